This design comes from an exercise in tuning for small area and a short achievable clock period on the open sky130 flow, not from production work. At most, simulation tests tie the RTL to the original design; equivalence was not proved. Runs are listed by start time; runs that overlapped did not see each other's results, and the first one shown may already differ from the original design. The series may have gaps, and a smaller design here may also do less where the tests do not look. No functional check of the RTL was part of runs 3, 4, 6, 7, 9 to 11 and 22.

File: design.v
module gx_codec_lane (
    input  wire        clk,
    input  wire        rst,          
    input  wire        in_valid,
    input  wire        in_op,        
    input  wire [30:0] in_word,      
    input  wire [15:0] in_row,       
    output reg         out_valid,
    output reg  [2:0]  out_status,   
    output reg  [19:0] out_data,     
    output reg  [10:0] out_syn,      
    output reg  [30:0] out_word      
);
    localparam [2:0] ST_CLEAN  = 3'd0;
    localparam [2:0] ST_CE1    = 3'd1;
    localparam [2:0] ST_CE2    = 3'd2;
    localparam [2:0] ST_UNCORR = 3'd3;
    localparam [2:0] ST_POISON = 3'd4;
    localparam [9:0] G_LOW = 10'h369;    
    localparam [9:0] PI    = 10'h383;    
    function [4:0] gf_mul(input [4:0] a, input [4:0] b);
        reg [4:0] r;
        reg [4:0] t;
        integer   i;
        begin
            r = 5'd0;
            t = a;
            for (i = 0; i < 5; i = i + 1) begin
                if (b[i])
                    r = r ^ t;
                t = {t[3:0], 1'b0} ^ (t[4] ? 5'b00101 : 5'b00000);
            end
            gf_mul = r;
        end
    endfunction
    function [4:0] alpha_pow(input integer n);
        reg [4:0] r;
        integer   i;
        begin
            r = 5'b00001;
            for (i = 0; i < n % 31; i = i + 1)
                r = {r[3:0], 1'b0} ^ (r[4] ? 5'b00101 : 5'b00000);
            alpha_pow = r;
        end
    endfunction
    function [4:0] gf_inv(input [4:0] a);
        reg [4:0] a2, a4, a8, a16;
        begin
            a2  = gf_mul(a, a);
            a4  = gf_mul(a2, a2);
            a8  = gf_mul(a4, a4);
            a16 = gf_mul(a8, a8);
            gf_inv = gf_mul(gf_mul(a2, a4), gf_mul(a8, a16));
        end
    endfunction
    function [9:0] fold(input [15:0] row);
        reg [9:0] r;
        reg [9:0] phi;
        integer   i, k;
        begin
            r = 10'd0;
            for (i = 0; i < 16; i = i + 1) begin
                phi = 10'd0;
                for (k = 0; k < 5; k = k + 1)
                    if ((((i + 1) >> k) & 1) != 0)
                        phi = phi ^ (10'h025 << k);
                if (row[i])
                    r = r ^ phi;
            end
            fold = r;
        end
    endfunction
    function [9:0] rem_g(input [19:0] d);
        reg [9:0] r;
        integer   i;
        begin
            r = 10'd0;
            for (i = 19; i >= 0; i = i - 1) begin
                if (r[9] ^ d[i])
                    r = {r[8:0], 1'b0} ^ G_LOW;
                else
                    r = {r[8:0], 1'b0};
            end
            rem_g = r;
        end
    endfunction
    function [30:0] encode(input [19:0] d, input [15:0] row, input poisoned);
        reg [9:0] k;
        reg       p;
        begin
            k = rem_g(d) ^ fold(row);
            p = ^{d, k};
            encode = {p, d, k ^ (poisoned ? PI : 10'd0)};
        end
    endfunction
    reg        s1_valid;
    reg        s1_op;
    reg [30:0] s1_word;
    reg [15:0] s1_row;
    always @(posedge clk) begin
        if (rst)
            s1_valid <= 1'b0;
        else
            s1_valid <= in_valid;
        s1_op   <= in_op;
        s1_word <= in_word;
        s1_row  <= in_row;
    end
    reg [29:0] c;
    reg        syn0;
    reg [4:0]  syn1, syn3;
    reg [4:0]  cube, cst;
    reg [29:0] loc1;         
    reg [29:0] root;         
    reg [4:0]  nroots;
    reg [29:0] flip;
    reg [2:0]  status;
    reg [29:0] fixed;
    integer    j;
    always @* begin
        c    = s1_word[29:0] ^ {20'd0, fold(s1_row)};
        syn0 = ^s1_word;
        syn1 = 5'd0;
        syn3 = 5'd0;
        for (j = 0; j < 30; j = j + 1) begin
            if (c[j]) begin
                syn1 = syn1 ^ alpha_pow(j);
                syn3 = syn3 ^ alpha_pow(3 * j);
            end
        end
        cube = gf_mul(syn1, gf_mul(syn1, syn1));
        cst  = gf_mul(syn3 ^ cube, gf_inv(syn1));
        nroots = 5'd0;
        for (j = 0; j < 30; j = j + 1) begin
            loc1[j] = (syn1 == alpha_pow(j));
            root[j] = ((alpha_pow(2 * j) ^ gf_mul(syn1, alpha_pow(j)) ^ cst) == 5'd0);
            nroots  = nroots + {4'd0, root[j]};
        end
        flip = 30'd0;
        if (syn1 == 5'd0) begin
            if (!syn0 && syn3 == 5'd0)
                status = ST_CLEAN;
            else if (syn0 && syn3 == 5'd0)
                status = ST_CE1;
            else if (syn0 && syn3 == alpha_pow(2))
                status = ST_POISON;
            else
                status = ST_UNCORR;
        end else if (syn3 == cube) begin
            if (loc1 != 30'd0) begin
                flip   = loc1;
                status = syn0 ? ST_CE1 : ST_CE2;
            end else begin
                status = ST_UNCORR;
            end
        end else if (syn0) begin
            status = ST_UNCORR;
        end else if (nroots == 5'd2) begin
            flip   = root;
            status = ST_CE2;
        end else begin
            status = ST_UNCORR;
        end
        fixed = s1_word[29:0] ^ flip;
    end
    wire [19:0] enc_data   = s1_op ? fixed[29:10] : s1_word[19:0];
    wire        enc_poison = s1_op && (status == ST_UNCORR || status == ST_POISON);
    always @(posedge clk) begin
        if (rst)
            out_valid <= 1'b0;
        else
            out_valid <= s1_valid;
        out_status <= status;
        out_data   <= fixed[29:10];
        out_syn    <= {syn0, syn1, syn3};
        out_word   <= encode(enc_data, s1_row, enc_poison);
    end
endmodule
module gx_word_codec #(
    parameter LANES = 4
) (
    input  wire                 clk,
    input  wire                 rst,           
    input  wire                 in_valid,
    input  wire [LANES-1:0]     in_op,         
    input  wire [31*LANES-1:0]  in_word,
    input  wire [16*LANES-1:0]  in_row,
    output wire                 out_valid,
    output wire [3*LANES-1:0]   out_status,
    output wire [20*LANES-1:0]  out_data,
    output wire [11*LANES-1:0]  out_syn,
    output wire [31*LANES-1:0]  out_word
);
    wire [LANES-1:0] lane_valid;
    genvar n;
    generate
        for (n = 0; n < LANES; n = n + 1) begin : g_lane
            gx_codec_lane u_lane (
                .clk        (clk),
                .rst        (rst),
                .in_valid   (in_valid),
                .in_op      (in_op[n]),
                .in_word    (in_word[31*n +: 31]),
                .in_row     (in_row[16*n +: 16]),
                .out_valid  (lane_valid[n]),
                .out_status (out_status[3*n +: 3]),
                .out_data   (out_data[20*n +: 20]),
                .out_syn    (out_syn[11*n +: 11]),
                .out_word   (out_word[31*n +: 31])
            );
        end
    endgenerate
    assign out_valid = lane_valid[0];
endmodule
File: config.mk
export PLATFORM = sky130hd
export DESIGN_NAME = gx_word_codec
export DESIGN_NICKNAME = gx_word_codec
export VERILOG_FILES = /design/flow/design.v
export SDC_FILE = /design/flow/constraint.sdc
export NUM_CORES = 4
export LEC_CHECK = 0
export CAP_MARGIN = 20
export CORE_MARGIN = 2
export CORE_UTILIZATION = 40
export SLEW_MARGIN = 20
File: run.sh
#!/bin/bash
# synth_recipe.tcl (not shown) runs the flow's synth.tcl, then flattens the netlist and writes it again
# the make line also repeats each setting of config.mk as NAME=value (left out here)
make -C /OpenROAD-flow-scripts/flow DESIGN_CONFIG=/design/flow/config.mk WORK_HOME=/design/flow/orfs CLKGATE_MAP_FILE= SYNTH_SCRIPT=/design/flow/synth_recipe.tcl finish
File: constraint.sdc
create_clock -name core_clock -period 26.0 [get_ports {clk}]
set_input_delay 5.2000 -clock core_clock [delete_from_list [all_inputs] [get_ports {clk}]]
set_output_delay 5.2000 -clock core_clock [all_outputs]
set_load 0.01 [all_outputs]
==> impl_metrics.yaml, run 1 <==
timing:
  max_freq_ghz: 0.0402
  maxSlewViolCount: 0
  min_period_ns: 24.88
  rsz0062_at_grt: "false"
  finalSetupViolCount: 0
  fin_crit_sh_pct: 95.7
  worst_pin_slew_ns: 1.09
  finClkSkew_ns: 0.0346
  finalHoldViolCount: 0
  maxSlewHeadroom_pct: 26.7
  finalSetupTns_ns: 0
synthesis:
  synthCells: 6095
  ys.flop_type: "dfxtp_1"
  ys_seq_area_share_pct: 17.0
  syn_area_per_cell_um2: 8.79
  netlist_area_mm2: 0.0536
  synth_nets: 6484
  ys_seq_elements: 454
  async_flop_share_pct: 0
  synth_edf_count: 0
  yosysUniqueCellTypes: 139
  yosys_warnings: 1
worst_setup_path:
  required_ns: 26.48
  slowest_stage: "ha_1"
  crit_family: "XOR/XNOR gates"
  startpoint: "g_lane[2].u_lane.s1_word[15]"
  crit_path_start_kind: "flip-flop"
  cp.depth: 68
  cp_data_arrival_time_ns: 25.36
  crit_buf_inv: 10
  reg2reg_from: "g_lane[2].u_lane.s1_word[15]"
  r2r_setup_slack_ns: 1.12
  crit_type: "reg2reg"
  worstPathMaxFanout: 26
  r2r_end: "g_lane[2].u_lane.out_word[6]"
  end_kind: "flip-flop"
  ff2ff_path_depth: 68
  cpPeakStageDelay_ns: 0.72
finish:
  instances_no_fill: 8183
  final_cell_mix: "xnor2_1 (1257), clkdlybuf4s50_1 (455), dfxtp_1 (452)"
  drive_gt1_share_pct: 7.90
  fillers: 12800
  layout.nets: 6762
  diodes: 0
  final_common_cell: "xnor2_1"
  areaGrowthSynthToFinish_pct: 14.9
hold_path:
  hold_path_depth: 1
  hp-start: "g_lane[0].u_lane.s1_valid"
  hold_path_class: "reg2reg"
  hold_end: "g_lane[0].u_lane.out_valid"
detailed_routing:
  ant_nets: 0
  drt-total-wl_um: 185000
  viasPerCell: 5.65
  first_pass_iters: 5
  wl_per_cell_um: 22.7
  num_vias: 46200
  first_iter_violations: 4423
  route.detailed.drc: 0
clock_network:
  cts_tree: "done"
  cts_root_buf: "clkbuf_16"
  insertion_delay_ns: 0.66
  numCtsBuffers: 50
  clock-sinks: 454
  clkTransAtPathRegs_ns: 0.07
  h-tree-depth: 2
  cts_buffer_depth: 3
global_route:
  grt_overflow: 0
  grt_use_total_pct: 26.1
  grt_pass1_wl_um: 278000
  antenna_found_initial: 2
  grt_start_max_net_pins: 44
  grt_pass1_vias: 44200
placed_design:
  gp_congestion: 0.950
  port_buffers: 455
  dp.final_hpwl_um: 145000
  dp_cells: 8089
floorplanning:
  die_w_um: 370
  rows: 134
  ios: 456
  die_y_um: 370
  core-area_mm2: 0.133
  die_area_mm2: 0.137
  start_util_pct: 40.2
outcome:
  status: "complete, no violations"
run:
  cap_viol_max_count: 0
what timing repair did:
action	4_1_cts	5_1_grt
endpoints found under the setup margin	0	6
setup buffers	0	0
hold buffers	0	0
endpoints found under the hold margin	0	0
resized for setup	0	4
worst max path at each step:
stage,to,slack [ns]
finish,g_lane[2].u_lane.out_word[6],1.12
global route,g_lane[3].u_lane.out_word[9],0.002
CTS,g_lane[2].u_lane.out_word[6],1.30
detailed placement,g_lane[2].u_lane.out_word[6],1.42
global placement,g_lane[2].u_lane.out_word[6],1.33
floorplan,g_lane[3].u_lane.out_word[9],4.58
cell usage after synthesis (all sizes together), types with 68 or more instances:
cell type,instances,area (µm²)
nand4,69,438
nor2,429,1680
buf,134,696
or3,68,430
and3,78,493
clkbuf,205,772
nand3,213,1070
xnor2,1323,12200
fa,88,1760
o21ai,177,890
dfxtp,454,9090
a21oi,256,1340
inv,263,995
mux2i,97,1040
nand2,387,1470
nor3,200,1050
xor2,329,3010
ha,106,1330
xnor3,234,5290
sequential cells by signal (all words and copies together) (netlist names):
| register | cells |
|---|---|
| g_lane.u_lane.out_data | 80 |
| g_lane.u_lane.out_status | 12 |
| g_lane.u_lane.out_syn | 44 |
| g_lane.u_lane.out_valid | 1 |
| g_lane.u_lane.out_word | 124 |
| g_lane.u_lane.s1_op | 4 |
| g_lane.u_lane.s1_row | 64 |
| g_lane.u_lane.s1_valid | 1 |
| g_lane.u_lane.s1_word | 124 |
cell families after synthesis:
kind of cell    share of synthesized area, %
fa+ha+maj                               5.79
simple gates                            16.3
buf+inv                                 4.68
flops                                   17.0
xor+xnor                                39.8
compound gates                          13.3
mux                                     3.15
routing by layer:
| layer | wire length, µm | GRT usage (%) | part of all wire, % |
|---|---|---|---|
| met5 | 0 | 0 | 0 |
| met4 | 5590 | 7.34 | 3.0 |
| met3 | 13400 | 3.47 | 7.3 |
| met2 | 84700 | 42.2 | 46 |
| met1 | 81700 | 36.3 | 44 |
per-stage QoR:
| step | worst slack [ns] | instance area [µm²] | hold WS [ns] | utilization [%] |
|---|---|---|---|---|
| 3_3_place_gp | 1.33 | 59800 | 0.427 | 44.9 |
| 3_5_place_dp | 1.42 | 59800 | 0.462 | 44.9 |
| 6_report | 1.12 | 61500 | 0.469 | 46.2 |
| 4_1_cts | 1.30 | 61500 | 0.467 | 46.2 |
| 5_1_grt | 0.00181 | 61500 | 0.473 | 46.2 |
| 2_1_floorplan | 4.58 | 53600 | 0.414 | - |
cell type report:
class | count | area, µm² | area share (%)
Tap cell | 1768 | 2210 | 3.59
Timing Repair Buffer | 565 | 5380 | 8.74
Inverter | 274 | 1040 | 1.68
Clock buffer | 62 | 1360 | 2.20
Clock inverter | 32 | 387 | 0.628
Multi-Input combinational cell | 5028 | 42100 | 68.4
Sequential cell | 454 | 9090 | 14.8
Power of run 1 is not shown: default switching activity piles up to over one toggle a cycle in this logic, so the estimate is an artifact.
==> run 2: changes to the inputs <==
==> design.v (replaced) <==
module gx_codec_lane (
    input  wire        clk,
    input  wire        in_op,
    input  wire [30:0] in_word,
    input  wire [15:0] in_row,
    output reg  [2:0]  out_status,
    output reg  [19:0] out_data,
    output reg  [10:0] out_syn,
    output reg  [10:0] out_wk       
);
    reg        s1_op;
    reg [30:0] s1_word;
    reg [15:0] s1_row;
    always @(posedge clk) begin
        s1_op   <= in_op;
        s1_word <= in_op ? in_word : {11'd0, in_word[19:0], 10'd0};
        s1_row  <= in_row;
    end
    wire [19:0] d   = s1_word[29:10];
    wire [9:0]  kr  = s1_word[9:0];
    wire [9:0]  kin = kr;
    wire [45:0] x   = {s1_row, d, kin};
    wire        s0  = ^s1_word;
    wire        xp  = ^{d, kin};
    wire [9:0]  r;
    wire [4:0]  s1, s3, sq;
    assign r[0]  = ^(x & 46'h1555549eac01);
    assign r[1]  = ^(x & 46'h1999a93d5802);
    assign r[2]  = ^(x & 46'h0b4b527ab004);
    assign r[3]  = ^(x & 46'h0679b06bcc08);
    assign r[4]  = ^(x & 46'h3e1e20d79810);
    assign r[5]  = ^(x & 46'h0ab555319c20);
    assign r[6]  = ^(x & 46'h3999befd9440);
    assign r[7]  = ^(x & 46'h1e1e3dfb2880);
    assign r[8]  = ^(x & 46'h1fe02f68fd00);
    assign r[9]  = ^(x & 46'h20000a4f5600);
    assign s1[0] = ^(x & 46'h00002ec7cd21);
    assign s1[1] = ^(x & 46'h00001d8f9a42);
    assign s1[2] = ^(x & 46'h000015d8f9a4);
    assign s1[3] = ^(x & 46'h00002bb1f348);
    assign s1[4] = ^(x & 46'h00001763e690);
    assign s3[0] = ^(x & 46'h0679b51df261);
    assign s3[1] = ^(x & 46'h3fe00c2d477c);
    assign s3[2] = ^(x & 46'h2b4b5a8ef930);
    assign s3[3] = ^(x & 46'h01fe2616a3be);
    assign s3[4] = ^(x & 46'h0d32f7c985a8);
    assign sq[0] = ^(s1 & 5'h11);
    assign sq[1] = ^(s1 & 5'h08);
    assign sq[2] = ^(s1 & 5'h12);
    assign sq[3] = ^(s1 & 5'h18);
    assign sq[4] = ^(s1 & 5'h04);
    function [4:0] gf_mul(input [4:0] a, input [4:0] b);
        reg [4:0] t;
        integer   i;
        begin
            gf_mul = 5'd0;
            t = a;
            for (i = 0; i < 5; i = i + 1) begin
                if (b[i])
                    gf_mul = gf_mul ^ t;
                t = {t[3:0], 1'b0} ^ (t[4] ? 5'b00101 : 5'b00000);
            end
        end
    endfunction
    wire [4:0]  u = s3 ^ gf_mul(s1, sq);
    wire [30:0] root;
    assign root[0] = ({^(s1 & 5'h14), ^(s1 & 5'h10), ^(s1 & 5'h16), ^(s1 & 5'h0a), ^(s1 & 5'h10)} == u);
    assign root[1] = ({^(s1 & 5'h1c), ^(s1 & 5'h00), ^(s1 & 5'h05), ^(s1 & 5'h01), ^(s1 & 5'h0c)} == u);
    assign root[2] = ({^(s1 & 5'h1b), ^(s1 & 5'h18), ^(s1 & 5'h13), ^(s1 & 5'h00), ^(s1 & 5'h0a)} == u);
    assign root[3] = ({^(s1 & 5'h16), ^(s1 & 5'h04), ^(s1 & 5'h10), ^(s1 & 5'h11), ^(s1 & 5'h06)} == u);
    assign root[4] = ({^(s1 & 5'h0f), ^(s1 & 5'h05), ^(s1 & 5'h0d), ^(s1 & 5'h08), ^(s1 & 5'h01)} == u);
    assign root[5] = ({^(s1 & 5'h0f), ^(s1 & 5'h08), ^(s1 & 5'h05), ^(s1 & 5'h0a), ^(s1 & 5'h1a)} == u);
    assign root[6] = ({^(s1 & 5'h0a), ^(s1 & 5'h04), ^(s1 & 5'h15), ^(s1 & 5'h10), ^(s1 & 5'h0a)} == u);
    assign root[7] = ({^(s1 & 5'h14), ^(s1 & 5'h1d), ^(s1 & 5'h1e), ^(s1 & 5'h08), ^(s1 & 5'h0b)} == u);
    assign root[8] = ({^(s1 & 5'h19), ^(s1 & 5'h0c), ^(s1 & 5'h15), ^(s1 & 5'h1b), ^(s1 & 5'h1c)} == u);
    assign root[9] = ({^(s1 & 5'h05), ^(s1 & 5'h01), ^(s1 & 5'h18), ^(s1 & 5'h18), ^(s1 & 5'h0b)} == u);
    assign root[10] = ({^(s1 & 5'h1b), ^(s1 & 5'h15), ^(s1 & 5'h1b), ^(s1 & 5'h02), ^(s1 & 5'h11)} == u);
    assign root[11] = ({^(s1 & 5'h13), ^(s1 & 5'h08), ^(s1 & 5'h00), ^(s1 & 5'h0b), ^(s1 & 5'h16)} == u);
    assign root[12] = ({^(s1 & 5'h11), ^(s1 & 5'h1c), ^(s1 & 5'h06), ^(s1 & 5'h10), ^(s1 & 5'h00)} == u);
    assign root[13] = ({^(s1 & 5'h02), ^(s1 & 5'h19), ^(s1 & 5'h0e), ^(s1 & 5'h19), ^(s1 & 5'h0d)} == u);
    assign root[14] = ({^(s1 & 5'h16), ^(s1 & 5'h09), ^(s1 & 5'h18), ^(s1 & 5'h13), ^(s1 & 5'h1d)} == u);
    assign root[15] = ({^(s1 & 5'h0a), ^(s1 & 5'h09), ^(s1 & 5'h1d), ^(s1 & 5'h12), ^(s1 & 5'h11)} == u);
    assign root[16] = ({^(s1 & 5'h11), ^(s1 & 5'h11), ^(s1 & 5'h0e), ^(s1 & 5'h12), ^(s1 & 5'h1b)} == u);
    assign root[17] = ({^(s1 & 5'h07), ^(s1 & 5'h15), ^(s1 & 5'h1e), ^(s1 & 5'h03), ^(s1 & 5'h1d)} == u);
    assign root[18] = ({^(s1 & 5'h08), ^(s1 & 5'h10), ^(s1 & 5'h13), ^(s1 & 5'h0b), ^(s1 & 5'h1c)} == u);
    assign root[19] = ({^(s1 & 5'h07), ^(s1 & 5'h18), ^(s1 & 5'h16), ^(s1 & 5'h01), ^(s1 & 5'h06)} == u);
    assign root[20] = ({^(s1 & 5'h0d), ^(s1 & 5'h1c), ^(s1 & 5'h03), ^(s1 & 5'h11), ^(s1 & 5'h0c)} == u);
    assign root[21] = ({^(s1 & 5'h19), ^(s1 & 5'h01), ^(s1 & 5'h1d), ^(s1 & 5'h19), ^(s1 & 5'h07)} == u);
    assign root[22] = ({^(s1 & 5'h00), ^(s1 & 5'h0d), ^(s1 & 5'h08), ^(s1 & 5'h02), ^(s1 & 5'h1b)} == u);
    assign root[23] = ({^(s1 & 5'h05), ^(s1 & 5'h0c), ^(s1 & 5'h10), ^(s1 & 5'h1a), ^(s1 & 5'h10)} == u);
    assign root[24] = ({^(s1 & 5'h1e), ^(s1 & 5'h19), ^(s1 & 5'h0b), ^(s1 & 5'h18), ^(s1 & 5'h01)} == u);
    assign root[25] = ({^(s1 & 5'h0d), ^(s1 & 5'h11), ^(s1 & 5'h0b), ^(s1 & 5'h13), ^(s1 & 5'h17)} == u);
    assign root[26] = ({^(s1 & 5'h1c), ^(s1 & 5'h0d), ^(s1 & 5'h0d), ^(s1 & 5'h03), ^(s1 & 5'h17)} == u);
    assign root[27] = ({^(s1 & 5'h1e), ^(s1 & 5'h14), ^(s1 & 5'h03), ^(s1 & 5'h1a), ^(s1 & 5'h1a)} == u);
    assign root[28] = ({^(s1 & 5'h08), ^(s1 & 5'h1d), ^(s1 & 5'h1b), ^(s1 & 5'h09), ^(s1 & 5'h07)} == u);
    assign root[29] = ({^(s1 & 5'h02), ^(s1 & 5'h14), ^(s1 & 5'h06), ^(s1 & 5'h1b), ^(s1 & 5'h16)} == u);
    assign root[30] = ({^(s1 & 5'h13), ^(s1 & 5'h05), ^(s1 & 5'h08), ^(s1 & 5'h09), ^(s1 & 5'h0d)} == u);
    wire z1   = (s1 == 5'd0);
    wire s3z  = (s3 == 5'd0);
    wire eq   = (u == 5'd0);
    wire any1 = |root[29:0];
    wire corr = s1_op & ~z1 & any1 & (eq | (~s0 & ~root[30]));
    wire good = z1 & s3z;                     
    wire uncp = ~corr & ~good;                
    wire [29:0] flip = root[29:0] & {30{corr}};
    reg [2:0] status;
    always @* begin
        if (corr)
            status = (eq & s0) ? 3'd1 : 3'd2;
        else if (good)
            status = s0 ? 3'd1 : 3'd0;
        else if (z1 & s0 & (s3 == 5'b00100))
            status = 3'd4;
        else
            status = 3'd3;
    end
    wire [9:0] k_dec = kr ^ flip[9:0] ^ ({10{uncp}} & (r ^ 10'h383));
    wire       p_dec = s1_word[30] ^ s0 ^ (corr & eq) ^ (uncp & ^r);
    wire [9:0] k_out = s1_op ? k_dec : r;
    wire       p_out = s1_op ? p_dec : (xp ^ ^r);
    always @(posedge clk) begin
        out_status <= status;
        out_data   <= d ^ flip[29:10];
        out_syn    <= {s0, s1, s3};
        out_wk     <= {p_out, k_out};
    end
endmodule
module gx_word_codec #(
    parameter LANES = 4
) (
    input  wire                 clk,
    input  wire                 rst,           
    input  wire                 in_valid,
    input  wire [LANES-1:0]     in_op,         
    input  wire [31*LANES-1:0]  in_word,
    input  wire [16*LANES-1:0]  in_row,
    output reg                  out_valid,
    output wire [3*LANES-1:0]   out_status,
    output wire [20*LANES-1:0]  out_data,
    output wire [11*LANES-1:0]  out_syn,
    output wire [31*LANES-1:0]  out_word
);
    reg s1_valid;
    always @(posedge clk) begin
        if (rst) begin
            s1_valid  <= 1'b0;
            out_valid <= 1'b0;
        end else begin
            s1_valid  <= in_valid;
            out_valid <= s1_valid;
        end
    end
    genvar n;
    generate
        for (n = 0; n < LANES; n = n + 1) begin : g_lane
            wire [10:0] wk;
            gx_codec_lane u_lane (
                .clk        (clk),
                .in_op      (in_op[n]),
                .in_word    (in_word[31*n +: 31]),
                .in_row     (in_row[16*n +: 16]),
                .out_status (out_status[3*n +: 3]),
                .out_data   (out_data[20*n +: 20]),
                .out_syn    (out_syn[11*n +: 11]),
                .out_wk     (wk)
            );
            assign out_word[31*n +: 31] = {wk[10], out_data[20*n +: 20], wk[9:0]};
        end
    endgenerate
endmodule
==> impl_metrics.yaml, run 2 <==
synthesis:
  synthCells: 3570
  synth_commonest_cells: "xnor2_1 (864), dfxtp_1 (374), xor2_1 (245)"
  yosysUniqueCellTypes: 101
  ys.flop_type: "dfxtp_1"
  syn_area_per_cell_um2: 9.24
  yosys.cell_count.top_type: "xnor2_1"
  synth_top_area_share_pct: 22.9
  ys_seq_area_share_pct: 22.7
  yosys_warnings: 2
  ys_seq_elements: 374
  netlist_area_mm2: 0.0330
  synth_area_leader_cell: "xnor2_1"
  ys_top_cells_by_area: "xnor2_1 (23%), dfxtp_1 (23%), xnor3_1 (8.7%)"
  synth_nets: 3777
  synth_edf_count: 0
  async_flop_share_pct: 0
outcome:
  status: "complete, no violations"
detailed_routing:
  viasPerCell: 5.48
  wl_per_cell_um: 23.8
  ant_nets: 0
  first_pass_iters: 6
  num_vias: 26800
  route.detailed.drc: 0
  drt-total-wl_um: 116000
  first_iter_violations: 2439
finish:
  fillers: 7803
  final_common_cell: "xnor2_1"
  layout.nets: 3998
  largest_register: "g_lane.u_lane.s1_word"
  reg_top3: "g_lane.u_lane.s1_word: 124 flops, g_lane.u_lane.out_data: 80 flops, g_lane.u_lane.s1_row: 64 flops"
  diodes: 0
  postLayoutCellArea_mm2: 0.0392
  drive_gt1_share_pct: 8.70
  final_cell_mix: "xnor2_1 (863), clkdlybuf4s50_1 (454), dfxtp_1 (374)"
  areaGrowthSynthToFinish_pct: 18.6
  instances_no_fill: 4898
  largest_reg_flops: 124
timing:
  finalSetupViolCount: 0
  min_period_ns: 8.12
  worst_pin_slew_ns: 1.17
  max_freq_ghz: 0.123
  finalSetupTns_ns: 0
  fin_crit_sh_pct: 31.2
  maxSlewViolCount: 0
  rsz0062_at_grt: "false"
  finClkSkew_ns: 0.0267
  finalHoldViolCount: 0
  maxSlewHeadroom_pct: 21.7
clock_network:
  cts_tree: "done"
  clkTransAtPathRegs_ns: 0.06
  insertion_delay_ns: 0.60
  cts_buffer_depth: 3
  clock-sinks: 374
  numCtsBuffers: 45
  hold_buffers: 0
  h-tree-depth: 2
  cts_root_buf: "clkbuf_16"
  post_cts_buffers: 0
  cts-resized-gates: 0
floorplanning:
  die_area_mm2: 0.0848
  die_y_um: 291
  ios: 456
  core-area_mm2: 0.0818
  start_util_pct: 40.3
  rows: 105
  die_w_um: 291
global_route:
  grt_pass1_wl_um: 171000
  grt_start_max_net_pins: 35
  grt_use_total_pct: 26.5
  grt_overflow: 0
  antenna_found_initial: 0
  grt_pass1_vias: 25800
placed_design:
  port_buffers: 455
  placed_area_mm2: 0.0376
  dp.final_hpwl_um: 91400
  gp_congestion: 0.968
  dp_cells: 4814
hold_path:
  hold_path_class: "reg2reg"
worst_setup_path:
  worstPathMaxFanout: 27
  required_ns: 26.43
  crit_type: "reg2reg"
  cp_data_arrival_time_ns: 8.55
  crit_path_start_kind: "flip-flop"
  end_kind: "flip-flop"
run:
  cap_viol_max_count: 0
run 2: cell types whose count changed in the layout (fill, tap and decap cells not counted), moves of 88 or more:
cell	delta
ha_1	-94
fa_1	-88
nand3_1	-133
xnor2_1	-394
nor2_1	-202
a21oi_1	-167
inv_1	-197
nand2_1	-228
run 2: per-layer routing:
metal	vias to the layer above	GRT usage, %	share of wire (%)
li1	12500	-	-
met1	13000	36.6	44
met2	1125	43.7	47
met3	170	2.51	6.2
met4	0	7.81	3.0
met5	-	0	0
run 2: kinds of logic (layout without fill, tap and decap cells):
logic type               count (synthesis)  count (layout)  synth area share, %
buffers and inverters                  400             658                 6.01
AO/OA/AOI/OAI                          462             462                 9.92
flip-flops                             374             374                 22.7
multiplexers                           151             151                 4.93
XOR/XNOR                              1311            1311                 42.8
AND/OR/NAND/NOR                        852             852                 13.0
adder cells (fa/ha/maj)                 20              20                0.705
run 2: stage by stage:
| step | worst slack, ns | util [%] | hold slack [ns] |
|---|---|---|---|
| 2_1_floorplan | 19.63 | - | 0.414 |
| 3_3_place_gp | 18.18 | 45.9 | 0.421 |
| 3_5_place_dp | 17.98 | 45.9 | 0.430 |
| 4_1_cts | 17.94 | 47.8 | 0.446 |
| 5_1_grt | 17.48 | 47.8 | 0.447 |
| 6_report | 17.88 | 47.8 | 0.443 |
run 2: critical path, cell delays in order, from the launching register on:
cell and delay, ns:
dfxtp_1 0.55, xor3_1 0.51, xor3_1 0.38, xor3_2 0.69, clkinv_1 0.89, ha_1 0.83, nand3_1 0.22, o31ai_4 0.15
xor2_2 0.80, nor2_1 0.18, mux2_2 0.31, o211ai_1 0.17, nand4_1 0.12, or4_1 0.57, nor4_2 0.34, or2b_2 0.47
o21ai_0 0.35, o221ai_1 0.27, a32oi_1 0.12
run 2: path summary, 6_finish.rpt:
kind         cells after the start  slack, ns                    endpoint                    startpoint
max reg2reg                     18      17.88  g_lane[1].u_lane.out_wk[2]  g_lane[1].u_lane.s1_word[26]
min reg2reg                      1       0.44                   out_valid                      s1_valid
min                              1       0.44                   out_valid                      s1_valid
max                             18      17.88  g_lane[1].u_lane.out_wk[2]  g_lane[1].u_lane.s1_word[26]
run 2: cell type report:
| cell class | instances | area [µm²] | share of cell area, % |
|---|---|---|---|
| Sequential cell | 374 | 7490 | 19.1 |
| Inverter | 65 | 244 | 0.623 |
| Tap cell | 1070 | 1340 | 3.42 |
| Clock buffer | 57 | 1200 | 3.07 |
| Clock inverter | 27 | 360 | 0.920 |
| Multi-Input combinational cell | 2796 | 23600 | 60.2 |
| Timing Repair Buffer | 509 | 4950 | 12.7 |
Power of run 2 is left out for the same reason.
==> run 3: changes to the inputs <==
==> design.v (replaced) <==
module gx_codec_lane (
    input  wire        clk,
    input  wire        in_op,
    input  wire [30:0] in_word,
    input  wire [15:0] in_row,
    output reg  [2:0]  out_status,
    output reg  [19:0] out_data,
    output reg  [10:0] out_syn,
    output reg  [10:0] out_wk       
);
    function [4:0] gf_mul(input [4:0] a, input [4:0] b);
        reg [4:0] t;
        integer   i;
        begin
            gf_mul = 5'd0;
            t = a;
            for (i = 0; i < 5; i = i + 1) begin
                if (b[i])
                    gf_mul = gf_mul ^ t;
                t = {t[3:0], 1'b0} ^ (t[4] ? 5'b00101 : 5'b00000);
            end
        end
    endfunction
    wire [4:0] u_row = {^(in_row & 16'h8000), ^(in_row & 16'h7f80), ^(in_row & 16'h7878), ^(in_row & 16'h6666), ^(in_row & 16'h5555)};
    reg        s1_op;
    reg [30:0] s1_word;
    reg [4:0]  s1_u;
    always @(posedge clk) begin
        s1_op   <= in_op;
        s1_word <= in_op ? in_word : {11'd0, in_word[19:0], 10'd0};
        s1_u    <= u_row;
    end
    wire [19:0] d  = s1_word[29:10];
    wire [9:0]  kr = s1_word[9:0];
    wire [34:0] x  = {s1_u, d, kr};
    wire        s0 = ^s1_word;
    wire        xp = ^{d, kr};
    wire [9:0]  r  = {^(x & 35'h40a4f5600), ^(x & 35'h22f68fd00), ^(x & 35'h13dfb2880), ^(x & 35'h4befd9440), ^(x & 35'h255319c20), ^(x & 35'h520d79810), ^(x & 35'h2b06bcc08), ^(x & 35'h1527ab004), ^(x & 35'h0a93d5802), ^(x & 35'h0549eac01)};
    wire [4:0]  s1 = {^(x & 35'h01763e690), ^(x & 35'h02bb1f348), ^(x & 35'h015d8f9a4), ^(x & 35'h01d8f9a42), ^(x & 35'h02ec7cd21)};
    wire [4:0]  s3 = {^(x & 35'h3f7c985a8), ^(x & 35'h32616a3be), ^(x & 35'h55a8ef930), ^(x & 35'h60c2d477c), ^(x & 35'h2b51df261)};
    reg [4:0] inv3;                           
    always @* begin
        case (s1)
            5'd0: inv3 = 5'd0;
            5'd1: inv3 = 5'd1;
            5'd2: inv3 = 5'd22;
            5'd3: inv3 = 5'd13;
            5'd4: inv3 = 5'd25;
            5'd5: inv3 = 5'd27;
            5'd6: inv3 = 5'd5;
            5'd7: inv3 = 5'd9;
            5'd8: inv3 = 5'd21;
            5'd9: inv3 = 5'd10;
            5'd10: inv3 = 5'd28;
            5'd11: inv3 = 5'd14;
            5'd12: inv3 = 5'd4;
            5'd13: inv3 = 5'd20;
            5'd14: inv3 = 5'd23;
            5'd15: inv3 = 5'd30;
            5'd16: inv3 = 5'd6;
            5'd17: inv3 = 5'd2;
            5'd18: inv3 = 5'd8;
            5'd19: inv3 = 5'd7;
            5'd20: inv3 = 5'd17;
            5'd21: inv3 = 5'd11;
            5'd22: inv3 = 5'd26;
            5'd23: inv3 = 5'd31;
            5'd24: inv3 = 5'd18;
            5'd25: inv3 = 5'd3;
            5'd26: inv3 = 5'd16;
            5'd27: inv3 = 5'd29;
            5'd28: inv3 = 5'd15;
            5'd29: inv3 = 5'd12;
            5'd30: inv3 = 5'd24;
            5'd31: inv3 = 5'd19;
            default: inv3 = 5'd0;
        endcase
    end
    wire [4:0]  q   = gf_mul(s3, inv3);
    wire [4:0]  t   = q ^ 5'd1;
    wire        trt = ^(t & 5'h09);
    wire [4:0]  y   = {^(t & 5'h08), ^(t & 5'h16), ^(t & 5'h18), ^(t & 5'h14), ^(t & 5'h00)};
    wire [4:0]  x1  = gf_mul(s1, y);
    wire [4:0]  x2  = x1 ^ s1;
    wire [30:0] h;                            
    assign h[0] = (x1 == 5'd1) | (x2 == 5'd1);
    assign h[1] = (x1 == 5'd2) | (x2 == 5'd2);
    assign h[2] = (x1 == 5'd4) | (x2 == 5'd4);
    assign h[3] = (x1 == 5'd8) | (x2 == 5'd8);
    assign h[4] = (x1 == 5'd16) | (x2 == 5'd16);
    assign h[5] = (x1 == 5'd5) | (x2 == 5'd5);
    assign h[6] = (x1 == 5'd10) | (x2 == 5'd10);
    assign h[7] = (x1 == 5'd20) | (x2 == 5'd20);
    assign h[8] = (x1 == 5'd13) | (x2 == 5'd13);
    assign h[9] = (x1 == 5'd26) | (x2 == 5'd26);
    assign h[10] = (x1 == 5'd17) | (x2 == 5'd17);
    assign h[11] = (x1 == 5'd7) | (x2 == 5'd7);
    assign h[12] = (x1 == 5'd14) | (x2 == 5'd14);
    assign h[13] = (x1 == 5'd28) | (x2 == 5'd28);
    assign h[14] = (x1 == 5'd29) | (x2 == 5'd29);
    assign h[15] = (x1 == 5'd31) | (x2 == 5'd31);
    assign h[16] = (x1 == 5'd27) | (x2 == 5'd27);
    assign h[17] = (x1 == 5'd19) | (x2 == 5'd19);
    assign h[18] = (x1 == 5'd3) | (x2 == 5'd3);
    assign h[19] = (x1 == 5'd6) | (x2 == 5'd6);
    assign h[20] = (x1 == 5'd12) | (x2 == 5'd12);
    assign h[21] = (x1 == 5'd24) | (x2 == 5'd24);
    assign h[22] = (x1 == 5'd21) | (x2 == 5'd21);
    assign h[23] = (x1 == 5'd15) | (x2 == 5'd15);
    assign h[24] = (x1 == 5'd30) | (x2 == 5'd30);
    assign h[25] = (x1 == 5'd25) | (x2 == 5'd25);
    assign h[26] = (x1 == 5'd23) | (x2 == 5'd23);
    assign h[27] = (x1 == 5'd11) | (x2 == 5'd11);
    assign h[28] = (x1 == 5'd22) | (x2 == 5'd22);
    assign h[29] = (x1 == 5'd9) | (x2 == 5'd9);
    assign h[30] = (x1 == 5'd18) | (x2 == 5'd18);
    wire z1   = (s1 == 5'd0);
    wire s3z  = (s3 == 5'd0);
    wire eq   = (q == 5'd1);                  
    wire corr = s1_op & ~z1 & ~trt & ~h[30] & (eq | ~s0);
    wire good = z1 & s3z;                     
    wire uncp = ~corr & ~good;                
    wire [29:0] flip = h[29:0] & {30{corr}};
    reg [2:0] status;
    always @* begin
        if (corr)
            status = (eq & s0) ? 3'd1 : 3'd2;
        else if (good)
            status = s0 ? 3'd1 : 3'd0;
        else if (z1 & s0 & (s3 == 5'b00100))
            status = 3'd4;
        else
            status = 3'd3;
    end
    wire [9:0] k_dec = kr ^ flip[9:0] ^ ({10{uncp}} & (r ^ 10'h383));
    wire       p_dec = s1_word[30] ^ s0 ^ (corr & eq) ^ (uncp & ^r);
    wire [9:0] k_out = s1_op ? k_dec : r;
    wire       p_out = s1_op ? p_dec : (xp ^ ^r);
    always @(posedge clk) begin
        out_status <= status;
        out_data   <= d ^ flip[29:10];
        out_syn    <= {s0, s1, s3};
        out_wk     <= {p_out, k_out};
    end
endmodule
module gx_word_codec #(
    parameter LANES = 4
) (
    input  wire                 clk,
    input  wire                 rst,           
    input  wire                 in_valid,
    input  wire [LANES-1:0]     in_op,         
    input  wire [31*LANES-1:0]  in_word,
    input  wire [16*LANES-1:0]  in_row,
    output reg                  out_valid,
    output wire [3*LANES-1:0]   out_status,
    output wire [20*LANES-1:0]  out_data,
    output wire [11*LANES-1:0]  out_syn,
    output wire [31*LANES-1:0]  out_word
);
    reg s1_valid;
    always @(posedge clk) begin
        if (rst) begin
            s1_valid  <= 1'b0;
            out_valid <= 1'b0;
        end else begin
            s1_valid  <= in_valid;
            out_valid <= s1_valid;
        end
    end
    genvar n;
    generate
        for (n = 0; n < LANES; n = n + 1) begin : g_lane
            wire [10:0] wk;
            gx_codec_lane u_lane (
                .clk        (clk),
                .in_op      (in_op[n]),
                .in_word    (in_word[31*n +: 31]),
                .in_row     (in_row[16*n +: 16]),
                .out_status (out_status[3*n +: 3]),
                .out_data   (out_data[20*n +: 20]),
                .out_syn    (out_syn[11*n +: 11]),
                .out_wk     (wk)
            );
            assign out_word[31*n +: 31] = {wk[10], out_data[20*n +: 20], wk[9:0]};
        end
    endgenerate
endmodule
==> impl_metrics.yaml, run 3 <==
timing:
  maxSlewViolCount: 0
  fin_crit_sh_pct: 34.7
  rsz0062_at_grt: "false"
  worst_slack_ns: 16.97
  max_freq_ghz: 0.111
  worst_pin_slew_ns: 1.11
  finalSetupTns_ns: 0
  maxSlewHeadroom_pct: 25.7
  finalHoldViolCount: 0
  finalSetupViolCount: 0
  finClkSkew_ns: 0.0271
  min_period_ns: 9.03
synthesis:
  netlist_area_mm2: 0.0282
  synth_area_leader_cell: "dfxtp_1"
  async_flop_share_pct: 0
  syn_area_per_cell_um2: 9.08
  synth_commonest_cells: "xnor2_1 (605), dfxtp_1 (330), nor2_1 (239)"
  yosys_warnings: 2
  ys_top_cells_by_area: "dfxtp_1 (23%), xnor2_1 (19%), xnor3_1 (8.3%)"
  synth_edf_count: 0
  ys_seq_elements: 330
  ys.flop_type: "dfxtp_1"
  synth_nets: 3329
  yosysUniqueCellTypes: 114
  synth_top_area_share_pct: 23.4
  synthCells: 3104
  ys_seq_area_share_pct: 23.4
  yosys.cell_count.top_type: "xnor2_1"
floorplanning:
  core-area_mm2: 0.0699
  rows: 97
  die_w_um: 269
  ios: 456
  die_area_mm2: 0.0726
  die_y_um: 269
  start_util_pct: 40.3
detailed_routing:
  viasPerCell: 5.36
  drt-total-wl_um: 88800
  first_iter_violations: 1843
  wl_per_cell_um: 20.6
  first_pass_iters: 7
  ant_nets: 0
  num_vias: 23100
  route.detailed.drc: 0
global_route:
  grt_pass1_vias: 22300
  grt_use_total_pct: 23.5
  antenna_found_initial: 5
  grt_pass1_wl_um: 135000
  grt_start_max_net_pins: 44
  grt_overflow: 0
clock_network:
  cts-resized-gates: 0
  cts_root_buf: "clkbuf_16"
  cts_tree: "done"
  insertion_delay_ns: 0.58
  hold_buffers: 0
  numCtsBuffers: 39
  cts_buffer_depth: 3
  h-tree-depth: 2
  clock-sinks: 330
  clkTransAtPathRegs_ns: 0.06
  post_cts_buffers: 0
worst_setup_path:
  worstPathMaxFanout: 31
  reg2reg_from: "g_lane[3].u_lane.s1_word[15]"
  required_ns: 26.41
  r2r_setup_slack_ns: 16.97
  r2r_end: "g_lane[3].u_lane.out_wk[5]"
  ff2ff_path_depth: 21
  crit_type: "reg2reg"
  end_kind: "flip-flop"
  cpPeakStageDelay_ns: 1.06
  slowest_stage: "xnor3_1"
  cp_data_arrival_time_ns: 9.43
  crit_chain: "xnor3_1 -> xnor2_1 -> xnor3_1 -> inv_1 -> and3_1 -> o21ai_0 -> o211ai_1 -> nor2_1 -> xnor3_1 -> xnor2_1 -> o21ai_0 -> a22oi_1 -> nor3_1 -> a2111oi_1 -> xor2_1 -> xnor2_1 -> o311a_1 -> buf_4 -> or2_1 -> o22ai_1 -> o221ai_1"
  crit_path_start_kind: "flip-flop"
run:
  cap_viol_max_count: 0
placed_design:
  place_ws_ns: 17.05
  port_buffers: 455
  dp_cells: 4237
  placed_area_mm2: 0.0326
  dp.final_hpwl_um: 68900
  gp_congestion: 0.942
finish:
  reg_top3: "g_lane.u_lane.s1_word: 124 flops, g_lane.u_lane.out_data: 80 flops"
  layout.nets: 3563
  instances_no_fill: 4307
  largest_register: "g_lane.u_lane.s1_word"
  largest_reg_flops: 124
  final_cell_mix: "xnor2_1 (604), clkdlybuf4s50_1 (455), dfxtp_1 (330)"
  drive_gt1_share_pct: 7.34
  postLayoutCellArea_mm2: 0.0339
  areaGrowthSynthToFinish_pct: 20.5
  final_common_cell: "xnor2_1"
outcome:
  status: "complete, no violations"
hold_path:
  hold_end: "out_valid"
  hold_path_depth: 1
  hp-start: "s1_valid"
  hold_path_class: "reg2reg"
==> run 3: layer usage <==
metal	GRT usage [%]	wire length, µm	vias to the layer above
li1	-	-	11100
met1	32.1	39800	11000
met2	38.5	41300	798
met3	3.30	5240	139
met4	6.80	2380	8
met5	0	43	-
==> run 3: logic make-up (layout without fill, tap and decap cells) <==
family	Yosys count	in the layout	share of synthesized area [%]
AO/OA/AOI/OAI	557	557	14.6
XOR/XNOR	957	957	36.8
adder cells (fa/ha/maj)	30	30	1.33
buffers and inverters	356	618	6.42
flip-flops	330	330	23.4
multiplexers	115	115	4.52
other	0	1	0
AND/OR/NAND/NOR	759	759	12.9
==> run 3: worst max path at each step <==
stage                                      start                          to  slack [ns]  depth (start not counted)
finish              g_lane[3].u_lane.s1_word[15]  g_lane[3].u_lane.out_wk[5]       16.97                         21
global route        g_lane[3].u_lane.s1_word[15]  g_lane[3].u_lane.out_wk[3]       16.44                         21
CTS                 g_lane[3].u_lane.s1_word[15]  g_lane[3].u_lane.out_wk[5]       16.98                         21
floorplan           g_lane[2].u_lane.s1_word[16]  g_lane[2].u_lane.out_wk[1]       19.30                         24
detailed placement  g_lane[3].u_lane.s1_word[15]  g_lane[3].u_lane.out_wk[5]       17.05                         21
global placement    g_lane[3].u_lane.s1_word[15]  g_lane[3].u_lane.out_wk[7]       16.87                         22
==> run 3: worst max-delay path, delay by kind of cell (launching register included) <==
family | cells | cell delay (ns)
XOR/XNOR | 7 | 4.24
AO/OA/AOI/OAI | 8 | 2.34
buffers and inverters | 2 | 0.71
flip-flops | 1 | 0.62
AND/OR/NAND/NOR | 4 | 0.94
==> run 3: metrics by stage <==
step | util, % | hold slack (ns)
2_1_floorplan | - | 0.414
3_3_place_gp | 46.6 | 0.434
3_5_place_dp | 46.6 | 0.432
4_1_cts | 48.5 | 0.445
5_1_grt | 48.6 | 0.475
6_report | 48.6 | 0.440
==> run 3: cell type report <==
class | instances | area (µm²)
Tap cell | 940 | 1180
Antenna cell | 1 | 2.50
Multi-Input combinational cell | 2418 | 19800
Timing Repair Buffer | 481 | 4750
Clock buffer | 46 | 1060
Inverter | 68 | 256
Clock inverter | 23 | 314
Sequential cell | 330 | 6610
Fill cell | 6693 | 36000
Power of run 3 is left out for the same reason.
==> run 4: changes to the inputs <==
==> flow/run.sh (new file) <==
#!/bin/bash
# Layout: the standard flow (standard.sh) with two changes:
#  - the port buffers are sky130_fd_sc_hd__buf_1 cells (one per port, as
#    standard) rather than the delay buffer buffer_ports picks by default;
#  - timing repair aims for SETUP_MARGIN ns of setup slack, so that it also
#    works on the period the design achieves. The clock, the period and the
#    I/O constraints are the standard flow's, unchanged.
set -euo pipefail
cd "$(dirname "$0")/.."
SETUP_MARGIN=$(cat flow/setup_margin)
bash standard.sh synth > flow_synth.log 2>&1
bash standard.sh "BUFFER_PORTS_ARGS=-buffer_cell sky130_fd_sc_hd__buf_1" \
    "SETUP_SLACK_MARGIN=$SETUP_MARGIN" finish > flow_layout.log 2>&1
==> flow/setup_margin (new file) <==
19
==> standard.sh (new file) <==
#!/bin/bash
# synth_recipe.tcl (not shown) runs the flow's synth.tcl, then flattens the netlist and writes it again
# the make line also repeats each setting of config.mk as NAME=value (left out here)
make -C /OpenROAD-flow-scripts/flow DESIGN_CONFIG=/design/flow/config.mk WORK_HOME=/design/flow/orfs CLKGATE_MAP_FILE= SYNTH_SCRIPT=/design/flow/synth_recipe.tcl "${@:-finish}"
removed: run.sh
==> impl_metrics.yaml, run 4 <==
outcome:
  status: "complete, no violations"
finish:
  final_common_cell: "xnor2_1"
  reg_top3: "g_lane.u_lane.s1_word: 124 flops, g_lane.u_lane.out_data: 80 flops"
  final_cell_mix: "xnor2_1 (550), buf_1 (454), dfxtp_1 (270)"
  largest_register: "g_lane.u_lane.s1_word"
  areaGrowthSynthToFinish_pct: 19.6
  diodes: 0
  layout.nets: 3691
  multi_input_area_mm2: 0.0213
  regArea_mm2: 0.00670
  fillers: 6696
  finish.utilization_pct: 48.2
  largest_reg_flops: 124
  drive_gt1_share_pct: 16.8
detailed_routing:
  wl_per_cell_um: 20.6
  ant_nets: 0
  first_pass_iters: 8
  num_vias: 24000
  drt-total-wl_um: 91300
  first_iter_violations: 2130
  viasPerCell: 5.41
  route.detailed.drc: 0
worst_setup_path:
  required_ns: 26.46
  crit_chain: "xnor3_1 -> xnor2_4 -> xor3_4 -> inv_4 -> nand2_1 -> a31o_1 -> o32a_1 -> and4_1 -> a41oi_1 -> nand4_1 -> nor2_4 -> buf_4 -> xnor2_1 -> buf_4 -> nor2_1 -> o311a_1 -> or3_4 -> xor2_4 -> and3_4 -> a221o_2 -> clkbuf_16 -> a311o_1 -> a31o_1"
  worstPathMaxFanout: 21
  slowest_stage: "xor3_4"
  cp_data_arrival_time_ns: 7.30
  end_kind: "flip-flop"
  cpPeakStageDelay_ns: 0.67
  crit_type: "reg2reg"
  crit_path_start_kind: "flip-flop"
synthesis:
  ys_top_cells_by_area: "dfxtp_1 (23%), xnor2_1 (19%), xnor3_1 (8.3%)"
  yosys.cell_count.top_type: "xnor2_1"
  ys_seq_area_share_pct: 23.4
  synthCells: 3104
  synth_edf_count: 0
  ys.flop_type: "dfxtp_1"
  ys_seq_elements: 330
  async_flop_share_pct: 0
  synth_commonest_cells: "xnor2_1 (605), dfxtp_1 (330), nor2_1 (239)"
  synth_top_area_share_pct: 23.4
  yosysUniqueCellTypes: 114
  syn_area_per_cell_um2: 9.08
  netlist_area_mm2: 0.0282
  synth_nets: 3329
  synth_area_leader_cell: "dfxtp_1"
  yosys_warnings: 2
timing:
  finClkSkew_ns: 0.0257
  fin_crit_sh_pct: 26.3
  finalHoldViolCount: 0
  finalSetupViolCount: 0
  maxSlewHeadroom_pct: 38.7
  worst_slack_ns: 19.16
  worst_pin_slew_ns: 0.913
  timing.hold.ws_ns: 0.447
  finalSetupTns_ns: 0
  max_freq_ghz: 0.146
  rsz0062_at_grt: "true"
  maxSlewViolCount: 0
  min_period_ns: 6.84
clock_network:
  numCtsBuffers: 40
  insertion_delay_ns: 0.57
  cts_root_buf: "clkbuf_16"
  cts_buffer_depth: 3
  cts_tree: "done"
  clkTransAtPathRegs_ns: 0.07
  clock-sinks: 330
  h-tree-depth: 2
global_route:
  met2_usage_pct: 39.1
  grt_start_max_net_pins: 44
  busiest_layer: "met2"
  antenna_found_initial: 5
  grt_pass1_vias: 22200
  use_met3_pct: 3.23
  grt_use_total_pct: 23.4
  grtUsageMet1_pct: 31.7
  grt_overflow: 0
  grt_pass1_wl_um: 134000
placed_design:
  gp_congestion: 0.950
  dp.final_hpwl_um: 67600
  port_buffers: 455
  place_ws_ns: 17.06
run:
  cap_viol_max_count: 0
floorplanning:
  die_y_um: 269
  start_util_pct: 40.3
  die_area_mm2: 0.0726
  ios: 456
  die_w_um: 269
  rows: 97
  core-area_mm2: 0.0699
hold_path:
  hold_path_class: "reg2reg"
==> run 4: final timing paths <==
| path | from | to | cells past startpoint | slack, ns |
|---|---|---|---|---|
| min reg2reg | s1_valid | out_valid | 1 | 0.45 |
| max | g_lane[2].u_lane.s1_word[13] | g_lane[2].u_lane.out_wk[0] | 23 | 19.16 |
| max reg2reg | g_lane[2].u_lane.s1_word[13] | g_lane[2].u_lane.out_wk[0] | 23 | 19.16 |
| min | s1_valid | out_valid | 1 | 0.45 |
==> run 4: what timing repair did <==
action / 4_1_cts / 5_1_grt
setup endpoints to repair: 132 / 112
resized for setup: 191 / 149
gates cloned: 2 / 7
pin swaps: 25 / 49
hold buffers: 0 / 0
setup buffers: 41 / 77
endpoints found under the hold margin: 0 / 0
==> run 4: worst max-delay path, delay by kind of cell, from the launching register on <==
kind,cells,cell delay (ns)
XOR/XNOR,5,1.86
buffers and inverters,4,0.78
flip-flops,1,0.42
AND/OR/NAND/NOR,7,1.42
AO/OA/AOI/OAI,7,2.23
==> run 4: kinds of logic (layout without fill, tap and decap cells) <==
| logic type | count (synthesis) | in the layout | synth area share (%) |
|---|---|---|---|
| fa+ha+maj | 30 | 30 | 1.33 |
| flops | 330 | 330 | 23.4 |
| mux | 115 | 115 | 4.52 |
| simple gates | 759 | 759 | 12.9 |
| compound gates | 557 | 559 | 14.6 |
| xor+xnor | 957 | 960 | 36.8 |
| buf+inv | 356 | 739 | 6.42 |
==> run 4: final cells by class <==
type,instances,area share (%)
multi-input cells,2423,63.1
repair inverters,2,0.0297
flip-flops and latches,330,19.9
repair buffers,601,8.59
clock inverters,16,0.709
clock buffers,52,3.25
inverters,68,0.969
well taps,940,3.49
==> run 4: metrics by stage <==
step	area (µm²)	instances
after global placement	29700	4235
after detailed placement	29700	4237
final	33700	4432
after CTS	32300	4348
after global routing	33700	4432
after floorplan	28200	3104
==> run 4: routing by layer <==
metal / wire length, µm / up-vias
li1: - / 11400
met1: 39500 / 11500
met2: 43700 / 965
met3: 6000 / 123
met4: 2000 / 8
met5: 53 / -
Power of run 4 is left out for the same reason.
==> run 5: changes to the inputs <==
--- a/design.v
+++ b/design.v
@@ -37,5 +37,117 @@
     wire        xp = ^{d, kr};
-    wire [9:0]  r  = {^(x & 35'h40a4f5600), ^(x & 35'h22f68fd00), ^(x & 35'h13dfb2880), ^(x & 35'h4befd9440), ^(x & 35'h255319c20), ^(x & 35'h520d79810), ^(x & 35'h2b06bcc08), ^(x & 35'h1527ab004), ^(x & 35'h0a93d5802), ^(x & 35'h0549eac01)};
-    wire [4:0]  s1 = {^(x & 35'h01763e690), ^(x & 35'h02bb1f348), ^(x & 35'h015d8f9a4), ^(x & 35'h01d8f9a42), ^(x & 35'h02ec7cd21)};
-    wire [4:0]  s3 = {^(x & 35'h3f7c985a8), ^(x & 35'h32616a3be), ^(x & 35'h55a8ef930), ^(x & 35'h60c2d477c), ^(x & 35'h2b51df261)};
+    wire [9:0]  r;
+    wire [4:0]  s1, s3;
+    wire [9:0] s13;
+    wire ls_35 = x[15] ^ x[26];
+    wire ls_36 = x[5] ^ x[8];
+    wire ls_37 = x[24] ^ ls_35;
+    wire ls_38 = x[14] ^ x[16];
+    wire ls_39 = x[28] ^ ls_37;
+    wire ls_40 = x[18] ^ x[27];
+    wire ls_41 = x[25] ^ x[29];
+    wire ls_42 = x[11] ^ x[23];
+    wire ls_43 = x[13] ^ x[20];
+    wire ls_44 = x[9] ^ ls_38;
+    wire ls_45 = x[19] ^ ls_36;
+    wire ls_46 = x[7] ^ x[22];
+    wire ls_47 = x[12] ^ ls_42;
+    wire ls_48 = x[4] ^ x[17];
+    wire ls_49 = x[21] ^ ls_44;
+    wire ls_50 = ls_39 ^ ls_46;
+    wire ls_51 = x[3] ^ x[33];
+    wire ls_52 = x[2] ^ ls_43;
+    wire ls_53 = ls_45 ^ ls_50;
+    wire ls_54 = ls_36 ^ ls_41;
+    wire ls_55 = x[34] ^ ls_40;
+    wire ls_56 = x[6] ^ x[19];
+    wire ls_57 = x[13] ^ ls_48;
+    wire ls_58 = x[1] ^ x[9];
+    wire ls_59 = ls_39 ^ ls_56;
+    wire ls_60 = ls_35 ^ ls_54;
+    wire ls_61 = x[30] ^ x[32];
+    wire ls_62 = x[14] ^ ls_47;
+    wire ls_63 = x[17] ^ ls_40;
+    wire ls_64 = x[6] ^ ls_49;
+    wire ls_65 = x[23] ^ ls_41;
+    wire ls_66 = x[10] ^ ls_51;
+    wire ls_67 = x[12] ^ ls_43;
+    wire ls_68 = x[25] ^ ls_57;
+    wire ls_69 = ls_45 ^ ls_55;
+    wire ls_70 = x[15] ^ x[24];
+    wire ls_71 = x[22] ^ ls_38;
+    wire ls_72 = ls_66 ^ ls_69;
+    wire ls_73 = x[27] ^ ls_70;
+    wire ls_74 = x[3] ^ ls_73;
+    wire ls_75 = ls_61 ^ ls_69;
+    wire ls_76 = ls_64 ^ ls_67;
+    wire ls_77 = x[10] ^ ls_71;
+    wire ls_78 = x[16] ^ ls_58;
+    wire ls_79 = x[0] ^ ls_59;
+    wire ls_80 = x[5] ^ x[31];
+    wire ls_81 = ls_74 ^ ls_76;
+    wire ls_82 = x[0] ^ ls_42;
+    wire ls_83 = x[7] ^ x[32];
+    wire ls_84 = ls_52 ^ ls_62;
+    wire ls_85 = x[33] ^ ls_80;
+    wire ls_86 = ls_44 ^ ls_85;
+    wire ls_87 = ls_63 ^ ls_78;
+    wire ls_88 = ls_53 ^ ls_66;
+    wire ls_89 = ls_59 ^ ls_87;
+    wire ls_90 = x[29] ^ ls_67;
+    wire ls_91 = ls_58 ^ ls_83;
+    wire ls_92 = x[18] ^ ls_48;
+    wire ls_93 = x[26] ^ ls_72;
+    wire ls_94 = ls_60 ^ ls_82;
+    wire ls_95 = ls_65 ^ ls_81;
+    wire ls_96 = ls_77 ^ ls_94;
+    wire ls_97 = ls_60 ^ ls_91;
+    wire ls_98 = x[8] ^ ls_95;
+    wire ls_99 = x[18] ^ ls_86;
+    wire ls_100 = ls_52 ^ ls_92;
+    wire ls_101 = ls_63 ^ ls_96;
+    wire ls_102 = ls_90 ^ ls_99;
+    wire ls_103 = ls_97 ^ ls_100;
+    wire ls_104 = ls_65 ^ ls_88;
+    wire ls_105 = ls_53 ^ ls_84;
+    wire ls_106 = x[28] ^ ls_62;
+    wire ls_107 = x[2] ^ ls_93;
+    wire ls_108 = ls_49 ^ ls_50;
+    wire ls_109 = x[16] ^ ls_104;
+    wire ls_110 = x[10] ^ ls_68;
+    wire ls_111 = x[4] ^ ls_107;
+    wire ls_112 = ls_108 ^ ls_110;
+    wire ls_113 = x[31] ^ ls_61;
+    wire ls_114 = ls_51 ^ ls_103;
+    wire ls_115 = x[15] ^ ls_75;
+    wire ls_116 = ls_68 ^ ls_106;
+    wire ls_117 = ls_64 ^ ls_111;
+    wire ls_118 = ls_79 ^ ls_102;
+    wire ls_119 = ls_47 ^ ls_89;
+    wire ls_120 = ls_109 ^ ls_113;
+    wire ls_121 = ls_115 ^ ls_116;
+    assign s13 = {ls_120, ls_114, ls_121, ls_117, ls_118, ls_112, ls_98, ls_105, ls_119, ls_101};
+    assign s1 = s13[4:0];
+    assign s3 = s13[9:5];
+    wire lr_10 = s13[0] ^ s13[5];
+    wire lr_11 = s13[3] ^ lr_10;
+    wire lr_12 = s13[4] ^ s13[8];
+    wire lr_13 = s13[7] ^ s13[9];
+    wire lr_14 = s13[1] ^ lr_12;
+    wire lr_15 = s13[6] ^ lr_14;
+    wire lr_16 = s13[2] ^ s13[6];
+    wire lr_17 = s13[2] ^ s13[9];
+    wire lr_18 = lr_11 ^ lr_13;
+    wire lr_19 = lr_13 ^ lr_16;
+    wire lr_20 = lr_10 ^ lr_17;
+    wire lr_21 = s13[4] ^ lr_11;
+    wire lr_22 = s13[4] ^ lr_18;
+    wire lr_23 = lr_15 ^ lr_18;
+    wire lr_24 = lr_16 ^ lr_21;
+    wire lr_25 = s13[7] ^ lr_15;
+    wire lr_26 = s13[1] ^ lr_19;
+    wire lr_27 = lr_10 ^ lr_19;
+    wire lr_28 = lr_14 ^ lr_20;
+    wire lr_29 = s13[0] ^ lr_25;
+    wire lr_30 = lr_11 ^ lr_17;
+    assign r = {lr_22, lr_27, lr_23, lr_24, lr_28, lr_15, lr_11, lr_30, lr_26, lr_29};
     reg [4:0] inv3;                           
@@ -121,4 +233,2 @@
     wire good = z1 & s3z;                     
-    wire uncp = ~corr & ~good;                
-    wire [29:0] flip = h[29:0] & {30{corr}};
     reg [2:0] status;
@@ -134,11 +244,11 @@
     end
-    wire [9:0] k_dec = kr ^ flip[9:0] ^ ({10{uncp}} & (r ^ 10'h383));
-    wire       p_dec = s1_word[30] ^ s0 ^ (corr & eq) ^ (uncp & ^r);
-    wire [9:0] k_out = s1_op ? k_dec : r;
-    wire       p_out = s1_op ? p_dec : (xp ^ ^r);
+    wire [9:0] k_nc = s1_op ? (kr ^ ({10{~good}} & (r ^ 10'h383))) : r;
+    wire       p_nc = s1_op ? (s1_word[30] ^ s0 ^ (~good & ^r)) : (xp ^ ^r);
+    wire [9:0] k_c  = kr ^ h[9:0];
+    wire       p_c  = s1_word[30] ^ s0 ^ eq;
     always @(posedge clk) begin
         out_status <= status;
-        out_data   <= d ^ flip[29:10];
+        out_data   <= corr ? d ^ h[29:10] : d;
         out_syn    <= {s0, s1, s3};
-        out_wk     <= {p_out, k_out};
+        out_wk     <= corr ? {p_c, k_c} : {p_nc, k_nc};
     end
==> flow/setup_margin (replaced) <==
19.4
==> impl_metrics.yaml, run 5 <==
floorplanning:
  die_w_um: 260
  ios: 456
  core-area_mm2: 0.0647
  die_area_mm2: 0.0677
  rows: 93
  start_util_pct: 40.6
  die_y_um: 260
synthesis:
  yosysUniqueCellTypes: 116
  ys.flop_type: "dfxtp_1"
  synth_edf_count: 0
  synth_nets: 3136
  syn_area_per_cell_um2: 9.01
  synth_area_leader_cell: "dfxtp_1"
  yosys.cell_count.top_type: "xnor2_1"
  netlist_area_mm2: 0.0262
  ys_top_cells_by_area: "dfxtp_1 (25%), xnor2_1 (17%), xnor3_1 (5.2%)"
  synth_top_area_share_pct: 25.2
  yosys_warnings: 2
  async_flop_share_pct: 0
  synthCells: 2913
  ys_seq_elements: 330
  ys_seq_area_share_pct: 25.2
  synth_commonest_cells: "xnor2_1 (504), dfxtp_1 (330), nand2_1 (226)"
run:
  cap_viol_max_count: 0
detailed_routing:
  drt-total-wl_um: 86600
  num_vias: 24100
  route.detailed.drc: 0
  viasPerCell: 5.55
  first_iter_violations: 1950
  first_pass_iters: 6
  wl_per_cell_um: 20.0
  ant_nets: 0
timing:
  maxSlewViolCount: 0
  max_freq_ghz: 0.153
  finalSetupTns_ns: 0
  finalHoldViolCount: 0
  rsz0062_at_grt: "true"
  fin_crit_sh_pct: 25.1
  maxSlewHeadroom_pct: 38.5
  finClkSkew_ns: 0.0162
  min_period_ns: 6.53
  worst_pin_slew_ns: 0.920
  finalSetupViolCount: 0
hold_path:
  hold_path_class: "reg2reg"
  hold_path_depth: 1
clock_network:
  cts_root_buf: "clkbuf_16"
  h-tree-depth: 2
  clkTransAtPathRegs_ns: 0.06
  clock-sinks: 330
  cts_tree: "done"
  cts_buffer_depth: 3
  insertion_delay_ns: 0.57
  numCtsBuffers: 38
placed_design:
  port_buffers: 455
  dp.final_hpwl_um: 60300
  placed_area_mm2: 0.0279
  gp_congestion: 0.922
  dp_cells: 4017
finish:
  largest_register: "g_lane.u_lane.s1_word"
  diodes: 0
  drive_gt1_share_pct: 24.9
  layout.nets: 3676
  reg_top3: "g_lane.u_lane.s1_word: 124 flops, g_lane.u_lane.out_data: 80 flops"
  final_cell_mix: "xnor2_1 (456), buf_1 (455), dfxtp_1 (274)"
  largest_reg_flops: 124
  postLayoutCellArea_mm2: 0.0337
  final_common_cell: "xnor2_1"
  instances_no_fill: 4336
  areaGrowthSynthToFinish_pct: 28.4
worst_setup_path:
  slowest_stage: "xor3_2"
  r2r_setup_slack_ns: 19.47
  worstPathMaxFanout: 10
  startpoint: "g_lane[1].u_lane.s1_word[15]"
  required_ns: 26.47
  cp.depth: 25
  cp_data_arrival_time_ns: 6.99
  end_kind: "flip-flop"
  crit_family: "compound AO/OA/AOI/OAI gates"
  cpPeakStageDelay_ns: 0.53
  path_common_cell: "buf_4"
  crit_path_start_kind: "flip-flop"
  endpoint: "g_lane[1].u_lane.out_wk[0]"
  crit_type: "reg2reg"
  ff2ff_path_depth: 25
  crit_buf_inv: 5
  reg2reg_from: "g_lane[1].u_lane.s1_word[15]"
  r2r_end: "g_lane[1].u_lane.out_wk[0]"
global_route:
  grt_overflow: 0
  grt_pass1_vias: 22300
  grt_start_max_net_pins: 41
  antenna_found_initial: 0
  grt_use_total_pct: 23.6
  grt_pass1_wl_um: 127000
outcome:
  status: "complete, no violations"
==> run 5: cell count changes in the layout (fill, tap and decap cells not counted), sizes merged, moves of 12 or more <==
cell,before,now
buf,599,720
xnor2,614,520
xor2,211,136
nor2,240,195
nand2,187,229
xnor3,106,70
o22ai,44,72
nand3,54,77
a22oi,60,43
a32oi,15,2
nand4,10,23
a32o,12,0
o211ai,13,25
o21ai,84,96
==> run 5: layout make-up <==
class,count,area [µm²]
fillers,5980,31000
multi-input cells,2292,20100
flip-flops and latches,330,6710
repair buffers,725,4020
clock buffers,46,1070
well taps,855,1070
inverters,64,347
clock inverters,22,338
repair inverters,2,10.0
==> run 5: worst register-to-register path, delay by kind of cell, from the launching register on <==
family	cells	cell delay, ns
AO/OA/AOI/OAI	10	2.05
XOR/XNOR	6	2.04
AND/OR/NAND/NOR	4	1.02
buffers and inverters	5	0.93
flip-flops	1	0.41
==> run 5: worst min-delay path by stage <==
stage,from,endpoint,slack (ns)
floorplan,s1_valid,out_valid,0.41
global placement,s1_valid,out_valid,0.42
detailed placement,s1_valid,out_valid,0.45
CTS,s1_valid,out_valid,0.45
global route,s1_valid,out_valid,0.47
finish,s1_valid,out_valid,0.45
==> run 5: through the flow <==
step | worst slack, ns | hold WS [ns] | util (%)
3_3_place_gp | 17.55 | 0.418 | 43.1
6_report | 19.47 | 0.447 | 52.1
2_1_floorplan | 19.56 | 0.414 | -
4_1_cts | 19.40 | 0.446 | 48.5
3_5_place_dp | 17.33 | 0.445 | 43.1
5_1_grt | 19.28 | 0.471 | 52.1
==> run 5: metal layers <==
metal / global-route usage, % / routed length, µm
met3: 3.10 / 5780
met4: 5.75 / 2070
met5: 0 / 0
met2: 40.0 / 42400
met1: 31.7 / 36400
==> run 5: what timing repair did <==
item | in CTS | in global routing
hold buffers | 0 | 0
gates resized for setup | 222 | 277
cloned | 11 | 8
endpoints found under the setup margin | 132 | 132
setup buffers | 112 | 120
pin swaps | 55 | 111
==> run 5: kinds of logic (layout without fill, tap and decap cells) <==
kind of cell,count (synthesis),count (layout),share of synthesized area (%)
AOI/OAI and AO/OA,593,596,16.7
and+or+nand+nor,783,788,14.4
buffers and inverters,304,859,6.32
xor gates and xnor gates,744,748,30.3
DFF,330,330,25.2
adders and majority gates,28,28,1.34
muxes,131,132,5.76
Power of run 5 is left out for the same reason.
==> run 6: changes to the inputs <==
==> design.v (replaced) <==
module gx_codec_lane (
    input  wire        clk,
    input  wire        in_op,
    input  wire [30:0] in_word,
    input  wire [15:0] in_row,
    output reg  [2:0]  out_status,
    output reg  [19:0] out_data,
    output reg  [10:0] out_syn,
    output reg  [10:0] out_wk       
);
    function [4:0] gf_mul(input [4:0] a, input [4:0] b);
        reg [4:0] t;
        integer   i;
        begin
            gf_mul = 5'd0;
            t = a;
            for (i = 0; i < 5; i = i + 1) begin
                if (b[i])
                    gf_mul = gf_mul ^ t;
                t = {t[3:0], 1'b0} ^ (t[4] ? 5'b00101 : 5'b00000);
            end
        end
    endfunction
    wire [4:0] u_row = {^(in_row & 16'h8000), ^(in_row & 16'h7f80), ^(in_row & 16'h7878), ^(in_row & 16'h6666), ^(in_row & 16'h5555)};
    reg        s1_op;
    reg [30:0] s1_word;
    reg [4:0]  s1_u;
    always @(posedge clk) begin
        s1_op   <= in_op;
        s1_word <= in_op ? in_word : {11'd0, in_word[19:0], 10'd0};
        s1_u    <= u_row;
    end
    wire [19:0] d  = s1_word[29:10];
    wire [9:0]  kr = s1_word[9:0];
    wire [35:0] x  = {s1_word[30], s1_u, d, kr};
    wire [10:0] sy;                           
    wire ls_36 = x[15] ^ x[26];
    wire ls_37 = x[5] ^ x[8];
    wire ls_38 = x[9] ^ x[16];
    wire ls_39 = x[24] ^ ls_36;
    wire ls_40 = x[28] ^ ls_39;
    wire ls_41 = x[13] ^ x[14];
    wire ls_42 = x[17] ^ x[18];
    wire ls_43 = x[12] ^ ls_41;
    wire ls_44 = x[11] ^ x[23];
    wire ls_45 = x[6] ^ ls_38;
    wire ls_46 = x[19] ^ ls_37;
    wire ls_47 = x[25] ^ x[29];
    wire ls_48 = x[22] ^ ls_40;
    wire ls_49 = x[27] ^ ls_44;
    wire ls_50 = x[7] ^ ls_48;
    wire ls_51 = x[20] ^ ls_43;
    wire ls_52 = x[3] ^ ls_47;
    wire ls_53 = ls_42 ^ ls_49;
    wire ls_54 = x[21] ^ ls_45;
    wire ls_55 = x[2] ^ ls_46;
    wire ls_56 = x[10] ^ ls_50;
    wire ls_57 = x[1] ^ ls_52;
    wire ls_58 = x[4] ^ x[34];
    wire ls_59 = x[19] ^ ls_45;
    wire ls_60 = x[4] ^ ls_57;
    wire ls_61 = ls_51 ^ ls_55;
    wire ls_62 = ls_40 ^ ls_59;
    wire ls_63 = x[18] ^ x[33];
    wire ls_64 = x[10] ^ x[14];
    wire ls_65 = x[30] ^ x[32];
    wire ls_66 = ls_36 ^ ls_37;
    wire ls_67 = x[0] ^ ls_53;
    wire ls_68 = ls_46 ^ ls_65;
    wire ls_69 = x[23] ^ ls_52;
    wire ls_70 = x[27] ^ ls_54;
    wire ls_71 = ls_64 ^ ls_70;
    wire ls_72 = ls_69 ^ ls_70;
    wire ls_73 = ls_53 ^ ls_58;
    wire ls_74 = x[4] ^ x[21];
    wire ls_75 = x[5] ^ x[29];
    wire ls_76 = x[9] ^ ls_60;
    wire ls_77 = ls_62 ^ ls_75;
    wire ls_78 = x[24] ^ ls_51;
    wire ls_79 = ls_38 ^ ls_56;
    wire ls_80 = ls_53 ^ ls_62;
    wire ls_81 = ls_56 ^ ls_69;
    wire ls_82 = x[26] ^ ls_71;
    wire ls_83 = x[0] ^ x[31];
    wire ls_84 = x[28] ^ ls_73;
    wire ls_85 = x[8] ^ x[15];
    wire ls_86 = x[2] ^ ls_42;
    wire ls_87 = x[17] ^ ls_79;
    wire ls_88 = x[7] ^ x[32];
    wire ls_89 = ls_55 ^ ls_82;
    wire ls_90 = x[20] ^ ls_88;
    wire ls_91 = ls_56 ^ ls_61;
    wire ls_92 = ls_54 ^ ls_91;
    wire ls_93 = x[13] ^ x[33];
    wire ls_94 = x[12] ^ ls_80;
    wire ls_95 = x[3] ^ ls_58;
    wire ls_96 = x[16] ^ ls_47;
    wire ls_97 = ls_60 ^ ls_92;
    wire ls_98 = ls_66 ^ ls_93;
    wire ls_99 = ls_66 ^ ls_67;
    wire ls_100 = ls_44 ^ ls_50;
    wire ls_101 = x[31] ^ ls_81;
    wire ls_102 = x[33] ^ ls_68;
    wire ls_103 = ls_41 ^ ls_74;
    wire ls_104 = ls_63 ^ ls_83;
    wire ls_105 = ls_63 ^ ls_89;
    wire ls_106 = ls_64 ^ ls_99;
    wire ls_107 = ls_68 ^ ls_84;
    wire ls_108 = ls_87 ^ ls_103;
    wire ls_109 = x[35] ^ ls_67;
    wire ls_110 = x[15] ^ ls_107;
    wire ls_111 = ls_51 ^ ls_104;
    wire ls_112 = ls_97 ^ ls_109;
    wire ls_113 = x[25] ^ ls_43;
    wire ls_114 = ls_72 ^ ls_85;
    wire ls_115 = ls_77 ^ ls_111;
    wire ls_116 = ls_96 ^ ls_106;
    wire ls_117 = ls_61 ^ ls_100;
    wire ls_118 = ls_76 ^ ls_90;
    wire ls_119 = x[16] ^ ls_101;
    wire ls_120 = x[25] ^ ls_108;
    wire ls_121 = ls_98 ^ ls_118;
    wire ls_122 = ls_110 ^ ls_113;
    wire ls_123 = ls_86 ^ ls_121;
    wire ls_124 = x[22] ^ ls_116;
    wire ls_125 = x[1] ^ ls_94;
    wire ls_126 = ls_78 ^ ls_114;
    wire ls_127 = ls_102 ^ ls_119;
    wire ls_128 = ls_95 ^ ls_105;
    assign sy = {ls_112, ls_127, ls_123, ls_122, ls_128, ls_115, ls_120, ls_126, ls_117, ls_125, ls_124};
    wire [4:0]  s1 = sy[4:0];
    wire [4:0]  s3 = sy[9:5];
    wire        s0 = sy[10];
    wire [10:0] rp;                           
    wire lr_10 = sy[0] ^ sy[5];
    wire lr_11 = sy[3] ^ lr_10;
    wire lr_12 = sy[7] ^ sy[9];
    wire lr_13 = sy[1] ^ sy[4];
    wire lr_14 = sy[8] ^ lr_13;
    wire lr_15 = sy[2] ^ sy[6];
    wire lr_16 = sy[6] ^ lr_14;
    wire lr_17 = sy[2] ^ sy[9];
    wire lr_18 = lr_12 ^ lr_15;
    wire lr_19 = sy[4] ^ lr_11;
    wire lr_20 = lr_14 ^ lr_17;
    wire lr_21 = sy[3] ^ sy[7];
    wire lr_22 = sy[2] ^ lr_21;
    wire lr_23 = sy[0] ^ lr_16;
    wire lr_24 = lr_10 ^ lr_18;
    wire lr_25 = lr_11 ^ lr_16;
    wire lr_26 = lr_10 ^ lr_20;
    wire lr_27 = sy[7] ^ lr_23;
    wire lr_28 = lr_12 ^ lr_25;
    wire lr_29 = sy[1] ^ lr_22;
    wire lr_30 = lr_11 ^ lr_17;
    wire lr_31 = sy[5] ^ lr_29;
    wire lr_32 = sy[1] ^ lr_18;
    wire lr_33 = lr_15 ^ lr_19;
    wire lr_34 = lr_12 ^ lr_19;
    assign rp = {lr_31, lr_34, lr_24, lr_28, lr_33, lr_26, lr_16, lr_11, lr_30, lr_32, lr_27};
    wire [9:0]  r  = rp[9:0];
    wire        rpar = rp[10];
    reg [4:0] inv3;                           
    always @* begin
        case (s1)
            5'd0: inv3 = 5'd0;
            5'd1: inv3 = 5'd1;
            5'd2: inv3 = 5'd22;
            5'd3: inv3 = 5'd13;
            5'd4: inv3 = 5'd25;
            5'd5: inv3 = 5'd27;
            5'd6: inv3 = 5'd5;
            5'd7: inv3 = 5'd9;
            5'd8: inv3 = 5'd21;
            5'd9: inv3 = 5'd10;
            5'd10: inv3 = 5'd28;
            5'd11: inv3 = 5'd14;
            5'd12: inv3 = 5'd4;
            5'd13: inv3 = 5'd20;
            5'd14: inv3 = 5'd23;
            5'd15: inv3 = 5'd30;
            5'd16: inv3 = 5'd6;
            5'd17: inv3 = 5'd2;
            5'd18: inv3 = 5'd8;
            5'd19: inv3 = 5'd7;
            5'd20: inv3 = 5'd17;
            5'd21: inv3 = 5'd11;
            5'd22: inv3 = 5'd26;
            5'd23: inv3 = 5'd31;
            5'd24: inv3 = 5'd18;
            5'd25: inv3 = 5'd3;
            5'd26: inv3 = 5'd16;
            5'd27: inv3 = 5'd29;
            5'd28: inv3 = 5'd15;
            5'd29: inv3 = 5'd12;
            5'd30: inv3 = 5'd24;
            5'd31: inv3 = 5'd19;
            default: inv3 = 5'd0;
        endcase
    end
    wire [4:0]  q   = gf_mul(s3, inv3);
    wire [4:0]  t   = q ^ 5'd1;
    wire        trt = ^(t & 5'h09);
    wire [4:0]  y   = {^(t & 5'h08), ^(t & 5'h16), ^(t & 5'h18), ^(t & 5'h14), ^(t & 5'h00)};
    wire [4:0]  x1  = gf_mul(s1, y);
    wire [4:0]  x2  = x1 ^ s1;
    wire z1   = (s1 == 5'd0);
    wire s3z  = (s3 == 5'd0);
    wire eq   = (q == 5'd1);                  
    wire h30  = (x1 == 5'd18) | (x2 == 5'd18);
    wire corr = s1_op & ~z1 & ~trt & ~h30 & (eq | ~s0);
    wire good = z1 & s3z;                     
    wire [3:0]  lo1 = 4'd1 << x1[1:0];
    wire [3:0]  lo2 = 4'd1 << x2[1:0];
    wire [7:0]  hi1 = {8{corr}} & (8'd1 << x1[4:2]);
    wire [7:0]  hi2 = {8{corr}} & (8'd1 << x2[4:2]);
    wire [29:0] flip;
    assign flip[0] = (lo1[1] & hi1[0]) | (lo2[1] & hi2[0]);
    assign flip[1] = (lo1[2] & hi1[0]) | (lo2[2] & hi2[0]);
    assign flip[2] = (lo1[0] & hi1[1]) | (lo2[0] & hi2[1]);
    assign flip[3] = (lo1[0] & hi1[2]) | (lo2[0] & hi2[2]);
    assign flip[4] = (lo1[0] & hi1[4]) | (lo2[0] & hi2[4]);
    assign flip[5] = (lo1[1] & hi1[1]) | (lo2[1] & hi2[1]);
    assign flip[6] = (lo1[2] & hi1[2]) | (lo2[2] & hi2[2]);
    assign flip[7] = (lo1[0] & hi1[5]) | (lo2[0] & hi2[5]);
    assign flip[8] = (lo1[1] & hi1[3]) | (lo2[1] & hi2[3]);
    assign flip[9] = (lo1[2] & hi1[6]) | (lo2[2] & hi2[6]);
    assign flip[10] = (lo1[1] & hi1[4]) | (lo2[1] & hi2[4]);
    assign flip[11] = (lo1[3] & hi1[1]) | (lo2[3] & hi2[1]);
    assign flip[12] = (lo1[2] & hi1[3]) | (lo2[2] & hi2[3]);
    assign flip[13] = (lo1[0] & hi1[7]) | (lo2[0] & hi2[7]);
    assign flip[14] = (lo1[1] & hi1[7]) | (lo2[1] & hi2[7]);
    assign flip[15] = (lo1[3] & hi1[7]) | (lo2[3] & hi2[7]);
    assign flip[16] = (lo1[3] & hi1[6]) | (lo2[3] & hi2[6]);
    assign flip[17] = (lo1[3] & hi1[4]) | (lo2[3] & hi2[4]);
    assign flip[18] = (lo1[3] & hi1[0]) | (lo2[3] & hi2[0]);
    assign flip[19] = (lo1[2] & hi1[1]) | (lo2[2] & hi2[1]);
    assign flip[20] = (lo1[0] & hi1[3]) | (lo2[0] & hi2[3]);
    assign flip[21] = (lo1[0] & hi1[6]) | (lo2[0] & hi2[6]);
    assign flip[22] = (lo1[1] & hi1[5]) | (lo2[1] & hi2[5]);
    assign flip[23] = (lo1[3] & hi1[3]) | (lo2[3] & hi2[3]);
    assign flip[24] = (lo1[2] & hi1[7]) | (lo2[2] & hi2[7]);
    assign flip[25] = (lo1[1] & hi1[6]) | (lo2[1] & hi2[6]);
    assign flip[26] = (lo1[3] & hi1[5]) | (lo2[3] & hi2[5]);
    assign flip[27] = (lo1[3] & hi1[2]) | (lo2[3] & hi2[2]);
    assign flip[28] = (lo1[2] & hi1[5]) | (lo2[2] & hi2[5]);
    assign flip[29] = (lo1[1] & hi1[2]) | (lo2[1] & hi2[2]);
    reg [2:0] status;
    always @* begin
        if (corr)
            status = (eq & s0) ? 3'd1 : 3'd2;
        else if (good)
            status = s0 ? 3'd1 : 3'd0;
        else if (z1 & s0 & (s3 == 5'b00100))
            status = 3'd4;
        else
            status = 3'd3;
    end
    wire       sel    = ~s1_op | (~corr & ~good);
    wire [9:0] kbase  = kr ^ ({10{sel}} & (r ^ (10'h383 & {10{s1_op}})));
    wire       p_out  = s1_word[30] ^ s0 ^ (corr ? eq : (sel & rpar));
    always @(posedge clk) begin
        out_status <= status;
        out_data   <= d ^ flip[29:10];
        out_syn    <= {s0, s1, s3};
        out_wk     <= {p_out, kbase ^ flip[9:0]};
    end
endmodule
module gx_word_codec #(
    parameter LANES = 4
) (
    input  wire                 clk,
    input  wire                 rst,           
    input  wire                 in_valid,
    input  wire [LANES-1:0]     in_op,         
    input  wire [31*LANES-1:0]  in_word,
    input  wire [16*LANES-1:0]  in_row,
    output reg                  out_valid,
    output wire [3*LANES-1:0]   out_status,
    output wire [20*LANES-1:0]  out_data,
    output wire [11*LANES-1:0]  out_syn,
    output wire [31*LANES-1:0]  out_word
);
    reg s1_valid;
    always @(posedge clk) begin
        if (rst) begin
            s1_valid  <= 1'b0;
            out_valid <= 1'b0;
        end else begin
            s1_valid  <= in_valid;
            out_valid <= s1_valid;
        end
    end
    genvar n;
    generate
        for (n = 0; n < LANES; n = n + 1) begin : g_lane
            wire [10:0] wk;
            gx_codec_lane u_lane (
                .clk        (clk),
                .in_op      (in_op[n]),
                .in_word    (in_word[31*n +: 31]),
                .in_row     (in_row[16*n +: 16]),
                .out_status (out_status[3*n +: 3]),
                .out_data   (out_data[20*n +: 20]),
                .out_syn    (out_syn[11*n +: 11]),
                .out_wk     (wk)
            );
            assign out_word[31*n +: 31] = {wk[10], out_data[20*n +: 20], wk[9:0]};
        end
    endgenerate
endmodule
==> flow/setup_margin (replaced) <==
19.0
==> impl_metrics.yaml, run 6 <==
finish:
  layout.nets: 3430
  multi_input_area_mm2: 0.0187
  drive_gt1_share_pct: 17.3
  final_common_cell: "xnor2_1"
  final_cell_mix: "xnor2_1 (495), buf_1 (455), dfxtp_1 (305)"
  largest_reg_flops: 124
  areaGrowthSynthToFinish_pct: 20.5
  finish.utilization_pct: 48.9
  fillers: 5992
  regArea_mm2: 0.00664
  reg_top3: "g_lane.u_lane.s1_word: 124 flops, g_lane.u_lane.out_data: 80 flops"
  largest_register: "g_lane.u_lane.s1_word"
synthesis:
  synth_top_area_share_pct: 25.8
  synth_nets: 2998
  yosysUniqueCellTypes: 116
  yosys.cell_count.top_type: "xnor2_1"
  ys.flop_type: "dfxtp_1"
  synth_area_leader_cell: "dfxtp_1"
  synth_edf_count: 0
  yosys_warnings: 2
  async_flop_share_pct: 0
  ys_seq_area_share_pct: 25.8
  synth_commonest_cells: "xnor2_1 (527), dfxtp_1 (330), nand2_1 (188)"
  ys_top_cells_by_area: "dfxtp_1 (26%), xnor2_1 (18%), xnor3_1 (6.3%)"
  syn_area_per_cell_um2: 9.18
  synthCells: 2792
  ys_seq_elements: 330
  netlist_area_mm2: 0.0256
detailed_routing:
  ant_nets: 0
  wl_met3_um: 4930
  first_pass_iters: 7
  num_vias: 22300
  drt-total-wl_um: 80800
  route.detailed.drc: 0
  wl_per_cell_um: 19.7
  wl_met2_um: 38900
  highest_layer: "met4"
  wl_met1_um: 35500
  first_iter_violations: 2023
  viasPerCell: 5.44
clock_network:
  cts_root_buf: "clkbuf_16"
  cts_buffer_depth: 3
  clock-sinks: 330
  hold_buffers: 0
  h-tree-depth: 2
  cts_tree: "done"
  insertion_delay_ns: 0.57
  clkTransAtPathRegs_ns: 0.06
  numCtsBuffers: 39
placed_design:
  dp.final_hpwl_um: 61000
  port_buffers: 455
  gp_congestion: 0.959
worst_setup_path:
  required_ns: 26.44
  crit_path_start_kind: "flip-flop"
  r2r_setup_slack_ns: 19.05
  worstPathMaxFanout: 10
  end_kind: "flip-flop"
  reg2reg_from: "g_lane[1].u_lane.s1_word[22]"
  r2r_end: "g_lane[1].u_lane.out_data[17]"
  crit_type: "reg2reg"
  cp_data_arrival_time_ns: 7.39
  ff2ff_path_depth: 23
floorplanning:
  rows: 92
  start_util_pct: 40.6
  die_w_um: 257
  die_y_um: 257
  die_area_mm2: 0.0661
  ios: 456
  core-area_mm2: 0.0632
global_route:
  grt_pass1_vias: 20600
  grt_pass1_wl_um: 121000
  grt_start_max_net_pins: 33
  grt_use_total_pct: 23.0
  grt_overflow: 0
  antenna_found_initial: 2
timing:
  maxSlewHeadroom_pct: 42.4
  maxSlewViolCount: 0
  min_period_ns: 6.95
  max_freq_ghz: 0.144
  finalHoldViolCount: 0
  worst_pin_slew_ns: 0.858
  fin_crit_sh_pct: 26.7
  rsz0062_at_grt: "false"
  finalSetupTns_ns: 0
  finalSetupViolCount: 0
  finClkSkew_ns: 0.0129
hold_path:
  hold_end: "out_valid"
  hold_path_class: "reg2reg"
  hp-start: "s1_valid"
  hold_path_depth: 1
run:
  cap_viol_max_count: 0
outcome:
  status: "complete, no violations"
==> run 6: kinds of logic (layout without fill, tap and decap cells) <==
logic type,count (synthesis),after routing,share of synthesized area [%]
compound gates,523,524,15.0
xor+xnor,813,817,34.3
fa+ha+maj,11,11,0.537
buf+inv,272,729,5.57
flops,330,330,25.8
mux,117,117,5.05
other cells,0,1,0
simple gates,726,726,13.8
==> run 6: worst max path at each step <==
stage,start,end,slack (ns),cells after the start
2_1_floorplan,g_lane[2].u_lane.s1_word[11],g_lane[2].u_lane.out_wk[1],19.55,26
3_3_place_gp,g_lane[2].u_lane.s1_word[11],g_lane[2].u_lane.out_wk[2],17.62,21
3_5_place_dp,g_lane[2].u_lane.s1_word[23],g_lane[2].u_lane.out_wk[7],17.45,23
4_1_cts,g_lane[2].u_lane.s1_word[23],g_lane[2].u_lane.out_wk[8],19.01,24
5_1_grt,g_lane[1].u_lane.s1_word[22],g_lane[1].u_lane.out_wk[3],18.93,23
6_report,g_lane[1].u_lane.s1_word[22],g_lane[1].u_lane.out_data[17],19.05,23
==> run 6: layout make-up <==
type	instances	share of cell area [%]
Tap cell	846	3.43
Clock buffer	49	3.48
Sequential cell	330	21.5
Timing Repair inverter	1	0.0162
Timing Repair Buffer	591	8.99
Antenna cell	1	0.00810
Inverter	66	1.08
Clock inverter	22	1.06
Multi-Input combinational cell	2195	60.4
==> run 6: metrics by stage <==
stage	cell area, µm²	cells	setup WS (ns)	hold slack [ns]
after floorplan	25600	2792	19.55	0.414
after global placement	27500	3918	17.62	0.430
after detailed placement	27500	3918	17.45	0.447
after CTS	29700	4023	19.01	0.460
after global routing	30900	4100	18.93	0.475
final	30900	4101	19.05	0.464
==> run 6: timing repair <==
action,4_1_cts,5_1_grt
setup endpoints to repair,132,121
pin swaps,20,49
gates resized for setup,98,143
setup buffers,29,75
gates cloned,5,2
==> run 6: critical path: stages (launching register included) <==
cell      delay, ns
dfxtp_4        0.37
xnor3_2        0.42
xor3_1         0.38
xnor3_4        0.49
inv_1          0.05
ha_1           0.31
mux2i_1        0.09
a221oi_2       0.36
o22ai_2        0.20
mux2_4         0.32
a221oi_4       0.28
xor3_2         0.59
xnor3_2        0.32
buf_12         0.16
xnor2_4        0.26
buf_6          0.15
nor2_4         0.04
xnor3_2        0.43
or3_4          0.39
o31ai_4        0.31
nor2_4         0.09
buf_6          0.16
a21oi_1        0.36
xnor2_1        0.27
==> run 6: per-layer routing <==
layer  up-vias  GRT usage [%]
li1      10600              -
met1     10700           31.8
met5         -              0
met2       844           38.6
met3       112           2.56
met4         0           4.99
Power of run 6 is left out for the same reason.
==> run 7: changes to the inputs <==
==> flow/setup_margin (replaced) <==
18.5
==> impl_metrics.yaml, run 7 <==
timing:
  fin_crit_sh_pct: 27.8
  finalSetupViolCount: 0
  worst_pin_slew_ns: 0.877
  worst_slack_ns: 18.77
  finalSetupTns_ns: 0
  maxSlewViolCount: 0
  min_period_ns: 7.23
  finalHoldViolCount: 0
  rsz0062_at_grt: "false"
  finClkSkew_ns: 0.0115
  maxSlewHeadroom_pct: 41.4
  max_freq_ghz: 0.138
detailed_routing:
  wl_per_cell_um: 19.7
  num_vias: 21900
  drt-total-wl_um: 79300
  wl_met3_um: 4880
  wl_met2_um: 38100
  viasPerCell: 5.43
  route.detailed.drc: 0
  first_iter_violations: 1795
  highest_layer: "met4"
  wl_met1_um: 34900
  ant_nets: 0
  first_pass_iters: 6
hold_path:
  hold_path_class: "reg2reg"
  hp-start: "s1_valid"
finish:
  finish.utilization_pct: 47.2
  regArea_mm2: 0.00661
  multi_input_area_mm2: 0.0183
  drive_gt1_share_pct: 12.9
  largest_reg_flops: 124
  fillers: 6128
  final_common_cell: "xnor2_1"
  reg_top3: "g_lane.u_lane.s1_word: 124 flops, g_lane.u_lane.out_data: 80 flops"
  final_cell_mix: "xnor2_1 (506), buf_1 (455), dfxtp_1 (330)"
  areaGrowthSynthToFinish_pct: 16.4
  layout.nets: 3362
  largest_register: "g_lane.u_lane.s1_word"
  instances_no_fill: 4033
clock_network:
  insertion_delay_ns: 0.57
  cts_root_buf: "clkbuf_16"
  cts_tree: "done"
  clkTransAtPathRegs_ns: 0.06
  cts_buffer_depth: 3
  numCtsBuffers: 39
  hold_buffers: 0
  h-tree-depth: 2
  clock-sinks: 330
worst_setup_path:
  crit_path_start_kind: "flip-flop"
  reg2reg_from: "g_lane[1].u_lane.s1_word[8]"
  required_ns: 26.45
  crit_chain: "xnor3_1 -> xnor3_2 -> xnor3_4 -> inv_6 -> nor2_2 -> o31a_1 -> a221o_1 -> and3_4 -> o31a_1 -> or3_4 -> nand4_1 -> o22ai_1 -> a221oi_2 -> o221a_2 -> xnor3_1 -> or3_4 -> o31ai_2 -> nor2_1 -> buf_4 -> a21oi_1 -> xnor2_1"
  slowest_stage: "xnor3_4"
  cpPeakStageDelay_ns: 0.65
  crit_type: "reg2reg"
  crit_buf_inv: 2
  worstPathMaxFanout: 21
  startpoint: "g_lane[1].u_lane.s1_word[8]"
  cp_data_arrival_time_ns: 7.67
  end_kind: "flip-flop"
  crit_family: "compound AO/OA/AOI/OAI gates"
floorplanning:
  die_area_mm2: 0.0661
  die_y_um: 257
  ios: 456
  die_w_um: 257
  core-area_mm2: 0.0632
  rows: 92
  start_util_pct: 40.6
placed_design:
  dp_cells: 3918
  place_ws_ns: 17.45
  gp_congestion: 0.959
  dp.final_hpwl_um: 61000
  port_buffers: 455
outcome:
  status: "complete, no violations"
synthesis:
  netlist_area_mm2: 0.0256
  yosys.cell_count.top_type: "xnor2_1"
  synth_edf_count: 0
  ys_seq_elements: 330
  synthCells: 2792
  ys.flop_type: "dfxtp_1"
  synth_top_area_share_pct: 25.8
  ys_top_cells_by_area: "dfxtp_1 (26%), xnor2_1 (18%), xnor3_1 (6.3%)"
  ys_seq_area_share_pct: 25.8
  syn_area_per_cell_um2: 9.18
  synth_nets: 2998
  async_flop_share_pct: 0
  synth_commonest_cells: "xnor2_1 (527), dfxtp_1 (330), nand2_1 (188)"
  yosys_warnings: 2
  synth_area_leader_cell: "dfxtp_1"
  yosysUniqueCellTypes: 116
run:
  cap_viol_max_count: 0
global_route:
  grt_pass1_vias: 20400
  grt_overflow: 0
  grt_start_max_net_pins: 33
  grt_pass1_wl_um: 120000
  grt_use_total_pct: 22.8
  antenna_found_initial: 2
==> run 7: cell counts after synthesis <==
Identical to the previous run, type by type.
==> run 7: worst reg2reg max path: stages, from the launching register on <==
cell and delay (ns):
dfxtp_1 0.49, xnor3_1 0.52, xnor3_2 0.34, xnor3_4 0.65, inv_6 0.21, nor2_2 0.09, o31a_1 0.32, a221o_1 0.47
and3_4 0.24, o31a_1 0.37, or3_4 0.47, nand4_1 0.18, o22ai_1 0.12, a221oi_2 0.30, o221a_2 0.31, xnor3_1 0.40
or3_4 0.45, o31ai_2 0.22, nor2_1 0.11, buf_4 0.22, a21oi_1 0.38, xnor2_1 0.25
==> run 7: per-stage QoR <==
stage	area (µm²)	hold WS (ns)
finish	29800	0.464
global route	29800	0.475
CTS	29100	0.460
detailed placement	27500	0.447
global placement	27500	0.430
floorplan	25600	0.414
==> run 7: what timing repair did <==
| action | in CTS | in global routing |
|---|---|---|
| setup endpoints to repair | 121 | 128 |
| pin swaps | 4 | 17 |
| resized for setup | 29 | 84 |
| setup buffers | 7 | 31 |
| cloned | 2 | 3 |
==> run 7: per-layer routing <==
layer / GRT usage (%) / vias to the layer above
met3: 2.51 / 90
li1: - / 10500
met4: 4.89 / 0
met1: 31.5 / 10500
met5: 0 / -
met2: 38.1 / 829
==> run 7: cell type report <==
cell class                      instances  share of cell area (%)
Multi-Input combinational cell       2194                    61.2
Sequential cell                       330                    22.1
Timing Repair Buffer                  524                    7.46
Clock buffer                           49                    3.60
Tap cell                              846                    3.55
Clock inverter                         22                    1.10
Inverter                               66                   0.943
Timing Repair inverter                  1                  0.0168
Antenna cell                            1                 0.00838
==> run 7: worst paths after layout <==
check                           cells after the start  slack, ns                            end
worst max register to register                     21      18.77  g_lane[1].u_lane.out_data[17]
worst min-delay path                                1       0.46                      out_valid
worst max-delay path                               21      18.77  g_lane[1].u_lane.out_data[17]
worst min register to register                      1       0.46                      out_valid
==> run 7: cell families (layout without fill, tap and decap cells) <==
family	after synthesis	after routing	share of synthesized area (%)
AO/OA/AOI/OAI	523	523	15.0
adder cells (fa/ha/maj)	11	11	0.537
buffers and inverters	272	662	5.57
AND/OR/NAND/NOR	726	726	13.8
multiplexers	117	117	5.05
flip-flops	330	330	25.8
other	0	1	0
XOR/XNOR	813	817	34.3
Power of run 7 is left out for the same reason.
==> run 8: changes to the inputs <==
==> design.v: back to that of run 5 <==
==> flow/setup_margin (replaced) <==
19.0
==> impl_metrics.yaml, run 8 <==
synthesis:
  synth_area_leader_cell: "dfxtp_1"
  yosys_warnings: 2
  synth_fa_ha_area_share_pct: 1.34
  ys_seq_area_share_pct: 25.2
  synthCells: 2913
  synth_nets: 3136
  yosys.area_share.simple_pct: 14.4
  synth_top_area_share_pct: 25.2
  yosys-mux-area-fraction_pct: 5.76
  synth-xor-area-share_pct: 30.3
  ys_seq_elements: 330
  synth-compound-area-share_pct: 16.7
  yosys.cell_count.top_type: "xnor2_1"
  ys_top_cells_by_area: "dfxtp_1 (25%), xnor2_1 (17%), xnor3_1 (5.2%)"
  ys.flop_type: "dfxtp_1"
  synth_commonest_cells: "xnor2_1 (504), dfxtp_1 (330), nand2_1 (226)"
  synth_comb_area_leader: "XOR/XNOR gates"
  yosysUniqueCellTypes: 116
  syn_area_per_cell_um2: 9.01
  netlist_area_mm2: 0.0262
  async_flop_share_pct: 0
  synth_edf_count: 0
timing:
  maxSlewViolCount: 0
  max_freq_ghz: 0.147
  finClkSkew_ns: 0.00962
  fin_crit_sh_pct: 26.1
  finalSetupTns_ns: 0
  min_period_ns: 6.79
  worst_pin_slew_ns: 0.869
  maxSlewHeadroom_pct: 41.9
  rsz0062_at_grt: "true"
  finalSetupViolCount: 0
  finalHoldViolCount: 0
worst_setup_path:
  required_ns: 26.43
  worstPathMaxFanout: 20
  cp_data_arrival_time_ns: 7.22
  crit_type: "reg2reg"
  crit_path_start_kind: "flip-flop"
  end_kind: "flip-flop"
outcome:
  status: "complete, no violations"
clock_network:
  hold_buffers: 0
  cts_tree: "done"
  cts_root_buf: "clkbuf_16"
  clock-sinks: 330
  insertion_delay_ns: 0.56
  numCtsBuffers: 38
  h-tree-depth: 2
  cts_buffer_depth: 3
  clkTransAtPathRegs_ns: 0.06
run:
  cap_viol_max_count: 0
placed_design:
  dp.final_hpwl_um: 60400
  port_buffers: 455
  gp_congestion: 0.915
finish:
  fillers: 6256
  largest_reg_flops: 124
  final_common_cell: "xnor2_1"
  diodes: 0
  drive_gt1_share_pct: 17.6
  reg_top3: "g_lane.u_lane.s1_word: 124 flops, g_lane.u_lane.out_data: 80 flops"
  largest_register: "g_lane.u_lane.s1_word"
  areaGrowthSynthToFinish_pct: 19.1
  layout.nets: 3548
  final_cell_mix: "xnor2_1 (476), buf_1 (455), dfxtp_1 (313)"
global_route:
  antenna_found_initial: 0
  grt_pass1_wl_um: 123000
  grt_use_total_pct: 22.8
  grt_overflow: 0
  grt_start_max_net_pins: 41
  grt_pass1_vias: 21400
detailed_routing:
  wl_per_cell_um: 19.5
  drt-total-wl_um: 82100
  viasPerCell: 5.52
  first_pass_iters: 5
  ant_nets: 0
  num_vias: 23200
  first_iter_violations: 1902
  route.detailed.drc: 0
hold_path:
  hold_path_class: "reg2reg"
floorplanning:
  die_area_mm2: 0.0677
  core-area_mm2: 0.0647
  start_util_pct: 40.6
  die_y_um: 260
  rows: 93
  die_w_um: 260
  ios: 456
[run 8: cell types whose count changed after synthesis, sizes merged, moves of 15 or more]
| cell | previous run | this run |
|---|---|---|
| a22oi | 18 | 43 |
| o21ai | 81 | 96 |
| ha | 11 | 28 |
| xor2 | 168 | 136 |
| buf | 154 | 185 |
| nand2 | 191 | 228 |
| a21oi | 76 | 92 |
| xnor2 | 547 | 519 |
[run 8: layout make-up]
class / instances / area, µm² / area share, %
Multi-Input combinational cell: 2285 / 19100 / 61.2
Sequential cell: 330 / 6640 / 21.2
Timing Repair Buffer: 604 / 2870 / 9.17
Clock buffer: 52 / 1070 / 3.44
Tap cell: 855 / 1070 / 3.42
Inverter: 64 / 312 / 0.997
Clock inverter: 14 / 150 / 0.480
Timing Repair inverter: 2 / 10.0 / 0.0320
[run 8: final timing paths]
check                                             startpoint                          to  slack [ns]  cells past startpoint
worst max-delay path            g_lane[1].u_lane.s1_word[11]  g_lane[1].u_lane.out_wk[3]       19.21                     25
worst min-delay path                                s1_valid                   out_valid        0.44                      1
worst max register to register  g_lane[1].u_lane.s1_word[11]  g_lane[1].u_lane.out_wk[3]       19.21                     25
worst min register to register                      s1_valid                   out_valid        0.44                      1
[run 8: repair_timing]
| action | in CTS | in global routing |
|---|---|---|
| cloned | 4 | 4 |
| setup buffers | 58 | 59 |
| setup endpoints to repair | 132 | 130 |
| pin swaps | 22 | 36 |
| gates resized for setup | 122 | 125 |
[run 8: through the flow]
| stage | util (%) | area [µm²] | instances | worst slack [ns] | hold slack (ns) |
|---|---|---|---|---|---|
| 3_3_place_gp | 43.1 | 27900 | 4015 | 17.42 | 0.420 |
| 6_report | 48.3 | 31300 | 4206 | 19.21 | 0.441 |
| 4_1_cts | 46.7 | 30200 | 4143 | 19.00 | 0.441 |
| 5_1_grt | 48.3 | 31300 | 4206 | 18.96 | 0.460 |
| 3_5_place_dp | 43.1 | 27900 | 4015 | 17.56 | 0.431 |
| 2_1_floorplan | - | 26200 | 2913 | 19.37 | 0.414 |
[run 8: logic make-up (layout without fill, tap and decap cells)]
group,after synthesis,in the layout
simple gates,783,784
flops,330,330
fa+ha+maj,28,28
mux,131,131
xor+xnor,744,748
buf+inv,304,736
compound gates,593,594
[run 8: critical path, stage by stage, from the launching register on]
cell and delay (ns):
dfxtp_1 0.37, xnor2_4 0.29, xor3_2 0.34, xnor3_4 0.52, buf_4 0.19, ha_1 0.33
mux4_2 0.45, mux2_4 0.36, nand3_1 0.16, a211oi_2 0.08, o31a_1 0.35, buf_4 0.16
nor4_4 0.36, buf_4 0.17, o22ai_1 0.07, o32ai_1 0.40, nor4_2 0.12, buf_4 0.17
a21oi_4 0.19, o211ai_4 0.17, o41ai_2 0.40, o21ba_2 0.26, and2_4 0.23, nor4_2 0.28
o21ai_1 0.08, o211a_1 0.16
[run 8: routing by layer]
layer  routed length (µm)  up-vias  part of all wire (%)  global-route usage [%]
met5                    0        -                     0                       0
met4                 2230        0                   2.7                    6.63
met3                 5330      148                   6.5                    3.12
met2                39300      931                    48                    37.6
met1                35200    11100                    43                    30.9
li1                     -    11100                     -                       -
Power of run 8 is left out for the same reason.
==> run 9: changes to the inputs <==
==> design.v (replaced) <==
module gx_codec_lane (
    input  wire        clk,
    input  wire        in_op,
    input  wire [30:0] in_word,
    input  wire [15:0] in_row,
    output reg  [2:0]  out_status,
    output reg  [19:0] out_data,
    output reg  [10:0] out_syn,
    output reg  [10:0] out_wk       
);
    function [4:0] gf_mul(input [4:0] a, input [4:0] b);
        reg [4:0] t;
        integer   i;
        begin
            gf_mul = 5'd0;
            t = a;
            for (i = 0; i < 5; i = i + 1) begin
                if (b[i])
                    gf_mul = gf_mul ^ t;
                t = {t[3:0], 1'b0} ^ (t[4] ? 5'b00101 : 5'b00000);
            end
        end
    endfunction
    wire [4:0] u_row = {^(in_row & 16'h8000), ^(in_row & 16'h7f80), ^(in_row & 16'h7878), ^(in_row & 16'h6666), ^(in_row & 16'h5555)};
    reg        s1_op;
    reg [30:0] s1_word;
    reg [4:0]  s1_u;
    always @(posedge clk) begin
        s1_op   <= in_op;
        s1_word <= in_op ? in_word : {11'd0, in_word[19:0], 10'd0};
        s1_u    <= u_row;
    end
    wire [19:0] d  = s1_word[29:10];
    wire [9:0]  kr = s1_word[9:0];
    wire [35:0] x  = {s1_word[30], s1_u, d, kr};
    wire [10:0] sy;                           
    wire ls_36 = x[15] ^ x[26];
    wire ls_37 = x[5] ^ x[8];
    wire ls_38 = x[9] ^ x[16];
    wire ls_39 = x[24] ^ ls_36;
    wire ls_40 = x[28] ^ ls_39;
    wire ls_41 = x[13] ^ x[14];
    wire ls_42 = x[17] ^ x[18];
    wire ls_43 = x[12] ^ ls_41;
    wire ls_44 = x[11] ^ x[23];
    wire ls_45 = x[6] ^ ls_38;
    wire ls_46 = x[19] ^ ls_37;
    wire ls_47 = x[25] ^ x[29];
    wire ls_48 = x[22] ^ ls_40;
    wire ls_49 = x[27] ^ ls_44;
    wire ls_50 = x[7] ^ ls_48;
    wire ls_51 = x[20] ^ ls_43;
    wire ls_52 = x[3] ^ ls_47;
    wire ls_53 = ls_42 ^ ls_49;
    wire ls_54 = x[21] ^ ls_45;
    wire ls_55 = x[2] ^ ls_46;
    wire ls_56 = x[10] ^ ls_50;
    wire ls_57 = x[1] ^ ls_52;
    wire ls_58 = x[4] ^ x[34];
    wire ls_59 = x[19] ^ ls_45;
    wire ls_60 = x[4] ^ ls_57;
    wire ls_61 = ls_51 ^ ls_55;
    wire ls_62 = ls_40 ^ ls_59;
    wire ls_63 = x[18] ^ x[33];
    wire ls_64 = x[10] ^ x[14];
    wire ls_65 = x[30] ^ x[32];
    wire ls_66 = ls_36 ^ ls_37;
    wire ls_67 = x[0] ^ ls_53;
    wire ls_68 = ls_46 ^ ls_65;
    wire ls_69 = x[23] ^ ls_52;
    wire ls_70 = x[27] ^ ls_54;
    wire ls_71 = ls_64 ^ ls_70;
    wire ls_72 = ls_69 ^ ls_70;
    wire ls_73 = ls_53 ^ ls_58;
    wire ls_74 = x[4] ^ x[21];
    wire ls_75 = x[5] ^ x[29];
    wire ls_76 = x[9] ^ ls_60;
    wire ls_77 = ls_62 ^ ls_75;
    wire ls_78 = x[24] ^ ls_51;
    wire ls_79 = ls_38 ^ ls_56;
    wire ls_80 = ls_53 ^ ls_62;
    wire ls_81 = ls_56 ^ ls_69;
    wire ls_82 = x[26] ^ ls_71;
    wire ls_83 = x[0] ^ x[31];
    wire ls_84 = x[28] ^ ls_73;
    wire ls_85 = x[8] ^ x[15];
    wire ls_86 = x[2] ^ ls_42;
    wire ls_87 = x[17] ^ ls_79;
    wire ls_88 = x[7] ^ x[32];
    wire ls_89 = ls_55 ^ ls_82;
    wire ls_90 = x[20] ^ ls_88;
    wire ls_91 = ls_56 ^ ls_61;
    wire ls_92 = ls_54 ^ ls_91;
    wire ls_93 = x[13] ^ x[33];
    wire ls_94 = x[12] ^ ls_80;
    wire ls_95 = x[3] ^ ls_58;
    wire ls_96 = x[16] ^ ls_47;
    wire ls_97 = ls_60 ^ ls_92;
    wire ls_98 = ls_66 ^ ls_93;
    wire ls_99 = ls_66 ^ ls_67;
    wire ls_100 = ls_44 ^ ls_50;
    wire ls_101 = x[31] ^ ls_81;
    wire ls_102 = x[33] ^ ls_68;
    wire ls_103 = ls_41 ^ ls_74;
    wire ls_104 = ls_63 ^ ls_83;
    wire ls_105 = ls_63 ^ ls_89;
    wire ls_106 = ls_64 ^ ls_99;
    wire ls_107 = ls_68 ^ ls_84;
    wire ls_108 = ls_87 ^ ls_103;
    wire ls_109 = x[35] ^ ls_67;
    wire ls_110 = x[15] ^ ls_107;
    wire ls_111 = ls_51 ^ ls_104;
    wire ls_112 = ls_97 ^ ls_109;
    wire ls_113 = x[25] ^ ls_43;
    wire ls_114 = ls_72 ^ ls_85;
    wire ls_115 = ls_77 ^ ls_111;
    wire ls_116 = ls_96 ^ ls_106;
    wire ls_117 = ls_61 ^ ls_100;
    wire ls_118 = ls_76 ^ ls_90;
    wire ls_119 = x[16] ^ ls_101;
    wire ls_120 = x[25] ^ ls_108;
    wire ls_121 = ls_98 ^ ls_118;
    wire ls_122 = ls_110 ^ ls_113;
    wire ls_123 = ls_86 ^ ls_121;
    wire ls_124 = x[22] ^ ls_116;
    wire ls_125 = x[1] ^ ls_94;
    wire ls_126 = ls_78 ^ ls_114;
    wire ls_127 = ls_102 ^ ls_119;
    wire ls_128 = ls_95 ^ ls_105;
    assign sy = {ls_112, ls_127, ls_123, ls_122, ls_128, ls_115, ls_120, ls_126, ls_117, ls_125, ls_124};
    wire [4:0]  s1 = sy[4:0];
    wire [4:0]  s3 = sy[9:5];
    wire        s0 = sy[10];
    wire [10:0] rp;                           
    wire lr_10 = sy[0] ^ sy[5];
    wire lr_11 = sy[3] ^ lr_10;
    wire lr_12 = sy[7] ^ sy[9];
    wire lr_13 = sy[1] ^ sy[4];
    wire lr_14 = sy[8] ^ lr_13;
    wire lr_15 = sy[2] ^ sy[6];
    wire lr_16 = sy[6] ^ lr_14;
    wire lr_17 = sy[2] ^ sy[9];
    wire lr_18 = lr_12 ^ lr_15;
    wire lr_19 = sy[4] ^ lr_11;
    wire lr_20 = lr_14 ^ lr_17;
    wire lr_21 = sy[3] ^ sy[7];
    wire lr_22 = sy[2] ^ lr_21;
    wire lr_23 = sy[0] ^ lr_16;
    wire lr_24 = lr_10 ^ lr_18;
    wire lr_25 = lr_11 ^ lr_16;
    wire lr_26 = lr_10 ^ lr_20;
    wire lr_27 = sy[7] ^ lr_23;
    wire lr_28 = lr_12 ^ lr_25;
    wire lr_29 = sy[1] ^ lr_22;
    wire lr_30 = lr_11 ^ lr_17;
    wire lr_31 = sy[5] ^ lr_29;
    wire lr_32 = sy[1] ^ lr_18;
    wire lr_33 = lr_15 ^ lr_19;
    wire lr_34 = lr_12 ^ lr_19;
    assign rp = {lr_31, lr_34, lr_24, lr_28, lr_33, lr_26, lr_16, lr_11, lr_30, lr_32, lr_27};
    wire [9:0]  r  = rp[9:0];
    wire        rpar = rp[10];
    reg [4:0] inv3, tab30;
    always @* begin
        case (s1)
            5'd0: begin inv3 = 5'd0; tab30 = 5'd0; end
            5'd1: begin inv3 = 5'd1; tab30 = 5'd27; end
            5'd2: begin inv3 = 5'd22; tab30 = 5'd2; end
            5'd3: begin inv3 = 5'd13; tab30 = 5'd16; end
            5'd4: begin inv3 = 5'd25; tab30 = 5'd15; end
            5'd5: begin inv3 = 5'd27; tab30 = 5'd31; end
            5'd6: begin inv3 = 5'd5; tab30 = 5'd18; end
            5'd7: begin inv3 = 5'd9; tab30 = 5'd18; end
            5'd8: begin inv3 = 5'd21; tab30 = 5'd4; end
            5'd9: begin inv3 = 5'd10; tab30 = 5'd6; end
            5'd10: begin inv3 = 5'd28; tab30 = 5'd13; end
            5'd11: begin inv3 = 5'd14; tab30 = 5'd2; end
            5'd12: begin inv3 = 5'd4; tab30 = 5'd29; end
            5'd13: begin inv3 = 5'd20; tab30 = 5'd9; end
            5'd14: begin inv3 = 5'd23; tab30 = 5'd6; end
            5'd15: begin inv3 = 5'd30; tab30 = 5'd9; end
            5'd16: begin inv3 = 5'd6; tab30 = 5'd15; end
            5'd17: begin inv3 = 5'd2; tab30 = 5'd22; end
            5'd18: begin inv3 = 5'd8; tab30 = 5'd0; end
            5'd19: begin inv3 = 5'd7; tab30 = 5'd11; end
            5'd20: begin inv3 = 5'd17; tab30 = 5'd16; end
            5'd21: begin inv3 = 5'd11; tab30 = 5'd22; end
            5'd22: begin inv3 = 5'd26; tab30 = 5'd20; end
            5'd23: begin inv3 = 5'd31; tab30 = 5'd29; end
            5'd24: begin inv3 = 5'd18; tab30 = 5'd25; end
            5'd25: begin inv3 = 5'd3; tab30 = 5'd20; end
            5'd26: begin inv3 = 5'd16; tab30 = 5'd31; end
            5'd27: begin inv3 = 5'd29; tab30 = 5'd11; end
            5'd28: begin inv3 = 5'd15; tab30 = 5'd27; end
            5'd29: begin inv3 = 5'd12; tab30 = 5'd25; end
            5'd30: begin inv3 = 5'd24; tab30 = 5'd4; end
            5'd31: begin inv3 = 5'd19; tab30 = 5'd13; end
            default: begin inv3 = 5'd0; tab30 = 5'd0; end
        endcase
    end
    wire [4:0]  q   = gf_mul(s3, inv3);
    wire [4:0]  t   = q ^ 5'd1;
    wire        trt = ^(t & 5'h09);
    wire [24:0] pp;                           
    genvar ga, gb;
    generate
        for (ga = 0; ga < 5; ga = ga + 1) begin : g_pa
            for (gb = 0; gb < 5; gb = gb + 1) begin : g_pb
                assign pp[5*ga + gb] = s1[ga] & q[gb];
            end
        end
    endgenerate
    wire [4:0]  x1  = {^(pp & 25'h16e62c8), ^(pp & 25'h10b7316), ^(pp & 25'h0a85b98), ^(pp & 25'h18b2014), ^(pp & 25'h1cc5900)};    
    wire [4:0]  x2  = x1 ^ s1;
    wire z1   = (s1 == 5'd0);
    wire s3z  = (s3 == 5'd0);
    wire eq   = (q == 5'd1);                  
    wire h30  = (tab30 == t);                 
    wire corr = s1_op & ~z1 & ~trt & ~h30 & (eq | ~s0);
    wire good = z1 & s3z;                     
    wire [3:0]  lo1 = 4'd1 << x1[1:0];
    wire [3:0]  lo2 = 4'd1 << x2[1:0];
    wire [7:0]  hi1 = {8{corr}} & (8'd1 << x1[4:2]);
    wire [7:0]  hi2 = {8{corr}} & (8'd1 << x2[4:2]);
    wire [29:0] flip;
    assign flip[0] = (lo1[1] & hi1[0]) | (lo2[1] & hi2[0]);
    assign flip[1] = (lo1[2] & hi1[0]) | (lo2[2] & hi2[0]);
    assign flip[2] = (lo1[0] & hi1[1]) | (lo2[0] & hi2[1]);
    assign flip[3] = (lo1[0] & hi1[2]) | (lo2[0] & hi2[2]);
    assign flip[4] = (lo1[0] & hi1[4]) | (lo2[0] & hi2[4]);
    assign flip[5] = (lo1[1] & hi1[1]) | (lo2[1] & hi2[1]);
    assign flip[6] = (lo1[2] & hi1[2]) | (lo2[2] & hi2[2]);
    assign flip[7] = (lo1[0] & hi1[5]) | (lo2[0] & hi2[5]);
    assign flip[8] = (lo1[1] & hi1[3]) | (lo2[1] & hi2[3]);
    assign flip[9] = (lo1[2] & hi1[6]) | (lo2[2] & hi2[6]);
    assign flip[10] = (lo1[1] & hi1[4]) | (lo2[1] & hi2[4]);
    assign flip[11] = (lo1[3] & hi1[1]) | (lo2[3] & hi2[1]);
    assign flip[12] = (lo1[2] & hi1[3]) | (lo2[2] & hi2[3]);
    assign flip[13] = (lo1[0] & hi1[7]) | (lo2[0] & hi2[7]);
    assign flip[14] = (lo1[1] & hi1[7]) | (lo2[1] & hi2[7]);
    assign flip[15] = (lo1[3] & hi1[7]) | (lo2[3] & hi2[7]);
    assign flip[16] = (lo1[3] & hi1[6]) | (lo2[3] & hi2[6]);
    assign flip[17] = (lo1[3] & hi1[4]) | (lo2[3] & hi2[4]);
    assign flip[18] = (lo1[3] & hi1[0]) | (lo2[3] & hi2[0]);
    assign flip[19] = (lo1[2] & hi1[1]) | (lo2[2] & hi2[1]);
    assign flip[20] = (lo1[0] & hi1[3]) | (lo2[0] & hi2[3]);
    assign flip[21] = (lo1[0] & hi1[6]) | (lo2[0] & hi2[6]);
    assign flip[22] = (lo1[1] & hi1[5]) | (lo2[1] & hi2[5]);
    assign flip[23] = (lo1[3] & hi1[3]) | (lo2[3] & hi2[3]);
    assign flip[24] = (lo1[2] & hi1[7]) | (lo2[2] & hi2[7]);
    assign flip[25] = (lo1[1] & hi1[6]) | (lo2[1] & hi2[6]);
    assign flip[26] = (lo1[3] & hi1[5]) | (lo2[3] & hi2[5]);
    assign flip[27] = (lo1[3] & hi1[2]) | (lo2[3] & hi2[2]);
    assign flip[28] = (lo1[2] & hi1[5]) | (lo2[2] & hi2[5]);
    assign flip[29] = (lo1[1] & hi1[2]) | (lo2[1] & hi2[2]);
    reg [2:0] status;
    always @* begin
        if (corr)
            status = (eq & s0) ? 3'd1 : 3'd2;
        else if (good)
            status = s0 ? 3'd1 : 3'd0;
        else if (z1 & s0 & (s3 == 5'b00100))
            status = 3'd4;
        else
            status = 3'd3;
    end
    wire       sel    = ~s1_op | (~corr & ~good);
    wire [9:0] kbase  = kr ^ ({10{sel}} & (r ^ (10'h383 & {10{s1_op}})));
    wire       p_out  = s1_word[30] ^ s0 ^ (corr ? eq : (sel & rpar));
    always @(posedge clk) begin
        out_status <= status;
        out_data   <= d ^ flip[29:10];
        out_syn    <= {s0, s1, s3};
        out_wk     <= {p_out, kbase ^ flip[9:0]};
    end
endmodule
module gx_word_codec #(
    parameter LANES = 4
) (
    input  wire                 clk,
    input  wire                 rst,           
    input  wire                 in_valid,
    input  wire [LANES-1:0]     in_op,         
    input  wire [31*LANES-1:0]  in_word,
    input  wire [16*LANES-1:0]  in_row,
    output reg                  out_valid,
    output wire [3*LANES-1:0]   out_status,
    output wire [20*LANES-1:0]  out_data,
    output wire [11*LANES-1:0]  out_syn,
    output wire [31*LANES-1:0]  out_word
);
    reg s1_valid;
    always @(posedge clk) begin
        if (rst) begin
            s1_valid  <= 1'b0;
            out_valid <= 1'b0;
        end else begin
            s1_valid  <= in_valid;
            out_valid <= s1_valid;
        end
    end
    genvar n;
    generate
        for (n = 0; n < LANES; n = n + 1) begin : g_lane
            wire [10:0] wk;
            gx_codec_lane u_lane (
                .clk        (clk),
                .in_op      (in_op[n]),
                .in_word    (in_word[31*n +: 31]),
                .in_row     (in_row[16*n +: 16]),
                .out_status (out_status[3*n +: 3]),
                .out_data   (out_data[20*n +: 20]),
                .out_syn    (out_syn[11*n +: 11]),
                .out_wk     (wk)
            );
            assign out_word[31*n +: 31] = {wk[10], out_data[20*n +: 20], wk[9:0]};
        end
    endgenerate
endmodule
==> impl_metrics.yaml, run 9 <==
worst_setup_path:
  worstPathMaxFanout: 18
  required_ns: 26.42
  r2r_setup_slack_ns: 19.30
  ff2ff_path_depth: 21
  crit_type: "reg2reg"
  end_kind: "flip-flop"
  crit_path_start_kind: "flip-flop"
  cp_data_arrival_time_ns: 7.12
synthesis:
  async_flop_share_pct: 0
  yosys_warnings: 2
  synthCells: 2831
  ys_top_cells_by_area: "dfxtp_1 (25%), xnor2_1 (17%), xnor3_1 (7.4%)"
  syn_area_per_cell_um2: 9.52
  synth_top_area_share_pct: 24.5
  synth_commonest_cells: "xnor2_1 (521), dfxtp_1 (330), xor2_1 (190)"
  synth_area_leader_cell: "dfxtp_1"
  synth_nets: 3058
  ys.flop_type: "dfxtp_1"
  ys_seq_elements: 330
  yosys.cell_count.top_type: "xnor2_1"
  yosysUniqueCellTypes: 118
  synth_edf_count: 0
  ys_seq_area_share_pct: 24.5
  netlist_area_mm2: 0.0269
detailed_routing:
  wl_per_cell_um: 19.6
  num_vias: 21800
  drt-total-wl_um: 79800
  first_iter_violations: 1597
  route.detailed.drc: 0
  viasPerCell: 5.36
  first_pass_iters: 6
  ant_nets: 0
timing:
  worst_pin_slew_ns: 0.990
  finClkSkew_ns: 0.0285
  fin_crit_sh_pct: 25.8
  min_period_ns: 6.70
  finalSetupTns_ns: 0
  finalHoldViolCount: 0
  maxSlewViolCount: 0
  finalSetupViolCount: 0
  maxSlewHeadroom_pct: 33.5
  max_freq_ghz: 0.149
  rsz0062_at_grt: "false"
clock_network:
  cts_buffer_depth: 3
  clock-sinks: 330
  hold_buffers: 0
  cts_tree: "done"
  numCtsBuffers: 39
  insertion_delay_ns: 0.56
  cts_root_buf: "clkbuf_16"
  h-tree-depth: 2
  clkTransAtPathRegs_ns: 0.06
finish:
  final_common_cell: "xnor2_1"
  largest_reg_flops: 124
  areaGrowthSynthToFinish_pct: 14.2
  reg_top3: "g_lane.u_lane.s1_word: 124 flops, g_lane.u_lane.out_data: 80 flops"
  drive_gt1_share_pct: 12.5
  fillers: 6497
  final_cell_mix: "xnor2_1 (502), buf_1 (455), dfxtp_1 (330)"
  layout.nets: 3402
  largest_register: "g_lane.u_lane.s1_word"
floorplanning:
  rows: 95
  start_util_pct: 40.3
  die_w_um: 264
  die_y_um: 264
  die_area_mm2: 0.0695
  core-area_mm2: 0.0669
  ios: 456
global_route:
  antenna_found_initial: 0
  grt_overflow: 0
  grt_pass1_vias: 20800
  grt_start_max_net_pins: 37
  grt_pass1_wl_um: 121000
  grt_use_total_pct: 21.9
outcome:
  status: "complete, no violations"
placed_design:
  dp.final_hpwl_um: 61000
  port_buffers: 455
  gp_congestion: 0.918
run:
  cap_viol_max_count: 0
hold_path:
  hold_path_class: "reg2reg"
  hold_path_depth: 1
==> run 9: critical path: stages, from the launching register on <==
cell and delay (ns):
dfxtp_1 0.45, xnor3_1 0.49, xor3_1 0.39, xor3_1 0.39, buf_4 0.23, clkinvlp_4 0.15
buf_4 0.12, ha_1 0.24, nand2_1 0.08, a311oi_1 0.47, o21ai_0 0.20, xor2_1 0.26
xnor3_1 0.70, nor2_1 0.11, o31a_1 0.31, or4_1 0.54, nand3_1 0.22, a21o_1 0.17
nand4_1 0.21, or2_0 0.31, o22ai_1 0.24, xor2_1 0.29
==> run 9: cell type report <==
class                           instances  area, µm²  share of cell area (%)
Antenna cell                            1       2.50                 0.00813
Clock inverter                         14        239                   0.777
Multi-Input combinational cell       2230      19300                    62.7
Inverter                               51        224                   0.728
Tap cell                              873       1090                    3.55
Clock buffer                           52       1080                    3.53
Timing Repair Buffer                  523       2220                    7.22
Sequential cell                       330       6610                    21.5
==> run 9: cells by family after synthesis <==
| family | share of synthesized area, % |
|---|---|
| xor gates and xnor gates | 35.7 |
| and+or+nand+nor | 12.7 |
| AOI/OAI and AO/OA | 13.6 |
| DFF | 24.5 |
| buffers and inverters | 5.36 |
| muxes | 6.71 |
| adders and majority gates | 1.49 |
==> run 9: layer usage <==
| metal | vias up | wire (µm) | track usage [%] | share of wire (%) |
|---|---|---|---|---|
| li1 | 10500 | - | - | - |
| met1 | 10400 | 36900 | 30.8 | 46 |
| met2 | 803 | 37000 | 35.8 | 46 |
| met3 | 83 | 4480 | 2.77 | 5.6 |
| met4 | 0 | 1510 | 5.03 | 1.9 |
| met5 | - | 0 | 0 | 0 |
==> run 9: final timing paths <==
check	startpoint	endpoint
setup / recovery	g_lane[1].u_lane.s1_word[15]	g_lane[1].u_lane.out_data[16]
hold / removal	s1_valid	out_valid
setup reg to reg	g_lane[1].u_lane.s1_word[15]	g_lane[1].u_lane.out_data[16]
hold reg to reg	s1_valid	out_valid
==> run 9: stage by stage <==
stage	hold WS, ns	cell area [µm²]	std cells	util [%]	setup WS [ns]
after CTS	0.438	30300	4047	45.2	19.03
after global placement	0.432	28800	3975	43.0	18.51
after global routing	0.465	30800	4073	46.0	18.98
after detailed placement	0.425	28800	3975	43.0	18.55
after floorplan	0.414	26900	2831	-	19.82
final	0.437	30800	4074	46.0	19.30
==> run 9: repair_timing <==
item,in CTS,in global routing
resized for setup,16,63
cloned,1,0
pin swaps,2,9
setup buffers,5,26
endpoints found under the setup margin,86,121
Power of run 9 is left out for the same reason.
==> run 10: changes to the inputs <==
--- a/config.mk
+++ b/config.mk
@@ -9,3 +9,4 @@
 export CORE_MARGIN = 2
-export CORE_UTILIZATION = 40
+export CORE_UTILIZATION = 55
+export CTS_BUF_LIST = sky130_fd_sc_hd__clkbuf_4 sky130_fd_sc_hd__clkbuf_8
 export SLEW_MARGIN = 20
==> impl_metrics.yaml, run 10 <==
global_route:
  antenna_found_initial: 2
  grt_overflow: 0
  grt_use_total_pct: 30.8
  grt_start_max_net_pins: 37
  grt_pass1_wl_um: 122000
  grt_pass1_vias: 21100
detailed_routing:
  route.detailed.drc: 0
  drt-total-wl_um: 82000
  first_pass_iters: 6
  wl_per_cell_um: 21.3
  viasPerCell: 5.80
  num_vias: 22300
  first_iter_violations: 1735
  ant_nets: 0
timing:
  maxSlewViolCount: 0
  finalHoldViolCount: 0
  finalSetupViolCount: 0
  maxSlewHeadroom_pct: 37.5
  finClkSkew_ns: 0.0352
  finalSetupTns_ns: 0
  max_freq_ghz: 0.148
  min_period_ns: 6.73
  worst_pin_slew_ns: 0.933
  fin_crit_sh_pct: 25.9
  rsz0062_at_grt: "false"
synthesis:
  synth_area_leader_cell: "dfxtp_1"
  synth_nets: 3058
  synthCells: 2831
  syn_area_per_cell_um2: 9.52
  ys_top_cells_by_area: "dfxtp_1 (25%), xnor2_1 (17%), xnor3_1 (7.4%)"
  synth_commonest_cells: "xnor2_1 (521), dfxtp_1 (330), xor2_1 (190)"
  ys_seq_area_share_pct: 24.5
  ys.flop_type: "dfxtp_1"
  yosys_warnings: 2
  yosys.cell_count.top_type: "xnor2_1"
  synth_top_area_share_pct: 24.5
  netlist_area_mm2: 0.0269
  async_flop_share_pct: 0
  yosysUniqueCellTypes: 118
  synth_edf_count: 0
  ys_seq_elements: 330
clock_network:
  clkTransAtPathRegs_ns: 0.06
  h-tree-depth: 2
  clock-sinks: 330
  cts_root_buf: "clkbuf_8"
  cts_tree: "done"
  insertion_delay_ns: 0.66
  cts_buffer_depth: 3
  hold_buffers: 0
  numCtsBuffers: 55
worst_setup_path:
  cpPeakStageDelay_ns: 0.79
  crit_type: "reg2reg"
  worstPathMaxFanout: 18
  slowest_stage: "xnor3_1"
  path_common_cell: "xor2_1"
  crit_chain: "xor3_1 -> xor2_1 -> xor3_1 -> buf_4 -> clkinvlp_4 -> buf_4 -> ha_1 -> nand2_1 -> a311oi_2 -> o21ai_0 -> xor2_1 -> xnor3_1 -> nor2_1 -> o31a_1 -> or4_1 -> nand3_1 -> a21o_1 -> nand4_1 -> or2_0 -> o22ai_1 -> xor2_1"
  end_kind: "flip-flop"
  cp_data_arrival_time_ns: 7.28
  crit_path_start_kind: "flip-flop"
  required_ns: 26.55
outcome:
  status: "complete, no violations"
finish:
  final_common_cell: "xnor2_1"
  diodes: 0
  largest_reg_flops: 124
  areaGrowthSynthToFinish_pct: 13.4
  drive_gt1_share_pct: 14.1
  largest_register: "g_lane.u_lane.s1_word"
  layout.nets: 3412
  final_cell_mix: "xnor2_1 (503), buf_1 (455), dfxtp_1 (327)"
  reg_top3: "g_lane.u_lane.s1_word: 124 flops, g_lane.u_lane.out_data: 80 flops"
floorplanning:
  start_util_pct: 55.4
  die_y_um: 225
  core-area_mm2: 0.0486
  ios: 456
  die_area_mm2: 0.0508
  rows: 81
  die_w_um: 225
placed_design:
  dp.final_hpwl_um: 61900
  gp_congestion: 0.937
  port_buffers: 455
hold_path:
  hold_path_class: "reg2reg"
run:
  cap_viol_max_count: 0
==> run 10: cell count changes in the layout (fill, tap and decap cells not counted), sizes merged <==
| cell | delta |
|---|---|
| diode | -1 |
| xor2 | +2 |
| xnor2 | +3 |
| bufinv | -2 |
| clkbuf | +36 |
| buf | -11 |
==> run 10: worst paths after layout <==
check | start | endpoint | slack, ns | cells past startpoint
min reg2reg | s1_valid | out_valid | 0.46 | 1
min | s1_valid | out_valid | 0.46 | 1
max | g_lane[1].u_lane.s1_word[11] | g_lane[1].u_lane.out_data[16] | 19.27 | 21
max reg2reg | g_lane[1].u_lane.s1_word[11] | g_lane[1].u_lane.out_data[16] | 19.27 | 21
==> run 10: worst max-delay path, delay by kind of cell (launching register included) <==
kind / cells / cell delay, ns
buffers and inverters: 3 / 0.48
AND/OR/NAND/NOR: 6 / 1.51
flip-flops: 1 / 0.40
adder cells (fa/ha/maj): 1 / 0.31
XOR/XNOR: 6 / 2.51
AO/OA/AOI/OAI: 5 / 1.37
==> run 10: cell families after synthesis <==
| kind of cell | Yosys count | share of synthesized area (%) |
|---|---|---|
| compound gates | 499 | 13.6 |
| xor+xnor | 867 | 35.7 |
| fa+ha+maj | 32 | 1.49 |
| buf+inv | 272 | 5.36 |
| flops | 330 | 24.5 |
| mux | 161 | 6.71 |
| simple gates | 670 | 12.7 |
==> run 10: repair_timing <==
action,4_1_cts,5_1_grt
setup endpoints to repair,121,121
gates cloned,2,4
gates resized for setup,30,78
setup buffers,7,21
pin swaps,3,12
==> run 10: layer usage <==
metal  vias to the layer above  wire length [µm]  GRT usage [%]
met3                       158              4970           4.88
met2                       820             38600           50.8
met1                     10800             35800           41.2
met5                         -                20              0
met4                         4              2640           10.3
li1                      10600                 -              -
==> run 10: area by class of cell <==
cell class | instances | area (µm²)
Clock inverter | 12 | 174
Fill cell | 4258 | 18100
Multi-Input combinational cell | 2235 | 19500
Tap cell | 622 | 778
Timing Repair Buffer | 512 | 2180
Inverter | 51 | 225
Clock buffer | 88 | 1070
Sequential cell | 330 | 6610
==> run 10: metrics by stage <==
step / util [%] / hold slack [ns] / instance area, µm² / instances / worst slack, ns
6_report: 62.8 / 0.464 / 30600 / 3850 / 19.27
5_1_grt: 62.8 / 0.479 / 30600 / 3850 / 18.99
4_1_cts: 61.5 / 0.461 / 29900 / 3825 / 19.00
3_5_place_dp: 58.4 / 0.454 / 28400 / 3716 / 17.72
3_3_place_gp: 58.4 / 0.429 / 28400 / 3716 / 17.98
2_1_floorplan: - / 0.414 / 26900 / 2831 / 19.82
Power of run 10 is left out for the same reason.
==> run 11: changes to the inputs <==
==> flow/setup_margin (replaced) <==
18.7
--- a/config.mk
+++ b/config.mk
@@ -9,4 +9,3 @@
 export CORE_MARGIN = 2
-export CORE_UTILIZATION = 55
-export CTS_BUF_LIST = sky130_fd_sc_hd__clkbuf_4 sky130_fd_sc_hd__clkbuf_8
+export CORE_UTILIZATION = 40
 export SLEW_MARGIN = 20
==> impl_metrics.yaml, run 11 <==
worst_setup_path:
  endpoint: "g_lane[2].u_lane.out_data[6]"
  ff2ff_path_depth: 20
  end_kind: "flip-flop"
  r2r_end: "g_lane[2].u_lane.out_data[6]"
  crit_type: "reg2reg"
  crit_path_start_kind: "flip-flop"
  r2r_setup_slack_ns: 19.05
  cp_data_arrival_time_ns: 7.39
  worstPathMaxFanout: 24
  required_ns: 26.44
  startpoint: "g_lane[2].u_lane.s1_word[15]"
  reg2reg_from: "g_lane[2].u_lane.s1_word[15]"
floorplanning:
  die_y_um: 264
  start_util_pct: 40.3
  core-area_mm2: 0.0669
  die_area_mm2: 0.0695
  rows: 95
  die_w_um: 264
  ios: 456
timing:
  finClkSkew_ns: 0.0287
  max_freq_ghz: 0.144
  maxSlewHeadroom_pct: 27.8
  maxSlewViolCount: 0
  fin_crit_sh_pct: 26.7
  rsz0062_at_grt: "false"
  finalSetupViolCount: 0
  worst_pin_slew_ns: 1.07
  finalSetupTns_ns: 0
  finalHoldViolCount: 0
  min_period_ns: 6.95
  timing.hold.ws_ns: 0.437
clock_network:
  numCtsBuffers: 39
  cts_root_buf: "clkbuf_16"
  clock-sinks: 330
  cts_buffer_depth: 3
  cts_tree: "done"
  clkTransAtPathRegs_ns: 0.06
  h-tree-depth: 2
  insertion_delay_ns: 0.56
synthesis:
  synth_edf_count: 0
  ys_seq_elements: 330
  netlist_area_mm2: 0.0269
  synth_comb_area_leader: "XOR/XNOR gates"
  ys_top_cells_by_area: "dfxtp_1 (25%), xnor2_1 (17%), xnor3_1 (7.4%)"
  synth_fa_ha_area_share_pct: 1.49
  synth-compound-area-share_pct: 13.6
  yosys.area_share.simple_pct: 12.7
  synth_commonest_cells: "xnor2_1 (521), dfxtp_1 (330), xor2_1 (190)"
  yosysUniqueCellTypes: 118
  synthCells: 2831
  synth_nets: 3058
  yosys-mux-area-fraction_pct: 6.71
  async_flop_share_pct: 0
  yosys_warnings: 2
  synth_area_leader_cell: "dfxtp_1"
  ys_seq_area_share_pct: 24.5
  yosys.cell_count.top_type: "xnor2_1"
  synth-xor-area-share_pct: 35.7
  synth_top_area_share_pct: 24.5
  syn_area_per_cell_um2: 9.52
  ys.flop_type: "dfxtp_1"
detailed_routing:
  drt-total-wl_um: 79300
  first_iter_violations: 1574
  num_vias: 21600
  viasPerCell: 5.34
  ant_nets: 0
  wl_per_cell_um: 19.6
  first_pass_iters: 6
  route.detailed.drc: 0
outcome:
  status: "complete, no violations"
global_route:
  grt_start_max_net_pins: 37
  grt_use_total_pct: 21.9
  met2_usage_pct: 35.5
  grt_pass1_wl_um: 121000
  antenna_found_initial: 0
  grt_pass1_vias: 20700
  use_met3_pct: 2.92
  grt_overflow: 0
  busiest_layer: "met2"
  grtUsageMet1_pct: 30.7
finish:
  drive_gt1_share_pct: 11.2
  final_cell_mix: "xnor2_1 (511), buf_1 (455), dfxtp_1 (330)"
  largest_reg_flops: 124
  reg_top3: "g_lane.u_lane.s1_word: 124 flops, g_lane.u_lane.out_data: 80 flops"
  layout.nets: 3381
  fillers: 6521
  final_common_cell: "xnor2_1"
  areaGrowthSynthToFinish_pct: 12.8
  largest_register: "g_lane.u_lane.s1_word"
placed_design:
  gp_congestion: 0.918
  dp.final_hpwl_um: 61000
  port_buffers: 455
run:
  cap_viol_max_count: 0
hold_path:
  hold_path_class: "reg2reg"
run 11: cell counts after synthesis:
No cell type changed its count.
run 11: layer usage:
| layer | up-vias | part of all wire (%) |
|---|---|---|
| met3 | 91 | 5.9 |
| met1 | 10300 | 46 |
| met2 | 803 | 46 |
| met4 | 0 | 2.0 |
| li1 | 10500 | - |
| met5 | - | 0 |
run 11: final cells by class:
class                      count  area (µm²)  share of cell area, %
multi-input combinational   2230       19100                   62.8
sequential                   330        6610                   21.7
timing repair buffer         502        2070                   6.82
tap                          873        1090                   3.59
clock buffer                  52        1080                   3.57
clock inverter                14         239                  0.786
inverter                      51         205                  0.675
antenna                        1        2.50                0.00823
run 11: how the worst min path moves through the flow:
stage | from | end | slack (ns) | depth (start not counted)
after floorplan | s1_valid | out_valid | 0.41 | 1
after global placement | s1_valid | out_valid | 0.43 | 1
after global routing | s1_valid | out_valid | 0.47 | 1
after CTS | s1_valid | out_valid | 0.44 | 1
final | s1_valid | out_valid | 0.44 | 1
after detailed placement | s1_valid | out_valid | 0.42 | 1
run 11: logic make-up (layout without fill, tap and decap cells):
logic type	after synthesis	count (layout)
XOR/XNOR	867	868
AND/OR/NAND/NOR	670	670
AO/OA/AOI/OAI	499	499
flip-flops	330	330
buffers and inverters	272	619
multiplexers	161	161
adder cells (fa/ha/maj)	32	32
other	0	1
run 11: repair_timing:
item | CTS | global route
setup endpoints to repair | 16 | 117
gates resized for setup | 1 | 28
gates cloned | 0 | 1
hold buffers | 0 | 0
pin swaps | 0 | 3
setup buffers | 0 | 9
endpoints found under the hold margin | 0 | 0
run 11: stage by stage:
| stage | instance area [µm²] | util, % | worst slack (ns) | std cells |
|---|---|---|---|---|
| global route | 30400 | 45.4 | 18.70 | 4052 |
| CTS | 30100 | 45.0 | 18.71 | 4041 |
| detailed placement | 28800 | 43.0 | 18.55 | 3975 |
| finish | 30400 | 45.4 | 19.05 | 4053 |
| floorplan | 26900 | - | 19.82 | 2831 |
| global placement | 28800 | 43.0 | 18.51 | 3975 |
run 11: worst max-delay path, cell delays in order (launching register included):
cell     delay (ns)
dfxtp_1        0.45
xnor3_2        0.54
xnor3_1        0.41
xnor2_1        0.24
xnor2_2        0.13
buf_4          0.30
inv_2          0.19
ha_1           0.34
mux4_2         0.51
mux2i_4        0.25
nor2_1         0.09
xnor2_1        0.19
xnor3_2        0.50
xnor3_2        0.55
nand2_1        0.09
xnor2_1        0.17
xnor2_1        0.45
xnor2_1        0.20
nand2_1        0.25
o41ai_1        0.62
xor2_1         0.36
Power of run 11 is left out for the same reason.
==> run 12: changes to the inputs <==
--- a/design.v
+++ b/design.v
@@ -29,3 +29,3 @@
         s1_op   <= in_op;
-        s1_word <= in_op ? in_word : {11'd0, in_word[19:0], 10'd0};
+        s1_word <= {in_word[30], in_op ? in_word[29:10] : in_word[19:0], in_word[9:0]};
         s1_u    <= u_row;
==> flow/setup_margin (replaced) <==
19.2
==> impl_metrics.yaml, run 12 <==
outcome:
  status: "complete, no violations"
timing:
  finalHoldViolCount: 0
  maxSlewViolCount: 0
  maxSlewHeadroom_pct: 29.9
  worst_pin_slew_ns: 1.05
  max_freq_ghz: 0.152
  finalSetupTns_ns: 0
  rsz0062_at_grt: "true"
  finClkSkew_ns: 0.00952
  fin_crit_sh_pct: 25.2
  finalSetupViolCount: 0
  min_period_ns: 6.56
worst_setup_path:
  endpoint: "g_lane[2].u_lane.out_data[19]"
  crit_type: "reg2reg"
  r2r_setup_slack_ns: 19.44
  crit_chain: "xnor3_1 -> xnor3_1 -> xnor2_1 -> xnor2_1 -> buf_4 -> clkinvlp_4 -> ha_1 -> or3_1 -> a31oi_2 -> nor3_1 -> xnor2_1 -> xnor3_4 -> xnor2_4 -> mux2_2 -> o22ai_1 -> xnor2_1 -> xnor2_1 -> nor2b_4 -> nand2_1 -> o22ai_1 -> xor2_1"
  worstPathMaxFanout: 16
  crit_path_start_kind: "flip-flop"
  cpPeakStageDelay_ns: 0.62
  reg2reg_from: "g_lane[2].u_lane.s1_word[15]"
  slowest_stage: "xnor3_4"
  startpoint: "g_lane[2].u_lane.s1_word[15]"
  cp_data_arrival_time_ns: 6.99
  ff2ff_path_depth: 21
  path_common_cell: "xnor2_1"
  end_kind: "flip-flop"
  required_ns: 26.43
  r2r_end: "g_lane[2].u_lane.out_data[19]"
finish:
  largest_reg_flops: 124
  largest_register: "g_lane.u_lane.s1_word"
  fillers: 5984
  final_cell_mix: "xnor2_1 (556), buf_1 (452), dfxtp_1 (327)"
  areaGrowthSynthToFinish_pct: 17.4
  layout.nets: 3295
  final_common_cell: "xnor2_1"
  multi_input_area_mm2: 0.0178
  reg_top3: "g_lane.u_lane.s1_word: 124 flops, g_lane.u_lane.out_data: 80 flops"
  regArea_mm2: 0.00661
  diodes: 0
  drive_gt1_share_pct: 14.0
global_route:
  grt_use_total_pct: 22.2
  grt_overflow: 0
  grt_start_max_net_pins: 33
  antenna_found_initial: 0
  grt_pass1_wl_um: 113000
  grt_pass1_vias: 19400
clock_network:
  cts_root_buf: "clkbuf_16"
  clock-sinks: 330
  cts_tree: "done"
  clkTransAtPathRegs_ns: 0.06
  insertion_delay_ns: 0.55
  numCtsBuffers: 38
  h-tree-depth: 2
  cts_buffer_depth: 3
  hold_buffers: 0
synthesis:
  synth_nets: 2915
  syn_area_per_cell_um2: 9.32
  synth_edf_count: 0
  ys_seq_area_share_pct: 26.4
  synth_area_leader_cell: "dfxtp_1"
  async_flop_share_pct: 0
  ys.flop_type: "dfxtp_1"
  synth_top_area_share_pct: 26.4
  ys_top_cells_by_area: "dfxtp_1 (26%), xnor2_1 (20%), xor2_1 (7.4%)"
  ys_seq_elements: 330
  yosysUniqueCellTypes: 98
  yosys_warnings: 2
  synthCells: 2688
  yosys.cell_count.top_type: "xnor2_1"
  netlist_area_mm2: 0.0251
  synth_commonest_cells: "xnor2_1 (574), dfxtp_1 (330), xor2_1 (211)"
detailed_routing:
  wl_per_cell_um: 19.3
  ant_nets: 0
  num_vias: 20800
  first_iter_violations: 1651
  first_pass_iters: 5
  route.detailed.drc: 0
  viasPerCell: 5.29
  drt-total-wl_um: 75800
floorplanning:
  ios: 456
  core-area_mm2: 0.0618
  die_y_um: 254
  start_util_pct: 40.5
  die_w_um: 254
  die_area_mm2: 0.0647
  rows: 91
placed_design:
  dp.final_hpwl_um: 57400
  gp_congestion: 0.948
  port_buffers: 455
run:
  cap_viol_max_count: 0
hold_path:
  hold_path_class: "reg2reg"
-- run 12: worst max-delay path: cells and delay by family (launching register included) --
family / cells / cell delay (ns)
buffers and inverters: 2 / 0.49
AO/OA/AOI/OAI: 3 / 0.71
AND/OR/NAND/NOR: 4 / 0.91
flip-flops: 1 / 0.43
multiplexers: 1 / 0.39
XOR/XNOR: 10 / 3.21
adder cells (fa/ha/maj): 1 / 0.27
-- run 12: worst min-delay path by stage --
stage / from / to / slack [ns] / cells past startpoint
3_5_place_dp: s1_valid / out_valid / 0.44 / 1
2_1_floorplan: s1_valid / out_valid / 0.41 / 1
6_report: s1_valid / out_valid / 0.46 / 1
5_1_grt: s1_valid / out_valid / 0.48 / 1
3_3_place_gp: s1_valid / out_valid / 0.42 / 1
4_1_cts: s1_valid / out_valid / 0.46 / 1
-- run 12: logic make-up (layout without fill, tap and decap cells) --
family / after synthesis / count (layout) / synth area share, %
flip-flops: 330 / 330 / 26.4
XOR/XNOR: 891 / 894 / 36.5
AND/OR/NAND/NOR: 546 / 546 / 10.4
multiplexers: 127 / 127 / 5.70
buffers and inverters: 265 / 668 / 5.49
AO/OA/AOI/OAI: 497 / 497 / 13.9
adder cells (fa/ha/maj): 32 / 32 / 1.60
-- run 12: routing by layer --
layer / up-vias / share of wire (%) / GRT usage [%]
met5: - / 0 / 0
met4: 0 / 2.1 / 5.39
met3: 91 / 5.1 / 2.53
met2: 645 / 48 / 36.2
met1: 10000 / 45 / 31.3
li1: 10000 / - / -
-- run 12: cell type report --
class | instances | area share, %
inverter | 59 | 0.923
timing repair buffer | 541 | 8.14
clock buffer | 53 | 3.91
clock inverter | 13 | 0.553
multi-input combinational | 2096 | 60.4
sequential | 330 | 22.5
tap | 837 | 3.56
timing repair inverter | 2 | 0.0340
-- run 12: through the flow --
step	std cells	util, %	hold slack (ns)	cell area (µm²)	worst slack, ns
after global routing	3931	47.6	0.479	29400	19.12
after CTS	3890	46.1	0.462	28500	19.21
after global placement	3809	43.6	0.418	27000	18.31
after floorplan	2688	-	0.414	25100	20.00
final	3931	47.6	0.461	29400	19.44
after detailed placement	3810	43.6	0.439	27000	18.48
-- run 12: what timing repair did --
action,in CTS,in global routing
setup endpoints to repair,121,121
setup buffers,12,38
pin swaps,3,19
gates resized for setup,30,107
gates cloned,2,3
Power of run 12 is left out for the same reason.
==> run 13: changes to the inputs <==
==> flow/setup_margin (replaced) <==
19.0
==> impl_metrics.yaml, run 13 <==
floorplanning:
  die_area_mm2: 0.0647
  start_util_pct: 40.5
  die_y_um: 254
  core-area_mm2: 0.0618
  ios: 456
  rows: 91
  die_w_um: 254
worst_setup_path:
  crit_family: "XOR/XNOR gates"
  cpPeakStageDelay_ns: 0.69
  worstPathMaxFanout: 20
  required_ns: 26.44
  crit_path_start_kind: "flip-flop"
  crit_type: "reg2reg"
  reg2reg_from: "g_lane[0].u_lane.s1_word[16]"
  cp_data_arrival_time_ns: 7.13
  crit_chain: "xnor3_1 -> xnor3_1 -> xnor2_2 -> xnor2_2 -> buf_4 -> inv_1 -> ha_1 -> nand2_1 -> nor4b_1 -> a311o_1 -> nor2_1 -> xnor3_4 -> and2_1 -> a21o_1 -> nand2_1 -> o221ai_1 -> a221oi_4 -> xnor3_2 -> nand2b_1 -> o22ai_1 -> xnor2_1"
  crit_buf_inv: 2
  slowest_stage: "xnor3_4"
  r2r_end: "g_lane[0].u_lane.out_wk[3]"
  r2r_setup_slack_ns: 19.31
  ff2ff_path_depth: 21
  end_kind: "flip-flop"
synthesis:
  netlist_area_mm2: 0.0251
  ys_top_cells_by_area: "dfxtp_1 (26%), xnor2_1 (20%), xor2_1 (7.4%)"
  async_flop_share_pct: 0
  yosys_warnings: 2
  ys_seq_area_share_pct: 26.4
  ys.flop_type: "dfxtp_1"
  synth_area_leader_cell: "dfxtp_1"
  ys_seq_elements: 330
  synthCells: 2688
  synth_nets: 2915
  synth_commonest_cells: "xnor2_1 (574), dfxtp_1 (330), xor2_1 (211)"
  yosysUniqueCellTypes: 98
  synth_top_area_share_pct: 26.4
  syn_area_per_cell_um2: 9.32
  yosys.cell_count.top_type: "xnor2_1"
  synth_edf_count: 0
clock_network:
  cts_root_buf: "clkbuf_16"
  cts_tree: "done"
  clock-sinks: 330
  hold_buffers: 0
  numCtsBuffers: 38
  clkTransAtPathRegs_ns: 0.06
  h-tree-depth: 2
  insertion_delay_ns: 0.55
  cts_buffer_depth: 3
finish:
  fillers: 6034
  postLayoutCellArea_mm2: 0.0290
  drive_gt1_share_pct: 12.0
  final_common_cell: "xnor2_1"
  final_cell_mix: "xnor2_1 (557), buf_1 (452), dfxtp_1 (329)"
  reg_top3: "g_lane.u_lane.s1_word: 124 flops, g_lane.u_lane.out_data: 80 flops"
  areaGrowthSynthToFinish_pct: 15.7
  largest_reg_flops: 124
  instances_no_fill: 3912
  layout.nets: 3276
  largest_register: "g_lane.u_lane.s1_word"
  diodes: 0
detailed_routing:
  route.detailed.drc: 0
  ant_nets: 0
  first_pass_iters: 5
  viasPerCell: 5.28
  num_vias: 20700
  first_iter_violations: 1388
  drt-total-wl_um: 75300
  wl_per_cell_um: 19.3
timing:
  rsz0062_at_grt: "true"
  finalSetupTns_ns: 0
  finalSetupViolCount: 0
  finClkSkew_ns: 0.0106
  finalHoldViolCount: 0
  fin_crit_sh_pct: 25.7
  maxSlewHeadroom_pct: 29.3
  maxSlewViolCount: 0
  worst_slack_ns: 19.31
  min_period_ns: 6.69
  worst_pin_slew_ns: 1.06
  max_freq_ghz: 0.149
hold_path:
  hp-start: "s1_valid"
  hold_path_depth: 1
  hold_path_class: "reg2reg"
  hold_end: "out_valid"
placed_design:
  placed_area_mm2: 0.0270
  port_buffers: 455
  gp_congestion: 0.948
  dp.final_hpwl_um: 57400
  dp_cells: 3810
  place_ws_ns: 18.48
global_route:
  grt_overflow: 0
  grt_start_max_net_pins: 33
  grt_pass1_wl_um: 113000
  grt_pass1_vias: 19300
  grt_use_total_pct: 22.1
  antenna_found_initial: 0
run:
  cap_viol_max_count: 0
outcome:
  status: "complete, no violations"
run 13: cell types whose count changed in the layout (fill, tap and decap cells not counted), sizes merged:
cell      change
xor2          +1
buf          -20
clkinv        -1
xnor3         -1
inv           -2
clkinvlp      +4
run 13: repair_timing:
item	CTS	global route
pin swaps	1	9
endpoints found under the hold margin	0	0
endpoints found under the setup margin	119	121
setup buffers	2	28
cloned	2	4
resized for setup	17	63
run 13: cell families after synthesis:
logic type,synth area share (%)
flops,26.4
simple gates,10.4
fa+ha+maj,1.60
mux,5.70
compound gates,13.9
buf+inv,5.49
xor+xnor,36.5
run 13: worst max-delay path by stage:
stage	startpoint	end	slack, ns	cells past startpoint
after floorplan	in_op[0]	g_lane[0].u_lane.s1_word[10]	20.00	2
after global placement	g_lane[3].u_lane.s1_word[18]	g_lane[3].u_lane.out_data[8]	18.31	20
after detailed placement	g_lane[3].u_lane.s1_word[18]	g_lane[3].u_lane.out_data[17]	18.48	20
after CTS	g_lane[1].u_lane.s1_word[25]	g_lane[1].u_lane.out_data[12]	19.00	20
after global routing	g_lane[1].u_lane.s1_word[16]	g_lane[1].u_lane.out_data[17]	18.95	22
final	g_lane[0].u_lane.s1_word[16]	g_lane[0].u_lane.out_wk[3]	19.31	21
run 13: area by class of cell:
type	count	area [µm²]	share of cell area (%)
multi-input combinational	2096	17500	60.4
sequential	330	6610	22.8
timing repair buffer	521	2230	7.68
clock buffer	53	1150	3.97
tap	837	1050	3.61
inverter	59	267	0.919
clock inverter	13	163	0.561
timing repair inverter	3	15.0	0.0518
run 13: routing by layer:
metal  global-route usage, %  wire (µm)  up-vias
met5                       0          0        -
met4                    5.43       1540        0
met3                    2.56       3900      102
met2                    36.0      35700      636
met1                    31.2      34200     9910
li1                        -          -    10000
run 13: through the flow:
step / hold WS (ns) / utilization, %
finish: 0.461 / 46.9
global route: 0.479 / 46.9
CTS: 0.462 / 45.9
detailed placement: 0.439 / 43.6
global placement: 0.418 / 43.6
floorplan: 0.414 / -
Power of run 13 is left out for the same reason.
==> run 14: changes to the inputs <==
==> flow/setup_margin (replaced) <==
19.2
--- a/config.mk
+++ b/config.mk
@@ -9,3 +9,4 @@
 export CORE_MARGIN = 2
-export CORE_UTILIZATION = 40
+export CORE_UTILIZATION = 60
+export PLACE_DENSITY = 0.7
 export SLEW_MARGIN = 20
==> impl_metrics.yaml, run 14 <==
synthesis:
  synth_edf_count: 0
  ys_seq_elements: 330
  ys_top_cells_by_area: "dfxtp_1 (26%), xnor2_1 (20%), xor2_1 (7.4%)"
  ys_seq_area_share_pct: 26.4
  syn_area_per_cell_um2: 9.32
  yosys_warnings: 2
  synth_nets: 2915
  async_flop_share_pct: 0
  synthCells: 2688
  synth_top_area_share_pct: 26.4
  synth_area_leader_cell: "dfxtp_1"
  netlist_area_mm2: 0.0251
  yosys.cell_count.top_type: "xnor2_1"
  ys.flop_type: "dfxtp_1"
  synth_commonest_cells: "xnor2_1 (574), dfxtp_1 (330), xor2_1 (211)"
  yosysUniqueCellTypes: 98
finish:
  fillers: 3276
  final_cell_mix: "xnor2_1 (553), buf_1 (453), dfxtp_1 (327)"
  largest_register: "g_lane.u_lane.s1_word"
  diodes: 0
  areaGrowthSynthToFinish_pct: 14.6
  final_common_cell: "xnor2_1"
  largest_reg_flops: 124
  drive_gt1_share_pct: 12.9
  reg_top3: "g_lane.u_lane.s1_word: 124 flops, g_lane.u_lane.out_data: 80 flops"
  layout.nets: 3281
placed_design:
  gp_congestion: 0.948
  port_buffers: 455
  dp.final_hpwl_um: 57300
timing:
  maxSlewHeadroom_pct: 30.9
  finalSetupViolCount: 0
  rsz0062_at_grt: "true"
  maxSlewViolCount: 0
  fin_crit_sh_pct: 25.3
  finalSetupTns_ns: 0
  worst_pin_slew_ns: 1.03
  finClkSkew_ns: 0.0248
  finalHoldViolCount: 0
  min_period_ns: 6.58
  max_freq_ghz: 0.152
floorplanning:
  ios: 456
  core-area_mm2: 0.0410
  die_y_um: 208
  start_util_pct: 61.1
  rows: 74
  die_w_um: 208
  die_area_mm2: 0.0434
detailed_routing:
  num_vias: 21500
  route.detailed.drc: 0
  viasPerCell: 5.96
  ant_nets: 0
  drt-total-wl_um: 75800
  first_pass_iters: 5
  first_iter_violations: 1774
  wl_per_cell_um: 21.0
worst_setup_path:
  crit_type: "reg2reg"
  end_kind: "flip-flop"
  worstPathMaxFanout: 18
  required_ns: 26.49
  cp_data_arrival_time_ns: 7.06
  crit_path_start_kind: "flip-flop"
clock_network:
  h-tree-depth: 2
  clock-sinks: 330
  cts_root_buf: "clkbuf_16"
  cts_buffer_depth: 3
  insertion_delay_ns: 0.55
  numCtsBuffers: 36
  hold_buffers: 0
  cts_tree: "done"
  clkTransAtPathRegs_ns: 0.07
global_route:
  grt_use_total_pct: 33.3
  grt_pass1_wl_um: 115000
  antenna_found_initial: 0
  grt_pass1_vias: 20300
  grt_start_max_net_pins: 33
  grt_overflow: 0
hold_path:
  hold_path_class: "reg2reg"
outcome:
  status: "complete, no violations"
run:
  cap_viol_max_count: 0
[run 14: final timing paths]
kind | end | slack (ns) | startpoint | depth (start not counted)
max | g_lane[3].u_lane.out_data[17] | 19.42 | g_lane[3].u_lane.s1_word[27] | 22
max reg2reg | g_lane[3].u_lane.out_data[17] | 19.42 | g_lane[3].u_lane.s1_word[27] | 22
min | out_valid | 0.45 | s1_valid | 1
min reg2reg | out_valid | 0.45 | s1_valid | 1
[run 14: per-layer routing]
layer  GRT usage [%]  vias to the layer above  wire (µm)
met5               0                        -          0
met4            12.3                        0       2770
met3            4.35                      161       5720
met2            54.1                     1070      35300
met1            45.4                    10300      32000
li1                -                     9992          -
[run 14: per-stage QoR]
| stage | util (%) | setup slack (ns) | instance area [µm²] | hold slack, ns | instances |
|---|---|---|---|---|---|
| after global routing | 70.0 | 19.14 | 28700 | 0.459 | 3611 |
| after CTS | 68.3 | 19.21 | 28000 | 0.452 | 3571 |
| after global placement | 64.6 | 18.23 | 26500 | 0.420 | 3496 |
| after floorplan | - | 20.00 | 25100 | 0.414 | 2688 |
| after detailed placement | 64.7 | 18.21 | 26500 | 0.437 | 3497 |
| final | 70.0 | 19.42 | 28700 | 0.451 | 3611 |
[run 14: cells by family after synthesis]
group,share of synthesized area (%)
xor gates and xnor gates,36.5
and+or+nand+nor,10.4
AOI/OAI and AO/OA,13.9
DFF,26.4
buffers and inverters,5.49
muxes,5.70
adders and majority gates,1.60
[run 14: final cells by class]
cell class / count / area [µm²] / area share (%)
multi-input combinational: 2096 / 17600 / 61.4
sequential: 330 / 6610 / 23.0
timing repair buffer: 527 / 2270 / 7.92
clock buffer: 47 / 1010 / 3.53
tap: 532 / 666 / 2.32
inverter: 59 / 262 / 0.911
clock inverter: 16 / 229 / 0.798
timing repair inverter: 4 / 20.0 / 0.0697
[run 14: critical path: stages, from the launching register on]
cell and delay, ns:
dfxtp_1 0.36, xnor2_1 0.32, xnor2_1 0.17, xnor3_1 0.42, xor2_1 0.18, buf_4 0.30
clkinv_2 0.26, ha_1 0.32, mux4_2 0.50, mux2i_4 0.29, nor2_1 0.09, xnor3_1 0.35
xnor3_4 0.64, nor2_2 0.28, nor3_1 0.10, mux2i_2 0.24, and2_0 0.19, o221a_2 0.21
nand3_2 0.27, xnor2_4 0.27, buf_12 0.16, o32ai_1 0.38, xor2_1 0.18
[run 14: what timing repair did]
action	4_1_cts	5_1_grt
gates cloned	3	4
gates resized for setup	33	72
endpoints found under the setup margin	121	121
setup buffers	8	36
pin swaps	3	14
Power of run 14 is left out for the same reason.
==> run 15: changes to the inputs <==
==> flow/run.sh (replaced) <==
#!/bin/bash
# Layout: the standard flow (standard.sh) with these changes:
#  - the port buffers are sky130_fd_sc_hd__buf_1 cells (one per port, as
#    standard) rather than the delay buffer buffer_ports picks by default;
#  - timing repair aims for SETUP_MARGIN ns of setup slack, so that it also
#    works on the period the design achieves;
#  - clock tree synthesis takes the arguments in flow/cts_args.
# The clock, the period and the I/O constraints are the standard flow's, unchanged.
set -euo pipefail
cd "$(dirname "$0")/.."
SETUP_MARGIN=$(cat flow/setup_margin)
CTS_ARGS=$(cat flow/cts_args)
bash standard.sh synth > flow_synth.log 2>&1
bash standard.sh "BUFFER_PORTS_ARGS=-buffer_cell sky130_fd_sc_hd__buf_1" \
    "SETUP_SLACK_MARGIN=$SETUP_MARGIN" "CTS_ARGS=$CTS_ARGS" finish > flow_layout.log 2>&1
==> flow/cts_args (new file) <==
-sink_clustering_enable -repair_clock_nets -dont_use_dummy_load -sink_clustering_size 24 -sink_clustering_max_diameter 120
==> flow/setup_margin (replaced) <==
19.3
--- a/config.mk
+++ b/config.mk
@@ -9,4 +9,3 @@
 export CORE_MARGIN = 2
-export CORE_UTILIZATION = 60
-export PLACE_DENSITY = 0.7
+export CORE_UTILIZATION = 40
 export SLEW_MARGIN = 20
==> impl_metrics.yaml, run 15 <==
detailed_routing:
  wl_per_cell_um: 19.4
  num_vias: 20800
  first_pass_iters: 7
  route.detailed.drc: 0
  drt-total-wl_um: 75500
  ant_nets: 0
  viasPerCell: 5.35
  first_iter_violations: 1665
timing:
  min_period_ns: 6.47
  finalSetupTns_ns: 0
  max_freq_ghz: 0.155
  worst_pin_slew_ns: 1.04
  fin_crit_sh_pct: 24.9
  maxSlewHeadroom_pct: 30.6
  finalHoldViolCount: 0
  rsz0062_at_grt: "false"
  maxSlewViolCount: 0
  finClkSkew_ns: 0.0419
  finalSetupViolCount: 0
worst_setup_path:
  slowest_stage: "mux4_2"
  ff2ff_path_depth: 21
  required_ns: 26.45
  crit_buf_inv: 3
  r2r_end: "g_lane[1].u_lane.out_wk[4]"
  end_kind: "flip-flop"
  crit_chain: "xnor3_1 -> xnor2_2 -> xnor3_1 -> buf_4 -> inv_4 -> ha_1 -> nand2_1 -> and2_1 -> mux4_2 -> inv_1 -> nand2_1 -> and4_1 -> or3_1 -> nand3_4 -> and2_1 -> o311ai_1 -> a311oi_4 -> xnor3_1 -> nand3_2 -> o32ai_1 -> xnor2_1"
  reg2reg_from: "g_lane[1].u_lane.s1_word[16]"
  crit_family: "simple AND/OR/NAND/NOR gates"
  endpoint: "g_lane[1].u_lane.out_wk[4]"
  crit_type: "reg2reg"
  r2r_setup_slack_ns: 19.53
  path_common_cell: "xnor3_1"
  cpPeakStageDelay_ns: 0.56
  startpoint: "g_lane[1].u_lane.s1_word[16]"
  cp.depth: 21
  cp_data_arrival_time_ns: 6.92
  crit_path_start_kind: "flip-flop"
  worstPathMaxFanout: 21
clock_network:
  cts_root_buf: "clkbuf_16"
  numCtsBuffers: 18
  cts_tree: "done"
  cts_buffer_depth: 3
  insertion_delay_ns: 0.53
  clkTransAtPathRegs_ns: 0.09
  h-tree-depth: 1
  hold_buffers: 0
  clock-sinks: 330
synthesis:
  yosys_warnings: 2
  ys_seq_area_share_pct: 26.4
  synth_nets: 2915
  synth_area_leader_cell: "dfxtp_1"
  ys_seq_elements: 330
  synthCells: 2688
  netlist_area_mm2: 0.0251
  ys_top_cells_by_area: "dfxtp_1 (26%), xnor2_1 (20%), xor2_1 (7.4%)"
  synth_top_area_share_pct: 26.4
  yosysUniqueCellTypes: 98
  synth_commonest_cells: "xnor2_1 (574), dfxtp_1 (330), xor2_1 (211)"
  synth_edf_count: 0
  yosys.cell_count.top_type: "xnor2_1"
  syn_area_per_cell_um2: 9.32
  ys.flop_type: "dfxtp_1"
  async_flop_share_pct: 0
finish:
  final_common_cell: "xnor2_1"
  largest_register: "g_lane.u_lane.s1_word"
  final_cell_mix: "xnor2_1 (550), buf_1 (452), dfxtp_1 (322)"
  layout.nets: 3277
  areaGrowthSynthToFinish_pct: 14.6
  diodes: 0
  drive_gt1_share_pct: 13.3
  reg_top3: "g_lane.u_lane.s1_word: 124 flops, g_lane.u_lane.out_data: 80 flops"
  largest_reg_flops: 124
run:
  cap_viol_max_count: 0
floorplanning:
  rows: 91
  start_util_pct: 40.5
  ios: 456
  die_w_um: 254
  die_y_um: 254
  die_area_mm2: 0.0647
  core-area_mm2: 0.0618
global_route:
  grt_overflow: 0
  grt_pass1_wl_um: 112000
  antenna_found_initial: 0
  grt_pass1_vias: 19100
  grt_use_total_pct: 21.9
  grt_start_max_net_pins: 33
outcome:
  status: "complete, no violations"
placed_design:
  gp_congestion: 0.948
  dp.final_hpwl_um: 57400
  port_buffers: 455
hold_path:
  hold_path_class: "reg2reg"
-- run 15: layer usage --
layer	share of wire [%]	vias to the layer above	GRT usage (%)	wire (µm)
met1	46	10100	31.2	34600
met5	0	-	0	0
met4	2.2	0	4.57	1650
met2	48	649	36.0	35900
met3	4.4	86	1.91	3310
li1	-	9959	-	-
-- run 15: how the worst min path moves through the flow --
stage	slack, ns	cells after the start	endpoint	startpoint
finish	0.46	1	out_valid	s1_valid
global placement	0.42	1	out_valid	s1_valid
floorplan	0.41	1	out_valid	s1_valid
detailed placement	0.44	1	out_valid	s1_valid
CTS	0.46	1	out_valid	s1_valid
global route	0.48	1	out_valid	s1_valid
-- run 15: per-stage QoR --
| step | utilization, % | cells | hold WS, ns | area [µm²] | setup WS [ns] |
|---|---|---|---|---|---|
| floorplan | - | 2688 | 0.414 | 25100 | 20.00 |
| global placement | 43.6 | 3809 | 0.418 | 27000 | 18.31 |
| detailed placement | 43.6 | 3810 | 0.439 | 27000 | 18.48 |
| CTS | 44.9 | 3843 | 0.463 | 27800 | 19.30 |
| global route | 46.5 | 3885 | 0.479 | 28700 | 19.28 |
| finish | 46.5 | 3885 | 0.461 | 28700 | 19.53 |
-- run 15: layout make-up --
cell class,instances,area (µm²)
inverters,59,272
clock buffers,18,450
multi-input cells,2097,17900
fillers,6050,33100
well taps,837,1050
repair buffers,542,2420
flip-flops and latches,330,6620
repair inverters,2,10.0
-- run 15: timing repair --
item	in CTS	in global routing
setup endpoints to repair	121	121
pin swaps	6	22
cloned	2	4
gates resized for setup	41	118
setup buffers	13	38
-- run 15: worst register-to-register path, delay by kind of cell (launching register included) --
kind	cells	cell delay (ns)
flip-flops	1	0.53
multiplexers	1	0.56
XOR/XNOR	5	1.54
adder cells (fa/ha/maj)	1	0.30
AND/OR/NAND/NOR	8	1.78
AO/OA/AOI/OAI	3	1.09
buffers and inverters	3	0.59
-- run 15: kinds of logic (layout without fill, tap and decap cells) --
group           Yosys count  after routing  share of synthesized area, %
xor+xnor                891            895                          36.5
simple gates            546            546                          10.4
compound gates          497            497                          13.9
flops                   330            330                          26.4
buf+inv                 265            621                          5.49
mux                     127            127                          5.70
fa+ha+maj                32             32                          1.60
Power of run 15 is left out for the same reason.
==> run 16: changes to the inputs <==
==> flow/setup_margin (replaced) <==
19.5
==> impl_metrics.yaml, run 16 <==
finish:
  final_cell_mix: "xnor2_1 (532), buf_1 (452), dfxtp_1 (314)"
  drive_gt1_share_pct: 16.1
  final_common_cell: "xnor2_1"
  areaGrowthSynthToFinish_pct: 17.2
  largest_reg_flops: 124
  diodes: 0
  layout.nets: 3294
  reg_top3: "g_lane.u_lane.s1_word: 124 flops, g_lane.u_lane.out_data: 80 flops"
  largest_register: "g_lane.u_lane.s1_word"
timing:
  fin_crit_sh_pct: 24.8
  max_freq_ghz: 0.155
  finalSetupViolCount: 0
  maxSlewViolCount: 0
  worst_slack_ns: 19.56
  rsz0062_at_grt: "true"
  min_period_ns: 6.44
  finalHoldViolCount: 0
  worst_pin_slew_ns: 1.05
  timing.hold.ws_ns: 0.461
  maxSlewHeadroom_pct: 30.1
  finalSetupTns_ns: 0
  finClkSkew_ns: 0.0398
synthesis:
  yosys_warnings: 2
  synth_area_leader_cell: "dfxtp_1"
  netlist_area_mm2: 0.0251
  ys_top_cells_by_area: "dfxtp_1 (26%), xnor2_1 (20%), xor2_1 (7.4%)"
  ys.flop_type: "dfxtp_1"
  synth_commonest_cells: "xnor2_1 (574), dfxtp_1 (330), xor2_1 (211)"
  synth_nets: 2915
  async_flop_share_pct: 0
  ys_seq_elements: 330
  synth_top_area_share_pct: 26.4
  yosysUniqueCellTypes: 98
  syn_area_per_cell_um2: 9.32
  synth_edf_count: 0
  synthCells: 2688
  ys_seq_area_share_pct: 26.4
  yosys.cell_count.top_type: "xnor2_1"
worst_setup_path:
  crit_buf_inv: 1
  required_ns: 20.80
  crit_family: "flip-flops"
  cp_data_arrival_time_ns: 1.24
  crit_path_start_kind: "flip-flop"
  crit_chain: "buf_1"
  worstPathMaxFanout: 2
  crit_type: "reg2out"
  end_kind: "output port"
  cpPeakStageDelay_ns: 0.45
  slowest_stage: "dfxtp_1"
detailed_routing:
  first_pass_iters: 6
  ant_nets: 0
  first_iter_violations: 1592
  num_vias: 20800
  wl_per_cell_um: 19.7
  drt-total-wl_um: 76700
  viasPerCell: 5.33
  route.detailed.drc: 0
placed_design:
  gp_congestion: 0.948
  place_ws_ns: 18.48
  port_buffers: 455
  dp.final_hpwl_um: 57400
floorplanning:
  ios: 456
  die_w_um: 254
  rows: 91
  die_area_mm2: 0.0647
  start_util_pct: 40.5
  core-area_mm2: 0.0618
  die_y_um: 254
outcome:
  status: "complete, no violations"
hold_path:
  hold_path_class: "reg2reg"
clock_network:
  clock-sinks: 330
  h-tree-depth: 1
  cts_tree: "done"
  insertion_delay_ns: 0.53
  clkTransAtPathRegs_ns: 0.09
  cts_buffer_depth: 3
  cts_root_buf: "clkbuf_16"
  numCtsBuffers: 18
global_route:
  antenna_found_initial: 0
  grt_start_max_net_pins: 33
  grt_pass1_vias: 19300
  grt_pass1_wl_um: 113000
  grt_use_total_pct: 22.1
  grt_overflow: 0
run:
  cap_viol_max_count: 0
==> run 16: cell types whose count changed in the layout (fill, tap and decap cells not counted), moves of 4 or more <==
cell     before  now
dfxtp_2       8   16
nor3_1       57   51
buf_4        78   89
nor3_2        2    8
xnor3_2      11   18
dfxtp_1     322  314
o32ai_2      17   29
xnor2_4       7   11
xnor2_1     550  532
xnor2_2      34   48
xnor3_1      57   52
o32ai_1      40   28
==> run 16: final timing paths <==
check | startpoint | end | slack, ns | depth (start not counted)
worst max register to register | g_lane[1].u_lane.s1_word[9] | g_lane[1].u_lane.out_data[2] | 19.69 | 21
worst min register to register | s1_valid | out_valid | 0.46 | 1
worst min-delay path | s1_valid | out_valid | 0.46 | 1
worst max-delay path | g_lane[2].u_lane.out_data[12] | out_word[84] | 19.56 | 1
==> run 16: logic make-up (layout without fill, tap and decap cells) <==
kind of cell               after synthesis  after routing  share of synthesized area (%)
xor gates and xnor gates               891            899                           36.5
and+or+nand+nor                        546            546                           10.4
AOI/OAI and AO/OA                      497            497                           13.9
DFF                                    330            330                           26.4
buffers and inverters                  265            634                           5.49
muxes                                  127            127                           5.70
adders and majority gates               32             32                           1.60
==> run 16: area by class of cell <==
| cell class | instances | area (µm²) |
|---|---|---|
| repair inverters | 2 | 12.5 |
| fillers | 5954 | 32500 |
| well taps | 837 | 1050 |
| clock buffers | 18 | 450 |
| inverters | 59 | 283 |
| flip-flops and latches | 330 | 6630 |
| repair buffers | 555 | 2520 |
| multi-input cells | 2101 | 18400 |
==> run 16: routing by layer <==
metal  vias up  wire [µm]  track usage (%)
li1      10000          -                -
met1     10000      34700             31.6
met2       693      36700             36.3
met3       100       3610             1.92
met4         0       1800             4.79
met5         -          0                0
==> run 16: worst register-to-register path, cell delays in order, from the launching register on <==
cell and delay, ns:
dfxtp_1 0.46, xnor3_1 0.52, xnor2_2 0.20, xnor3_1 0.33, buf_4 0.24, inv_4 0.19, ha_1 0.29, a211oi_1 0.12
a211oi_2 0.34, nor2_1 0.16, or4_1 0.47, and4_1 0.26, nor3_2 0.30, o21ai_2 0.15, buf_4 0.19, a32oi_1 0.21
o311ai_2 0.16, a311oi_4 0.44, xnor3_2 0.36, nand3_2 0.24, o32ai_1 0.44, xnor2_1 0.17
==> run 16: what timing repair did <==
item                       CTS  global route
hold buffers                 0             0
setup endpoints to repair  123           122
pin swaps                   13            34
cloned                       5             5
setup buffers               27            37
gates resized for setup     78           167
==> run 16: through the flow <==
step                      instance area, µm²  utilization [%]  std cells
final                                  29400             47.5       3902
after global routing                   29400             47.5       3902
after CTS                              28100             45.4       3860
after detailed placement               27000             43.6       3810
after global placement                 27000             43.6       3809
after floorplan                        25100                -       2688
Power of run 16 is left out for the same reason.
==> run 17: changes to the inputs <==
==> flow/cts_args (replaced) <==
-sink_clustering_enable -repair_clock_nets -dont_use_dummy_load -sink_clustering_size 32 -sink_clustering_max_diameter 150
==> flow/setup_margin (replaced) <==
19.4
==> impl_metrics.yaml, run 17 <==
finish:
  areaGrowthSynthToFinish_pct: 15.1
  largest_register: "g_lane.u_lane.s1_word"
  multi_input_area_mm2: 0.0180
  fillers: 6021
  layout.nets: 3284
  drive_gt1_share_pct: 14.2
  regArea_mm2: 0.00662
  final_common_cell: "xnor2_1"
  final_cell_mix: "xnor2_1 (543), buf_1 (452), dfxtp_1 (319)"
  reg_top3: "g_lane.u_lane.s1_word: 124 flops, g_lane.u_lane.out_data: 80 flops"
  largest_reg_flops: 124
  diodes: 0
worst_setup_path:
  crit_buf_inv: 1
  end_kind: "output port"
  worstPathMaxFanout: 2
  crit_type: "reg2out"
  required_ns: 20.80
  crit_chain: "buf_1"
  cpPeakStageDelay_ns: 0.51
  crit_path_start_kind: "flip-flop"
  ff2ff_path_depth: 21
  crit_family: "flip-flops"
  slowest_stage: "dfxtp_1"
  r2r_setup_slack_ns: 19.66
  cp_data_arrival_time_ns: 1.25
  r2r_end: "g_lane[2].u_lane.out_data[19]"
  reg2reg_from: "g_lane[2].u_lane.s1_word[15]"
floorplanning:
  rows: 91
  start_util_pct: 40.5
  ios: 456
  die_area_mm2: 0.0647
  core-area_mm2: 0.0618
  die_w_um: 254
  die_y_um: 254
detailed_routing:
  first_pass_iters: 6
  viasPerCell: 5.31
  first_iter_violations: 1498
  drt-total-wl_um: 75400
  route.detailed.drc: 0
  num_vias: 20700
  wl_per_cell_um: 19.4
  ant_nets: 0
synthesis:
  ys_seq_elements: 330
  async_flop_share_pct: 0
  ys_top_cells_by_area: "dfxtp_1 (26%), xnor2_1 (20%), xor2_1 (7.4%)"
  synth_area_leader_cell: "dfxtp_1"
  synth_commonest_cells: "xnor2_1 (574), dfxtp_1 (330), xor2_1 (211)"
  yosys.cell_count.top_type: "xnor2_1"
  yosysUniqueCellTypes: 98
  yosys_warnings: 2
  synth_top_area_share_pct: 26.4
  ys.flop_type: "dfxtp_1"
  ys_seq_area_share_pct: 26.4
  synth_edf_count: 0
  synthCells: 2688
  syn_area_per_cell_um2: 9.32
  synth_nets: 2915
  netlist_area_mm2: 0.0251
timing:
  maxSlewHeadroom_pct: 29.7
  finClkSkew_ns: 0.0246
  finalSetupTns_ns: 0
  finalHoldViolCount: 0
  worst_pin_slew_ns: 1.05
  min_period_ns: 6.45
  rsz0062_at_grt: "true"
  max_freq_ghz: 0.155
  fin_crit_sh_pct: 24.8
  maxSlewViolCount: 0
  finalSetupViolCount: 0
clock_network:
  h-tree-depth: 1
  insertion_delay_ns: 0.53
  cts_root_buf: "clkbuf_16"
  clock-sinks: 330
  clkTransAtPathRegs_ns: 0.12
  cts_tree: "done"
  numCtsBuffers: 14
  hold_buffers: 0
  cts_buffer_depth: 3
outcome:
  status: "complete, no violations"
hold_path:
  hold_path_class: "reg2reg"
  hold_end: "out_valid"
  hp-start: "s1_valid"
  hold_path_depth: 1
global_route:
  antenna_found_initial: 0
  grt_start_max_net_pins: 33
  grt_overflow: 0
  grt_use_total_pct: 21.9
  grt_pass1_vias: 19100
  grt_pass1_wl_um: 112000
placed_design:
  port_buffers: 455
  gp_congestion: 0.948
  dp.final_hpwl_um: 57400
run:
  cap_viol_max_count: 0
run 17: cell count changes in the layout (fill, tap and decap cells not counted), sizes merged:
cell,delta
xnor3,-4
buf,-2
clkinvlp,-1
inv,+2
clkinv,-1
clkbuf,-4
run 17: worst max path at each step:
stage | start | end | cells past startpoint
2_1_floorplan | in_op[0] | g_lane[0].u_lane.s1_word[10] | 2
3_3_place_gp | g_lane[3].u_lane.s1_word[18] | g_lane[3].u_lane.out_data[8] | 20
3_5_place_dp | g_lane[3].u_lane.s1_word[18] | g_lane[3].u_lane.out_data[17] | 20
4_1_cts | g_lane[2].u_lane.s1_word[26] | g_lane[2].u_lane.out_data[19] | 21
5_1_grt | g_lane[2].u_lane.s1_word[15] | g_lane[2].u_lane.out_data[1] | 21
6_report | g_lane[3].u_lane.out_data[12] | out_word[115] | 1
run 17: logic make-up (layout without fill, tap and decap cells):
group | after synthesis | after routing | synth area share (%)
AO/OA/AOI/OAI | 497 | 497 | 13.9
XOR/XNOR | 891 | 895 | 36.5
adder cells (fa/ha/maj) | 32 | 32 | 1.60
buffers and inverters | 265 | 628 | 5.49
flip-flops | 330 | 330 | 26.4
multiplexers | 127 | 127 | 5.70
AND/OR/NAND/NOR | 546 | 546 | 10.4
run 17: per-layer routing:
metal | track usage, % | routed length [µm] | vias up
met5 | 0 | 0 | -
met3 | 1.77 | 3360 | 85
met4 | 4.52 | 1550 | 0
li1 | - | - | 9996
met1 | 31.5 | 34700 | 9957
met2 | 35.8 | 35800 | 631
run 17: per-stage QoR:
stage | std cells | hold WS (ns) | setup WS [ns] | utilization, % | instance area [µm²]
6_report | 3892 | 0.467 | 19.55 | 46.7 | 28800
5_1_grt | 3892 | 0.482 | 19.35 | 46.7 | 28800
4_1_cts | 3846 | 0.468 | 19.41 | 45.0 | 27800
3_5_place_dp | 3810 | 0.439 | 18.48 | 43.6 | 27000
3_3_place_gp | 3809 | 0.418 | 18.31 | 43.6 | 27000
2_1_floorplan | 2688 | 0.414 | 20.00 | - | 25100
run 17: what timing repair did:
action,CTS,global route
setup buffers,19,43
resized for setup,59,130
setup endpoints to repair,121,121
gates cloned,3,3
pin swaps,8,27
run 17: layout make-up:
type,count,area share (%)
Timing Repair Buffer,553,8.67
Clock buffer,14,1.21
Tap cell,837,3.63
Inverter,59,0.959
Sequential cell,330,22.9
Multi-Input combinational cell,2097,62.5
Timing Repair inverter,2,0.0434
run 17: worst register-to-register path, stage by stage (launching register included):
cell        delay, ns
dfxtp_2          0.44
xnor3_1          0.46
xnor3_1          0.39
xnor2_1          0.30
xnor2_1          0.18
buf_6            0.24
clkinvlp_4       0.19
ha_1             0.27
or3_1            0.39
a31oi_2          0.31
nor3_1           0.12
xnor2_1          0.17
xnor3_4          0.62
xnor2_4          0.27
mux2_2           0.40
o22ai_2          0.20
xnor2_2          0.20
xnor2_2          0.19
nor2b_4          0.23
nand2_1          0.14
o22ai_1          0.20
xor2_1           0.31
Power of run 17 is left out for the same reason.
==> run 18: changes to the inputs <==
==> flow/cts_args (replaced) <==
-sink_clustering_enable -repair_clock_nets -dont_use_dummy_load -sink_clustering_size 32 -sink_clustering_max_diameter 120
==> flow/setup_margin (replaced) <==
19.45
==> impl_metrics.yaml, run 18 <==
finish:
  final_common_cell: "xnor2_1"
  largest_register: "g_lane.u_lane.s1_word"
  layout.nets: 3286
  largest_reg_flops: 124
  reg_top3: "g_lane.u_lane.s1_word: 124 flops, g_lane.u_lane.out_data: 80 flops"
  final_cell_mix: "xnor2_1 (537), buf_1 (453), dfxtp_1 (316)"
  finish.utilization_pct: 47.0
  areaGrowthSynthToFinish_pct: 16.1
  diodes: 0
  drive_gt1_share_pct: 15.1
timing:
  max_freq_ghz: 0.155
  maxSlewHeadroom_pct: 30.1
  min_period_ns: 6.45
  finalSetupTns_ns: 0
  rsz0062_at_grt: "true"
  finalSetupViolCount: 0
  finClkSkew_ns: 0.0422
  fin_crit_sh_pct: 24.8
  finalHoldViolCount: 0
  maxSlewViolCount: 0
  worst_pin_slew_ns: 1.05
floorplanning:
  core-area_mm2: 0.0618
  die_area_mm2: 0.0647
  start_util_pct: 40.5
  die_y_um: 254
  rows: 91
  die_w_um: 254
  ios: 456
worst_setup_path:
  crit_type: "reg2out"
  r2r_end: "g_lane[2].u_lane.out_data[19]"
  cpPeakStageDelay_ns: 0.51
  cp_data_arrival_time_ns: 1.25
  crit_path_start_kind: "flip-flop"
  crit_family: "flip-flops"
  worstPathMaxFanout: 2
  end_kind: "output port"
  r2r_setup_slack_ns: 19.65
  ff2ff_path_depth: 21
  crit_buf_inv: 1
  reg2reg_from: "g_lane[2].u_lane.s1_word[15]"
  slowest_stage: "dfxtp_1"
  required_ns: 20.80
  crit_chain: "buf_1"
synthesis:
  yosys.cell_count.top_type: "xnor2_1"
  ys_seq_elements: 330
  netlist_area_mm2: 0.0251
  synth_top_area_share_pct: 26.4
  yosysUniqueCellTypes: 98
  ys.flop_type: "dfxtp_1"
  ys_top_cells_by_area: "dfxtp_1 (26%), xnor2_1 (20%), xor2_1 (7.4%)"
  synthCells: 2688
  synth_area_leader_cell: "dfxtp_1"
  yosys_warnings: 2
  ys_seq_area_share_pct: 26.4
  synth_commonest_cells: "xnor2_1 (574), dfxtp_1 (330), xor2_1 (211)"
  syn_area_per_cell_um2: 9.32
  synth_nets: 2915
  async_flop_share_pct: 0
  synth_edf_count: 0
global_route:
  grt_overflow: 0
  grt_pass1_wl_um: 112000
  antenna_found_initial: 0
  grt_use_total_pct: 21.9
  grt_pass1_vias: 19200
  grt_start_max_net_pins: 33
clock_network:
  h-tree-depth: 1
  clock-sinks: 330
  insertion_delay_ns: 0.54
  numCtsBuffers: 15
  clkTransAtPathRegs_ns: 0.12
  cts_root_buf: "clkbuf_16"
  cts_tree: "done"
  cts_buffer_depth: 3
hold_path:
  hold_end: "out_valid"
  hold_path_class: "reg2reg"
  hold_path_depth: 1
  hp-start: "s1_valid"
detailed_routing:
  num_vias: 20700
  first_iter_violations: 1576
  ant_nets: 0
  wl_per_cell_um: 19.5
  viasPerCell: 5.31
  first_pass_iters: 5
  drt-total-wl_um: 75800
  route.detailed.drc: 0
outcome:
  status: "complete, no violations"
placed_design:
  gp_congestion: 0.948
  dp.final_hpwl_um: 57400
  port_buffers: 455
run:
  cap_viol_max_count: 0
## run 18: how the worst max path moves through the flow
stage | startpoint | to | cells after the start
2_1_floorplan | in_op[0] | g_lane[0].u_lane.s1_word[10] | 2
3_3_place_gp | g_lane[3].u_lane.s1_word[18] | g_lane[3].u_lane.out_data[8] | 20
3_5_place_dp | g_lane[3].u_lane.s1_word[18] | g_lane[3].u_lane.out_data[17] | 20
4_1_cts | g_lane[1].u_lane.s1_word[16] | g_lane[1].u_lane.out_data[12] | 20
5_1_grt | g_lane[0].u_lane.s1_word[14] | g_lane[0].u_lane.out_data[15] | 23
6_report | g_lane[3].u_lane.out_data[12] | out_word[115] | 1
## run 18: cells by family after synthesis
logic type	Yosys count	synth area share (%)
xor+xnor	891	36.5
simple gates	546	10.4
compound gates	497	13.9
flops	330	26.4
buf+inv	265	5.49
mux	127	5.70
fa+ha+maj	32	1.60
## run 18: final cells by class
class / count / area [µm²]
Clock buffer: 15 / 375
Fill cell: 5984 / 32700
Inverter: 59 / 283
Multi-Input combinational cell: 2099 / 18200
Sequential cell: 330 / 6620
Tap cell: 837 / 1050
Timing Repair Buffer: 552 / 2510
Timing Repair inverter: 2 / 12.5
## run 18: metrics by stage
step | cells | hold slack, ns | instance area [µm²] | worst slack, ns
3_3_place_gp | 3809 | 0.418 | 27000 | 18.31
4_1_cts | 3852 | 0.480 | 27900 | 19.45
2_1_floorplan | 2688 | 0.414 | 25100 | 20.00
5_1_grt | 3894 | 0.506 | 29100 | 19.39
6_report | 3894 | 0.491 | 29100 | 19.55
3_5_place_dp | 3810 | 0.439 | 27000 | 18.48
## run 18: repair_timing
action	in CTS	in global routing
setup buffers	23	37
setup endpoints to repair	121	121
hold buffers	0	0
gates resized for setup	69	151
cloned	4	4
pin swaps	9	28
## run 18: per-layer routing
metal	vias up	part of all wire, %	track usage (%)
li1	9993	-	-
met1	9972	46	31.4
met2	637	48	35.9
met3	87	4.6	2.02
met4	0	2.2	4.55
met5	-	0	0
Power of run 18 is left out for the same reason.
==> run 19: changes to the inputs <==
==> flow/cts_args (replaced) <==
-sink_clustering_enable -repair_clock_nets -dont_use_dummy_load -sink_clustering_size 28 -sink_clustering_max_diameter 120
==> flow/setup_margin (replaced) <==
19.4
==> impl_metrics.yaml, run 19 <==
timing:
  finClkSkew_ns: 0.0518
  finalHoldViolCount: 0
  max_freq_ghz: 0.155
  finalSetupViolCount: 0
  timing.hold.ws_ns: 0.465
  fin_crit_sh_pct: 24.8
  maxSlewHeadroom_pct: 30.2
  min_period_ns: 6.44
  maxSlewViolCount: 0
  rsz0062_at_grt: "true"
  finalSetupTns_ns: 0
  worst_pin_slew_ns: 1.05
synthesis:
  synthCells: 2688
  async_flop_share_pct: 0
  synth_top_area_share_pct: 26.4
  synth_commonest_cells: "xnor2_1 (574), dfxtp_1 (330), xor2_1 (211)"
  yosys.cell_count.top_type: "xnor2_1"
  synth_area_leader_cell: "dfxtp_1"
  ys_top_cells_by_area: "dfxtp_1 (26%), xnor2_1 (20%), xor2_1 (7.4%)"
  ys_seq_area_share_pct: 26.4
  synth_edf_count: 0
  yosysUniqueCellTypes: 98
  synth_nets: 2915
  ys.flop_type: "dfxtp_1"
  netlist_area_mm2: 0.0251
  ys_seq_elements: 330
  yosys_warnings: 2
  syn_area_per_cell_um2: 9.32
worst_setup_path:
  crit_buf_inv: 1
  worstPathMaxFanout: 2
  reg2reg_from: "g_lane[2].u_lane.s1_word[15]"
  cpPeakStageDelay_ns: 0.49
  crit_path_start_kind: "flip-flop"
  cp_data_arrival_time_ns: 1.24
  crit_family: "flip-flops"
  required_ns: 20.80
  end_kind: "output port"
  crit_chain: "buf_1"
  startpoint: "g_lane[3].u_lane.out_data[12]"
  slowest_stage: "dfxtp_1"
  crit_type: "reg2out"
detailed_routing:
  ant_nets: 0
  viasPerCell: 5.32
  route.detailed.drc: 0
  num_vias: 20700
  first_iter_violations: 1508
  first_pass_iters: 5
  drt-total-wl_um: 75800
  wl_per_cell_um: 19.5
placed_design:
  dp.final_hpwl_um: 57400
  dp_cells: 3810
  gp_congestion: 0.948
  placed_area_mm2: 0.0270
  port_buffers: 455
finish:
  final_common_cell: "xnor2_1"
  largest_register: "g_lane.u_lane.s1_word"
  final_cell_mix: "xnor2_1 (544), buf_1 (452), dfxtp_1 (320)"
  layout.nets: 3284
  areaGrowthSynthToFinish_pct: 15.4
  diodes: 0
  instances_no_fill: 3892
  multi_input_area_mm2: 0.0181
  regArea_mm2: 0.00662
  largest_reg_flops: 124
  drive_gt1_share_pct: 14.3
  postLayoutCellArea_mm2: 0.0289
  fillers: 6004
  reg_top3: "g_lane.u_lane.s1_word: 124 flops, g_lane.u_lane.out_data: 80 flops"
floorplanning:
  core-area_mm2: 0.0618
  die_y_um: 254
  start_util_pct: 40.5
  die_w_um: 254
  rows: 91
  die_area_mm2: 0.0647
  ios: 456
hold_path:
  hp-start: "s1_valid"
  hold_path_class: "reg2reg"
clock_network:
  clock-sinks: 330
  insertion_delay_ns: 0.54
  cts_tree: "done"
  cts_root_buf: "clkbuf_16"
  cts_buffer_depth: 3
  clkTransAtPathRegs_ns: 0.11
  numCtsBuffers: 17
  h-tree-depth: 1
global_route:
  grt_overflow: 0
  grt_pass1_wl_um: 112000
  antenna_found_initial: 0
  grt_use_total_pct: 21.9
  grt_start_max_net_pins: 33
  grt_pass1_vias: 19200
outcome:
  status: "complete, no violations"
run:
  cap_viol_max_count: 0
[run 19: cell counts after synthesis]
No cell type changed its count.
[run 19: metrics by stage]
| stage | util, % | worst slack, ns |
|---|---|---|
| 3_5_place_dp | 43.6 | 18.48 |
| 5_1_grt | 46.8 | 19.34 |
| 4_1_cts | 45.1 | 19.42 |
| 2_1_floorplan | - | 20.00 |
| 6_report | 46.8 | 19.56 |
| 3_3_place_gp | 43.6 | 18.31 |
[run 19: cell type report]
| class | count | share of cell area (%) |
|---|---|---|
| inverters | 59 | 0.948 |
| clock buffers | 17 | 1.47 |
| flip-flops and latches | 330 | 22.9 |
| multi-input cells | 2097 | 62.4 |
| well taps | 837 | 3.62 |
| repair buffers | 550 | 8.58 |
| repair inverters | 2 | 0.0433 |
[run 19: final timing paths]
kind / endpoint / slack (ns) / cells after the start
min: out_valid / 0.46 / 1
max: out_word[115] / 19.56 / 1
min reg2reg: out_valid / 0.46 / 1
max reg2reg: g_lane[2].u_lane.out_data[19] / 19.66 / 21
[run 19: kinds of logic (layout without fill, tap and decap cells)]
family                   count (synthesis)  count (layout)  synth area share, %
flip-flops                             330             330                 26.4
buffers and inverters                  265             628                 5.49
XOR/XNOR                               891             895                 36.5
AO/OA/AOI/OAI                          497             497                 13.9
multiplexers                           127             127                 5.70
adder cells (fa/ha/maj)                 32              32                 1.60
AND/OR/NAND/NOR                        546             546                 10.4
[run 19: worst reg2reg max path, delay by kind of cell (launching register included)]
| kind | cells | cell delay, ns |
|---|---|---|
| compound gates | 3 | 0.72 |
| fa+ha+maj | 1 | 0.27 |
| buf+inv | 2 | 0.44 |
| flops | 1 | 0.43 |
| simple gates | 4 | 0.89 |
| xor+xnor | 10 | 3.09 |
| mux | 1 | 0.40 |
[run 19: timing repair]
action,CTS,global route
setup buffers,19,40
setup endpoints to repair,121,121
resized for setup,60,131
gates cloned,3,3
hold buffers,0,0
pin swaps,9,26
[run 19: routing by layer]
layer	routed length (µm)	vias to the layer above	GRT usage (%)
met5	0	-	0
met3	3550	91	2.07
met1	34500	10000	31.4
li1	-	9977	-
met2	36100	624	35.9
met4	1670	0	4.57
Power of run 19 is left out for the same reason.
==> run 20: changes to the inputs <==
==> flow/setup_margin (replaced) <==
19.45
--- a/config.mk
+++ b/config.mk
@@ -9,3 +9,4 @@
 export CORE_MARGIN = 2
-export CORE_UTILIZATION = 40
+export CORE_UTILIZATION = 60
+export PLACE_DENSITY = 0.7
 export SLEW_MARGIN = 20
==> impl_metrics.yaml, run 20 <==
finish:
  fillers: 3316
  diodes: 0
  drive_gt1_share_pct: 14.6
  areaGrowthSynthToFinish_pct: 14.2
  regArea_mm2: 0.00662
  largest_register: "g_lane.u_lane.s1_word"
  largest_reg_flops: 124
  final_cell_mix: "xnor2_1 (536), buf_1 (453), dfxtp_1 (321)"
  final_common_cell: "xnor2_1"
  finish.utilization_pct: 69.8
  multi_input_area_mm2: 0.0182
  layout.nets: 3279
  reg_top3: "g_lane.u_lane.s1_word: 124 flops, g_lane.u_lane.out_data: 80 flops"
timing:
  worst_pin_slew_ns: 1.09
  finalHoldViolCount: 0
  rsz0062_at_grt: "true"
  finClkSkew_ns: 0.0334
  finalSetupTns_ns: 0
  fin_crit_sh_pct: 24.8
  min_period_ns: 6.45
  maxSlewViolCount: 0
  worst_slack_ns: 19.55
  finalSetupViolCount: 0
  maxSlewHeadroom_pct: 26.6
  max_freq_ghz: 0.155
synthesis:
  syn_area_per_cell_um2: 9.32
  ys.flop_type: "dfxtp_1"
  yosys_warnings: 2
  synth_commonest_cells: "xnor2_1 (574), dfxtp_1 (330), xor2_1 (211)"
  synth_top_area_share_pct: 26.4
  yosys.cell_count.top_type: "xnor2_1"
  ys_seq_area_share_pct: 26.4
  synthCells: 2688
  synth_area_leader_cell: "dfxtp_1"
  synth_nets: 2915
  ys_seq_elements: 330
  async_flop_share_pct: 0
  netlist_area_mm2: 0.0251
  synth_edf_count: 0
  yosysUniqueCellTypes: 98
  ys_top_cells_by_area: "dfxtp_1 (26%), xnor2_1 (20%), xor2_1 (7.4%)"
worst_setup_path:
  crit_buf_inv: 1
  crit_type: "reg2out"
  crit_family: "flip-flops"
  cp.depth: 1
  crit_path_start_kind: "flip-flop"
  cpPeakStageDelay_ns: 0.52
  cp_data_arrival_time_ns: 1.25
  required_ns: 20.80
  end_kind: "output port"
  ff2ff_path_depth: 23
  worstPathMaxFanout: 2
  crit_chain: "buf_1"
  slowest_stage: "dfxtp_1"
floorplanning:
  core-area_mm2: 0.0410
  die_w_um: 208
  start_util_pct: 61.1
  rows: 74
  die_area_mm2: 0.0434
  ios: 456
  die_y_um: 208
detailed_routing:
  drt-total-wl_um: 76100
  wl_per_cell_um: 21.2
  route.detailed.drc: 0
  first_pass_iters: 6
  viasPerCell: 5.99
  first_iter_violations: 1854
  num_vias: 21400
  ant_nets: 0
global_route:
  met2_usage_pct: 54.4
  grt_overflow: 0
  busiest_layer: "met2"
  grt_pass1_wl_um: 114000
  antenna_found_initial: 0
  grt_use_total_pct: 33.0
  grtUsageMet1_pct: 45.3
  grt_pass1_vias: 20100
  use_met3_pct: 4.30
  grt_start_max_net_pins: 33
clock_network:
  cts_root_buf: "clkbuf_16"
  cts_buffer_depth: 3
  clkTransAtPathRegs_ns: 0.11
  h-tree-depth: 1
  cts_tree: "done"
  insertion_delay_ns: 0.54
  numCtsBuffers: 16
  clock-sinks: 330
placed_design:
  place_ws_ns: 18.21
  dp.final_hpwl_um: 57300
  gp_congestion: 0.948
  port_buffers: 455
run:
  cap_viol_max_count: 0
outcome:
  status: "complete, no violations"
hold_path:
  hold_path_depth: 1
  hold_path_class: "reg2reg"
==> run 20: cell type report <==
type / instances / share of cell area (%)
repair inverters: 3 / 0.0525
repair buffers: 546 / 8.62
inverters: 59 / 0.988
clock buffers: 16 / 1.40
well taps: 532 / 2.33
multi-input cells: 2096 / 63.5
flip-flops and latches: 330 / 23.1
==> run 20: path summary, 6_finish.rpt <==
kind	start	to	slack (ns)
setup / recovery	g_lane[2].u_lane.out_data[7]	out_data[47]	19.55
hold reg to reg	s1_valid	out_valid	0.46
setup reg to reg	g_lane[0].u_lane.s1_word[14]	g_lane[0].u_lane.out_data[11]	19.57
hold / removal	s1_valid	out_valid	0.46
==> run 20: layer usage <==
metal,up-vias,routed length [µm]
li1,9955,-
met1,10300,31900
met2,1028,35800
met3,143,6100
met4,0,2340
met5,-,0
==> run 20: kinds of logic (layout without fill, tap and decap cells) <==
| kind of cell | count (synthesis) | count (layout) | synth area share, % |
|---|---|---|---|
| simple gates | 546 | 546 | 10.4 |
| compound gates | 497 | 497 | 13.9 |
| mux | 127 | 127 | 5.70 |
| fa+ha+maj | 32 | 32 | 1.60 |
| buf+inv | 265 | 624 | 5.49 |
| xor+xnor | 891 | 894 | 36.5 |
| flops | 330 | 330 | 26.4 |
==> run 20: metrics by stage <==
stage          instances  hold slack [ns]  area [µm²]
3_3_place_gp        3496            0.420       26500
6_report            3582            0.459       28600
4_1_cts             3541            0.461       27500
5_1_grt             3582            0.467       28600
3_5_place_dp        3497            0.437       26500
2_1_floorplan       2688            0.414       25100
==> run 20: repair_timing <==
| action | in CTS | in global routing |
|---|---|---|
| gates cloned | 4 | 2 |
| hold buffers | 0 | 0 |
| pin swaps | 10 | 28 |
| setup endpoints to repair | 122 | 121 |
| setup buffers | 24 | 39 |
| resized for setup | 63 | 149 |
Power of run 20 is left out for the same reason.
==> run 21: changes to the inputs <==
==> flow/setup_margin (replaced) <==
19.5
--- a/config.mk
+++ b/config.mk
@@ -9,4 +9,3 @@
 export CORE_MARGIN = 2
-export CORE_UTILIZATION = 60
-export PLACE_DENSITY = 0.7
+export CORE_UTILIZATION = 40
 export SLEW_MARGIN = 20
==> impl_metrics.yaml, run 21 <==
outcome:
  status: "complete, no violations"
synthesis:
  synth_area_leader_cell: "dfxtp_1"
  async_flop_share_pct: 0
  ys_seq_area_share_pct: 26.4
  synth_nets: 2915
  ys_top_cells_by_area: "dfxtp_1 (26%), xnor2_1 (20%), xor2_1 (7.4%)"
  yosys.cell_count.top_type: "xnor2_1"
  synth_top_area_share_pct: 26.4
  yosys_warnings: 2
  synth_commonest_cells: "xnor2_1 (574), dfxtp_1 (330), xor2_1 (211)"
  synthCells: 2688
  ys_seq_elements: 330
  synth_edf_count: 0
  netlist_area_mm2: 0.0251
  syn_area_per_cell_um2: 9.32
  ys.flop_type: "dfxtp_1"
  yosysUniqueCellTypes: 98
finish:
  final_cell_mix: "xnor2_1 (535), buf_1 (452), dfxtp_1 (311)"
  largest_reg_flops: 124
  reg_top3: "g_lane.u_lane.s1_word: 124 flops, g_lane.u_lane.out_data: 80 flops"
  multi_input_area_mm2: 0.0183
  drive_gt1_share_pct: 15.7
  largest_register: "g_lane.u_lane.s1_word"
  layout.nets: 3282
  postLayoutCellArea_mm2: 0.0292
  fillers: 5975
  regArea_mm2: 0.00663
  final_common_cell: "xnor2_1"
  areaGrowthSynthToFinish_pct: 16.6
  diodes: 0
clock_network:
  clock-sinks: 330
  cts_tree: "done"
  clkTransAtPathRegs_ns: 0.10
  insertion_delay_ns: 0.55
  cts_buffer_depth: 3
  cts_root_buf: "clkbuf_16"
  h-tree-depth: 1
  numCtsBuffers: 17
timing:
  finalSetupViolCount: 0
  fin_crit_sh_pct: 24.7
  finalHoldViolCount: 0
  maxSlewViolCount: 0
  min_period_ns: 6.43
  maxSlewHeadroom_pct: 30.3
  max_freq_ghz: 0.155
  worst_pin_slew_ns: 1.05
  worst_slack_ns: 19.57
  rsz0062_at_grt: "true"
  finalSetupTns_ns: 0
  finClkSkew_ns: 0.0566
global_route:
  grt_use_total_pct: 22.1
  grtUsageMet1_pct: 31.6
  grt_start_max_net_pins: 33
  busiest_layer: "met2"
  grt_overflow: 0
  grt_pass1_wl_um: 113000
  use_met3_pct: 2.05
  met2_usage_pct: 36.1
  grt_pass1_vias: 19300
  antenna_found_initial: 0
worst_setup_path:
  crit_chain: "buf_1"
  crit_buf_inv: 1
  worstPathMaxFanout: 2
  crit_path_start_kind: "flip-flop"
  r2r_end: "g_lane[2].u_lane.out_data[19]"
  cp_data_arrival_time_ns: 1.23
  r2r_setup_slack_ns: 19.64
  ff2ff_path_depth: 21
  slowest_stage: "dfxtp_1"
  reg2reg_from: "g_lane[2].u_lane.s1_word[15]"
  crit_type: "reg2out"
  required_ns: 20.80
  cpPeakStageDelay_ns: 0.46
  crit_family: "flip-flops"
  end_kind: "output port"
detailed_routing:
  wl_per_cell_um: 19.6
  viasPerCell: 5.35
  first_iter_violations: 1631
  ant_nets: 0
  num_vias: 20800
  route.detailed.drc: 0
  drt-total-wl_um: 76300
  first_pass_iters: 6
hold_path:
  hp-start: "s1_valid"
  hold_path_class: "reg2reg"
  hold_path_depth: 1
  hold_end: "out_valid"
floorplanning:
  die_w_um: 254
  start_util_pct: 40.5
  rows: 91
  die_y_um: 254
  core-area_mm2: 0.0618
  ios: 456
  die_area_mm2: 0.0647
placed_design:
  dp.final_hpwl_um: 57400
  port_buffers: 455
  placed_area_mm2: 0.0270
  gp_congestion: 0.948
  place_ws_ns: 18.48
run:
  cap_viol_max_count: 0
run 21: how the worst max path moves through the flow:
stage / cells past startpoint / end / startpoint
6_report: 1 / out_word[84] / g_lane[2].u_lane.out_data[12]
3_5_place_dp: 20 / g_lane[3].u_lane.out_data[17] / g_lane[3].u_lane.s1_word[18]
5_1_grt: 23 / g_lane[0].u_lane.out_data[15] / g_lane[0].u_lane.s1_word[14]
2_1_floorplan: 2 / g_lane[0].u_lane.s1_word[10] / in_op[0]
4_1_cts: 22 / g_lane[3].u_lane.out_data[3] / g_lane[3].u_lane.s1_word[9]
3_3_place_gp: 20 / g_lane[3].u_lane.out_data[8] / g_lane[3].u_lane.s1_word[18]
run 21: through the flow:
step	hold WS (ns)	util, %	std cells
final	0.465	47.3	3890
after floorplan	0.414	-	2688
after detailed placement	0.439	43.6	3810
after global placement	0.418	43.6	3809
after CTS	0.466	45.4	3858
after global routing	0.480	47.3	3890
run 21: logic make-up after synthesis:
| family | synth area share [%] |
|---|---|
| flip-flops | 26.4 |
| AO/OA/AOI/OAI | 13.9 |
| XOR/XNOR | 36.5 |
| multiplexers | 5.70 |
| adder cells (fa/ha/maj) | 1.60 |
| buffers and inverters | 5.49 |
| AND/OR/NAND/NOR | 10.4 |
run 21: timing repair:
item / in CTS / in global routing
hold endpoints to repair: 0 / 0
gates cloned: 5 / 2
gates resized for setup: 82 / 166
hold buffers: 0 / 0
setup endpoints to repair: 122 / 121
setup buffers: 26 / 30
pin swaps: 13 / 31
run 21: area by class of cell:
type / count / area share (%)
inverters: 59 / 0.968
flip-flops and latches: 330 / 22.7
repair inverters: 2 / 0.0428
well taps: 837 / 3.58
repair buffers: 547 / 8.49
multi-input cells: 2098 / 62.8
clock buffers: 17 / 1.46
run 21: layer usage:
metal	up-vias	routed length, µm	part of all wire [%]
li1	9988	-	-
met1	10000	34500	45
met2	667	36400	48
met3	94	3690	4.8
met4	0	1670	2.2
met5	-	0	0
Power of run 21 is left out for the same reason.
==> run 22: changes to the inputs <==
--- a/design.v
+++ b/design.v
@@ -23,6 +23,6 @@
     endfunction
-    wire [4:0] u_row = {^(in_row & 16'h8000), ^(in_row & 16'h7f80), ^(in_row & 16'h7878), ^(in_row & 16'h6666), ^(in_row & 16'h5555)};
+    wire [4:0] v_row = {^(in_row & 16'h34cb), ^(in_row & 16'h07f8), ^(in_row & 16'had2d), ^(in_row & 16'hff80), ^(in_row & 16'h19e6)};
     reg        s1_op;
     reg [30:0] s1_word;
-    reg [4:0]  s1_u;
+    reg [4:0]  s1_v;         
     always @(posedge clk) begin
@@ -30,3 +30,3 @@
         s1_word <= {in_word[30], in_op ? in_word[29:10] : in_word[19:0], in_word[9:0]};
-        s1_u    <= u_row;
+        s1_v    <= v_row;
     end
@@ -34,3 +34,3 @@
     wire [9:0]  kr = s1_word[9:0];
-    wire [35:0] x  = {s1_word[30], s1_u, d, kr};
+    wire [35:0] x  = {s1_word[30], s1_v, d, kr};
     wire [10:0] sy;                           
@@ -39,93 +39,88 @@
     wire ls_38 = x[9] ^ x[16];
-    wire ls_39 = x[24] ^ ls_36;
-    wire ls_40 = x[28] ^ ls_39;
-    wire ls_41 = x[13] ^ x[14];
-    wire ls_42 = x[17] ^ x[18];
-    wire ls_43 = x[12] ^ ls_41;
-    wire ls_44 = x[11] ^ x[23];
-    wire ls_45 = x[6] ^ ls_38;
-    wire ls_46 = x[19] ^ ls_37;
-    wire ls_47 = x[25] ^ x[29];
-    wire ls_48 = x[22] ^ ls_40;
-    wire ls_49 = x[27] ^ ls_44;
-    wire ls_50 = x[7] ^ ls_48;
-    wire ls_51 = x[20] ^ ls_43;
-    wire ls_52 = x[3] ^ ls_47;
-    wire ls_53 = ls_42 ^ ls_49;
-    wire ls_54 = x[21] ^ ls_45;
-    wire ls_55 = x[2] ^ ls_46;
-    wire ls_56 = x[10] ^ ls_50;
-    wire ls_57 = x[1] ^ ls_52;
-    wire ls_58 = x[4] ^ x[34];
-    wire ls_59 = x[19] ^ ls_45;
-    wire ls_60 = x[4] ^ ls_57;
-    wire ls_61 = ls_51 ^ ls_55;
-    wire ls_62 = ls_40 ^ ls_59;
-    wire ls_63 = x[18] ^ x[33];
-    wire ls_64 = x[10] ^ x[14];
-    wire ls_65 = x[30] ^ x[32];
-    wire ls_66 = ls_36 ^ ls_37;
-    wire ls_67 = x[0] ^ ls_53;
-    wire ls_68 = ls_46 ^ ls_65;
-    wire ls_69 = x[23] ^ ls_52;
-    wire ls_70 = x[27] ^ ls_54;
-    wire ls_71 = ls_64 ^ ls_70;
-    wire ls_72 = ls_69 ^ ls_70;
-    wire ls_73 = ls_53 ^ ls_58;
-    wire ls_74 = x[4] ^ x[21];
-    wire ls_75 = x[5] ^ x[29];
-    wire ls_76 = x[9] ^ ls_60;
-    wire ls_77 = ls_62 ^ ls_75;
-    wire ls_78 = x[24] ^ ls_51;
-    wire ls_79 = ls_38 ^ ls_56;
-    wire ls_80 = ls_53 ^ ls_62;
-    wire ls_81 = ls_56 ^ ls_69;
-    wire ls_82 = x[26] ^ ls_71;
-    wire ls_83 = x[0] ^ x[31];
-    wire ls_84 = x[28] ^ ls_73;
-    wire ls_85 = x[8] ^ x[15];
-    wire ls_86 = x[2] ^ ls_42;
-    wire ls_87 = x[17] ^ ls_79;
-    wire ls_88 = x[7] ^ x[32];
-    wire ls_89 = ls_55 ^ ls_82;
-    wire ls_90 = x[20] ^ ls_88;
-    wire ls_91 = ls_56 ^ ls_61;
-    wire ls_92 = ls_54 ^ ls_91;
-    wire ls_93 = x[13] ^ x[33];
-    wire ls_94 = x[12] ^ ls_80;
-    wire ls_95 = x[3] ^ ls_58;
-    wire ls_96 = x[16] ^ ls_47;
-    wire ls_97 = ls_60 ^ ls_92;
-    wire ls_98 = ls_66 ^ ls_93;
-    wire ls_99 = ls_66 ^ ls_67;
-    wire ls_100 = ls_44 ^ ls_50;
-    wire ls_101 = x[31] ^ ls_81;
-    wire ls_102 = x[33] ^ ls_68;
-    wire ls_103 = ls_41 ^ ls_74;
-    wire ls_104 = ls_63 ^ ls_83;
-    wire ls_105 = ls_63 ^ ls_89;
-    wire ls_106 = ls_64 ^ ls_99;
-    wire ls_107 = ls_68 ^ ls_84;
-    wire ls_108 = ls_87 ^ ls_103;
-    wire ls_109 = x[35] ^ ls_67;
-    wire ls_110 = x[15] ^ ls_107;
-    wire ls_111 = ls_51 ^ ls_104;
-    wire ls_112 = ls_97 ^ ls_109;
-    wire ls_113 = x[25] ^ ls_43;
-    wire ls_114 = ls_72 ^ ls_85;
-    wire ls_115 = ls_77 ^ ls_111;
-    wire ls_116 = ls_96 ^ ls_106;
-    wire ls_117 = ls_61 ^ ls_100;
-    wire ls_118 = ls_76 ^ ls_90;
-    wire ls_119 = x[16] ^ ls_101;
-    wire ls_120 = x[25] ^ ls_108;
-    wire ls_121 = ls_98 ^ ls_118;
-    wire ls_122 = ls_110 ^ ls_113;
-    wire ls_123 = ls_86 ^ ls_121;
-    wire ls_124 = x[22] ^ ls_116;
-    wire ls_125 = x[1] ^ ls_94;
-    wire ls_126 = ls_78 ^ ls_114;
-    wire ls_127 = ls_102 ^ ls_119;
-    wire ls_128 = ls_95 ^ ls_105;
-    assign sy = {ls_112, ls_127, ls_123, ls_122, ls_128, ls_115, ls_120, ls_126, ls_117, ls_125, ls_124};
+    wire ls_39 = x[24] ^ x[28];
+    wire ls_40 = x[13] ^ x[14];
+    wire ls_41 = ls_36 ^ ls_39;
+    wire ls_42 = x[11] ^ x[23];
+    wire ls_43 = x[17] ^ x[25];
+    wire ls_44 = x[12] ^ ls_40;
+    wire ls_45 = x[19] ^ ls_37;
+    wire ls_46 = x[18] ^ x[27];
+    wire ls_47 = x[6] ^ ls_38;
+    wire ls_48 = x[4] ^ ls_43;
+    wire ls_49 = x[22] ^ ls_41;
+    wire ls_50 = x[20] ^ x[29];
+    wire ls_51 = ls_42 ^ ls_46;
+    wire ls_52 = x[7] ^ ls_49;
+    wire ls_53 = x[10] ^ ls_52;
+    wire ls_54 = x[2] ^ x[3];
+    wire ls_55 = ls_44 ^ ls_45;
+    wire ls_56 = x[21] ^ ls_47;
+    wire ls_57 = ls_36 ^ ls_37;
+    wire ls_58 = x[16] ^ x[29];
+    wire ls_59 = x[0] ^ ls_51;
+    wire ls_60 = x[19] ^ ls_47;
+    wire ls_61 = x[18] ^ ls_50;
+    wire ls_62 = x[23] ^ x[25];
+    wire ls_63 = ls_48 ^ ls_53;
+    wire ls_64 = ls_50 ^ ls_56;
+    wire ls_65 = ls_41 ^ ls_60;
+    wire ls_66 = x[3] ^ ls_62;
+    wire ls_67 = x[1] ^ ls_54;
+    wire ls_68 = x[10] ^ x[14];
+    wire ls_69 = x[21] ^ ls_38;
+    wire ls_70 = ls_53 ^ ls_66;
+    wire ls_71 = x[2] ^ ls_52;
+    wire ls_72 = x[7] ^ ls_61;
+    wire ls_73 = x[20] ^ ls_71;
+    wire ls_74 = ls_61 ^ ls_65;
+    wire ls_75 = ls_58 ^ ls_70;
+    wire ls_76 = x[4] ^ ls_68;
+    wire ls_77 = x[8] ^ x[15];
+    wire ls_78 = x[13] ^ ls_57;
+    wire ls_79 = x[24] ^ ls_44;
+    wire ls_80 = ls_66 ^ ls_77;
+    wire ls_81 = ls_58 ^ ls_59;
+    wire ls_82 = x[26] ^ ls_45;
+    wire ls_83 = ls_54 ^ ls_76;
+    wire ls_84 = ls_43 ^ ls_68;
+    wire ls_85 = x[17] ^ ls_51;
+    wire ls_86 = ls_57 ^ ls_84;
+    wire ls_87 = x[35] ^ ls_59;
+    wire ls_88 = x[27] ^ ls_64;
+    wire ls_89 = x[32] ^ ls_55;
+    wire ls_90 = x[31] ^ ls_82;
+    wire ls_91 = ls_40 ^ ls_63;
+    wire ls_92 = x[33] ^ ls_48;
+    wire ls_93 = x[12] ^ ls_85;
+    wire ls_94 = ls_48 ^ ls_89;
+    wire ls_95 = x[22] ^ ls_81;
+    wire ls_96 = ls_63 ^ ls_67;
+    wire ls_97 = x[28] ^ ls_94;
+    wire ls_98 = x[5] ^ ls_74;
+    wire ls_99 = ls_42 ^ ls_55;
+    wire ls_100 = x[0] ^ x[30];
+    wire ls_101 = x[9] ^ ls_67;
+    wire ls_102 = ls_51 ^ ls_97;
+    wire ls_103 = ls_73 ^ ls_99;
+    wire ls_104 = ls_64 ^ ls_96;
+    wire ls_105 = ls_44 ^ ls_98;
+    wire ls_106 = x[1] ^ ls_65;
+    wire ls_107 = ls_46 ^ ls_56;
+    wire ls_108 = ls_72 ^ ls_101;
+    wire ls_109 = ls_100 ^ ls_105;
+    wire ls_110 = ls_87 ^ ls_104;
+    wire ls_111 = ls_90 ^ ls_107;
+    wire ls_112 = ls_83 ^ ls_111;
+    wire ls_113 = ls_78 ^ ls_92;
+    wire ls_114 = x[34] ^ ls_45;
+    wire ls_115 = ls_93 ^ ls_106;
+    wire ls_116 = ls_80 ^ ls_88;
+    wire ls_117 = ls_86 ^ ls_95;
+    wire ls_118 = x[15] ^ ls_102;
+    wire ls_119 = ls_55 ^ ls_110;
+    wire ls_120 = ls_75 ^ ls_114;
+    wire ls_121 = ls_79 ^ ls_116;
+    wire ls_122 = ls_69 ^ ls_91;
+    wire ls_123 = ls_108 ^ ls_113;
+    assign sy = {ls_119, ls_120, ls_123, ls_118, ls_112, ls_109, ls_122, ls_121, ls_103, ls_115, ls_117};
     wire [4:0]  s1 = sy[4:0];
==> flow/setup_margin (replaced) <==
19.4
==> impl_metrics.yaml, run 22 <==
worst_setup_path:
  worstPathMaxFanout: 2
  r2r_end: "g_lane[0].u_lane.out_data[18]"
  end_kind: "output port"
  cp_data_arrival_time_ns: 1.21
  cp.depth: 1
  reg2reg_from: "g_lane[0].u_lane.s1_word[9]"
  crit_type: "reg2out"
  slowest_stage: "dfxtp_1"
  crit_family: "flip-flops"
  crit_buf_inv: 1
  cpPeakStageDelay_ns: 0.47
  crit_chain: "buf_1"
  r2r_setup_slack_ns: 19.59
  crit_path_start_kind: "flip-flop"
  ff2ff_path_depth: 22
  endpoint: "out_word[49]"
  required_ns: 20.80
  startpoint: "g_lane[1].u_lane.out_data[8]"
global_route:
  grt_pass1_wl_um: 115000
  grt_use_total_pct: 21.6
  grt_pass1_vias: 20000
  grt_start_max_net_pins: 35
  antenna_found_initial: 1
  grt_overflow: 0
synthesis:
  ys.flop_type: "dfxtp_1"
  ys_seq_area_share_pct: 25.7
  ys_seq_elements: 330
  synth_top_area_share_pct: 25.7
  synth_commonest_cells: "xnor2_1 (587), dfxtp_1 (330), nor2_1 (195)"
  yosysUniqueCellTypes: 111
  syn_area_per_cell_um2: 9.45
  synth_edf_count: 0
  ys_top_cells_by_area: "dfxtp_1 (26%), xnor2_1 (20%), xnor3_1 (6.6%)"
  synthCells: 2720
  netlist_area_mm2: 0.0257
  synth_nets: 2947
  yosys_warnings: 2
  synth_area_leader_cell: "dfxtp_1"
  yosys.cell_count.top_type: "xnor2_1"
  async_flop_share_pct: 0
floorplanning:
  die_area_mm2: 0.0663
  rows: 92
  core-area_mm2: 0.0633
  die_w_um: 257
  start_util_pct: 40.6
  ios: 456
  die_y_um: 257
detailed_routing:
  drt-total-wl_um: 76000
  num_vias: 21100
  route.detailed.drc: 0
  viasPerCell: 5.37
  first_pass_iters: 5
  first_iter_violations: 1812
  wl_per_cell_um: 19.3
  ant_nets: 0
placed_design:
  gp_congestion: 0.921
  dp.final_hpwl_um: 57400
  port_buffers: 455
finish:
  final_common_cell: "xnor2_1"
  reg_top3: "g_lane.u_lane.s1_word: 124 flops, g_lane.u_lane.out_data: 80 flops"
  largest_register: "g_lane.u_lane.s1_word"
  largest_reg_flops: 124
  finish.utilization_pct: 46.6
  areaGrowthSynthToFinish_pct: 14.8
  diodes: 0
  layout.nets: 3309
  fillers: 6153
  drive_gt1_share_pct: 14.2
  final_cell_mix: "xnor2_1 (558), buf_1 (452), dfxtp_1 (317)"
timing:
  fin_crit_sh_pct: 24.7
  timing.hold.ws_ns: 0.438
  finClkSkew_ns: 0.0461
  finalHoldViolCount: 0
  max_freq_ghz: 0.156
  worst_pin_slew_ns: 1.03
  rsz0062_at_grt: "true"
  min_period_ns: 6.41
  finalSetupViolCount: 0
  maxSlewHeadroom_pct: 31.3
  finalSetupTns_ns: 0
  maxSlewViolCount: 0
outcome:
  status: "complete, no violations"
clock_network:
  cts_buffer_depth: 3
  cts_tree: "done"
  clock-sinks: 330
  clkTransAtPathRegs_ns: 0.11
  insertion_delay_ns: 0.55
  cts_root_buf: "clkbuf_16"
  h-tree-depth: 1
  numCtsBuffers: 17
hold_path:
  hold_path_class: "reg2reg"
run:
  cap_viol_max_count: 0
-- run 22: cell count changes after synthesis, moves of 13 or more --
cell     before  now
a32oi_1      11   44
nand3_1      73   54
nor2_1      156  195
o22ai_1      68   20
o32ai_1      58   13
a22oi_1      12   35
inv_1        43   25
xnor2_1     574  587
nand2_1     133  162
xor2_1      211  147
-- run 22: worst reg2reg max path: cells and delay by family (launching register included) --
| family | cells | cell delay [ns] |
|---|---|---|
| AO/OA/AOI/OAI | 7 | 2.46 |
| XOR/XNOR | 7 | 2.03 |
| buffers and inverters | 3 | 0.59 |
| AND/OR/NAND/NOR | 4 | 0.53 |
| flip-flops | 1 | 0.43 |
| adder cells (fa/ha/maj) | 1 | 0.29 |
-- run 22: through the flow --
| step | setup slack (ns) | instance area [µm²] | std cells |
|---|---|---|---|
| final | 19.59 | 29500 | 3926 |
| after global routing | 19.34 | 29500 | 3926 |
| after CTS | 19.40 | 28400 | 3878 |
| after detailed placement | 18.51 | 27500 | 3843 |
| after global placement | 18.56 | 27500 | 3843 |
| after floorplan | 20.00 | 25700 | 2720 |
-- run 22: worst min path at each step --
stage	start	to	depth (start not counted)
after floorplan	s1_valid	out_valid	1
after global placement	s1_valid	out_valid	1
after detailed placement	s1_valid	out_valid	1
after CTS	s1_valid	out_valid	1
after global routing	s1_valid	out_valid	1
final	s1_valid	out_valid	1
-- run 22: cell families after synthesis --
| logic type | synth area share [%] |
|---|---|
| buffers and inverters | 5.17 |
| xor gates and xnor gates | 36.2 |
| and+or+nand+nor | 11.0 |
| AOI/OAI and AO/OA | 14.3 |
| muxes | 6.09 |
| DFF | 25.7 |
| adders and majority gates | 1.56 |
-- run 22: what timing repair did --
| item | 4_1_cts | 5_1_grt |
|---|---|---|
| endpoints found under the hold margin | 0 | 0 |
| cloned | 4 | 1 |
| hold buffers | 0 | 0 |
| pin swaps | 8 | 33 |
| endpoints found under the setup margin | 120 | 120 |
| gates resized for setup | 66 | 137 |
| setup buffers | 14 | 47 |
-- run 22: final cells by class --
type	count	area, µm²	share of cell area (%)
Inverter	44	233	0.789
Clock buffer	17	425	1.44
Sequential cell	330	6620	22.5
Multi-Input combinational cell	2143	18700	63.4
Timing Repair Buffer	543	2420	8.22
Tap cell	846	1060	3.59
Timing Repair inverter	3	15.0	0.0509
-- run 22: per-layer routing --
layer | GRT usage, % | up-vias | share of wire (%)
li1 | - | 10100 | -
met1 | 30.1 | 10300 | 44
met2 | 36.2 | 632 | 49
met3 | 2.23 | 70 | 5.1
met4 | 4.11 | 2 | 1.8
met5 | 0 | - | 0.017
Power of run 22 is left out for the same reason.
==> run 23: changes to the inputs <==
==> design.v: back to that of run 12 <==
--- a/config.mk
+++ b/config.mk
@@ -10,2 +10,3 @@
 export CORE_UTILIZATION = 40
+export PLACE_DENSITY = 0.75
 export SLEW_MARGIN = 20
==> impl_metrics.yaml, run 23 <==
timing:
  fin_crit_sh_pct: 24.8
  max_freq_ghz: 0.155
  maxSlewViolCount: 0
  finClkSkew_ns: 0.0632
  finalSetupViolCount: 0
  min_period_ns: 6.45
  finalSetupTns_ns: 0
  worst_pin_slew_ns: 1.04
  finalHoldViolCount: 0
  maxSlewHeadroom_pct: 29.9
  rsz0062_at_grt: "true"
global_route:
  grt_use_total_pct: 20.9
  grt_pass1_vias: 19400
  antenna_found_initial: 1
  grt_overflow: 0
  grt_pass1_wl_um: 108000
  grt_start_max_net_pins: 33
worst_setup_path:
  end_kind: "flip-flop"
  required_ns: 26.47
  worstPathMaxFanout: 16
  startpoint: "g_lane[3].u_lane.s1_word[9]"
  cpPeakStageDelay_ns: 0.50
  crit_type: "reg2reg"
  crit_chain: "xnor3_1 -> xor2_2 -> xnor2_2 -> xor2_4 -> buf_4 -> ha_2 -> mux4_2 -> mux2i_4 -> a2111oi_0 -> a211oi_1 -> xor2_1 -> xnor2_4 -> buf_12 -> xnor2_2 -> mux2i_2 -> nand2_1 -> a32oi_1 -> nand3_4 -> xnor2_1 -> buf_4 -> o32ai_1 -> xor2_1"
  crit_path_start_kind: "flip-flop"
  reg2reg_from: "g_lane[3].u_lane.s1_word[9]"
  ff2ff_path_depth: 22
  slowest_stage: "mux4_2"
  r2r_end: "g_lane[3].u_lane.out_data[6]"
  cp_data_arrival_time_ns: 6.92
  r2r_setup_slack_ns: 19.55
synthesis:
  synth_top_area_share_pct: 26.4
  netlist_area_mm2: 0.0251
  ys_top_cells_by_area: "dfxtp_1 (26%), xnor2_1 (20%), xor2_1 (7.4%)"
  synthCells: 2688
  ys.flop_type: "dfxtp_1"
  yosys_warnings: 2
  syn_area_per_cell_um2: 9.32
  ys_seq_area_share_pct: 26.4
  yosys.cell_count.top_type: "xnor2_1"
  synth_nets: 2915
  synth_area_leader_cell: "dfxtp_1"
  synth_commonest_cells: "xnor2_1 (574), dfxtp_1 (330), xor2_1 (211)"
  synth_edf_count: 0
  ys_seq_elements: 330
  yosysUniqueCellTypes: 98
  async_flop_share_pct: 0
floorplanning:
  start_util_pct: 40.5
  die_area_mm2: 0.0647
  die_w_um: 254
  rows: 91
  ios: 456
  die_y_um: 254
  core-area_mm2: 0.0618
clock_network:
  clock-sinks: 330
  hold_buffers: 0
  cts_root_buf: "clkbuf_16"
  h-tree-depth: 1
  cts_tree: "done"
  insertion_delay_ns: 0.55
  numCtsBuffers: 16
  clkTransAtPathRegs_ns: 0.11
  cts_buffer_depth: 3
hold_path:
  hold_end: "out_valid"
  hold_path_depth: 1
  hp-start: "s1_valid"
  hold_path_class: "reg2reg"
outcome:
  status: "complete, no violations"
detailed_routing:
  wl_per_cell_um: 19.1
  ant_nets: 0
  wl_met1_um: 30800
  first_iter_violations: 2178
  drt-total-wl_um: 74200
  first_pass_iters: 6
  route.detailed.drc: 0
  wl_met3_um: 5660
  num_vias: 21400
  highest_layer: "met4"
  viasPerCell: 5.49
  wl_met2_um: 35800
placed_design:
  port_buffers: 455
  dp.final_hpwl_um: 54700
  gp_congestion: 0.969
finish:
  final_common_cell: "xnor2_1"
  drive_gt1_share_pct: 14.6
  reg_top3: "g_lane.u_lane.s1_word: 124 flops, g_lane.u_lane.out_data: 80 flops"
  areaGrowthSynthToFinish_pct: 16.1
  layout.nets: 3282
  largest_reg_flops: 124
  finish.utilization_pct: 47.0
  fillers: 5678
  final_cell_mix: "xnor2_1 (542), buf_1 (452), dfxtp_1 (326)"
  largest_register: "g_lane.u_lane.s1_word"
run:
  cap_viol_max_count: 0
[run 23: cell count changes after synthesis, moves of 29 or more]
cell | before | now
xor2_1 | 147 | 211
o22ai_1 | 20 | 68
o32ai_1 | 13 | 58
nor2_1 | 195 | 156
a32oi_1 | 44 | 11
nand2_1 | 162 | 133
[run 23: what timing repair did]
item / CTS / global route
pin swaps: 13 / 32
resized for setup: 52 / 150
cloned: 3 / 5
endpoints found under the setup margin: 121 / 121
setup buffers: 23 / 38
[run 23: logic make-up after synthesis]
logic type               share of synthesized area (%)
XOR/XNOR                                          36.5
adder cells (fa/ha/maj)                           1.60
flip-flops                                        26.4
multiplexers                                      5.70
buffers and inverters                             5.49
AND/OR/NAND/NOR                                   10.4
AO/OA/AOI/OAI                                     13.9
[run 23: per-stage QoR]
stage	std cells	cell area (µm²)	setup slack, ns	hold WS [ns]
5_1_grt	3890	29100	19.31	0.472
3_5_place_dp	3805	26900	18.29	0.436
3_3_place_gp	3805	26900	18.34	0.423
6_report	3891	29100	19.55	0.444
4_1_cts	3847	27800	19.40	0.447
2_1_floorplan	2688	25100	20.00	0.414
[run 23: final cells by class]
| class | instances | area, µm² | share of cell area, % |
|---|---|---|---|
| diodes | 1 | 2.50 | 0.00860 |
| clock buffers | 16 | 400 | 1.38 |
| inverters | 59 | 279 | 0.959 |
| multi-input cells | 2098 | 18300 | 62.7 |
| flip-flops and latches | 330 | 6610 | 22.7 |
| well taps | 837 | 1050 | 3.60 |
| repair buffers | 547 | 2480 | 8.53 |
| repair inverters | 3 | 15.0 | 0.0516 |
[run 23: critical path, delay by kind of cell, from the launching register on]
kind	cells	cell delay, ns
XOR/XNOR	9	2.40
AO/OA/AOI/OAI	4	1.26
multiplexers	3	1.07
buffers and inverters	3	0.61
flip-flops	1	0.40
adder cells (fa/ha/maj)	1	0.34
AND/OR/NAND/NOR	2	0.29
[run 23: worst max path at each step]
stage / to / depth (start not counted)
3_5_place_dp: g_lane[3].u_lane.out_data[14] / 20
5_1_grt: g_lane[3].u_lane.out_data[6] / 22
6_report: g_lane[3].u_lane.out_data[6] / 22
3_3_place_gp: g_lane[3].u_lane.out_data[14] / 20
4_1_cts: g_lane[1].u_lane.out_data[11] / 21
2_1_floorplan: g_lane[0].u_lane.s1_word[10] / 2
[run 23: metal layers]
metal | track usage, % | up-vias
li1 | - | 10000
met1 | 28.6 | 10200
met2 | 34.3 | 1033
met3 | 2.76 | 125
met4 | 5.97 | 0
met5 | 0 | -
Power of run 23 is left out for the same reason.
==> run 24: changes to the inputs <==
==> flow/setup_margin (replaced) <==
19.35
--- a/config.mk
+++ b/config.mk
@@ -10,3 +10,2 @@
 export CORE_UTILIZATION = 40
-export PLACE_DENSITY = 0.75
 export SLEW_MARGIN = 20
==> impl_metrics.yaml, run 24 <==
outcome:
  status: "complete, no violations"
worst_setup_path:
  crit_path_start_kind: "flip-flop"
  crit_family: "flip-flops"
  cpPeakStageDelay_ns: 0.51
  crit_type: "reg2out"
  required_ns: 20.80
  reg2reg_from: "g_lane[2].u_lane.s1_word[15]"
  ff2ff_path_depth: 21
  cp_data_arrival_time_ns: 1.26
  end_kind: "output port"
  crit_chain: "buf_1"
  startpoint: "g_lane[3].u_lane.out_data[12]"
  slowest_stage: "dfxtp_1"
  cp.depth: 1
  crit_buf_inv: 1
  worstPathMaxFanout: 2
synthesis:
  netlist_area_mm2: 0.0251
  synthCells: 2688
  ys_top_cells_by_area: "dfxtp_1 (26%), xnor2_1 (20%), xor2_1 (7.4%)"
  yosys_warnings: 2
  synth_nets: 2915
  ys.flop_type: "dfxtp_1"
  async_flop_share_pct: 0
  syn_area_per_cell_um2: 9.32
  yosysUniqueCellTypes: 98
  ys_seq_elements: 330
  synth_edf_count: 0
  synth_top_area_share_pct: 26.4
  synth_area_leader_cell: "dfxtp_1"
  ys_seq_area_share_pct: 26.4
  yosys.cell_count.top_type: "xnor2_1"
  synth_commonest_cells: "xnor2_1 (574), dfxtp_1 (330), xor2_1 (211)"
timing:
  maxSlewHeadroom_pct: 29.5
  worst_pin_slew_ns: 1.06
  rsz0062_at_grt: "false"
  maxSlewViolCount: 0
  min_period_ns: 6.46
  finClkSkew_ns: 0.0519
  fin_crit_sh_pct: 24.8
  max_freq_ghz: 0.155
  finalSetupTns_ns: 0
  finalHoldViolCount: 0
  finalSetupViolCount: 0
finish:
  multi_input_area_mm2: 0.0180
  drive_gt1_share_pct: 14.1
  final_cell_mix: "xnor2_1 (545), buf_1 (452), dfxtp_1 (321)"
  largest_reg_flops: 124
  regArea_mm2: 0.00662
  fillers: 6011
  areaGrowthSynthToFinish_pct: 15.3
  diodes: 0
  reg_top3: "g_lane.u_lane.s1_word: 124 flops, g_lane.u_lane.out_data: 80 flops"
  layout.nets: 3288
  largest_register: "g_lane.u_lane.s1_word"
  final_common_cell: "xnor2_1"
clock_network:
  numCtsBuffers: 17
  h-tree-depth: 1
  cts_root_buf: "clkbuf_16"
  clkTransAtPathRegs_ns: 0.11
  cts_buffer_depth: 3
  cts_tree: "done"
  clock-sinks: 330
  insertion_delay_ns: 0.54
detailed_routing:
  viasPerCell: 5.31
  drt-total-wl_um: 75700
  ant_nets: 0
  first_pass_iters: 5
  first_iter_violations: 1613
  route.detailed.drc: 0
  wl_per_cell_um: 19.4
  num_vias: 20700
hold_path:
  hp-start: "s1_valid"
  hold_path_depth: 1
  hold_path_class: "reg2reg"
global_route:
  grt_overflow: 0
  busiest_layer: "met2"
  grt_pass1_wl_um: 112000
  antenna_found_initial: 0
  grtUsageMet1_pct: 31.3
  met2_usage_pct: 36.0
  grt_start_max_net_pins: 33
  grt_use_total_pct: 21.9
  use_met3_pct: 2.07
  grt_pass1_vias: 19200
floorplanning:
  ios: 456
  die_w_um: 254
  start_util_pct: 40.5
  core-area_mm2: 0.0618
  rows: 91
  die_y_um: 254
  die_area_mm2: 0.0647
placed_design:
  dp.final_hpwl_um: 57400
  port_buffers: 455
  gp_congestion: 0.948
run:
  cap_viol_max_count: 0
==> run 24: cell counts after synthesis <==
Identical to the previous run, type by type.
==> run 24: worst paths after layout <==
path / endpoint / slack (ns)
min reg2reg: out_valid / 0.46
max: out_word[115] / 19.54
min: out_valid / 0.46
max reg2reg: g_lane[2].u_lane.out_data[19] / 19.59
==> run 24: timing repair <==
| action | CTS | global route |
|---|---|---|
| gates resized for setup | 57 | 124 |
| hold buffers | 0 | 0 |
| setup endpoints to repair | 121 | 121 |
| pin swaps | 8 | 26 |
| gates cloned | 3 | 3 |
| endpoints found under the hold margin | 0 | 0 |
| setup buffers | 18 | 45 |
==> run 24: cell families (layout without fill, tap and decap cells) <==
kind of cell	Yosys count	in the layout	share of synthesized area (%)
AOI/OAI and AO/OA	497	497	13.9
xor gates and xnor gates	891	895	36.5
adders and majority gates	32	32	1.60
buffers and inverters	265	632	5.49
DFF	330	330	26.4
muxes	127	127	5.70
and+or+nand+nor	546	546	10.4
==> run 24: cell type report <==
cell class              count  area share [%]
well taps                 837            3.62
multi-input cells        2097            62.3
clock buffers              17            1.47
inverters                  59           0.948
repair inverters            2          0.0433
flip-flops and latches    330            22.9
repair buffers            554            8.67
==> run 24: per-stage QoR <==
stage | instances | hold slack [ns] | utilization (%) | instance area, µm² | setup WS, ns
after floorplan | 2688 | 0.414 | - | 25100 | 20.00
after global placement | 3809 | 0.418 | 43.6 | 27000 | 18.31
after detailed placement | 3810 | 0.439 | 43.6 | 27000 | 18.48
after CTS | 3848 | 0.466 | 45.1 | 27900 | 19.35
after global routing | 3896 | 0.480 | 46.7 | 28900 | 19.31
final | 3896 | 0.464 | 46.7 | 28900 | 19.54
==> run 24: metal layers <==
layer / vias up / wire, µm
li1: 9994 / -
met4: 0 / 1690
met1: 9957 / 34200
met5: - / 0
met3: 91 / 3800
met2: 651 / 36000
Power of run 24 is left out for the same reason.

-- port drivers added, routing unchanged --
Ports are ideal in the flow. The routed layouts listed here were re-timed in OpenROAD.
Step 1 (the two cells are an assumption about what drives the block):
set clk [get_ports {clk}]
set_driving_cell -lib_cell sky130_fd_sc_hd__clkbuf_16 $clk
set_driving_cell -lib_cell sky130_fd_sc_hd__buf_2 [delete_from_list [all_inputs] $clk]
Step 2, shift: input delay + t, output delay - t, t = (earliest + latest rising clock arrival at the registers) / 2. This alone moves slack from input paths to output paths.
a / b / c = ideal ports / drivers / drivers and shift; a / b = the first two.
run | shift t [ns] | setup slack, ns | worst hold slack (ns)
run 1 | 0.728 | 1.118 / 1.118 / 1.118 | 0.469 / 0.469 / 0.469
run 2 | 0.651 | 17.876 / 17.876 / 17.876 | 0.443 / 0.443 / 0.443
run 3 | 0.620 | 16.973 / 16.973 / 16.973 | 0.440 / 0.440 / 0.440
run 4 | 0.612 | 19.159 / 19.159 / 19.159 | 0.447 / 0.447 / 0.447
run 5 | 0.625 | 19.474 / 19.474 / 19.474 | 0.447 / 0.447 / 0.447
run 6 | 0.618 | 19.050 / 19.050 / 19.050 | 0.464 / 0.464 / 0.464
run 7 | 0.623 | 18.772 / 18.772 / 18.772 | 0.464 / 0.464 / 0.464
run 8 | 0.613 | 19.207 / 19.207 / 19.207 | 0.441 / 0.441 / 0.441
run 9 | 0.601 | 19.300 / 19.300 / 19.300 | 0.437 / 0.437 / 0.437
run 10 | 0.694 | 19.266 / 19.266 / 19.266 | 0.464 / 0.464 / 0.464
run 11 | 0.599 | 19.050 / 19.050 / 19.050 | 0.437 / 0.437 / 0.437
run 12 | 0.605 | 19.441 / 19.441 / 19.430 | 0.461 / 0.461 / 0.461
run 13 | 0.603 | 19.307 / 19.307 / 19.307 | 0.461 / 0.461 / 0.461
run 14 | 0.597 | 19.422 / 19.422 / 19.248 | 0.451 / 0.451 / 0.451
run 15 | 0.585 | 19.530 / 19.496 / 19.465 | 0.461 / 0.461 / 0.461
run 16 | 0.581 | 19.560 / 19.504 / 19.457 | 0.461 / 0.461 / 0.461
run 17 | 0.575 | 19.548 / 19.492 / 19.448 | 0.467 / 0.467 / 0.467
run 18 | 0.578 | 19.545 / 19.485 / 19.466 | 0.491 / 0.491 / 0.491
run 19 | 0.574 | 19.563 / 19.507 / 19.460 | 0.465 / 0.465 / 0.465
run 20 | 0.578 | 19.552 / 19.495 / 19.194 | 0.459 / 0.459 / 0.459
run 21 | 0.578 | 19.568 / 19.512 / 19.459 | 0.465 / 0.465 / 0.465
run 22 | 0.588 | 19.586 / 19.525 / 19.472 | 0.438 / 0.438 / 0.438
run 23 | 0.581 | 19.546 / 19.546 / 19.546 | 0.444 / 0.444 / 0.444
run 24 | 0.575 | 19.540 / 19.484 / 19.451 | 0.464 / 0.464 / 0.464
After both steps every run listed still meets setup and hold. The setup slack of run 20, which loses most, moves by -0.057 ns with the drivers and by -0.358 ns with both steps.
